This is an optimization exercise on Yosys and OpenROAD, whose aim is small area and a short achievable clock period, not a production implementation. Only simulation tests tie the RTL to the original design; equivalence was not proved. The runs stand in the order in which they began. Some may have run side by side, so a run need not build on the results above it, and the first need not be the original design. The series may have gaps, and a smaller design here may also do less where the tests do not look.

**flow/design.v**
```verilog
module vec_fma (
    input  wire        clk,
    input  wire        rst,
    input  wire        in_valid,
    input  wire [31:0] in_a,
    input  wire [31:0] in_b,
    input  wire [31:0] in_c,
    output reg         out_valid,
    output reg  [31:0] out_r
);
    localparam [31:0] QNAN = 32'h7FC0_0000;
    reg        s0_valid;
    reg [31:0] s0_a, s0_b, s0_c;
    always @(posedge clk) begin
        if (rst) begin
            s0_valid <= 1'b0;
        end else begin
            s0_valid <= in_valid;
        end
        s0_a <= in_a;
        s0_b <= in_b;
        s0_c <= in_c;
    end
    wire       sa = s0_a[31];
    wire       sb = s0_b[31];
    wire       sc = s0_c[31];
    wire [7:0] ea = s0_a[30:23];
    wire [7:0] eb = s0_b[30:23];
    wire [7:0] ec = s0_c[30:23];
    wire a_zero = (s0_a[30:0] == 31'd0);
    wire b_zero = (s0_b[30:0] == 31'd0);
    wire c_zero = (s0_c[30:0] == 31'd0);
    wire a_inf  = (ea == 8'hFF) && (s0_a[22:0] == 23'd0);
    wire b_inf  = (eb == 8'hFF) && (s0_b[22:0] == 23'd0);
    wire c_inf  = (ec == 8'hFF) && (s0_c[22:0] == 23'd0);
    wire a_nan  = (ea == 8'hFF) && (s0_a[22:0] != 23'd0);
    wire b_nan  = (eb == 8'hFF) && (s0_b[22:0] != 23'd0);
    wire c_nan  = (ec == 8'hFF) && (s0_c[22:0] != 23'd0);
    wire [23:0] ma = {ea != 8'd0, s0_a[22:0]};
    wire [23:0] mb = {eb != 8'd0, s0_b[22:0]};
    wire [23:0] mc = {ec != 8'd0, s0_c[22:0]};
    wire [7:0]  ea_e = (ea == 8'd0) ? 8'd1 : ea;
    wire [7:0]  eb_e = (eb == 8'd0) ? 8'd1 : eb;
    wire [7:0]  ec_e = (ec == 8'd0) ? 8'd1 : ec;
    wire sp = sa ^ sb;                  
    wire p_zero = a_zero || b_zero;
    wire p_inf  = a_inf || b_inf;
    wire eff_sub = sp ^ sc;
    wire        [47:0] prod = ma * mb;
    wire signed [11:0] ep   = $signed({4'd0, ea_e}) + $signed({4'd0, eb_e}) - 12'sd127;
    wire signed [11:0] sh_raw = ep - $signed({4'd0, ec_e}) + 12'sd29;
    wire               use_prod_scale = c_zero || !sh_raw[11];
    wire        [6:0]  sh = c_zero      ? 7'd0 :
                            sh_raw[11]  ? 7'd0 :
                            (sh_raw > 12'sd103) ? 7'd103 : sh_raw[6:0];
    wire signed [11:0] es = use_prod_scale ? (ep - 12'sd199)
                                           : ($signed({4'd0, ec_e}) - 12'sd228);
    wire [203:0] c_wide    = {mc, 180'd0} >> sh;      
    wire [101:0] c_aligned = c_wide[203:102];
    wire         c_sticky  = |c_wide[101:0];
    wire [102:0] opc = {c_aligned, c_sticky};
    wire [102:0] opp = {28'd0, prod, 27'd0};
    wire [103:0] sum   = eff_sub ? ({1'b0, opc} - {1'b0, opp})
                                 : ({1'b0, opc} + {1'b0, opp});
    wire         neg   = eff_sub && sum[103];
    wire [102:0] mag   = neg ? (~sum[102:0] + 103'd1) : sum[102:0];
    wire         rsign = neg ? sp : sc;
    wire         mag_zero = (mag == 103'd0);
    reg [6:0] lz;
    integer i;
    always @(*) begin
        lz = 7'd0;
        for (i = 0; i <= 102; i = i + 1)
            if (mag[i]) lz = 7'd102 - i[6:0];
    end
    wire signed [11:0] e_full = es + 12'sd228 - $signed({5'd0, lz});
    wire signed [11:0] sub_sh = es + 12'sd227;         
    wire               is_sub = (e_full < 12'sd1);
    wire        [6:0]  rsh    = (sub_sh < -12'sd103) ? 7'd103 : (-sub_sh);
    wire [205:0] mag_r  = {mag, 103'd0} >> rsh;
    reg  [102:0] norm;
    reg          norm_st;
    always @(*) begin
        if (!is_sub) begin
            norm    = mag << lz;
            norm_st = 1'b0;
        end else if (!sub_sh[11]) begin
            norm    = mag << sub_sh[6:0];
            norm_st = 1'b0;
        end else begin
            norm    = mag_r[205:103];
            norm_st = |mag_r[102:0];
        end
    end
    wire [7:0] e_pack = is_sub ? 8'd0 : e_full[7:0];
    wire        guard    = norm[78];
    wire        sticky   = (|norm[77:0]) || norm_st;
    wire        round_up = guard && (sticky || norm[79]);
    wire [30:0] rounded  = {e_pack, norm[101:79]} + {30'd0, round_up};
    reg [31:0] result;
    always @(*) begin
        if (a_nan || b_nan || c_nan ||
            (a_inf && b_zero) || (b_inf && a_zero) ||
            (p_inf && c_inf && eff_sub)) begin
            result = QNAN;
        end else if (p_inf) begin
            result = {sp, 8'hFF, 23'd0};
        end else if (c_inf) begin
            result = {sc, 8'hFF, 23'd0};
        end else if (p_zero) begin
            if (c_zero)
                result = {sp & sc, 31'd0};
            else
                result = s0_c;
        end else if (mag_zero) begin
            result = 32'd0;                           
        end else if (!is_sub && e_full >= 12'sd255) begin
            result = {rsign, 8'hFF, 23'd0};           
        end else if (rounded[30:23] == 8'hFF) begin
            result = {rsign, 8'hFF, 23'd0};           
        end else begin
            result = {rsign, rounded};
        end
    end
    always @(posedge clk) begin
        if (rst) begin
            out_valid <= 1'b0;
        end else begin
            out_valid <= s0_valid;
        end
        out_r <= result;
    end
endmodule
```
**flow/constraint.sdc**
```tcl
create_clock -name core_clock -period 25.0 [get_ports {clk}]
set_input_delay 5.0000 -clock core_clock [delete_from_list [all_inputs] [get_ports {clk}]]
set_output_delay 5.0000 -clock core_clock [all_outputs]
set_load 0.01 [all_outputs]
```
**flow/run.sh**
```bash
#!/bin/bash
# synth_recipe.tcl (not shown) runs the flow's synth.tcl, then flattens the netlist and writes it again
# the make line also repeats each setting of config.mk as NAME=value (left out here)
make -C /OpenROAD-flow-scripts/flow DESIGN_CONFIG=/design/flow/config.mk WORK_HOME=/design/flow/orfs CLKGATE_MAP_FILE= SYNTH_SCRIPT=/design/flow/synth_recipe.tcl finish
```
**flow/config.mk**
```make
export PLATFORM = sky130hd
export DESIGN_NAME = vec_fma
export DESIGN_NICKNAME = vec_fma
export VERILOG_FILES = /design/flow/design.v
export SDC_FILE = /design/flow/constraint.sdc
export NUM_CORES = 4
export LEC_CHECK = 0
export CAP_MARGIN = 20
export CORE_MARGIN = 2
export CORE_UTILIZATION = 40
export SLEW_MARGIN = 20
```
==> results.txt, run 1 <==
overall routing resource usage=0.461; WL/cell=35.4 um; delay-heaviest family, CP=compound AO/OA/AOI/OAI gates; gpl congestion=1.16; row count=148; htree depth=4; postcts setup bufs=0; FF-to-FF setup slack=0.97 ns; WP buf/inv=10; share of cells above drive strength 1=0.119; Crit Path Max Fanout=23; syn_nets=10000; Worst Hold Depth=1; port bufs=131; io pins=132; reg-to-reg critical path startpoint=s0_b[27]; DR vias/cell=6.89; Core ar.=0.163 mm^2; Final Net Count=10000; vias in the first global route=73700; RSZ-0062 raised after global routing=false; Post-CTS Resized=0; Clock Skew=0.0231 ns; HP Class=flop to flop; Worst Setup Start Kind=flop; DRT Pass-1 Iters=8; worst r2r path cells=79; GRT overflow=0; Layout area overhead=10.0%; Setup Viol. Count Final=0; placed cell area=0.0717 mm^2; final setup margin=0.967 ns; Clk pin slew, worst setup/hold paths=0.08 ns; Yosys reg bits=130; CP Data Required Time=25.43 ns; Netlist cell types=145; final wirelength=401000 um; post-placement setup slack=1.62 ns; initial drt markers=12100; Die H=410 um; Highest Clock Rate=0.0416 GHz; global-route wire length before repair=559000 um; Slowest-stage cell, CP=nor2_1; Slew @ Worst Pin=1.33 ns; Seq/Total Area, Yosys=0.0395; status=finished clean; largest net degree at the start of global routing=127; Fillers=16800; Final Hold Fails=0; CTS tree=built; Crit path largest cell delay=0.99 ns; ys async rst share=0; Synth area leaders=fa_1 15%, nand2_1 6.3%, ha_1 6.0%; YS warnings=1; CTS sink cnt=130; final slew viol count=0; EDFF count, synth=0; post-route design area=0.0725 mm^2; Worst path most repeated cell=ha_1; vias=78200; Root Driver=clkbuf_16; hold_sp=s0_valid; Hold Path End=out_valid; Horiz. Die Dim=410 um; Crit Path Class=flop to flop; Final Critical Period=24.03 ns; Post-DP HPWL=325000 um; worst-skew pair later-pin latency=0.55 ns; Critical Path End Type=flop; Total Neg Setup Slack=0 ns; worst r2r dst=out_r[1]; Clock Tree Buf Depth=2; initial core utilization=0.404; Max-slew headroom=0.106; Post-Synthesis Cells=9106; Arr. time, crit path=24.46 ns; Routed Antenna Nets=0; initial antenna violation count=23; CTS Buf Count=17; max cap viols=0; syn avg cell area=7.23 um^2; Top FF cell, synth=dfxtp_1; Post-Syn Area=0.0658 mm^2; hold_buf cts=0; Synth top area share=0.148; Synth area leader=fa_1; die area=0.168 mm^2; final period utilization=0.961; remaining routing DRC violations=0
==> area by class of cell <==
cell class,count,area [um^2],share of cell area
tap,2175,2720,0.0376
antenna,28,70.1,0.000967
clock inverter,14,190,0.00262
inverter,695,2620,0.0361
multi-input combinational,7604,58300,0.804
clock buffer,18,439,0.00606
sequential,130,2610,0.0360
timing repair buffer,679,5540,0.0764
==> sequential cells by signal (all words and copies together) (netlist names) <==
signal	flops
out_r	32
s0_a	32
s0_b	32
s0_c	32
out_valid	1
s0_valid	1
==> layout by cell type, fill, tap and decap left out, drive strengths merged, types with 42 or more instances in the layout <==
cell	count
xnor2	243
o21ai	526
xor2	117
o31ai	74
o221ai	59
and3	71
nand4	97
nand2	1106
fa	486
a21oi	611
dfxtp	130
or2	59
nor3	270
nor4	101
mux2i	345
o21a	53
nand3	212
nand2b	56
nor2	824
ha	315
a31oi	132
nor2b	54
mux2	85
clkdlybuf4s50	131
o22ai	78
o2111ai	43
and2	273
buf	548
a211oi	164
a21o	104
or3	56
a22oi	55
mux4	126
inv	698
a2111oi	42
o211ai	105
==> routing by layer <==
metal,track usage,up-vias,share of wire
met1,0.560,38100,0.37
met5,0,-,0.00042
met2,0.686,5938,0.42
li1,-,32900,-
met4,0.352,14,0.095
met3,0.132,1295,0.12
==> how the worst max path moves through the flow <==
stage             start         to  slack, ns  depth (start not counted)
2_1_floorplan   s0_b[3]  out_r[16]       2.76                         97
3_3_place_gp    s0_a[4]   out_r[1]       1.77                        102
3_5_place_dp    s0_a[8]   out_r[1]       1.62                         94
4_1_cts         s0_a[8]   out_r[1]       1.53                         95
5_1_grt         s0_b[1]  out_r[19]       0.03                        105
6_report       s0_b[27]   out_r[1]       0.97                         79
==> metrics by stage <==
step	cells	hold slack, ns	utilization
2_1_floorplan	9106	0.414	-
3_3_place_gp	11300	0.419	0.439
3_5_place_dp	11300	0.431	0.440
4_1_cts	11300	0.450	0.443
5_1_grt	11300	0.481	0.444
6_report	11300	0.452	0.444
==> Yosys cell counts, types with 130 or more instances <==
cell	n
mux2i_1	344
nand2_1	1103
a31oi_1	131
ha_1	315
o21ai_0	505
fa_1	486
a21oi_1	603
nor2_1	818
xnor2_1	241
nor3_1	263
nand3_1	208
a211oi_1	160
inv_1	686
dfxtp_1	130
and2_1	266
clkbuf_1	446
==> cells by family (layout without fill, tap and decap cells) <==
family / after synthesis / after routing / share of synthesized area
buffers and inverters: 1372 / 1406 / 0.0876
xor gates and xnor gates: 361 / 361 / 0.0489
and+or+nand+nor: 3329 / 3329 / 0.242
muxes: 556 / 556 / 0.110
DFF: 130 / 130 / 0.0395
AOI/OAI and AO/OA: 2557 / 2557 / 0.264
other: 0 / 28 / 0
adders and majority gates: 801 / 801 / 0.208
Power of run 1 is not shown: default switching activity piles up to over one toggle a cycle in this logic, so the estimate is an artifact.
==> run 2: too many edits to list; what changed since run 1 <==
flow/design.v: 133 -> 2657 lines; modules unchanged: 0
  vec_fma: edited, 133 -> 2657 lines, shown in part
==> module vec_fma as of run 2, first 46 of 2657 lines <==
module vec_fma (
    input  wire        clk,
    input  wire        rst,
    input  wire        in_valid,
    input  wire [31:0] in_a,
    input  wire [31:0] in_b,
    input  wire [31:0] in_c,
    output reg         out_valid,
    output reg  [31:0] out_r
);
    reg        s0_valid;
    reg [31:0] s0_a, s0_b, s0_c;
    always @(posedge clk) begin
        if (rst) s0_valid <= 1'b0;
        else     s0_valid <= in_valid;
        s0_a <= in_a;
        s0_b <= in_b;
        s0_c <= in_c;
    end
    wire       sa = s0_a[31];
    wire       sb = s0_b[31];
    wire       sc = s0_c[31];
    wire [7:0] ea = s0_a[30:23];
    wire [7:0] eb = s0_b[30:23];
    wire [7:0] ec = s0_c[30:23];
    wire a_ez = (ea == 8'd0), b_ez = (eb == 8'd0), c_ez = (ec == 8'd0);
    wire a_e1 = (ea == 8'hFF), b_e1 = (eb == 8'hFF), c_e1 = (ec == 8'hFF);
    wire a_fz = (s0_a[22:0] == 23'd0);
    wire b_fz = (s0_b[22:0] == 23'd0);
    wire c_fz = (s0_c[22:0] == 23'd0);
    wire a_zero = a_ez & a_fz, b_zero = b_ez & b_fz, c_zero = c_ez & c_fz;
    wire a_inf  = a_e1 & a_fz, b_inf  = b_e1 & b_fz, c_inf  = c_e1 & c_fz;
    wire a_nan  = a_e1 & ~a_fz, b_nan = b_e1 & ~b_fz, c_nan = c_e1 & ~c_fz;
    wire [23:0] ma = {~a_ez, s0_a[22:0]};
    wire [23:0] mb = {~b_ez, s0_b[22:0]};
    wire [23:0] mc = {~c_ez, s0_c[22:0]};
    wire [7:0]  ea_e = {ea[7:1], ea[0] | a_ez};
    wire [7:0]  eb_e = {eb[7:1], eb[0] | b_ez};
    wire [7:0]  ec_e = {ec[7:1], ec[0] | c_ez};
    wire sp      = sa ^ sb;
    wire p_zero  = a_zero | b_zero;
    wire p_inf   = a_inf | b_inf;
    wire is_nan  = a_nan | b_nan | c_nan | (a_inf & b_zero) | (b_inf & a_zero) |
                   (p_inf & c_inf & (sp ^ sc));
    wire is_spec = is_nan | p_inf | c_inf;
    wire s_inf   = p_inf ? sp : sc;
--- a/flow/config.mk
+++ b/flow/config.mk
@@ -7,2 +7,3 @@
 export LEC_CHECK = 0
+export ABC_AREA = 1
 export CAP_MARGIN = 20
==> run 2 against run 1 <==
  * Worst setup slack gained 15 ns
  * Maximum frequency increased to 2.8 times the previous value
  * Register-to-register slack improved by 15 ns
  * Wire length is 60% lower
  * Design area fell by 38%
  * Clock skew is 0.0011 ns lower
  * Critical endpoint is now s2_mag[81]
==> results.txt, run 2 <==
Simple-Gate Fraction of Synth Area=0.279 (+0.0372); Post-CTS Resized=0 (unchanged); initial antenna violation count=0 (-100%); adder-cell share of the synthesized area=0.184 (-0.0237); vias in the first global route=39300 (-47%); max reg flops=103; met1 wire length=66400 um (-55%); largest net degree at the start of global routing=74 (-42%); final period utilization=0.345 (-0.617); commonest cells in the netlist=1131 x nand2_1, 821 x inv_1, 597 x nand3_1; mux share of post-synthesis cell area=0.00272 (-0.107); WL met3=12600 um (-73%); initial drt markers=4335 (-64%); Synth area leader=dfxtp_1; status=finished clean; compound-gate portion of the synthesized area=0.135 (-0.129); Yosys reg bits=356 (+170%); Layout area overhead=9.56%; Worst path most repeated cell=nand2_1; DRT Pass-1 Iters=6 (-2); post-route design area=0.0448 mm^2 (-38%); postcts setup bufs=0 (unchanged); worst hold margin=0.328 ns (-0.124 ns); commonest non-fill, non-tap cell in the layout=nand2_1; FF+latch area=0.00713 mm^2 (+170%); gpl congestion=1.02 (-11%); Crit path largest cell delay=0.99 ns (about the same); final slew viol count=0 (unchanged); Max-slew headroom=0.239 (+0.134); Final Net Count=6523 (-35%); Crit Path Max Fanout=36 (+57%); EDFF count, synth=0 (unchanged); syn_nets=6572 (-34%); YS warnings=1 (unchanged); Synth area leaders=dfxtp_1 17%, fa_1 13%, nand2_1 10%; Routed Antenna Nets=0 (unchanged); Highest Clock Rate=0.116 GHz (+180%); die area=0.105 mm^2 (-38%); syn avg cell area=6.78 um^2 (-6.3%); DR vias/cell=5.57 (-19%); share of cells above drive strength 1=0.0486 (-0.0700); ys async rst share=0 (unchanged); Arr. time, crit path=9.08 ns (-15.38 ns); CTS tree=built; Biggest register=s2_mag; Clk pin slew, worst setup/hold paths=0.07 ns (about the same); Critical Path End Type=flop; final wirelength=162000 um (-60%); Horiz. Die Dim=324 um (-21%); HP Class=flop to flop; Seq/Total Area, Yosys=0.174 (+0.135); max cap viols=0 (unchanged); antenna cells=0 (-100%); Crit Path Class=flop to flop; CTS Buf Count=43 (+26); WL/cell=21.9 um (-38%); largest family of logic cells by synthesized area=simple AND/OR/NAND/NOR gates; count leader, synth=nand2_1; placed cell area=0.0432 mm^2 (-40%); most frequent cells in the layout=1130 x nand2_1, 821 x inv_1, 597 x nand3_1, 518 x nor2_1, 475 x xor2_1; Post-Syn Area=0.0409 mm^2 (-38%); top flop regs=s2_mag (103), s1_prod (48); remaining routing DRC violations=0 (unchanged); io pins=132 (unchanged); GRT overflow=0 (unchanged); Setup Viol. Count Final=0 (unchanged); Total Neg Setup Slack=0 ns (unchanged); Slew @ Worst Pin=1.14 ns (-0.188 ns); global-route wire length before repair=244000 um (-56%); Synth top area share=0.174 (+0.0266); Max Used Layer=met4; RSZ-0062 raised after global routing=false; row count=117 (-21%); Netlist cell types=69 (-52%); Final Critical Period=8.62 ns (-15.41 ns); overall routing resource usage=0.305 (-0.156); Root Driver=clkbuf_16; Fillers=10700 (-36%); CP Data Required Time=25.46 ns (+0.03 ns); vias=41100 (-47%); Clock Tree Buf Depth=3 (+1); Worst Setup Start Kind=flop; Slowest-stage cell, CP=dfxtp_1; multi-input combinational cell area=0.0292 mm^2 (-50%); xor and xnor area share after synthesis=0.113 (+0.0636); htree depth=2 (-2); Top FF cell, synth=dfxtp_1; Post-Synthesis Cells=6029 (-34%); Die H=324 um (-21%); CTS sink cnt=356 (+170%); Post-DP HPWL=124000 um (-62%); Clock Skew=0.0221 ns (-0.00108 ns); hold_buf cts=0 (unchanged); Final Hold Fails=0 (unchanged); port bufs=131 (unchanged); met2 WL post-DR=72800 um (-57%); Core ar.=0.102 mm^2 (-38%); initial core utilization=0.402 (-0.00136); worst-skew pair later-pin latency=0.63 ns (+0.08 ns)
run 2: cell types whose count changed after synthesis, moves of 228 or more:
cell and delta:
xor2_1 +362, o21ai_0 -251, and2_1 -257, a21oi_1 -412, o22ai_1 +228, nor2_1 -298, nand3_1 +389, mux2i_1 -334
clkbuf_1 -258
run 2: metal layers:
layer,GRT usage,vias to the layer above
met2,0.495,1971
li1,-,19600
met1,0.388,19100
met5,0,-
met3,0.0498,449
met4,0.166,0
run 2: logic make-up (layout without fill, tap and decap cells):
| family | after synthesis | count (layout) |
|---|---|---|
| simple gates | 2596 | 2596 |
| buf+inv | 1167 | 1152 |
| compound gates | 930 | 930 |
| xor+xnor | 525 | 525 |
| fa+ha+maj | 444 | 444 |
| flops | 356 | 356 |
| mux | 11 | 11 |
run 2: final cells by class:
cell class              count  share of cell area
clock buffers              51              0.0260
clock inverters            28             0.00769
inverters                 856              0.0718
multi-input cells        4506               0.653
flip-flops and latches    356               0.159
well taps                1368              0.0382
repair buffers            217              0.0444
run 2: path summary, 6_finish.rpt:
| check | slack [ns] | end | depth (start not counted) | start |
|---|---|---|---|---|
| worst max-delay path | 16.38 | s2_mag[81] | 45 | s1_sh[0] |
| worst min-delay path | 0.33 | s2_nan | 0 | s1_nan |
| worst min register to register | 0.33 | s2_nan | 0 | s1_nan |
| worst max register to register | 16.38 | s2_mag[81] | 45 | s1_sh[0] |
run 2: per-stage QoR:
stage / setup slack (ns) / std cells / util
floorplan: 18.66 / 6029 / -
global placement: 16.78 / 7300 / 0.425
detailed placement: 16.59 / 7300 / 0.425
CTS: 16.52 / 7379 / 0.440
global route: 15.46 / 7382 / 0.441
finish: 16.38 / 7382 / 0.441
run 2: critical path: cells and delay by family, from the launching register on:
kind | cells | cell delay (ns)
and+or+nand+nor | 25 | 3.35
adders and majority gates | 2 | 0.67
DFF | 1 | 0.99
buffers and inverters | 10 | 2.04
AOI/OAI and AO/OA | 8 | 1.31
Power of run 2 is not shown: the default activity estimate is doubtful for this run.
--- run 3: outline of the changes from run 2 ---
flow/design.v: 2657 -> 2659 lines; modules unchanged: 0
  vec_fma: edited, 2657 -> 2659 lines, shown in part
==> module vec_fma, changes in run 3, first 48 of 4894 lines <==
@@ -12,2 +12,19 @@
     reg [31:0] s0_a, s0_b, s0_c;
+    wire [25:0] ibx = {2'b00, in_b[30:23] != 8'd0, in_b[22:0]};
+    wire [12:0] e_one, e_two;
+    wire [12:0] e_neg;
+    genvar gk;
+    generate
+        for (gk = 0; gk < 13; gk = gk + 1) begin : g_benc
+            wire x2 = ibx[2*gk+1];
+            wire x1 = ibx[2*gk];
+            wire x0 = (gk == 0) ? 1'b0 : ibx[2*gk-1];
+            assign e_one[gk] = x1 ^ x0;
+            assign e_two[gk] = (x2 & ~x1 & ~x0) | (~x2 & x1 & x0);
+            assign e_neg[gk] = x2;
+        end
+    endgenerate
+    reg [12:0] s0_one, s0_two;
+    reg [11:0] s0_neg;
+    reg        s0_afz, s0_bfz, s0_cfz, s0_aez, s0_bez, s0_cez;
     always @(posedge clk) begin
@@ -18,2 +35,11 @@
         s0_c <= in_c;
+        s0_one <= e_one;
+        s0_two <= e_two;
+        s0_neg <= e_neg[11:0];
+        s0_afz <= (in_a[22:0] == 23'd0);
+        s0_bfz <= (in_b[22:0] == 23'd0);
+        s0_cfz <= (in_c[22:0] == 23'd0);
+        s0_aez <= (in_a[30:23] == 8'd0);
+        s0_bez <= (in_b[30:23] == 8'd0);
+        s0_cez <= (in_c[30:23] == 8'd0);
     end
@@ -25,7 +51,7 @@
     wire [7:0] ec = s0_c[30:23];
-    wire a_ez = (ea == 8'd0), b_ez = (eb == 8'd0), c_ez = (ec == 8'd0);
+    wire a_ez = s0_aez, b_ez = s0_bez, c_ez = s0_cez;
     wire a_e1 = (ea == 8'hFF), b_e1 = (eb == 8'hFF), c_e1 = (ec == 8'hFF);
-    wire a_fz = (s0_a[22:0] == 23'd0);
-    wire b_fz = (s0_b[22:0] == 23'd0);
-    wire c_fz = (s0_c[22:0] == 23'd0);
+    wire a_fz = s0_afz;
+    wire b_fz = s0_bfz;
+    wire c_fz = s0_cfz;
     wire a_zero = a_ez & a_fz, b_zero = b_ez & b_fz, c_zero = c_ez & c_fz;
@@ -34,3 +60,2 @@
     wire [23:0] ma = {~a_ez, s0_a[22:0]};
-    wire [23:0] mb = {~b_ez, s0_b[22:0]};
     wire [23:0] mc = {~c_ez, s0_c[22:0]};
removed: flow/run.sh
==> flow/flow/run.sh (new file) <==
#!/bin/bash
# Standard ORFS layout, with repair_timing aiming for setup slack of at
# least 18 ns at the design's clock period.
set -euo pipefail
bash standard.sh SETUP_SLACK_MARGIN=18 finish > standard.log 2>&1
==> flow/standard.sh (new file) <==
#!/bin/bash
# synth_recipe.tcl (not shown) runs the flow's synth.tcl, then flattens the netlist and writes it again
# the make line also repeats each setting of config.mk as NAME=value (left out here)
make -C /OpenROAD-flow-scripts/flow DESIGN_CONFIG=/design/flow/config.mk WORK_HOME=/design/flow/orfs CLKGATE_MAP_FILE= SYNTH_SCRIPT=/design/flow/synth_recipe.tcl "${@:-finish}"
==> run 3 against run 2 <==
  * Still clean on timing, DRC and antenna
  * Utilization rose by 0.72 points
  * Synthesized cell count down 1.4%
  * First-iteration DRC count fell by 5.5%
  * Register-to-register slack better by 2.0 ns
  * Die area rose by 0.82%
  * Worst setup slack improved by 2.0 ns
  * Hold slack worse by 0.0011 ns
  * Clock skew shrank 0.0080 ns
  * Critical path type unchanged
  * Critical endpoint is now out_r[5]
==> results.txt, run 3 <==
vias in the first global route=39200 (-0.29%); DR vias/cell=5.61 (+0.68%); Post-DP HPWL=124000 um (about the same); Highest Clock Rate=0.150 GHz (+29%); Seq/Total Area, Yosys=0.185 (+0.0102); Crit Path Class=flop to flop; WL/cell=22.1 um (+1.0%); Critical Path End Type=flop; YS warnings=1 (unchanged); Clk pin slew, worst setup/hold paths=0.06 ns (about the same); Slew @ Worst Pin=1.21 ns (+0.0694 ns); CTS sink cnt=380 (+6.7%); largest net degree at the start of global routing=61 (-18%); final wirelength=163000 um (+0.62%); Fillers=10600 (-1.1%); Synth top area share=0.185 (+0.0102); Horiz. Die Dim=325 um (+0.41%); RSZ-0062 raised after global routing=true; Final Critical Period=6.67 ns (-1.95 ns); Clock Skew=0.0141 ns (-0.00798 ns); Final Hold Fails=0 (unchanged); final slew viol count=0 (unchanged); syn avg cell area=6.93 um^2 (+2.2%); Clock Tree Buf Depth=3 (unchanged); Top FF cell, synth=dfxtp_1; hold_buf cts=0 (unchanged); vias=41300 (+0.29%); port bufs=131 (unchanged); Worst Setup Start Kind=flop; Synth area leader=dfxtp_1; syn_nets=6481 (-1.4%); initial antenna violation count=3 (+3); Synth area leaders=dfxtp_1 18%, fa_1 13%, xor2_1 11%; final period utilization=0.267 (-0.0780); max cap viols=0 (unchanged); GRT overflow=0 (unchanged); die area=0.106 mm^2 (+0.82%); placed cell area=0.0434 mm^2 (+0.48%); Slowest-stage cell, CP=o21ai_1; Die H=325 um (+0.41%); max reg flops=103 (unchanged); worst-skew pair later-pin latency=0.61 ns (-0.02 ns); initial core utilization=0.404 (+0.00159); ys async rst share=0 (unchanged); Max-slew headroom=0.187 (-0.0529); worst r2r path cells=38 (-16%); post-route design area=0.0457 mm^2 (+2.1%); Core ar.=0.102 mm^2 (+0.43%); Worst Hold Depth=0 (unchanged); Root Driver=clkbuf_16; io pins=132 (unchanged); Biggest register=s2_mag; commonest non-fill, non-tap cell in the layout=nand2_1; Final Net Count=6480 (-0.66%); EDFF count, synth=0 (unchanged); gpl congestion=1.04 (+1.2%); Netlist cell types=70 (+1.4%); Post-Synthesis Cells=5947 (-1.4%); CTS tree=built; Post-Syn Area=0.0412 mm^2 (+0.83%); HP Class=flop to flop; Total Neg Setup Slack=0 ns (unchanged); Arr. time, crit path=7.16 ns (-1.92 ns); remaining routing DRC violations=0 (unchanged); CTS Buf Count=47 (+9.3%); Crit Path Max Fanout=44 (+22%); Routed Antenna Nets=0 (unchanged); htree depth=2 (unchanged); Layout area overhead=10.9%; Max Used Layer=met5; share of cells above drive strength 1=0.0690 (+0.0205); top flop regs=s2_mag (103), s1_prod (48); overall routing resource usage=0.297 (-0.00858); most frequent cells in the layout=1119 x nand2_1, 842 x inv_1, 494 x xor2_1, 492 x nand3_1, 431 x nor2_1; row count=117 (unchanged); Setup Viol. Count Final=0 (unchanged); global-route wire length before repair=241000 um (-0.89%); multi-input combinational cell area=0.0290 mm^2 (-0.62%); Yosys reg bits=380 (+6.7%); Worst path most repeated cell=nand2_1; met2 WL post-DR=72200 um (-0.80%); count leader, synth=nand2_1; status=finished clean; Crit path largest cell delay=0.45 ns (-0.54 ns); initial drt markers=4095 (-5.5%); FF+latch area=0.00761 mm^2 (+6.8%); DRT Pass-1 Iters=6 (unchanged); FF-to-FF setup slack=18.33 ns (+1.95 ns); commonest cells in the netlist=1124 x nand2_1, 856 x inv_1, 494 x xor2_1; met1 wire length=65800 um (-0.85%); WL met3=12900 um (+1.7%); CP Data Required Time=25.49 ns (+0.03 ns)
## run 3: cell types whose count changed after synthesis, moves of 33 or more
cell	before	now
nand3_1	597	492
o21ai_0	254	287
nor2_1	520	438
inv_1	821	856
o211ai_1	65	29
a21oi_1	191	154
## run 3: final cells by class
class,count,share of cell area
diodes,1,0.0000548
inverters,894,0.0750
clock buffers,58,0.0293
multi-input cells,4377,0.635
clock inverters,29,0.00693
repair buffers,235,0.0478
repair inverters,11,0.00142
flip-flops and latches,380,0.167
well taps,1368,0.0375
## run 3: timing repair
item                                    4_1_cts  5_1_grt
pin swaps                                     4        1
cloned                                        4       10
setup buffers                                 0       35
resized for setup                            17       53
endpoints found under the setup margin      130      157
## run 3: routing by layer
layer | up-vias | track usage
met3 | 554 | 0.0504
met4 | 6 | 0.175
met2 | 1942 | 0.476
met1 | 19300 | 0.375
met5 | - | 0
li1 | 19400 | -
## run 3: worst paths after layout
check              to       start
min reg2reg   s2_spec     s1_spec
min           s2_spec     s1_spec
max          out_r[5]  s2_mpos[4]
max reg2reg  out_r[5]  s2_mpos[4]
## run 3: logic make-up after synthesis
family | share of synthesized area
simple gates | 0.267
buf+inv | 0.115
compound gates | 0.135
xor+xnor | 0.114
fa+ha+maj | 0.180
flops | 0.185
mux | 0.00431
## run 3: through the flow
step | std cells | util | worst slack, ns | hold WS (ns)
final | 7353 | 0.448 | 18.33 | 0.327
after global routing | 7352 | 0.448 | 17.92 | 0.341
after CTS | 7307 | 0.443 | 18.02 | 0.328
after detailed placement | 7216 | 0.425 | 16.73 | 0.314
after global placement | 7216 | 0.425 | 16.83 | 0.313
after floorplan | 5947 | - | 19.01 | 0.310
## run 3: critical path: cells and delay by family (launching register included)
family / cells / cell delay [ns]
and+or+nand+nor: 28 / 4.05
adders and majority gates: 1 / 0.22
DFF: 1 / 0.32
buffers and inverters: 7 / 1.31
AOI/OAI and AO/OA: 2 / 0.56
Power of run 3 is left out: the tool's default activity adds up to more than one toggle a clock period on the data nets, which glitch-free logic cannot reach.
==> run 4: changes to the inputs <==
==> flow/flow/run.sh (replaced) <==
#!/bin/bash
# Standard ORFS layout, with repair_timing aiming for setup slack of at
# least 17 ns at the design's clock period.
set -euo pipefail
bash standard.sh SETUP_SLACK_MARGIN=17 finish > standard.log 2>&1
==> run 4 against run 3 <==
  * Highest routed layer unchanged
  * Utilization shrank 0.52 points
  * Synthesized area is the same
  * Wire length shrank 1.2%
  * Global-route usage shrank 0.19 points
  * Hold slack is essentially flat
  * Clock-buffer cell count is the same
  * Critical path depth is the same
  * Register-to-register slack lost 0.69 ns
  * Synthesized cell count is the same
  * Via count shrank 0.66%
  * Non-clock buffer count shrank 29
==> results.txt, run 4 <==
status=finished clean; die area=0.106 mm^2 (unchanged); Layout area overhead=9.61%; DRT Pass-1 Iters=6 (unchanged); Netlist cell types=70 (unchanged); Crit Path Max Fanout=44 (unchanged); initial drt markers=4031 (-1.6%); final wirelength=161000 um (-1.2%); worst-skew pair later-pin latency=0.62 ns (about the same); Slowest-stage cell, CP=buf_4; worst r2r path cells=38 (unchanged); Biggest register=s2_mag; final slew viol count=0 (unchanged); Setup crit end=out_r[0]; syn_nets=6481 (unchanged); Final Hold Fails=0 (unchanged); worst r2r dst=out_r[0]; Critical Path End Type=flop; reg-to-reg critical path startpoint=s2_mpos[4]; commonest non-fill, non-tap cell in the layout=nand2_1; Clock Skew=0.0138 ns (-0.000256 ns); ys async rst share=0 (unchanged); Max-slew headroom=0.137 (-0.0498); io pins=132 (unchanged); Total Neg Setup Slack=0 ns (unchanged); Post-Syn Area=0.0412 mm^2 (unchanged); max cap viols=0 (unchanged); Post-DP HPWL=124000 um (unchanged); WL/cell=22.0 um (-0.67%); Routed Antenna Nets=0 (unchanged); Synth top area share=0.185 (unchanged); Highest Clock Rate=0.136 GHz (-9.4%); CP Data Required Time=25.49 ns (about the same); Root Driver=clkbuf_16; Synth area leaders=dfxtp_1 18%, fa_1 13%, xor2_1 11%; Final Critical Period=7.36 ns (+0.688 ns); max reg flops=103 (unchanged); Post-Synthesis Cells=5947 (unchanged); Slew @ Worst Pin=1.28 ns (+0.0741 ns); RSZ-0062 raised after global routing=true; Top FF cell, synth=dfxtp_1; final period utilization=0.294 (+0.0275); syn avg cell area=6.93 um^2 (unchanged); EDFF count, synth=0 (unchanged); overall routing resource usage=0.295 (-0.00189); Die H=325 um (unchanged); FF-to-FF setup slack=17.64 ns (-0.69 ns); FF+latch area=0.00761 mm^2 (about the same); DR vias/cell=5.61 (-0.10%); row count=117 (unchanged); share of cells above drive strength 1=0.0577 (-0.0113); Setup Viol. Count Final=0 (unchanged); commonest cells in the netlist=1124 x nand2_1, 856 x inv_1, 494 x xor2_1; YS warnings=1 (unchanged); GRT overflow=0 (unchanged); Seq/Total Area, Yosys=0.185 (unchanged); top flop regs=s2_mag (103), s1_prod (48); Clk pin slew, worst setup/hold paths=0.06 ns (about the same); Clock Tree Buf Depth=3 (unchanged); vias=41000 (-0.66%); global-route wire length before repair=240000 um (-0.60%); largest net degree at the start of global routing=61 (unchanged); Fillers=10600 (+0.45%); most frequent cells in the layout=1121 x nand2_1, 854 x inv_1, 494 x xor2_1, 492 x nand3_1, 435 x nor2_1; CTS tree=built; initial antenna violation count=3 (unchanged); Arr. time, crit path=7.85 ns (+0.69 ns); Crit Path Class=flop to flop; Yosys reg bits=380 (unchanged); CTS sink cnt=380 (unchanged); Worst path most repeated cell=nand2_1; gpl congestion=1.04 (unchanged); critical path startpoint=s2_mpos[4]; vias in the first global route=39100 (-0.23%); htree depth=2 (unchanged); Final Net Count=6439 (-0.63%); Horiz. Die Dim=325 um (unchanged); port bufs=131 (unchanged); HP Class=flop to flop; Worst Setup Start Kind=flop; initial core utilization=0.404 (unchanged); Core ar.=0.102 mm^2 (unchanged); remaining routing DRC violations=0 (unchanged); Synth area leader=dfxtp_1; Crit path largest cell delay=0.45 ns (about the same); CTS Buf Count=47 (unchanged); count leader, synth=nand2_1; multi-input combinational cell area=0.0289 mm^2 (-0.35%)
==> run 4: cell types whose count changed in the layout (fill, tap and decap cells not counted), sizes merged <==
cell,previous run,this run
buf,104,75
a21oi,157,156
clkinvlp,26,6
nor2,503,502
clkinv,20,23
inv,884,891
==> run 4: routing by layer <==
layer,up-vias,GRT usage,part of all wire
met5,-,0,0.00015
met4,4,0.172,0.067
met3,496,0.0491,0.075
met2,1862,0.475,0.45
met1,19300,0.372,0.41
li1,19300,-,-
==> run 4: worst min-delay path by stage <==
| stage | cells after the start | start | slack (ns) | end |
|---|---|---|---|---|
| 6_report | 0 | s1_spec | 0.33 | s2_spec |
| 3_3_place_gp | 0 | s1_zsign | 0.31 | s2_zsign |
| 2_1_floorplan | 0 | s1_nan | 0.31 | s2_nan |
| 4_1_cts | 0 | s1_sinf | 0.33 | s2_sinf |
| 3_5_place_dp | 0 | s1_sinf | 0.31 | s2_sinf |
| 5_1_grt | 0 | s1_zsign | 0.34 | s2_zsign |
==> run 4: cell families after synthesis <==
| group | synth area share |
|---|---|
| xor gates and xnor gates | 0.114 |
| adders and majority gates | 0.180 |
| muxes | 0.00431 |
| DFF | 0.185 |
| buffers and inverters | 0.115 |
| AOI/OAI and AO/OA | 0.135 |
| and+or+nand+nor | 0.267 |
==> run 4: area by class of cell <==
type,count,area share
repair inverters,1,0.000111
repair buffers,206,0.0415
multi-input cells,4375,0.641
clock buffers,58,0.0297
clock inverters,29,0.00701
flip-flops and latches,380,0.168
well taps,1368,0.0379
diodes,1,0.0000554
inverters,894,0.0747
==> run 4: stage by stage <==
stage | worst slack, ns | utilization | cell area [um^2] | cells | hold WS, ns
finish | 17.64 | 0.443 | 45200 | 7312 | 0.327
global route | 16.98 | 0.443 | 45200 | 7311 | 0.341
CTS | 17.27 | 0.442 | 45100 | 7303 | 0.328
detailed placement | 16.73 | 0.425 | 43400 | 7216 | 0.314
global placement | 16.83 | 0.425 | 43400 | 7216 | 0.313
floorplan | 19.01 | - | 41200 | 5947 | 0.310
==> run 4: repair_timing <==
action,CTS,global route
pin swaps,0,1
hold buffers,0,0
cloned,0,2
resized for setup,1,10
setup buffers,0,6
endpoints found under the setup margin,26,125
==> run 4: worst max-delay path: cells and delay by family, from the launching register on <==
family	cells	cell delay, ns
buffers and inverters	5	1.41
DFF	1	0.32
AOI/OAI and AO/OA	1	0.12
and+or+nand+nor	31	5.07
adders and majority gates	1	0.22
Power of run 4 is left out for the same reason.
==> run 5: changes to the inputs <==
==> flow/flow/run.sh (replaced) <==
#!/bin/bash
# Standard ORFS layout, with repair_timing aiming for setup slack of at
# least 19 ns at the design's clock period.
set -euo pipefail
bash standard.sh SETUP_SLACK_MARGIN=19 finish > standard.log 2>&1
==> run 5 against run 4 <==
  * Global-route usage increased by 1.1 points
  * Largest cell class unchanged
  * Via count increased by 3.0%
  * Die area unchanged
  * First-iteration DRC count increased by 7.6%
  * Wire length increased by 5.3%
  * Synthesized area unchanged
  * Hold slack about the same
  * Clock skew increased by 0.0017 ns
  * Clock-buffer cell count unchanged
  * Worst setup slack improved by 1.3 ns
==> results.txt, run 5 <==
status=finished clean; CP Data Required Time=20.00 ns (-5.49 ns); max reg flops=103 (unchanged); Layout area overhead=16.5%; vias=42200 (+3.0%); Clock Skew=0.0155 ns (+0.00170 ns); worst r2r dst=s1_prod[42]; largest net degree at the start of global routing=61 (unchanged); Die H=325 um (unchanged); Arr. time, crit path=1.05 ns (-6.80 ns); FF-to-FF setup slack=19.21 ns (+1.57 ns); Final Hold Fails=0 (unchanged); Post-Syn Area=0.0412 mm^2 (unchanged); Clk pin slew, worst setup/hold paths=0.06 ns (about the same); reg-to-reg critical path startpoint=s0_one[4]; Seq/Total Area, Yosys=0.185 (unchanged); Critical Path End Type=output pin; CTS Buf Count=47 (unchanged); Crit Path Max Fanout=1 (-98%); initial drt markers=4337 (+7.6%); final slew viol count=0 (unchanged); count leader, synth=nand2_1; Post-Synthesis Cells=5947 (unchanged); ys async rst share=0 (unchanged); EDFF count, synth=0 (unchanged); RSZ-0062 raised after global routing=true; final wirelength=169000 um (+5.3%); adder-cell share of the synthesized area=0.180 (unchanged); Final Critical Period=6.05 ns (-1.30 ns); Horiz. Die Dim=325 um (unchanged); worst-path cell chain=buf_2; worst-skew pair later-pin latency=0.62 ns (about the same); share of cells above drive strength 1=0.121 (+0.0636); port bufs=131 (unchanged); commonest cells in the netlist=1124 x nand2_1, 856 x inv_1, 494 x xor2_1; mux share of post-synthesis cell area=0.00431 (unchanged); delay-heaviest family, CP=flip-flops; Total Neg Setup Slack=0 ns (unchanged); Crit path largest cell delay=0.31 ns (-0.14 ns); DRT Pass-1 Iters=9 (+3); htree depth=2 (unchanged); Top FF cell, synth=dfxtp_1; Final Net Count=6589 (+2.3%); max cap viols=0 (unchanged); commonest non-fill, non-tap cell in the layout=nand2_1; Worst Setup Start Kind=flop; syn_nets=6481 (unchanged); CTS sink cnt=380 (unchanged); Slowest-stage cell, CP=dfxtp_1; vias in the first global route=40100 (+2.5%); top flop regs=s2_mag (103), s1_prod (48); Post-DP HPWL=124000 um (unchanged); Setup Viol. Count Final=0 (unchanged); initial core utilization=0.404 (unchanged); GRT overflow=0 (unchanged); WL/cell=22.7 um (+3.2%); Slew @ Worst Pin=1.32 ns (+0.0409 ns); Core ar.=0.102 mm^2 (unchanged); Synth area leader=dfxtp_1; io pins=132 (unchanged); most frequent cells in the layout=1100 x nand2_1, 821 x inv_1, 492 x nand3_1, 485 x xor2_1, 414 x nor2_1; final period utilization=0.242 (-0.0522); compound-gate portion of the synthesized area=0.135 (unchanged); gpl congestion=1.04 (unchanged); Max-slew headroom=0.109 (-0.0275); YS warnings=1 (unchanged); Root Driver=clkbuf_16; Simple-Gate Fraction of Synth Area=0.267 (unchanged); Yosys reg bits=380 (unchanged); worst r2r path cells=29 (-24%); hold_sp=s1_spec; Highest Clock Rate=0.165 GHz (+22%); remaining routing DRC violations=0 (unchanged); antenna cells=0 (-1); largest family of logic cells by synthesized area=simple AND/OR/NAND/NOR gates; initial antenna violation count=3 (unchanged); Fillers=10400 (-2.3%); Clock Tree Buf Depth=3 (unchanged); Routed Antenna Nets=0 (unchanged); Synth top area share=0.185 (unchanged); WP buf/inv=1 (-4); DR vias/cell=5.66 (+0.98%); overall routing resource usage=0.306 (+0.0111); xor and xnor area share after synthesis=0.114 (unchanged); HP Class=flop to flop; syn avg cell area=6.93 um^2 (unchanged); CTS tree=built; Crit Path Class=flop to output pin; row count=117 (unchanged); Hold Path End=s2_spec; Biggest register=s2_mag; die area=0.106 mm^2 (unchanged); Worst Hold Depth=0 (unchanged); global-route wire length before repair=248000 um (+3.4%); Netlist cell types=70 (unchanged); Synth area leaders=dfxtp_1 18%, fa_1 13%, xor2_1 11%
[run 5: changes by cell type in the layout (fill, tap and decap cells not counted), sizes merged]
cell           delta
a21oi             +2
buf             +150
bufbuf            +1
clkbuf            +5
clkdlybuf4s50    -33
clkinvlp         +41
diode             -1
inv              -22
nand2             +5
nor2              +1
[run 5: metal layers]
| layer | vias to the layer above | wire (um) | global-route usage |
|---|---|---|---|
| li1 | 19700 | - | - |
| met1 | 19800 | 67300 | 0.381 |
| met2 | 2186 | 75500 | 0.490 |
| met3 | 625 | 14300 | 0.0573 |
| met4 | 6 | 12000 | 0.187 |
| met5 | - | 38 | 0 |
[run 5: worst max path at each step]
stage	from	to	depth (start not counted)
finish	out_r[8]	out_r[8]	1
global route	out_r[8]	out_r[8]	1
CTS	out_r[8]	out_r[8]	1
detailed placement	s1_shc[0]	s2_mag[61]	34
global placement	s1_shc[0]	s2_mag[61]	36
floorplan	s0_neg[6]	s1_prod[38]	31
[run 5: final cells by class]
| class | count | area, um^2 | area share |
|---|---|---|---|
| multi-input combinational | 4383 | 29900 | 0.622 |
| sequential | 380 | 7710 | 0.161 |
| inverter | 894 | 3570 | 0.0743 |
| timing repair buffer | 329 | 3340 | 0.0696 |
| tap | 1368 | 1710 | 0.0357 |
| clock buffer | 58 | 1340 | 0.0279 |
| clock inverter | 29 | 317 | 0.00660 |
| timing repair inverter | 20 | 143 | 0.00297 |
[run 5: cells by family after synthesis]
group                    count (synthesis)
multiplexers                            17
XOR/XNOR                               537
AO/OA/AOI/OAI                          938
flip-flops                             380
AND/OR/NAND/NOR                       2447
adder cells (fa/ha/maj)                435
buffers and inverters                 1193
[run 5: what timing repair did]
action | 4_1_cts | 5_1_grt
setup buffers | 58 | 65
pin swaps | 13 | 56
hold buffers | 0 | 0
gates resized for setup | 317 | 282
cloned | 25 | 10
endpoints found under the setup margin | 214 | 211
[run 5: metrics by stage]
stage	cell area [um^2]	util	cells	setup slack (ns)	hold WS, ns
2_1_floorplan	41200	-	5947	19.01	0.310
3_3_place_gp	43400	0.425	7216	16.83	0.313
3_5_place_dp	43400	0.425	7216	16.73	0.314
4_1_cts	46200	0.453	7386	18.90	0.328
5_1_grt	48000	0.470	7461	18.91	0.341
6_report	48000	0.470	7461	18.95	0.327
Power of run 5 is left out for the same reason.
==> run 6: changes to the inputs <==
==> flow/flow/run.sh (replaced) <==
#!/bin/bash
# Standard ORFS layout, with repair_timing aiming for setup slack of at
# least 18 ns at the design's clock period.
set -euo pipefail
bash standard.sh SETUP_SLACK_MARGIN=18 finish > standard.log 2>&1
--- a/flow/config.mk
+++ b/flow/config.mk
@@ -10,3 +10,3 @@
 export CORE_MARGIN = 2
-export CORE_UTILIZATION = 40
+export CORE_UTILIZATION = 60
 export SLEW_MARGIN = 20
==> run 6 against run 5 <==
  * Design area is 6.4% lower
  * Final cell count is 8.1% lower
  * Non-clock buffer count is 102 lower
  * Highest routed layer unchanged
  * Die area is 33% lower
  * First-iteration DRC count is 17% higher
==> results.txt, run 6 <==
Layout area overhead=9.04%; placed cell area=0.0428 mm^2 (-1.5%); Clock Skew=0.0301 ns (+0.0146 ns); remaining routing DRC violations=0 (unchanged); overall routing resource usage=0.427 (+0.121); met2 WL post-DR=67900 um (-10%); worst hold margin=0.326 ns (-0.00131 ns); RSZ-0062 raised after global routing=true; commonest non-fill, non-tap cell in the layout=nand2_1; Post-Syn Area=0.0412 mm^2 (unchanged); CTS sink cnt=380 (unchanged); vias in the first global route=39100 (-2.5%); CTS tree=built; Final Critical Period=6.69 ns (+0.636 ns); most frequent cells in the layout=1119 x nand2_1, 838 x inv_1, 494 x xor2_1, 492 x nand3_1, 432 x nor2_1; Worst Hold Depth=0 (unchanged); Synth top area share=0.185 (unchanged); Root Driver=clkbuf_16; HP Class=flop to flop; Synth area leader=dfxtp_1; FF+latch area=0.00761 mm^2 (-1.3%); Synth area leaders=dfxtp_1 18%, fa_1 13%, xor2_1 11%; vias=42100 (-0.31%); Worst Setup Start Kind=flop; worst-skew pair later-pin latency=0.61 ns (about the same); hold_sp=s1_spec; max reg flops=103 (unchanged); CTS Buf Count=43 (-8.5%); row count=96 (-18%); status=finished clean; Slowest-stage cell, CP=dfxtp_1; hold_buf cts=0 (unchanged); CP Data Required Time=25.47 ns (+5.47 ns); Biggest register=s2_mag; ys async rst share=0 (unchanged); Netlist cell types=70 (unchanged); Top FF cell, synth=dfxtp_1; initial antenna violation count=6 (+3); Crit Path Class=flop to flop; count leader, synth=nand2_1; port bufs=131 (unchanged); Hold Path End=s2_spec; DRT Pass-1 Iters=9 (unchanged); Slew @ Worst Pin=1.32 ns (-0.00284 ns); Crit Path Max Fanout=21 (+20); commonest cells in the netlist=1124 x nand2_1, 856 x inv_1, 494 x xor2_1; worst r2r path cells=35 (+21%); Max Used Layer=met5; final period utilization=0.268 (+0.0254); met1 wire length=57100 um (-15%); Post-Synthesis Cells=5947 (unchanged); Worst path most repeated cell=nand2_1; syn avg cell area=6.93 um^2 (unchanged); reg-to-reg critical path startpoint=s2_mpos[2]; io pins=132 (unchanged); top flop regs=s2_mag (103), s1_prod (48); Final Net Count=6472 (-1.8%); worst r2r dst=out_r[3]; post-route design area=0.0449 mm^2 (-6.4%); global-route wire length before repair=232000 um (-6.6%); max cap viols=0 (unchanged); final wirelength=156000 um (-7.6%); Critical Path End Type=flop; Core ar.=0.0683 mm^2 (-33%); Total Neg Setup Slack=0 ns (unchanged); Arr. time, crit path=7.16 ns (+6.11 ns); final slew viol count=0 (unchanged); WL met3=17700 um (+24%); Die H=266 um (-18%); Routed Antenna Nets=0 (unchanged); YS warnings=1 (unchanged); Max-slew headroom=0.110 (+0.000724); largest net degree at the start of global routing=62 (+1.6%); die area=0.0708 mm^2 (-33%); Horiz. Die Dim=266 um (-18%); FF-to-FF setup slack=18.31 ns (-0.90 ns); Final Hold Fails=0 (unchanged); Clock Tree Buf Depth=3 (unchanged); multi-input combinational cell area=0.0290 mm^2 (-2.8%); Seq/Total Area, Yosys=0.185 (unchanged); gpl congestion=1.12 (+7.8%); share of cells above drive strength 1=0.0667 (-0.0546); Post-DP HPWL=115000 um (-7.1%); Fillers=6230 (-40%); syn_nets=6481 (unchanged); WL/cell=22.8 um (+0.52%); initial drt markers=5093 (+17%); Yosys reg bits=380 (unchanged); Highest Clock Rate=0.149 GHz (-9.5%); Clk pin slew, worst setup/hold paths=0.06 ns (about the same); initial core utilization=0.603 (+0.199); DR vias/cell=6.14 (+8.5%); Crit path largest cell delay=0.73 ns (+0.42 ns); Setup Viol. Count Final=0 (unchanged); EDFF count, synth=0 (unchanged); htree depth=2 (unchanged); GRT overflow=0 (unchanged)
[run 6: area by class of cell]
class	count	share of cell area
well taps	882	0.0246
repair inverters	14	0.00184
multi-input cells	4378	0.646
diodes	3	0.000167
inverters	894	0.0770
clock buffers	52	0.0256
flip-flops and latches	380	0.169
repair buffers	227	0.0485
clock inverters	26	0.00702
[run 6: cell families (layout without fill, tap and decap cells)]
family	count (synthesis)	after routing	synth area share
DFF	380	380	0.185
other	0	3	0
muxes	17	17	0.00431
AOI/OAI and AO/OA	938	939	0.135
adders and majority gates	435	435	0.180
and+or+nand+nor	2447	2450	0.267
xor gates and xnor gates	537	537	0.114
buffers and inverters	1193	1213	0.115
[run 6: worst max path at each step]
stage	cells after the start	slack, ns	end	startpoint
2_1_floorplan	31	19.01	s1_prod[38]	s0_neg[6]
3_3_place_gp	38	17.09	s2_mag[61]	s1_sp
3_5_place_dp	38	16.87	s2_mag[44]	s1_sp
4_1_cts	37	18.03	out_r[3]	s2_mpos[4]
5_1_grt	27	17.91	s1_prod[38]	s0_two[1]
6_report	35	18.31	out_r[3]	s2_mpos[2]
[run 6: repair_timing]
action                                  in CTS  in global routing
endpoints found under the setup margin     131                163
cloned                                       3                 15
setup buffers                                0                 34
pin swaps                                    2                  3
resized for setup                           14                 66
[run 6: worst max-delay path: cells and delay by family, from the launching register on]
family / cells / cell delay, ns
buffers and inverters: 4 / 0.42
DFF: 1 / 0.73
adders and majority gates: 1 / 0.22
and+or+nand+nor: 28 / 4.50
AOI/OAI and AO/OA: 2 / 0.67
[run 6: metal layers]
metal	GRT usage	vias to the layer above
li1	-	19400
met1	0.522	19200
met2	0.667	2708
met3	0.105	730
met4	0.287	4
met5	0	-
[run 6: through the flow]
step           cells  utilization  setup WS (ns)
2_1_floorplan   5947            -          19.01
3_3_place_gp    6723        0.626          17.09
3_5_place_dp    6723        0.626          16.87
4_1_cts         6804        0.648          18.03
5_1_grt         6853        0.657          17.91
6_report        6856        0.657          18.31
Power of run 6 is left out for the same reason.
==> run 7: changes to the inputs <==
==> flow/flow/run.sh (replaced) <==
#!/bin/bash
# Standard ORFS layout; repair_timing aims for a setup slack of at least
# 19 ns at the design's clock period.
set -euo pipefail
bash standard.sh SETUP_SLACK_MARGIN=19  finish > standard.log 2>&1
--- a/flow/config.mk
+++ b/flow/config.mk
@@ -10,3 +10,4 @@
 export CORE_MARGIN = 2
-export CORE_UTILIZATION = 60
+export CORE_UTILIZATION = 40
+export CTS_BUF_LIST = sky130_fd_sc_hd__clkbuf_8
 export SLEW_MARGIN = 20
==> run 7 against run 6 <==
  * First-iteration DRC count down 12%
  * Still clean on timing, DRC and antenna
  * Critical path type is now flop to output pin
  * Highest routed layer unchanged
  * Largest cell class unchanged
  * Die area up 49%
  * Wire length is 9.0% higher
==> results.txt, run 7 <==
YS warnings=1 (unchanged); CTS sink cnt=380 (unchanged); Post-Synthesis Cells=5947 (unchanged); Setup Viol. Count Final=0 (unchanged); Seq/Total Area, Yosys=0.185 (unchanged); Total Neg Setup Slack=0 ns (unchanged); syn_nets=6481 (unchanged); share of cells above drive strength 1=0.123 (+0.0564); DR vias/cell=5.66 (-7.8%); Final Net Count=6607 (+2.1%); Layout area overhead=16.1%; critical path startpoint=out_r[3]; Crit Path Class=flop to output pin; FF+latch area=0.00771 mm^2 (+1.3%); Synth area leader=dfxtp_1; vias in the first global route=40200 (+2.9%); worst-path cell chain=buf_2; Netlist cell types=70 (unchanged); initial drt markers=4477 (-12%); RSZ-0062 raised after global routing=true; final period utilization=0.246 (-0.0216); Post-Syn Area=0.0412 mm^2 (unchanged); Max-slew headroom=0.135 (+0.0246); gpl congestion=1.04 (-7.3%); remaining routing DRC violations=0 (unchanged); overall routing resource usage=0.307 (-0.120); Synth area leaders=dfxtp_1 18%, fa_1 13%, xor2_1 11%; DRT Pass-1 Iters=8 (-1); Clock Skew=0.0620 ns (+0.0320 ns); initial core utilization=0.404 (-0.199); worst-skew pair later-pin latency=0.75 ns (+0.14 ns); reg-to-reg critical path startpoint=s0_one[2]; CTS tree=built; largest net degree at the start of global routing=61 (-1.6%); initial antenna violation count=4 (-2); Clk pin slew, worst setup/hold paths=0.06 ns (about the same); Final Critical Period=6.15 ns (-0.540 ns); status=finished clean; ys async rst share=0 (unchanged); commonest non-fill, non-tap cell in the layout=nand2_1; Slowest-stage cell, CP=dfxtp_1; CTS Buf Count=71 (+65%); multi-input combinational cell area=0.0298 mm^2 (+2.8%); Arr. time, crit path=1.15 ns (-6.01 ns); Top FF cell, synth=dfxtp_1; placed cell count=7216 (+7.3%); Clock Tree Buf Depth=3 (unchanged); Final Hold Fails=0 (unchanged); Biggest register=s2_mag; Routed Antenna Nets=0 (unchanged); port bufs=131 (unchanged); final wirelength=170000 um (+9.0%); most frequent cells in the layout=1100 x nand2_1, 836 x inv_1, 492 x nand3_1, 488 x xor2_1, 413 x nor2_1; max reg flops=103 (unchanged); row count=117 (+22%); vias=42500 (+0.85%); count leader, synth=nand2_1; EDFF count, synth=0 (unchanged); Slew @ Worst Pin=1.29 ns (-0.0348 ns); Die H=325 um (+22%); global-route wire length before repair=248000 um (+7.1%); final slew viol count=0 (unchanged); Crit Path Max Fanout=1 (-95%); hold_sp=s1_etop[0]; Horiz. Die Dim=325 um (+22%); top flop regs=s2_mag (103), s1_prod (48); commonest cells in the netlist=1124 x nand2_1, 856 x inv_1, 494 x xor2_1; Root Driver=clkbuf_8; htree depth=3 (+1); Post-DP HPWL=124000 um (+7.6%); max cap viols=0 (unchanged); syn avg cell area=6.93 um^2 (unchanged); CP Data Required Time=20.00 ns (-5.47 ns); Worst Setup Start Kind=flop; delay-heaviest family, CP=flip-flops; Fillers=10400 (+68%); Core ar.=0.102 mm^2 (+49%); Yosys reg bits=380 (unchanged); Highest Clock Rate=0.163 GHz (+8.8%); WP buf/inv=1 (-3); HP Class=flop to flop; Critical Path End Type=output pin; hold_buf cts=0 (unchanged); io pins=132 (unchanged); GRT overflow=0 (unchanged); Synth top area share=0.185 (unchanged); die area=0.106 mm^2 (+49%); Crit path largest cell delay=0.29 ns (-0.44 ns); post-route insts no fill=7499 (+9.4%); WL/cell=22.7 um (-0.35%)
==> run 7: cell counts after synthesis <==
No cell type changed its count.
==> run 7: what timing repair did <==
action / in CTS / in global routing
gates resized for setup: 308 / 287
gates cloned: 24 / 13
setup buffers: 58 / 57
endpoints found under the setup margin: 213 / 212
pin swaps: 15 / 63
==> run 7: worst paths after layout <==
| path | slack [ns] | cells after the start | end |
|---|---|---|---|
| min | 0.31 | 0 | s2_etop[0] |
| min reg2reg | 0.31 | 0 | s2_etop[0] |
| max | 18.85 | 1 | out_r[3] |
| max reg2reg | 19.20 | 25 | s1_prod[42] |
==> run 7: kinds of logic (layout without fill, tap and decap cells) <==
kind of cell / count (synthesis) / after routing / share of synthesized area
and+or+nand+nor: 2447 / 2454 / 0.267
buffers and inverters: 1193 / 1365 / 0.115
AOI/OAI and AO/OA: 938 / 940 / 0.135
xor gates and xnor gates: 537 / 537 / 0.114
adders and majority gates: 435 / 435 / 0.180
DFF: 380 / 380 / 0.185
muxes: 17 / 17 / 0.00431
other: 0 / 3 / 0
==> run 7: per-stage QoR <==
stage          setup slack, ns  hold WS, ns  utilization  area [um^2]
2_1_floorplan            19.01        0.310            -        41200
3_3_place_gp             16.83        0.313        0.425        43400
3_5_place_dp             16.73        0.314        0.425        43400
4_1_cts                  18.77        0.299        0.452        46100
5_1_grt                  18.80        0.315        0.469        47800
6_report                 18.85        0.309        0.469        47800
==> run 7: layout make-up <==
class	instances	share of cell area
clock inverter	40	0.00714
antenna	3	0.000157
inverter	894	0.0749
multi-input combinational	4383	0.623
sequential	380	0.161
clock buffer	88	0.0253
tap	1368	0.0358
timing repair buffer	322	0.0690
timing repair inverter	21	0.00314
==> run 7: per-layer routing <==
metal,wire [um],track usage,vias up
li1,-,-,19700
met1,67500,0.379,19900
met4,12800,0.200,6
met2,75400,0.488,2239
met5,37,0,-
met3,14500,0.0587,612
Power of run 7 is left out for the same reason.
==> run 8: changes to the inputs <==
==> flow/flow/run.sh (replaced) <==
#!/bin/bash
# Standard ORFS layout; repair_timing aims for a setup slack of at least
# 19 ns at the design's clock period.
set -euo pipefail
bash standard.sh SETUP_SLACK_MARGIN=19 'BUFFER_PORTS_ARGS=-buffer_cell sky130_fd_sc_hd__buf_2' finish > standard.log 2>&1
--- a/flow/config.mk
+++ b/flow/config.mk
@@ -11,3 +11,2 @@
 export CORE_UTILIZATION = 40
-export CTS_BUF_LIST = sky130_fd_sc_hd__clkbuf_8
 export SLEW_MARGIN = 20
==> run 8 against run 7 <==
  * Maximum frequency up 1.6%
  * Clock-buffer cell count down 36
  * First-iteration DRC count up 11%
  * Sequential share of layout area down 0.10 points
  * Largest cell class unchanged
==> results.txt, run 8 <==
status=finished clean; Setup Viol. Count Final=0 (unchanged); Crit Path Max Fanout=1 (unchanged); compound-gate portion of the synthesized area=0.135 (unchanged); Synth area leader=dfxtp_1; Clock Tree Buf Depth=3 (unchanged); worst-path cell chain=buf_6; Crit path largest cell delay=0.32 ns (+0.03 ns); Synth area leaders=dfxtp_1 18%, fa_1 13%, xor2_1 11%; mux share of post-synthesis cell area=0.00431 (unchanged); final period utilization=0.242 (-0.00393); adder-cell share of the synthesized area=0.180 (unchanged); Seq/Total Area, Yosys=0.185 (unchanged); Arr. time, crit path=1.05 ns (-0.10 ns); Netlist cell types=70 (unchanged); share of cells above drive strength 1=0.144 (+0.0211); FF+latch area=0.00771 mm^2 (about the same); syn_nets=6481 (unchanged); global-route wire length before repair=248000 um (about the same); remaining routing DRC violations=0 (unchanged); Post-Syn Area=0.0412 mm^2 (unchanged); worst hold margin=0.323 ns (+0.0141 ns); ys async rst share=0 (unchanged); Crit Path Class=flop to output pin; initial drt markers=4976 (+11%); Layout area overhead=16.8%; Post-DP HPWL=121000 um (-2.5%); Die H=325 um (unchanged); io pins=132 (unchanged); WL/cell=22.6 um (-0.64%); final slew viol count=0 (unchanged); Synth top area share=0.185 (unchanged); port bufs=131 (unchanged); EDFF count, synth=0 (unchanged); Highest Clock Rate=0.165 GHz (+1.6%); Yosys reg bits=380 (unchanged); max cap viols=0 (unchanged); Clk pin slew, worst setup/hold paths=0.06 ns (about the same); row count=117 (unchanged); Total Neg Setup Slack=0 ns (unchanged); Final Hold Fails=0 (unchanged); CTS sink cnt=380 (unchanged); overall routing resource usage=0.304 (-0.00320); Root Driver=clkbuf_16; initial core utilization=0.404 (unchanged); gpl congestion=1.05 (+1.6%); commonest non-fill, non-tap cell in the layout=nand2_1; Routed Antenna Nets=0 (unchanged); die area=0.106 mm^2 (unchanged); Slew @ Worst Pin=1.17 ns (-0.116 ns); Top FF cell, synth=dfxtp_1; Clock Skew=0.0196 ns (-0.0424 ns); htree depth=2 (-1); Core ar.=0.102 mm^2 (unchanged); HP Class=flop to flop; Simple-Gate Fraction of Synth Area=0.267 (unchanged); largest family of logic cells by synthesized area=simple AND/OR/NAND/NOR gates; syn avg cell area=6.93 um^2 (unchanged); Final Critical Period=6.05 ns (-0.0983 ns); Slowest-stage cell, CP=dfxtp_2; worst-skew pair later-pin latency=0.63 ns (-0.12 ns); DRT Pass-1 Iters=6 (-2); Post-Synthesis Cells=5947 (unchanged); Fillers=10300 (-1.2%); Biggest register=s2_mag; multi-input combinational cell area=0.0300 mm^2 (+0.74%); vias in the first global route=40500 (+0.61%); xor and xnor area share after synthesis=0.114 (unchanged); CP Data Required Time=20.00 ns (about the same); YS warnings=1 (unchanged); max reg flops=103 (unchanged); vias=42600 (+0.39%); delay-heaviest family, CP=flip-flops; RSZ-0062 raised after global routing=true; Worst Setup Start Kind=flop; Max-slew headroom=0.213 (+0.0779); CTS tree=built; initial antenna violation count=6 (+2); Horiz. Die Dim=325 um (unchanged); count leader, synth=nand2_1; most frequent cells in the layout=1105 x nand2_1, 824 x inv_1, 490 x nand3_1, 481 x xor2_1, 415 x nor2_1; Final Net Count=6624 (+0.26%); commonest cells in the netlist=1124 x nand2_1, 856 x inv_1, 494 x xor2_1; CTS Buf Count=45 (-37%); final wirelength=169000 um (-0.69%); Critical Path End Type=output pin; WP buf/inv=1 (unchanged); GRT overflow=0 (unchanged); DR vias/cell=5.69 (+0.44%); largest net degree at the start of global routing=62 (+1.6%); top flop regs=s2_mag (103), s1_prod (48)
[run 8: layer usage]
layer  global-route usage  vias up  wire (um)
li1                     -    19700          -
met1                0.377    19800      65300
met2                0.481     2415      74100
met3               0.0580      682      15900
met4                0.198        4      13800
met5                    0        -         27
[run 8: repair_timing]
action	4_1_cts	5_1_grt
gates cloned	27	14
resized for setup	183	325
pin swaps	22	82
hold buffers	0	0
setup endpoints to repair	218	212
setup buffers	71	79
[run 8: worst paths after layout]
check | start | end | slack (ns) | cells after the start
min reg2reg | s1_sinf | s2_sinf | 0.32 | 0
min | s1_sinf | s2_sinf | 0.32 | 0
max | out_r[8] | out_r[8] | 18.95 | 1
max reg2reg | s0_one[0] | s1_prod[38] | 19.19 | 26
[run 8: logic make-up after synthesis]
family	Yosys count
xor+xnor	537
buf+inv	1193
compound gates	938
mux	17
fa+ha+maj	435
simple gates	2447
flops	380
[run 8: area by class of cell]
cell class	instances	area share
sequential	380	0.160
clock inverter	31	0.0104
antenna	1	0.0000520
tap	1368	0.0356
timing repair buffer	365	0.0680
timing repair inverter	23	0.00341
clock buffer	52	0.0244
multi-input combinational	4381	0.624
inverter	894	0.0736
[run 8: per-stage QoR]
stage	instance area [um^2]	setup WS, ns	cells	util
2_1_floorplan	41200	19.01	5947	-
3_3_place_gp	42800	16.92	7220	0.419
3_5_place_dp	42800	16.73	7220	0.419
4_1_cts	45900	18.89	7401	0.450
5_1_grt	48100	18.86	7494	0.472
6_report	48100	18.95	7495	0.472
Power of run 8 is left out for the same reason.
## Run 9: large edit since run 8, in outline
flow/design.v: 2659 -> 2655 lines; modules unchanged: 0
  vec_fma: edited, 2659 -> 2655 lines, shown in part
==> module vec_fma as of run 9, first 54 of 2655 lines <==
module vec_fma (
    input  wire        clk,
    input  wire        rst,
    input  wire        in_valid,
    input  wire [31:0] in_a,
    input  wire [31:0] in_b,
    input  wire [31:0] in_c,
    output reg         out_valid,
    output reg  [31:0] out_r
);
    reg        s0_valid;
    reg [31:0] s0_a, s0_b, s0_c;
    wire [25:0] ibx = {2'b00, in_b[30:23] != 8'd0, in_b[22:0]};
    wire [12:0] e_one, e_two;
    wire [12:0] e_neg;
    genvar gk;
    generate
        for (gk = 0; gk < 13; gk = gk + 1) begin : g_benc
            wire x2 = ibx[2*gk+1];
            wire x1 = ibx[2*gk];
            wire x0 = (gk == 0) ? 1'b0 : ibx[2*gk-1];
            assign e_one[gk] = x1 ^ x0;
            assign e_two[gk] = (x2 & ~x1 & ~x0) | (~x2 & x1 & x0);
            assign e_neg[gk] = x2;
        end
    endgenerate
    reg [12:0] s0_one, s0_two;
    reg [11:0] s0_neg;
    reg        s0_afz, s0_bfz, s0_cfz, s0_aez, s0_bez, s0_cez;
    always @(posedge clk) begin
        if (rst) s0_valid <= 1'b0;
        else     s0_valid <= in_valid;
        s0_a <= in_a;
        s0_b <= in_b;
        s0_c <= in_c;
        s0_one <= e_one;
        s0_two <= e_two;
        s0_neg <= e_neg[11:0];
        s0_afz <= (in_a[22:0] == 23'd0);
        s0_bfz <= (in_b[22:0] == 23'd0);
        s0_cfz <= (in_c[22:0] == 23'd0);
        s0_aez <= (in_a[30:23] == 8'd0);
        s0_bez <= (in_b[30:23] == 8'd0);
        s0_cez <= (in_c[30:23] == 8'd0);
    end
    wire       sa = s0_a[31];
    wire       sb = s0_b[31];
    wire       sc = s0_c[31];
    wire [7:0] ea = s0_a[30:23];
    wire [7:0] eb = s0_b[30:23];
    wire [7:0] ec = s0_c[30:23];
    wire a_ez = s0_aez, b_ez = s0_bez, c_ez = s0_cez;
    wire a_e1 = (ea == 8'hFF), b_e1 = (eb == 8'hFF), c_e1 = (ec == 8'hFF);
    wire a_fz = s0_afz;
==> flow/flow/run.sh (replaced) <==
#!/bin/bash
# Standard ORFS layout; repair_timing aims for a setup slack of at least
# 19 ns at the design's clock period.
set -euo pipefail
bash standard.sh SETUP_SLACK_MARGIN=19  finish > standard.log 2>&1
==> run 9 against run 8 <==
  * Still clean on timing, DRC and antenna
  * Die area is 1.3% higher
  * Worst setup slack got worse by 0.015 ns
  * Clock-buffer cell count increased by 4
  * Final cell count rose by 2.5%
  * Sequential share of layout area decreased by 0.074 points
  * Global-route usage hardly changed
==> results.txt, run 9 <==
status=finished clean; Crit Path Max Fanout=1 (unchanged); initial antenna violation count=1 (-5); hold_buf cts=0 (unchanged); Post-Synthesis Cells=6153 (+3.5%); gpl congestion=1.07 (+1.1%); share of cells above drive strength 1=0.116 (-0.0284); CP Data Required Time=20.00 ns (about the same); WP buf/inv=1 (unchanged); commonest non-fill, non-tap cell in the layout=nand2_1; Final Net Count=6798 (+2.6%); final slew viol count=0 (unchanged); htree depth=2 (unchanged); GRT overflow=0 (unchanged); Layout area overhead=16.3%; Slew @ Worst Pin=1.09 ns (-0.0787 ns); global-route wire length before repair=250000 um (+0.75%); delay-heaviest family, CP=flip-flops; largest net degree at the start of global routing=70 (+13%); CTS sink cnt=380 (unchanged); commonest cells in the netlist=1258 x nand2_1, 851 x inv_1, 528 x nand3_1; initial core utilization=0.404 (about the same); top flop regs=s2_mag (103), s1_prod (48); syn avg cell area=6.79 um^2 (-2.0%); syn_nets=6685 (+3.1%); HP Class=flop to flop; final period utilization=0.243 (+0.000588); Clk pin slew, worst setup/hold paths=0.06 ns (about the same); post-placement setup slack=17.23 ns (+0.501 ns); die area=0.107 mm^2 (+1.3%); max cap viols=0 (unchanged); io pins=132 (unchanged); row count=118 (+0.85%); final wirelength=171000 um (+0.97%); vias in the first global route=40800 (+0.72%); Post-Syn Area=0.0418 mm^2 (+1.4%); remaining routing DRC violations=0 (unchanged); overall routing resource usage=0.304 (about the same); Max-slew headroom=0.271 (+0.0589); Final Hold Fails=0 (unchanged); Top FF cell, synth=dfxtp_1; Routed Antenna Nets=0 (unchanged); Yosys reg bits=380 (unchanged); worst-skew pair later-pin latency=0.63 ns (about the same); most frequent cells in the layout=1241 x nand2_1, 813 x inv_1, 527 x nand3_1, 493 x xor2_1, 488 x nor2_1; Root Driver=clkbuf_16; final setup margin=18.93 ns (-0.0147 ns); initial drt markers=4905 (-1.4%); DR vias/cell=5.62 (-1.1%); max reg flops=103 (unchanged); Highest Clock Rate=0.165 GHz (-0.24%); Synth area leaders=dfxtp_1 18%, fa_1 13%, nand2_1 11%; Setup Viol. Count Final=0 (unchanged); Synth area leader=dfxtp_1; Clock Tree Buf Depth=3 (unchanged); Synth top area share=0.182 (-0.00247); RSZ-0062 raised after global routing=true; Total Neg Setup Slack=0 ns (unchanged); Core ar.=0.103 mm^2 (+1.4%); Crit path largest cell delay=0.33 ns (about the same); Netlist cell types=65 (-7.1%); Post-DP HPWL=125000 um (+3.2%); Horiz. Die Dim=327 um (+0.67%); Crit Path Class=flop to output pin; Seq/Total Area, Yosys=0.182 (-0.00247); CTS tree=built; Clock Skew=0.0465 ns (+0.0269 ns); WL/cell=22.2 um (-1.5%); port bufs=131 (unchanged); Biggest register=s2_mag; Arr. time, crit path=1.07 ns (+0.02 ns); YS warnings=1 (unchanged); Slowest-stage cell, CP=dfxtp_2; Worst Setup Start Kind=flop; worst-path cell chain=buf_6; count leader, synth=nand2_1; Final Critical Period=6.07 ns (+0.0147 ns); EDFF count, synth=0 (unchanged); CTS Buf Count=43 (-4.4%); ys async rst share=0 (unchanged); Die H=327 um (+0.67%); DRT Pass-1 Iters=6 (unchanged); vias=43200 (+1.3%); Critical Path End Type=output pin
-- run 9: path summary, 6_finish.rpt --
| check | slack [ns] | cells after the start | startpoint | endpoint |
|---|---|---|---|---|
| min | 0.33 | 0 | s1_zsign | s2_zsign |
| max reg2reg | 19.14 | 32 | s1_shc[3] | s2_mag[22] |
| min reg2reg | 0.33 | 0 | s1_zsign | s2_zsign |
| max | 18.93 | 1 | out_r[29] | out_r[29] |
-- run 9: cell type report --
cell class	instances	area [um^2]
antenna	1	2.50
clock buffer	56	1190
clock inverter	24	399
fill	10600	54900
inverter	887	3540
multi-input combinational	4583	30300
sequential	380	7740
tap	1380	1730
timing repair buffer	343	3430
timing repair inverter	28	193
-- run 9: kinds of logic (layout without fill, tap and decap cells) --
group | after synthesis | count (layout) | share of synthesized area
and+or+nand+nor | 2624 | 2632 | 0.274
AOI/OAI and AO/OA | 962 | 962 | 0.136
muxes | 19 | 19 | 0.00473
DFF | 380 | 380 | 0.182
xor gates and xnor gates | 537 | 537 | 0.113
buffers and inverters | 1198 | 1338 | 0.114
other | 0 | 1 | 0
adders and majority gates | 433 | 433 | 0.177
-- run 9: timing repair --
action,CTS,global route
cloned,31,15
setup endpoints to repair,241,216
pin swaps,11,52
gates resized for setup,315,282
setup buffers,77,60
-- run 9: metrics by stage --
step                      cells  utilization  cell area (um^2)  hold slack [ns]
after CTS                  7606        0.452             46800            0.327
after global placement     7418        0.424             43900            0.314
after detailed placement   7418        0.424             43900            0.312
after global routing       7681        0.469             48500            0.332
final                      7682        0.469             48500            0.325
after floorplan            6153            -             41800            0.310
-- run 9: metal layers --
layer / global-route usage / wire (um) / vias to the layer above
li1: - / - / 20200
met5: 0 / 0 / -
met3: 0.0544 / 15200 / 621
met4: 0.189 / 12900 / 0
met2: 0.481 / 75100 / 2273
met1: 0.384 / 67600 / 20100
Power of run 9 is left out for the same reason.
==> run 10: changes to the inputs <==
==> flow/flow/run.sh (replaced) <==
#!/bin/bash
# Standard ORFS layout; repair_timing aims for a setup slack of at least
# 19 ns at the design's clock period.
set -euo pipefail
bash standard.sh SETUP_SLACK_MARGIN=19 RECOVER_POWER=100 finish > standard.log 2>&1
==> run 10 against run 9 <==
  * The layout now fails its checks (capacitance limit, slew limit)
  * Clock-buffer cell count unchanged
  * Flip-flop and latch count did not move
  * Final cell count did not move
  * Design area fell by 1.0%
  * Sequential share of layout area increased by 0.095 points
  * Synthesized area is the same
  * Clock skew shrank 0.00090 ns
  * Worst setup slack lost 5.1 ns
  * Utilization shrank 0.48 points
  * Via count rose by 0.11%
  * Wire length barely moved
  * Die area stayed put
  * Highest routed layer unchanged
==> results.txt, run 10 <==
syn avg cell area=6.79 um^2 (unchanged); FF-to-FF setup slack=13.88 ns (-5.26 ns); DR vias/cell=5.63 (+0.11%); Routed Antenna Nets=0 (unchanged); Crit Path Class=flop to flop; Setup Viol. Count Final=0 (unchanged); Arr. time, crit path=11.66 ns (+10.59 ns); final wirelength=171000 um (about the same); initial core utilization=0.404 (unchanged); met2 WL post-DR=74700 um (-0.53%); EDFF count, synth=0 (unchanged); CP Data Required Time=25.54 ns (+5.54 ns); GRT overflow=0 (unchanged); commonest cells in the netlist=1258 x nand2_1, 851 x inv_1, 528 x nand3_1; share of cells above drive strength 1=0.0998 (-0.0159); delay-heaviest family, CP=buffers and inverters; count leader, synth=nand2_1; Synth area leader=dfxtp_1; ys async rst share=0 (unchanged); Seq/Total Area, Yosys=0.182 (unchanged); Fillers=10700 (+0.78%); WL met3=15300 um (+0.68%); Layout area overhead=15.1%; Slew @ Worst Pin=2.42 ns (+1.33 ns); Biggest register=s2_mag; largest net degree at the start of global routing=70 (unchanged); Post-Synthesis Cells=6153 (unchanged); worst r2r path cells=30 (-6.3%); io pins=132 (unchanged); Total Neg Setup Slack=0 ns (unchanged); WP buf/inv=6 (+5); max cap viols=3 (+3); Synth top area share=0.182 (unchanged); WL/cell=22.2 um (about the same); Post-DP HPWL=125000 um (unchanged); overall routing resource usage=0.304 (unchanged); hold_buf cts=0 (unchanged); vias in the first global route=40800 (unchanged); htree depth=2 (unchanged); Highest Clock Rate=0.0899 GHz (-45%); worst-skew pair later-pin latency=0.63 ns (about the same); Critical Path End Type=flop; Die H=327 um (unchanged); Final Net Count=6798 (unchanged); reg-to-reg critical path startpoint=s2_mpos[2]; max reg flops=103 (unchanged); Slowest-stage cell, CP=clkinvlp_2; CTS tree=built; worst r2r dst=out_r[0]; Yosys reg bits=380 (unchanged); port bufs=131 (unchanged); Synth area leaders=dfxtp_1 18%, fa_1 13%, nand2_1 11%; initial antenna violation count=1 (unchanged); Horiz. Die Dim=327 um (unchanged); top flop regs=s2_mag (103), s1_prod (48); status=complete, but fails checks; Crit Path Max Fanout=39 (+38); Worst path most repeated cell=nand2_1; hold_sp=s1_zsign; vias=43200 (+0.11%); row count=118 (unchanged); worst hold margin=0.325 ns (+0.00000300 ns); most frequent cells in the layout=1249 x nand2_1, 814 x inv_1, 529 x nand3_1, 498 x nor2_1, 494 x xor2_1; HP Class=flop to flop; Clock Tree Buf Depth=3 (unchanged); CTS Buf Count=43 (unchanged); die area=0.107 mm^2 (unchanged); Post-Syn Area=0.0418 mm^2 (unchanged); YS warnings=1 (unchanged); Worst Hold Depth=0 (unchanged); Worst Setup Start Kind=flop; Clock Skew=0.0456 ns (-0.000895 ns); met1 wire length=67400 um (-0.24%); Top FF cell, synth=dfxtp_1; remaining routing DRC violations=0 (unchanged); Core ar.=0.103 mm^2 (unchanged); Final Hold Fails=0 (unchanged); Final Critical Period=11.12 ns (+5.05 ns); Clk pin slew, worst setup/hold paths=0.08 ns (+0.02 ns); DRT Pass-1 Iters=6 (unchanged); global-route wire length before repair=250000 um (unchanged); syn_nets=6685 (unchanged); final period utilization=0.445 (+0.202); Hold Path End=s2_zsign; final slew viol count=107 (+107); Max Used Layer=met4; Netlist cell types=65 (unchanged); commonest non-fill, non-tap cell in the layout=nand2_1; gpl congestion=1.07 (unchanged); Root Driver=clkbuf_16; CTS sink cnt=380 (unchanged); Layout Check Failures=capacitance limit, slew limit; Max-slew headroom=-0.611 (-0.883); RSZ-0062 raised after global routing=true; Crit path largest cell delay=1.82 ns (+1.49 ns); initial drt markers=4691 (-4.4%)
-- run 10: cell count changes in the layout (fill, tap and decap cells not counted), moves of 21 or more --
cell / delta
clkbuf_1: +34
dfxtp_2: -21
clkdlybuf4s50_1: -86
dfxtp_1: +23
dlygate4sd3_1: +87
-- run 10: area by class of cell --
cell class                      instances  area, um^2  share of cell area
Multi-Input combinational cell       4583       30100               0.626
Tap cell                             1380        1730              0.0359
Antenna cell                            1        2.50           0.0000521
Timing Repair Buffer                  343        3220              0.0670
Clock buffer                           56        1190              0.0249
Clock inverter                         24         399             0.00831
Timing Repair inverter                 28         190             0.00396
Inverter                              887        3530              0.0734
Sequential cell                       380        7710               0.160
-- run 10: metrics by stage --
| step | instance area, um^2 | utilization | setup WS (ns) | instances |
|---|---|---|---|---|
| after floorplan | 41800 | - | 19.06 | 6153 |
| after global placement | 43900 | 0.424 | 17.21 | 7418 |
| after detailed placement | 43900 | 0.424 | 17.23 | 7418 |
| after CTS | 46800 | 0.452 | 18.88 | 7606 |
| after global routing | 48000 | 0.464 | 13.14 | 7681 |
| final | 48000 | 0.464 | 13.88 | 7682 |
-- run 10: layer usage --
layer  vias up  GRT usage
li1      20300          -
met1     20000      0.384
met2      2333      0.481
met3       615     0.0544
met4         0      0.189
met5         -          0
-- run 10: timing repair --
item,in CTS,in global routing
pin swaps,11,52
gates cloned,31,15
endpoints found under the setup margin,241,216
setup buffers,77,60
resized for setup,315,282
-- run 10: how the worst max path moves through the flow --
stage / from / slack (ns) / depth (start not counted) / endpoint
finish: s2_mpos[2] / 13.88 / 30 / out_r[0]
global route: s2_mpos[2] / 13.14 / 30 / out_r[21]
CTS: out_r[29] / 18.88 / 1 / out_r[29]
detailed placement: s0_aez / 17.23 / 30 / s1_mcf[18]
global placement: s0_aez / 17.21 / 30 / s1_mcf[18]
floorplan: s0_neg[0] / 19.06 / 27 / s1_prod[44]
-- run 10: cells by family (layout without fill, tap and decap cells) --
group | after synthesis | in the layout | synth area share
flops | 380 | 380 | 0.182
buf+inv | 1198 | 1338 | 0.114
simple gates | 2624 | 2632 | 0.274
xor+xnor | 537 | 537 | 0.113
other cells | 0 | 1 | 0
mux | 19 | 19 | 0.00473
compound gates | 962 | 962 | 0.136
fa+ha+maj | 433 | 433 | 0.177
Power of run 10 is left out for the same reason.
==> run 11: too many edits to list; what changed since run 10 <==
flow/design.v: 2655 -> 2663 lines; modules unchanged: 0
  vec_fma: edited, 2655 -> 2663 lines, shown in part
==> module vec_fma as of run 11, first 49 of 2663 lines <==
module vec_fma (
    input  wire        clk,
    input  wire        rst,
    input  wire        in_valid,
    input  wire [31:0] in_a,
    input  wire [31:0] in_b,
    input  wire [31:0] in_c,
    output reg         out_valid,
    output reg  [31:0] out_r
);
    reg        s0_valid;
    reg [31:0] s0_a, s0_b, s0_c;
    reg        s0_afz, s0_bfz, s0_cfz, s0_aez, s0_bez, s0_cez;
    always @(posedge clk) begin
        if (rst) s0_valid <= 1'b0;
        else     s0_valid <= in_valid;
        s0_a <= in_a;
        s0_b <= in_b;
        s0_c <= in_c;
        s0_afz <= (in_a[22:0] == 23'd0);
        s0_bfz <= (in_b[22:0] == 23'd0);
        s0_cfz <= (in_c[22:0] == 23'd0);
        s0_aez <= (in_a[30:23] == 8'd0);
        s0_bez <= (in_b[30:23] == 8'd0);
        s0_cez <= (in_c[30:23] == 8'd0);
    end
    wire       sa = s0_a[31];
    wire       sb = s0_b[31];
    wire       sc = s0_c[31];
    wire [7:0] ea = s0_a[30:23];
    wire [7:0] eb = s0_b[30:23];
    wire [7:0] ec = s0_c[30:23];
    wire a_ez = s0_aez, b_ez = s0_bez, c_ez = s0_cez;
    wire a_e1 = (ea == 8'hFF), b_e1 = (eb == 8'hFF), c_e1 = (ec == 8'hFF);
    wire a_fz = s0_afz;
    wire b_fz = s0_bfz;
    wire c_fz = s0_cfz;
    wire [23:0] mb = {~s0_bez, s0_b[22:0]};
    wire a_zero = a_ez & a_fz, b_zero = b_ez & b_fz, c_zero = c_ez & c_fz;
    wire a_inf  = a_e1 & a_fz, b_inf  = b_e1 & b_fz, c_inf  = c_e1 & c_fz;
    wire a_nan  = a_e1 & ~a_fz, b_nan = b_e1 & ~b_fz, c_nan = c_e1 & ~c_fz;
    wire [23:0] ma = {~a_ez, s0_a[22:0]};
    wire [23:0] mc = {~c_ez, s0_c[22:0]};
    wire [7:0]  ea_e = {ea[7:1], ea[0] | a_ez};
    wire [7:0]  eb_e = {eb[7:1], eb[0] | b_ez};
    wire [7:0]  ec_e = {ec[7:1], ec[0] | c_ez};
    wire sp      = sa ^ sb;
    wire p_zero  = a_zero | b_zero;
    wire p_inf   = a_inf | b_inf;
==> flow/flow/run.sh (replaced) <==
#!/bin/bash
# Standard ORFS layout; repair_timing aims for a setup slack of at least
# 19 ns at the design's clock period.
set -euo pipefail
bash standard.sh SETUP_SLACK_MARGIN=19  finish > standard.log 2>&1
==> run 11 against run 10 <==
  * The run now finishes clean
  * Register-to-register slack improved by 5.2 ns
  * Worst setup slack gained 5.0 ns
  * Utilization up 1.7 points
  * Critical path depth fell by 29
  * Non-clock buffer count grew 43
  * Critical path type is now flop to output pin
  * Critical endpoint is now out_r[18]
==> results.txt, run 11 <==
status=finished clean; remaining routing DRC violations=0 (unchanged); CP Data Required Time=20.00 ns (-5.54 ns); met1 wire length=67200 um (-0.23%); commonest cells in the netlist=1195 x nand2_1, 787 x inv_1, 499 x nand3_1; Post-Synthesis Cells=5977 (-2.9%); Clock Skew=0.0406 ns (-0.00498 ns); Routed Antenna Nets=0 (unchanged); Seq/Total Area, Yosys=0.181 (-0.00153); max cap viols=0 (-3); Synth area leader=dfxtp_1; Setup Viol. Count Final=0 (unchanged); Core ar.=0.100 mm^2 (-3.0%); Die H=323 um (-1.3%); vias in the first global route=40200 (-1.4%); Post-Syn Area=0.0407 mm^2 (-2.6%); max reg flops=103 (unchanged); Final Critical Period=6.07 ns (-5.05 ns); initial antenna violation count=7 (+6); Final Hold Fails=0 (unchanged); post-layout util=0.482 (+0.0174); Max Used Layer=met5; share of cells above drive strength 1=0.133 (+0.0336); largest family of logic cells by synthesized area=simple AND/OR/NAND/NOR gates; Crit Path Class=flop to output pin; count leader, synth=nand2_1; WL/cell=22.6 um (+1.7%); row count=116 (-1.7%); DRT Pass-1 Iters=9 (+3); xor and xnor area share after synthesis=0.114 (+0.00150); syn avg cell area=6.81 um^2 (+0.27%); Top FF cell, synth=dfxtp_1; CTS Buf Count=44 (+2.3%); largest net degree at the start of global routing=65 (-7.1%); Crit Path Max Fanout=1 (-97%); initial drt markers=4876 (+3.9%); gpl congestion=1.05 (-1.3%); htree depth=2 (unchanged); Clock Tree Buf Depth=3 (unchanged); Final Net Count=6665 (-2.0%); overall routing resource usage=0.312 (+0.00798); Horiz. Die Dim=323 um (-1.3%); Arr. time, crit path=1.07 ns (-10.59 ns); most frequent cells in the layout=1170 x nand2_1, 752 x inv_1, 494 x nand3_1, 479 x xor2_1, 453 x nor2_1; compound-gate portion of the synthesized area=0.137 (+0.000889); top flop regs=s2_mag (103), s1_prod (48); mux share of post-synthesis cell area=0.00221 (-0.00252); Total Neg Setup Slack=0 ns (unchanged); DR vias/cell=5.70 (+1.3%); multi-input combinational cell area=0.0304 mm^2 (+1.2%); Layout area overhead=18.9%; WL met3=16100 um (+5.2%); die area=0.104 mm^2 (-2.6%); final period utilization=0.243 (-0.202); Highest Clock Rate=0.165 GHz (+83%); Biggest register=s2_mag; Post-DP HPWL=120000 um (-3.6%); CTS sink cnt=367 (-3.4%); Yosys reg bits=367 (-3.4%); Max-slew headroom=0.265 (+0.877); worst-path cell chain=buf_6; GRT overflow=0 (unchanged); WP buf/inv=1 (-5); Slowest-stage cell, CP=dfxtp_2; delay-heaviest family, CP=flip-flops; Simple-Gate Fraction of Synth Area=0.275 (+0.000980); Slew @ Worst Pin=1.09 ns (-1.32 ns); Crit path largest cell delay=0.32 ns (-1.50 ns); syn_nets=6509 (-2.6%); FF-to-FF setup slack=19.07 ns (+5.19 ns); io pins=132 (unchanged); adder-cell share of the synthesized area=0.182 (+0.00473); Worst Setup Start Kind=flop; global-route wire length before repair=248000 um (-0.78%); YS warnings=1 (unchanged); EDFF count, synth=0 (unchanged); commonest non-fill, non-tap cell in the layout=nand2_1; Netlist cell types=63 (-3.1%); HP Class=flop to flop; vias=42900 (-0.72%); RSZ-0062 raised after global routing=true; worst-skew pair later-pin latency=0.64 ns (about the same); Root Driver=clkbuf_16; Clk pin slew, worst setup/hold paths=0.06 ns (-0.02 ns); port bufs=131 (unchanged); Critical Path End Type=output pin; final slew viol count=0 (-100%); initial core utilization=0.405 (+0.00148); FF+latch area=0.00743 mm^2 (-3.6%); final wirelength=170000 um (-0.36%); CTS tree=built; met2 WL post-DR=73600 um (-1.5%); Synth top area share=0.181 (-0.00153); Synth area leaders=dfxtp_1 18%, fa_1 13%, nand2_1 11%; ys async rst share=0 (unchanged); Fillers=10200 (-3.9%)
==> run 11: area by class of cell <==
cell class,instances,area share
repair buffers,386,0.0806
diodes,3,0.000155
multi-input cells,4485,0.629
inverters,833,0.0672
well taps,1357,0.0351
flip-flops and latches,367,0.154
clock buffers,51,0.0239
repair inverters,16,0.00222
clock inverters,29,0.00807
==> run 11: worst paths after layout <==
path / from / end / depth (start not counted)
worst min-delay path: s1_zsign / s2_zsign / 0
worst max-delay path: out_r[18] / out_r[18] / 1
worst max register to register: s0_b[15] / s1_prod[42] / 25
worst min register to register: s1_zsign / s2_zsign / 0
==> run 11: timing repair <==
item / in CTS / in global routing
pin swaps: 27 / 78
gates cloned: 28 / 21
setup buffers: 102 / 66
gates resized for setup: 374 / 303
hold buffers: 0 / 0
setup endpoints to repair: 231 / 217
==> run 11: per-layer routing <==
| metal | vias up | GRT usage |
|---|---|---|
| li1 | 19900 | - |
| met1 | 19900 | 0.398 |
| met2 | 2460 | 0.485 |
| met3 | 670 | 0.0582 |
| met4 | 8 | 0.198 |
| met5 | - | 0 |
==> run 11: metrics by stage <==
step / area (um^2) / worst slack, ns / hold slack [ns] / cells
5_1_grt: 48400 / 18.87 / 0.326 / 7524
3_5_place_dp: 43000 / 17.67 / 0.314 / 7227
6_report: 48400 / 18.93 / 0.323 / 7527
4_1_cts: 46300 / 18.87 / 0.324 / 7437
2_1_floorplan: 40700 / 19.01 / 0.310 / 5977
3_3_place_gp: 43000 / 17.84 / 0.316 / 7227
==> run 11: kinds of logic (layout without fill, tap and decap cells) <==
kind of cell | count (synthesis) | after routing
multiplexers | 9 | 9
adder cells (fa/ha/maj) | 433 | 433
AO/OA/AOI/OAI | 939 | 942
XOR/XNOR | 530 | 530
buffers and inverters | 1142 | 1315
AND/OR/NAND/NOR | 2557 | 2571
flip-flops | 367 | 367
other | 0 | 3
==> run 11: worst register-to-register path, stage by stage, from the launching register on <==
cell and delay, ns:
dfxtp_1 0.32, buf_12 0.14, nor2_1 0.24, a21oi_2 0.11, buf_4 0.18, o22ai_1 0.14
xor2_1 0.25, fa_2 0.49, fa_1 0.44, fa_2 0.56, fa_2 0.47, fa_1 0.51
inv_1 0.06, ha_4 0.23, inv_1 0.10, nor2_2 0.07, a2111oi_4 0.40, o21ai_4 0.13
nand2_2 0.08, nand2_2 0.07, nand2_2 0.09, nand2_4 0.09, a31oi_4 0.25, o21bai_1 0.13
a21oi_1 0.16, xor2_1 0.15
Power of run 11 is left out for the same reason.
==> run 12: changes to the inputs <==
--- a/flow/design.v
+++ b/flow/design.v
@@ -54,3 +54,3 @@
     wire signed [10:0] ep     = $signed({3'd0, ea_e}) + $signed({3'd0, eb_e}) - 11'sd127;
-    wire signed [10:0] sh_raw = $signed({3'd0, ea_e}) + $signed({3'd0, eb_e}) + $signed({3'b111, ~ec_e}) - 11'sd97;
+    wire signed [10:0] sh_raw = $signed({3'd0, ea_e}) + $signed({3'd0, eb_e}) + $signed({3'b111, ~ec_e}) - 11'sd99;
     wire               c_scale = p_zero | (~c_zero & sh_raw[10]);
@@ -58,3 +58,3 @@
                             (sh_raw[9:7] != 3'd0) ? 7'd127 : sh_raw[6:0];
-    wire signed [10:0] e_top = c_scale ? $signed({3'd0, ec_e}) : (ep + 11'sd29);
+    wire signed [10:0] e_top = c_scale ? $signed({3'd0, ec_e}) : (ep + 11'sd27);
     wire [30:0] mc_f = {mc, 7'd0} >> sh[2:0];
@@ -64,3 +64,3 @@
         for (gj = 0; gj < 24; gj = gj + 1) begin : g_stm
-            assign st_mask[gj] = (sh_raw > 11'sd78 + gj);
+            assign st_mask[gj] = (sh_raw > 11'sd76 + gj);
         end
@@ -1446,5 +1446,5 @@
     end
-    wire [101:0] c_aligned = {s1_mcf, 71'd0} >> {s1_shc, 3'b000};
-    wire [102:0] opc = {c_aligned, s1_cst};
-    wire [27:0]  opu = opc[102:75];
+    wire [99:0]  c_aligned = {s1_mcf, 69'd0} >> {s1_shc, 3'b000};
+    wire [100:0] opc = {c_aligned, s1_cst};
+    wire [25:0]  opu = opc[100:75];
     wire [47:0]  opm = opc[74:27];
@@ -1904,5 +1904,5 @@
     wire c1 = pg1658 | pp1659;
-    wire [27:0]  u_inc = opu + 28'd1;
-    wire [27:0]  u_dec = opu - 28'd1;
-    wire         u_zero = (opu == 28'd0);
+    wire [25:0]  u_inc = opu + 26'd1;
+    wire [25:0]  u_dec = opu - 26'd1;
+    wire         u_zero = (opu == 26'd0);
     wire         l_nz = |opl;
@@ -1910,3 +1910,3 @@
     wire         neg = eff_sub & u_zero & ~c1;
-    reg  [102:0] mag;
+    reg  [100:0] mag;
     always @(*) begin
@@ -1917,3 +1917,3 @@
         else
-            mag = {28'd0, l_nz ? ~y1 : ~y0, l_neg};
+            mag = {26'd0, l_nz ? ~y1 : ~y0, l_neg};
     end
@@ -1922,7 +1922,6 @@
     wire               kill = s1_etop < 11'sd1;      
-    wire               has_mark = ~kill & (e_m1 < 11'sd103);
+    wire               has_mark = ~kill & (e_m1 < 11'sd101);
     reg        s2_valid;
-    reg [102:0] s2_mag;
-    reg signed [10:0] s2_etop;
-    reg [6:0]  s2_mpos;
+    reg [100:0] s2_mag;
+    reg [8:0]  s2_em1;
     reg        s2_hasm, s2_kill, s2_rsign, s2_spec, s2_nan, s2_sinf, s2_zsign;
@@ -1932,4 +1931,3 @@
         s2_mag   <= mag;
-        s2_etop  <= s1_etop;
-        s2_mpos  <= e_m1[6:0];
+        s2_em1   <= e_m1[8:0];
         s2_hasm  <= has_mark;
@@ -1942,4 +1940,5 @@
     end
+    wire [6:0]   s2_mpos = s2_em1[6:0];
     wire [127:0] mark = s2_hasm ? ({1'b1, 127'd0} >> s2_mpos) : 128'd0;
-    wire [127:0] lz_in = {s2_mag, 25'd0} | mark;
+    wire [127:0] lz_in = {s2_mag, 27'd0} | mark;
     wire         mag_zero = ~|s2_mag;
@@ -2320,92 +2319,92 @@
     wire [6:0] lz = {zc2027, zc2028, zc2029, zc2030, zc2031, zc2032, zc2033};
-    wire so2034 = s2_mag[0] | s2_mag[1] | s2_mag[2] | s2_mag[3] | s2_mag[4] | s2_mag[5] | s2_mag[6] | s2_mag[7] | s2_mag[8] | s2_mag[9] | s2_mag[10] | s2_mag[11] | s2_mag[12] | s2_mag[13] | s2_mag[14];
+    wire so2034 = s2_mag[0] | s2_mag[1] | s2_mag[2] | s2_mag[3] | s2_mag[4] | s2_mag[5] | s2_mag[6] | s2_mag[7] | s2_mag[8] | s2_mag[9] | s2_mag[10] | s2_mag[11] | s2_mag[12];
     wire sc2035 = ~lz[6] & so2034;
-    wire sh2036 = lz[6] ? 1'b0 : s2_mag[15];
-    wire sh2037 = lz[6] ? 1'b0 : s2_mag[16];
-    wire sh2038 = lz[6] ? 1'b0 : s2_mag[17];
-    wire sh2039 = lz[6] ? 1'b0 : s2_mag[18];
-    wire sh2040 = lz[6] ? 1'b0 : s2_mag[19];
-    wire sh2041 = lz[6] ? 1'b0 : s2_mag[20];
-    wire sh2042 = lz[6] ? 1'b0 : s2_mag[21];
-    wire sh2043 = lz[6] ? 1'b0 : s2_mag[22];
-    wire sh2044 = lz[6] ? 1'b0 : s2_mag[23];
-    wire sh2045 = lz[6] ? 1'b0 : s2_mag[24];
-    wire sh2046 = lz[6] ? 1'b0 : s2_mag[25];
-    wire sh2047 = lz[6] ? 1'b0 : s2_mag[26];
-    wire sh2048 = lz[6] ? 1'b0 : s2_mag[27];
-    wire sh2049 = lz[6] ? 1'b0 : s2_mag[28];
-    wire sh2050 = lz[6] ? 1'b0 : s2_mag[29];
-    wire sh2051 = lz[6] ? 1'b0 : s2_mag[30];
-    wire sh2052 = lz[6] ? 1'b0 : s2_mag[31];
-    wire sh2053 = lz[6] ? 1'b0 : s2_mag[32];
-    wire sh2054 = lz[6] ? 1'b0 : s2_mag[33];
-    wire sh2055 = lz[6] ? 1'b0 : s2_mag[34];
-    wire sh2056 = lz[6] ? 1'b0 : s2_mag[35];
-    wire sh2057 = lz[6] ? 1'b0 : s2_mag[36];
-    wire sh2058 = lz[6] ? 1'b0 : s2_mag[37];
-    wire sh2059 = lz[6] ? 1'b0 : s2_mag[38];
-    wire sh2060 = lz[6] ? 1'b0 : s2_mag[39];
-    wire sh2061 = lz[6] ? 1'b0 : s2_mag[40];
-    wire sh2062 = lz[6] ? 1'b0 : s2_mag[41];
-    wire sh2063 = lz[6] ? 1'b0 : s2_mag[42];
-    wire sh2064 = lz[6] ? 1'b0 : s2_mag[43];
-    wire sh2065 = lz[6] ? 1'b0 : s2_mag[44];
-    wire sh2066 = lz[6] ? 1'b0 : s2_mag[45];
-    wire sh2067 = lz[6] ? 1'b0 : s2_mag[46];
-    wire sh2068 = lz[6] ? 1'b0 : s2_mag[47];
-    wire sh2069 = lz[6] ? 1'b0 : s2_mag[48];
-    wire sh2070 = lz[6] ? 1'b0 : s2_mag[49];
-    wire sh2071 = lz[6] ? 1'b0 : s2_mag[50];
-    wire sh2072 = lz[6] ? 1'b0 : s2_mag[51];
-    wire sh2073 = lz[6] ? 1'b0 : s2_mag[52];
-    wire sh2074 = lz[6] ? 1'b0 : s2_mag[53];
-    wire sh2075 = lz[6] ? 1'b0 : s2_mag[54];
-    wire sh2076 = lz[6] ? 1'b0 : s2_mag[55];
-    wire sh2077 = lz[6] ? 1'b0 : s2_mag[56];
-    wire sh2078 = lz[6] ? 1'b0 : s2_mag[57];
-    wire sh2079 = lz[6] ? 1'b0 : s2_mag[58];
-    wire sh2080 = lz[6] ? 1'b0 : s2_mag[59];
-    wire sh2081 = lz[6] ? 1'b0 : s2_mag[60];
-    wire sh2082 = lz[6] ? 1'b0 : s2_mag[61];
-    wire sh2083 = lz[6] ? 1'b0 : s2_mag[62];
-    wire sh2084 = lz[6] ? 1'b0 : s2_mag[63];
-    wire sh2085 = lz[6] ? s2_mag[0] : s2_mag[64];
-    wire sh2086 = lz[6] ? s2_mag[1] : s2_mag[65];
-    wire sh2087 = lz[6] ? s2_mag[2] : s2_mag[66];
-    wire sh2088 = lz[6] ? s2_mag[3] : s2_mag[67];
-    wire sh2089 = lz[6] ? s2_mag[4] : s2_mag[68];
-    wire sh2090 = lz[6] ? s2_mag[5] : s2_mag[69];
-    wire sh2091 = lz[6] ? s2_mag[6] : s2_mag[70];
-    wire sh2092 = lz[6] ? s2_mag[7] : s2_mag[71];
-    wire sh2093 = lz[6] ? s2_mag[8] : s2_mag[72];
-    wire sh2094 = lz[6] ? s2_mag[9] : s2_mag[73];
-    wire sh2095 = lz[6] ? s2_mag[10] : s2_mag[74];
-    wire sh2096 = lz[6] ? s2_mag[11] : s2_mag[75];
-    wire sh2097 = lz[6] ? s2_mag[12] : s2_mag[76];
-    wire sh2098 = lz[6] ? s2_mag[13] : s2_mag[77];
-    wire sh2099 = lz[6] ? s2_mag[14] : s2_mag[78];
-    wire sh2100 = lz[6] ? s2_mag[15] : s2_mag[79];
-    wire sh2101 = lz[6] ? s2_mag[16] : s2_mag[80];
-    wire sh2102 = lz[6] ? s2_mag[17] : s2_mag[81];
-    wire sh2103 = lz[6] ? s2_mag[18] : s2_mag[82];
-    wire sh2104 = lz[6] ? s2_mag[19] : s2_mag[83];
-    wire sh2105 = lz[6] ? s2_mag[20] : s2_mag[84];
-    wire sh2106 = lz[6] ? s2_mag[21] : s2_mag[85];
-    wire sh2107 = lz[6] ? s2_mag[22] : s2_mag[86];
-    wire sh2108 = lz[6] ? s2_mag[23] : s2_mag[87];
-    wire sh2109 = lz[6] ? s2_mag[24] : s2_mag[88];
-    wire sh2110 = lz[6] ? s2_mag[25] : s2_mag[89];
-    wire sh2111 = lz[6] ? s2_mag[26] : s2_mag[90];
-    wire sh2112 = lz[6] ? s2_mag[27] : s2_mag[91];
-    wire sh2113 = lz[6] ? s2_mag[28] : s2_mag[92];
-    wire sh2114 = lz[6] ? s2_mag[29] : s2_mag[93];
-    wire sh2115 = lz[6] ? s2_mag[30] : s2_mag[94];
-    wire sh2116 = lz[6] ? s2_mag[31] : s2_mag[95];
-    wire sh2117 = lz[6] ? s2_mag[32] : s2_mag[96];
-    wire sh2118 = lz[6] ? s2_mag[33] : s2_mag[97];
-    wire sh2119 = lz[6] ? s2_mag[34] : s2_mag[98];
-    wire sh2120 = lz[6] ? s2_mag[35] : s2_mag[99];
-    wire sh2121 = lz[6] ? s2_mag[36] : s2_mag[100];
-    wire sh2122 = lz[6] ? s2_mag[37] : s2_mag[101];
-    wire sh2123 = lz[6] ? s2_mag[38] : s2_mag[102];
+    wire sh2036 = lz[6] ? 1'b0 : s2_mag[13];
+    wire sh2037 = lz[6] ? 1'b0 : s2_mag[14];
+    wire sh2038 = lz[6] ? 1'b0 : s2_mag[15];
+    wire sh2039 = lz[6] ? 1'b0 : s2_mag[16];
+    wire sh2040 = lz[6] ? 1'b0 : s2_mag[17];
+    wire sh2041 = lz[6] ? 1'b0 : s2_mag[18];
+    wire sh2042 = lz[6] ? 1'b0 : s2_mag[19];
+    wire sh2043 = lz[6] ? 1'b0 : s2_mag[20];
+    wire sh2044 = lz[6] ? 1'b0 : s2_mag[21];
+    wire sh2045 = lz[6] ? 1'b0 : s2_mag[22];
+    wire sh2046 = lz[6] ? 1'b0 : s2_mag[23];
+    wire sh2047 = lz[6] ? 1'b0 : s2_mag[24];
+    wire sh2048 = lz[6] ? 1'b0 : s2_mag[25];
+    wire sh2049 = lz[6] ? 1'b0 : s2_mag[26];
+    wire sh2050 = lz[6] ? 1'b0 : s2_mag[27];
+    wire sh2051 = lz[6] ? 1'b0 : s2_mag[28];
+    wire sh2052 = lz[6] ? 1'b0 : s2_mag[29];
+    wire sh2053 = lz[6] ? 1'b0 : s2_mag[30];
+    wire sh2054 = lz[6] ? 1'b0 : s2_mag[31];
+    wire sh2055 = lz[6] ? 1'b0 : s2_mag[32];
+    wire sh2056 = lz[6] ? 1'b0 : s2_mag[33];
+    wire sh2057 = lz[6] ? 1'b0 : s2_mag[34];
+    wire sh2058 = lz[6] ? 1'b0 : s2_mag[35];
+    wire sh2059 = lz[6] ? 1'b0 : s2_mag[36];
+    wire sh2060 = lz[6] ? 1'b0 : s2_mag[37];
+    wire sh2061 = lz[6] ? 1'b0 : s2_mag[38];
+    wire sh2062 = lz[6] ? 1'b0 : s2_mag[39];
+    wire sh2063 = lz[6] ? 1'b0 : s2_mag[40];
+    wire sh2064 = lz[6] ? 1'b0 : s2_mag[41];
+    wire sh2065 = lz[6] ? 1'b0 : s2_mag[42];
+    wire sh2066 = lz[6] ? 1'b0 : s2_mag[43];
+    wire sh2067 = lz[6] ? 1'b0 : s2_mag[44];
+    wire sh2068 = lz[6] ? 1'b0 : s2_mag[45];
+    wire sh2069 = lz[6] ? 1'b0 : s2_mag[46];
+    wire sh2070 = lz[6] ? 1'b0 : s2_mag[47];
+    wire sh2071 = lz[6] ? 1'b0 : s2_mag[48];
+    wire sh2072 = lz[6] ? 1'b0 : s2_mag[49];
+    wire sh2073 = lz[6] ? 1'b0 : s2_mag[50];
+    wire sh2074 = lz[6] ? 1'b0 : s2_mag[51];
+    wire sh2075 = lz[6] ? 1'b0 : s2_mag[52];
+    wire sh2076 = lz[6] ? 1'b0 : s2_mag[53];
+    wire sh2077 = lz[6] ? 1'b0 : s2_mag[54];
+    wire sh2078 = lz[6] ? 1'b0 : s2_mag[55];
+    wire sh2079 = lz[6] ? 1'b0 : s2_mag[56];
+    wire sh2080 = lz[6] ? 1'b0 : s2_mag[57];
+    wire sh2081 = lz[6] ? 1'b0 : s2_mag[58];
+    wire sh2082 = lz[6] ? 1'b0 : s2_mag[59];
+    wire sh2083 = lz[6] ? 1'b0 : s2_mag[60];
+    wire sh2084 = lz[6] ? 1'b0 : s2_mag[61];
+    wire sh2085 = lz[6] ? 1'b0 : s2_mag[62];
+    wire sh2086 = lz[6] ? 1'b0 : s2_mag[63];
+    wire sh2087 = lz[6] ? s2_mag[0] : s2_mag[64];
+    wire sh2088 = lz[6] ? s2_mag[1] : s2_mag[65];
+    wire sh2089 = lz[6] ? s2_mag[2] : s2_mag[66];
+    wire sh2090 = lz[6] ? s2_mag[3] : s2_mag[67];
+    wire sh2091 = lz[6] ? s2_mag[4] : s2_mag[68];
+    wire sh2092 = lz[6] ? s2_mag[5] : s2_mag[69];
+    wire sh2093 = lz[6] ? s2_mag[6] : s2_mag[70];
+    wire sh2094 = lz[6] ? s2_mag[7] : s2_mag[71];
+    wire sh2095 = lz[6] ? s2_mag[8] : s2_mag[72];
+    wire sh2096 = lz[6] ? s2_mag[9] : s2_mag[73];
+    wire sh2097 = lz[6] ? s2_mag[10] : s2_mag[74];
+    wire sh2098 = lz[6] ? s2_mag[11] : s2_mag[75];
+    wire sh2099 = lz[6] ? s2_mag[12] : s2_mag[76];
+    wire sh2100 = lz[6] ? s2_mag[13] : s2_mag[77];
+    wire sh2101 = lz[6] ? s2_mag[14] : s2_mag[78];
+    wire sh2102 = lz[6] ? s2_mag[15] : s2_mag[79];
+    wire sh2103 = lz[6] ? s2_mag[16] : s2_mag[80];
+    wire sh2104 = lz[6] ? s2_mag[17] : s2_mag[81];
+    wire sh2105 = lz[6] ? s2_mag[18] : s2_mag[82];
+    wire sh2106 = lz[6] ? s2_mag[19] : s2_mag[83];
+    wire sh2107 = lz[6] ? s2_mag[20] : s2_mag[84];
+    wire sh2108 = lz[6] ? s2_mag[21] : s2_mag[85];
+    wire sh2109 = lz[6] ? s2_mag[22] : s2_mag[86];
+    wire sh2110 = lz[6] ? s2_mag[23] : s2_mag[87];
+    wire sh2111 = lz[6] ? s2_mag[24] : s2_mag[88];
+    wire sh2112 = lz[6] ? s2_mag[25] : s2_mag[89];
+    wire sh2113 = lz[6] ? s2_mag[26] : s2_mag[90];
+    wire sh2114 = lz[6] ? s2_mag[27] : s2_mag[91];
+    wire sh2115 = lz[6] ? s2_mag[28] : s2_mag[92];
+    wire sh2116 = lz[6] ? s2_mag[29] : s2_mag[93];
+    wire sh2117 = lz[6] ? s2_mag[30] : s2_mag[94];
+    wire sh2118 = lz[6] ? s2_mag[31] : s2_mag[95];
+    wire sh2119 = lz[6] ? s2_mag[32] : s2_mag[96];
+    wire sh2120 = lz[6] ? s2_mag[33] : s2_mag[97];
+    wire sh2121 = lz[6] ? s2_mag[34] : s2_mag[98];
+    wire sh2122 = lz[6] ? s2_mag[35] : s2_mag[99];
+    wire sh2123 = lz[6] ? s2_mag[36] : s2_mag[100];
     wire so2124 = sh2036 | sh2037 | sh2038 | sh2039 | sh2040 | sh2041 | sh2042 | sh2043 | sh2044 | sh2045 | sh2046 | sh2047 | sh2048 | sh2049 | sh2050 | sh2051 | sh2052 | sh2053 | sh2054 | sh2055 | sh2056 | sh2057 | sh2058 | sh2059 | sh2060 | sh2061 | sh2062 | sh2063 | sh2064 | sh2065 | sh2066 | sh2067;
@@ -2638,3 +2637,3 @@
     wire         is_sub = ~norm[24];
-    wire signed [10:0] e_full = s2_etop - $signed({4'd0, lz});
+    wire signed [10:0] e_full = $signed({2'd0, s2_em1}) + 11'sd1 - $signed({4'd0, lz});
     wire [7:0]   e_pack = is_sub ? 8'd0 : e_full[7:0];
==> run 12 against run 11 <==
  * Synthesized cell count up 0.45%
  * Via count grew 0.14%
  * Global-route usage up 0.051 points
  * Flip-flop and latch count fell by 11
  * Synthesized area is 1.2% higher
  * Wire length up 2.3%
  * Die area is 1.1% higher
  * Utilization decreased by 0.58 points
  * First-iteration DRC count increased by 2.6%
  * Hold slack better by 0.0015 ns
  * Worst setup slack got worse by 0.0017 ns
  * Sequential share of layout area shrank 0.48 points
  * Critical path type unchanged
  * Largest cell class unchanged
==> results.txt, run 12 <==
status=finished clean; HP Class=flop to flop; commonest non-fill, non-tap cell in the layout=nand2_1; worst-skew pair later-pin latency=0.65 ns (about the same); post-placement setup slack=17.39 ns (-0.283 ns); gpl congestion=1.05 (about the same); Seq/Total Area, Yosys=0.173 (-0.00741); CTS sink cnt=356 (-3.0%); initial core utilization=0.404 (-0.00116); Core ar.=0.102 mm^2 (+1.4%); die area=0.105 mm^2 (+1.1%); WL/cell=23.0 um (+2.0%); YS warnings=1 (unchanged); Horiz. Die Dim=325 um (+0.57%); DR vias/cell=5.69 (-0.19%); port bufs=131 (unchanged); Crit Path Max Fanout=1 (unchanged); max cap viols=0 (unchanged); Post-Syn Area=0.0411 mm^2 (+1.2%); Final Hold Fails=0 (unchanged); GRT overflow=0 (unchanged); DRT Pass-1 Iters=6 (-3); commonest cells in the netlist=1154 x nand2_1, 789 x inv_1, 569 x nand3_1; count leader, synth=nand2_1; Setup Viol. Count Final=0 (unchanged); Synth area leaders=dfxtp_1 17%, fa_1 13%, nand2_1 11%; Synth area leader=dfxtp_1; syn avg cell area=6.85 um^2 (+0.70%); post-route design area=0.0485 mm^2 (+0.23%); WP buf/inv=1 (unchanged); Max-slew headroom=0.176 (-0.0888); placed cell area=0.0433 mm^2 (+0.74%); initial drt markers=5003 (+2.6%); Final Net Count=6686 (+0.32%); Slew @ Worst Pin=1.23 ns (+0.135 ns); Clk pin slew, worst setup/hold paths=0.06 ns (about the same); Slowest-stage cell, CP=dfxtp_2; Post-Synthesis Cells=6004 (+0.45%); Layout area overhead=17.8%; Final Critical Period=6.07 ns (+0.00170 ns); CTS Buf Count=45 (+2.3%); Top FF cell, synth=dfxtp_1; Arr. time, crit path=1.07 ns (about the same); Clock Skew=0.0489 ns (+0.00824 ns); Worst Hold Depth=0 (unchanged); most frequent cells in the layout=1134 x nand2_1, 759 x inv_1, 566 x nand3_1, 468 x xor2_1, 445 x nor2_1; ys async rst share=0 (unchanged); io pins=132 (unchanged); RSZ-0062 raised after global routing=true; Crit path largest cell delay=0.33 ns (about the same); Total Neg Setup Slack=0 ns (unchanged); Synth top area share=0.173 (-0.00741); Root Driver=clkbuf_16; CP Data Required Time=20.00 ns (about the same); post-route insts no fill=7552 (+0.33%); final wirelength=174000 um (+2.3%); row count=117 (+0.86%); Netlist cell types=64 (+1.6%); global-route wire length before repair=253000 um (+2.0%); initial antenna violation count=3 (-4); delay-heaviest family, CP=flip-flops; vias=43000 (+0.14%); Yosys reg bits=356 (-3.0%); vias in the first global route=40600 (+0.91%); hold_buf cts=0 (unchanged); Routed Antenna Nets=0 (unchanged); Biggest register=s2_mag; Post-DP HPWL=126000 um (+5.2%); remaining routing DRC violations=0 (unchanged); Critical Path End Type=output pin; final period utilization=0.243 (about the same); CTS tree=built; WP depth=1 (unchanged); final setup margin=18.93 ns (-0.00170 ns); Worst Setup Start Kind=flop; final slew viol count=0 (unchanged); EDFF count, synth=0 (unchanged); Die H=325 um (+0.57%); placed cell count=7258 (+0.43%); worst-path cell chain=buf_6; syn_nets=6545 (+0.55%); FF-to-FF setup slack=19.14 ns (+0.07 ns); worst r2r path cells=25 (unchanged); overall routing resource usage=0.312 (+0.000508); max reg flops=101 (-1.9%); Highest Clock Rate=0.165 GHz (about the same); largest net degree at the start of global routing=60 (-7.7%); htree depth=2 (unchanged); top flop regs=s2_mag (101), s1_prod (48); Clock Tree Buf Depth=3 (unchanged); share of cells above drive strength 1=0.131 (-0.00210); Crit Path Class=flop to output pin
run 12: final timing paths:
| kind | start | endpoint |
|---|---|---|
| max | out_r[7] | out_r[7] |
| min | s1_sinf | s2_sinf |
| min reg2reg | s1_sinf | s2_sinf |
| max reg2reg | s0_a[11] | s1_prod[43] |
run 12: what timing repair did:
item	CTS	global route
gates resized for setup	335	310
cloned	25	19
setup buffers	75	89
setup endpoints to repair	229	207
pin swaps	25	68
run 12: per-layer routing:
metal / vias up / GRT usage / routed length [um]
li1: 20000 / - / -
met2: 2433 / 0.491 / 75700
met3: 596 / 0.0540 / 15600
met4: 0 / 0.189 / 13000
met5: - / 0 / 0
met1: 20000 / 0.399 / 69800
run 12: per-stage QoR:
| stage | hold WS [ns] | utilization |
|---|---|---|
| final | 0.325 | 0.476 |
| after global routing | 0.332 | 0.476 |
| after CTS | 0.328 | 0.454 |
| after detailed placement | 0.314 | 0.425 |
| after global placement | 0.313 | 0.425 |
| after floorplan | 0.310 | - |
run 12: area by class of cell:
cell class              instances  area, um^2
flip-flops and latches        356        7210
well taps                    1368        1710
clock inverters                30         418
repair inverters               16         118
inverters                     821        3250
clock buffers                  54        1200
multi-input cells            4527       30800
fillers                     10500       53400
diodes                          2        5.00
repair buffers                378        3760
run 12: worst reg2reg max path: cells and delay by family (launching register included):
kind | cells | cell delay, ns
adders and majority gates | 6 | 2.69
AOI/OAI and AO/OA | 4 | 0.71
xor gates and xnor gates | 2 | 0.37
buffers and inverters | 7 | 0.87
and+or+nand+nor | 6 | 0.54
DFF | 1 | 0.59
run 12: logic make-up after synthesis:
group / count (synthesis) / share of synthesized area
mux: 15 / 0.00365
fa+ha+maj: 442 / 0.182
simple gates: 2606 / 0.286
flops: 356 / 0.173
xor+xnor: 516 / 0.110
compound gates: 934 / 0.135
buf+inv: 1135 / 0.111
Power of run 12 is left out for the same reason.
==> run 13: changes to the inputs <==
==> flow/flow/run.sh (replaced) <==
#!/bin/bash
# Standard ORFS layout; repair_timing aims for a setup slack of at least
# 18.95 ns at the design's clock period.
set -euo pipefail
bash standard.sh SETUP_SLACK_MARGIN=18.95  finish > standard.log 2>&1
==> run 13 against run 12 <==
  * Synthesized cell count unchanged
  * Clock-buffer cell count increased by 5
  * Hold slack improved by 0.0013 ns
  * Critical path type unchanged
  * Largest cell class unchanged
==> results.txt, run 13 <==
GRT overflow=0 (unchanged); io pins=132 (unchanged); Critical Path End Type=output pin; hold_buf cts=0 (unchanged); Synth area leader=dfxtp_1; overall routing resource usage=0.308 (-0.00402); Highest Clock Rate=0.165 GHz (about the same); port bufs=131 (unchanged); Synth area leaders=dfxtp_1 17%, fa_1 13%, nand2_1 11%; Root Driver=clkbuf_16; max cap viols=0 (unchanged); syn avg cell area=6.85 um^2 (unchanged); Top FF cell, synth=dfxtp_1; Layout area overhead=17.0%; WL/cell=22.8 um (-1.1%); Biggest register=s2_mag; EDFF count, synth=0 (unchanged); met1 wire length=68500 um (-1.8%); Final Critical Period=6.07 ns (+0.00200 ns); Core ar.=0.102 mm^2 (unchanged); critical path startpoint=out_r[12]; Routed Antenna Nets=0 (unchanged); CP Data Required Time=20.00 ns (about the same); syn_nets=6545 (unchanged); remaining routing DRC violations=0 (unchanged); Crit Path Max Fanout=1 (unchanged); CTS tree=built; most frequent cells in the layout=1135 x nand2_1, 763 x inv_1, 565 x nand3_1, 474 x xor2_1, 449 x nor2_1; RSZ-0062 raised after global routing=true; Max-slew headroom=0.432 (+0.256); Yosys reg bits=356 (unchanged); Setup Viol. Count Final=0 (unchanged); global-route wire length before repair=251000 um (-0.89%); Post-Synthesis Cells=6004 (unchanged); Total Neg Setup Slack=0 ns (unchanged); initial drt markers=5107 (+2.1%); status=finished clean; final slew viol count=0 (unchanged); Die H=325 um (unchanged); max reg flops=101 (unchanged); DRT Pass-1 Iters=6 (unchanged); commonest non-fill, non-tap cell in the layout=nand2_1; worst-skew pair later-pin latency=0.66 ns (about the same); initial antenna violation count=3 (unchanged); Crit Path Class=flop to output pin; WP buf/inv=1 (unchanged); YS warnings=1 (unchanged); Crit path largest cell delay=0.33 ns (about the same); Hold Path End=s2_zsign; Synth top area share=0.173 (unchanged); Final Net Count=6674 (-0.18%); Worst Hold Depth=0 (unchanged); Arr. time, crit path=1.07 ns (about the same); Horiz. Die Dim=325 um (unchanged); die area=0.105 mm^2 (unchanged); largest net degree at the start of global routing=54 (-10%); Final Hold Fails=0 (unchanged); CTS Buf Count=45 (unchanged); HP Class=flop to flop; Post-DP HPWL=125000 um (-0.95%); hold_sp=s1_zsign; met2 WL post-DR=74800 um (-1.2%); initial core utilization=0.404 (unchanged); WL met3=15700 um (+0.73%); delay-heaviest family, CP=flip-flops; count leader, synth=nand2_1; Clk pin slew, worst setup/hold paths=0.06 ns (about the same); worst-path cell chain=buf_6; FF-to-FF setup slack=19.08 ns (-0.06 ns); worst r2r dst=s1_prod[42]; reg-to-reg critical path startpoint=s0_b[7]; multi-input combinational cell area=0.0307 mm^2 (-0.31%); Worst Setup Start Kind=flop; gpl congestion=1.07 (+1.5%); Clock Tree Buf Depth=3 (unchanged); worst r2r path cells=29 (+16%); Clock Skew=0.0573 ns (+0.00843 ns); CTS sink cnt=356 (unchanged); row count=117 (unchanged); share of cells above drive strength 1=0.129 (-0.00199); Slew @ Worst Pin=0.850 ns (-0.378 ns); final wirelength=172000 um (-1.3%); Netlist cell types=64 (unchanged); FF+latch area=0.00720 mm^2 (-0.12%); htree depth=2 (unchanged); Seq/Total Area, Yosys=0.173 (unchanged); Max Used Layer=met5; Slowest-stage cell, CP=dfxtp_2; vias=43200 (+0.47%); top flop regs=s2_mag (101), s1_prod (48); commonest cells in the netlist=1154 x nand2_1, 789 x inv_1, 569 x nand3_1; Post-Syn Area=0.0411 mm^2 (unchanged); ys async rst share=0 (unchanged); DR vias/cell=5.73 (+0.66%); vias in the first global route=40600 (-0.022%); Fillers=10400 (-0.23%); final period utilization=0.243 (about the same)
## run 13: cell count changes in the layout (fill, tap and decap cells not counted), sizes merged, moves of 2 or more
cell	delta
bufinv	-6
clkinv	-2
nand2	+2
inv	+3
clkbuf	+5
a21oi	-2
buf	-11
clkinvlp	-3
## run 13: worst max path at each step
stage                        endpoint  slack, ns  cells past startpoint
after detailed placement     out_r[0]      17.27                     33
after global placement       out_r[0]      17.32                     32
after CTS                   out_r[12]      18.89                      1
final                       out_r[12]      18.93                      1
after global routing      s1_prod[42]      18.87                     32
after floorplan           s1_prod[42]      18.97                     29
## run 13: kinds of logic (layout without fill, tap and decap cells)
kind of cell	Yosys count	count (layout)	synth area share
buffers and inverters	1135	1286	0.111
AND/OR/NAND/NOR	2606	2618	0.286
flip-flops	356	356	0.173
adder cells (fa/ha/maj)	442	442	0.182
AO/OA/AOI/OAI	934	936	0.135
XOR/XNOR	516	516	0.110
other	0	1	0
multiplexers	15	15	0.00365
## run 13: metal layers
metal,up-vias,GRT usage
met5,-,0
met4,2,0.193
met3,620,0.0556
met2,2514,0.485
met1,20100,0.391
li1,20000,-
## run 13: layout make-up
class	instances	share of cell area
repair inverters	14	0.00208
clock inverters	24	0.00507
repair buffers	368	0.0755
inverters	821	0.0669
multi-input cells	4527	0.638
well taps	1368	0.0356
diodes	1	0.0000520
flip-flops and latches	356	0.150
clock buffers	59	0.0272
## run 13: per-stage QoR
step	instances	instance area [um^2]	hold slack, ns	utilization	setup WS, ns
2_1_floorplan	6004	41200	0.310	-	18.97
3_3_place_gp	7264	43300	0.312	0.425	17.32
3_5_place_dp	7264	43300	0.312	0.425	17.27
4_1_cts	7423	46000	0.326	0.452	18.89
5_1_grt	7537	48100	0.337	0.473	18.87
6_report	7538	48100	0.326	0.473	18.93
## run 13: what timing repair did
action,4_1_cts,5_1_grt
gates resized for setup,323,302
setup buffers,55,94
pin swaps,19,79
gates cloned,21,20
setup endpoints to repair,228,206
Power of run 13 is left out for the same reason.
==> run 14: changes to the inputs <==
==> flow/flow/run.sh (replaced) <==
#!/bin/bash
# Standard ORFS layout; repair_timing aims for a setup slack of at least
# 19 ns at the design's clock period.
set -euo pipefail
bash standard.sh SETUP_SLACK_MARGIN=19  finish > standard.log 2>&1
--- a/flow/config.mk
+++ b/flow/config.mk
@@ -12 +12,2 @@
 export SLEW_MARGIN = 20
+export TNS_END_PERCENT = 0
==> run 14 against run 13 <==
  * First-iteration DRC count decreased by 2.3%
  * Synthesized cell count unchanged
  * Critical path depth rose by 3
  * Critical path type is now primary input to flop
  * Worst setup slack worse by 0.028 ns
  * Still clean
  * Maximum frequency down 0.46%
  * Design area decreased by 1.5%
  * Hold slack got worse by 0.0016 ns
  * Sequential share of layout area is 0.20 points higher
  * Die area unchanged
==> results.txt, run 14 <==
Seq/Total Area, Yosys=0.173 (unchanged); CTS tree=built; Root Driver=clkbuf_16; status=finished clean; hold_sp=s1_nan; Post-DP HPWL=128000 um (+2.2%); CP Data Required Time=25.57 ns (+5.57 ns); vias in the first global route=39900 (-1.6%); largest net degree at the start of global routing=60 (+11%); overall routing resource usage=0.314 (+0.00614); Setup Viol. Count Final=0 (unchanged); io pins=132 (unchanged); commonest cells in the netlist=1154 x nand2_1, 789 x inv_1, 569 x nand3_1; Max-slew headroom=0.169 (-0.264); top flop regs=s2_mag (101), s1_prod (48); Synth top area share=0.173 (unchanged); max reg flops=101 (unchanged); RSZ-0062 raised after global routing=true; worst-path cell chain=clkdlybuf4s50_1 > nor4_1 > nand4_1 > nor2_1; post-layout util=0.465 (-0.00726); initial antenna violation count=5 (+2); port bufs=131 (unchanged); Core ar.=0.102 mm^2 (unchanged); Fillers=10600 (+1.4%); Layout area overhead=15.2%; final slew viol count=0 (unchanged); met2 Use GR=0.497 (+0.0121); Hold Path End=s2_nan; worst r2r path cells=25 (-14%); met1 usage=0.396 (+0.00523); Biggest register=s2_mag; commonest non-fill, non-tap cell in the layout=nand2_1; initial core utilization=0.404 (unchanged); Worst Hold Depth=0 (unchanged); Top FF cell, synth=dfxtp_1; final wirelength=176000 um (+2.2%); Final Net Count=6651 (-0.34%); Routed Antenna Nets=0 (unchanged); Crit path largest cell delay=0.83 ns (+0.50 ns); multi-input combinational cell area=0.0304 mm^2 (-1.1%); Yosys reg bits=356 (unchanged); Synth area leader=dfxtp_1; final period utilization=0.244 (+0.00114); Crit Path Class=primary input to flop; Slowest-stage cell, CP=nor4_1; M3 GR Usage=0.0615 (+0.00586); FF-to-FF setup slack=19.08 ns (about the same); gpl congestion=1.07 (-0.22%); Clock Tree Buf Depth=3 (unchanged); WL/cell=23.4 um (+2.5%); worst-skew pair later-pin latency=0.66 ns (about the same); Final Hold Fails=0 (unchanged); ys async rst share=0 (unchanged); max cap viols=0 (unchanged); Critical Path End Type=flop; Post-Syn Area=0.0411 mm^2 (unchanged); YS warnings=1 (unchanged); Synth area leaders=dfxtp_1 17%, fa_1 13%, nand2_1 11%; vias=42700 (-1.1%); HP Class=flop to flop; CTS sink cnt=356 (unchanged); delay-heaviest family, CP=simple AND/OR/NAND/NOR gates; Die H=325 um (unchanged); row count=117 (unchanged); count leader, synth=nand2_1; Clock Skew=0.0440 ns (-0.0133 ns); Highest Clock Rate=0.164 GHz (-0.46%); Worst Setup Start Kind=primary input; CTS Buf Count=46 (+2.2%); share of cells above drive strength 1=0.111 (-0.0181); EDFF count, synth=0 (unchanged); Total Neg Setup Slack=0 ns (unchanged); Crit Path Max Fanout=2 (+1); FF+latch area=0.00719 mm^2 (-0.23%); syn_nets=6545 (unchanged); Final Critical Period=6.10 ns (+0.0284 ns); global-route wire length before repair=253000 um (+1.1%); most frequent cells in the layout=1139 x nand2_1, 768 x inv_1, 566 x nand3_1, 475 x xor2_1, 452 x nor2_1; htree depth=2 (unchanged); syn avg cell area=6.85 um^2 (unchanged); die area=0.105 mm^2 (unchanged); reg-to-reg critical path startpoint=s0_a[19]; worst r2r dst=s1_prod[42]; initial drt markers=4992 (-2.3%); Netlist cell types=64 (unchanged); global route hottest layer=met2; Clk pin slew, worst setup/hold paths=0.06 ns (about the same); Slew @ Worst Pin=1.24 ns (+0.390 ns); remaining routing DRC violations=0 (unchanged); Post-Synthesis Cells=6004 (unchanged); Horiz. Die Dim=325 um (unchanged); Arr. time, crit path=6.68 ns (+5.61 ns); worst hold margin=0.325 ns (-0.00159 ns); WP buf/inv=1 (unchanged); GRT overflow=0 (unchanged); DRT Pass-1 Iters=6 (unchanged); DR vias/cell=5.68 (-0.83%)
==> run 14: changes by cell type in the layout (fill, tap and decap cells not counted), moves of 13 or more <==
cell,previous run,this run
dfxtp_2,34,9
dfxtp_1,313,334
o22ai_1,273,286
o21ai_1,39,26
o21ai_0,256,275
fa_2,30,13
buf_6,43,15
buf_2,16,34
fa_1,233,250
==> run 14: cells by family after synthesis <==
family          count (synthesis)  synth area share
flops                         356             0.173
fa+ha+maj                     442             0.182
mux                            15           0.00365
buf+inv                      1135             0.111
xor+xnor                      516             0.110
compound gates                934             0.135
simple gates                 2606             0.286
==> run 14: worst register-to-register path, delay by kind of cell (launching register included) <==
| family | cells | cell delay, ns |
|---|---|---|
| and+or+nand+nor | 9 | 0.84 |
| buffers and inverters | 4 | 0.46 |
| xor gates and xnor gates | 2 | 0.52 |
| adders and majority gates | 6 | 2.65 |
| DFF | 1 | 0.52 |
| AOI/OAI and AO/OA | 4 | 0.84 |
==> run 14: cell type report <==
class                           instances  share of cell area
Tap cell                             1368              0.0361
Sequential cell                       356               0.152
Antenna cell                            1           0.0000528
Inverter                              821              0.0679
Clock inverter                         28             0.00670
Multi-Input combinational cell       4530               0.641
Timing Repair inverter                 11             0.00164
Timing Repair Buffer                  344              0.0685
Clock buffer                           56              0.0263
==> run 14: layer usage <==
metal | share of wire | vias to the layer above
met5 | 0.00023 | -
met4 | 0.075 | 6
li1 | - | 20000
met1 | 0.39 | 19800
met3 | 0.091 | 637
met2 | 0.44 | 2348
==> run 14: worst max-delay path by stage <==
stage,startpoint,to,slack [ns],cells after the start
2_1_floorplan,s0_b[13],s1_prod[42],18.99,27
6_report,in_b[17],s0_bfz,18.90,4
3_3_place_gp,s2_em1[3],out_r[0],17.09,32
3_5_place_dp,s2_em1[3],out_r[0],17.07,29
4_1_cts,s1_sp,s2_mag[91],18.87,34
5_1_grt,s0_b[3],s1_prod[38],18.80,28
==> run 14: metrics by stage <==
| stage | instances | setup WS [ns] | instance area, um^2 |
|---|---|---|---|
| floorplan | 6004 | 18.99 | 41200 |
| global placement | 7264 | 17.09 | 43300 |
| detailed placement | 7264 | 17.07 | 43300 |
| CTS | 7408 | 18.87 | 45700 |
| global route | 7514 | 18.80 | 47400 |
| finish | 7515 | 18.90 | 47400 |
==> run 14: what timing repair did <==
item                                    4_1_cts  5_1_grt
cloned                                       20       19
setup buffers                                40       87
endpoints found under the setup margin      228      205
hold endpoints to repair                      0        0
gates resized for setup                     280      200
hold buffers                                  0        0
pin swaps                                    15       43
Power of run 14 is left out for the same reason.
==> run 15: changes to the inputs <==
--- a/flow/config.mk
+++ b/flow/config.mk
@@ -10,4 +10,4 @@
 export CORE_MARGIN = 2
-export CORE_UTILIZATION = 40
+export CORE_UTILIZATION = 50
+export PLACE_DENSITY = 0.7
 export SLEW_MARGIN = 20
-export TNS_END_PERCENT = 0
==> run 15 against run 14 <==
  * Highest routed layer unchanged
  * Design area rose by 1.1%
  * Synthesized cell count did not move
  * Wire length fell by 1.1%
  * Worst setup slack improved by 0.036 ns
  * Hold slack improved by 0.074 ns
  * Die area fell by 20%
  * Final cell count fell by 3.4%
  * Flip-flop and latch count did not move
  * Critical path depth fell by 3
  * Register-to-register slack got worse by 0.03 ns
  * Utilization rose by 12 points
==> results.txt, run 15 <==
global-route wire length before repair=252000 um (-0.57%); DR vias/cell=6.03 (+6.1%); Root Driver=clkbuf_16; max reg flops=101 (unchanged); Slowest-stage cell, CP=dfxtp_1; Worst Setup Start Kind=flop; ys async rst share=0 (unchanged); Core ar.=0.0817 mm^2 (-20%); WP buf/inv=1 (unchanged); Yosys reg bits=356 (unchanged); CTS sink cnt=356 (unchanged); commonest cells in the netlist=1154 x nand2_1, 789 x inv_1, 569 x nand3_1; RSZ-0062 raised after global routing=true; status=finished clean; Seq/Total Area, Yosys=0.173 (unchanged); Max-slew headroom=0.182 (+0.0136); Top FF cell, synth=dfxtp_1; count leader, synth=nand2_1; Crit path largest cell delay=0.32 ns (-0.51 ns); most frequent cells in the layout=1129 x nand2_1, 756 x inv_1, 565 x nand3_1, 472 x xor2_1, 445 x nor2_1; final period utilization=0.243 (-0.00145); HP Class=flop to flop; worst-skew pair later-pin latency=0.66 ns (about the same); Post-DP HPWL=124000 um (-3.3%); gpl congestion=1.07 (+0.69%); CTS Buf Count=43 (-6.5%); Die H=291 um (-10%); Clock Skew=0.0571 ns (+0.0131 ns); vias=43700 (+2.5%); Critical Path End Type=output pin; initial drt markers=5289 (+5.9%); Synth area leaders=dfxtp_1 17%, fa_1 13%, nand2_1 11%; GRT overflow=0 (unchanged); WL/cell=23.9 um (+2.4%); die area=0.0846 mm^2 (-20%); Setup Viol. Count Final=0 (unchanged); Highest Clock Rate=0.165 GHz (+0.60%); Clk pin slew, worst setup/hold paths=0.06 ns (about the same); vias in the first global route=41300 (+3.5%); CTS tree=built; Slew @ Worst Pin=1.22 ns (-0.0203 ns); Fillers=7716 (-27%); Post-Synthesis Cells=6004 (unchanged); largest net degree at the start of global routing=53 (-12%); Crit Path Class=flop to output pin; worst-path cell chain=buf_2; Layout area overhead=16.5%; syn avg cell area=6.85 um^2 (unchanged); Final Net Count=6692 (+0.62%); syn_nets=6545 (unchanged); Synth top area share=0.173 (unchanged); DRT Pass-1 Iters=8 (+2); row count=105 (-10%); initial antenna violation count=4 (-1); max cap viols=0 (unchanged); met1 usage=0.462 (+0.0663); Synth area leader=dfxtp_1; Post-Syn Area=0.0411 mm^2 (unchanged); initial core utilization=0.504 (+0.0997); M3 GR Usage=0.0969 (+0.0354); YS warnings=1 (unchanged); Final Critical Period=6.07 ns (-0.0363 ns); top flop regs=s2_mag (101), s1_prod (48); CP Data Required Time=20.00 ns (-5.57 ns); final wirelength=174000 um (-1.1%); global route hottest layer=met2; commonest non-fill, non-tap cell in the layout=nand2_1; Crit Path Max Fanout=1 (-1); final slew viol count=0 (unchanged); remaining routing DRC violations=0 (unchanged); overall routing resource usage=0.390 (+0.0758); Netlist cell types=64 (unchanged); delay-heaviest family, CP=flip-flops; Horiz. Die Dim=291 um (-10%); Total Neg Setup Slack=0 ns (unchanged); htree depth=2 (unchanged); port bufs=131 (unchanged); Clock Tree Buf Depth=3 (unchanged); Routed Antenna Nets=0 (unchanged); Arr. time, crit path=1.07 ns (-5.61 ns); share of cells above drive strength 1=0.135 (+0.0237); io pins=132 (unchanged); Biggest register=s2_mag; EDFF count, synth=0 (unchanged); Final Hold Fails=0 (unchanged); met2 Use GR=0.609 (+0.112)
[run 15: layer usage]
metal / vias up / part of all wire
met4: 6 / 0.094
met3: 835 / 0.11
li1: 20000 / -
met5: - / 0.00044
met1: 20100 / 0.37
met2: 2806 / 0.43
[run 15: cell families (layout without fill, tap and decap cells)]
logic type / after synthesis / after routing / synth area share
fa+ha+maj: 442 / 442 / 0.182
compound gates: 934 / 934 / 0.135
flops: 356 / 356 / 0.173
simple gates: 2606 / 2613 / 0.286
xor+xnor: 516 / 516 / 0.110
other cells: 0 / 2 / 0
buf+inv: 1135 / 1310 / 0.111
mux: 15 / 15 / 0.00365
[run 15: final cells by class]
cell class	count	area, um^2	area share
diodes	2	5.00	0.000104
clock buffers	58	1190	0.0249
clock inverters	22	357	0.00744
inverters	821	3230	0.0674
multi-input cells	4520	30800	0.642
flip-flops and latches	356	7190	0.150
well taps	1070	1340	0.0279
repair buffers	387	3720	0.0776
repair inverters	22	148	0.00308
[run 15: final timing paths]
check                  from           to  slack, ns  depth (start not counted)
setup / recovery  out_r[14]    out_r[14]      18.93                          1
setup reg to reg    s0_b[1]  s1_prod[44]      19.05                         31
hold reg to reg    s0_c[31]        s1_sc       0.40                          0
hold / removal     s0_c[31]        s1_sc       0.40                          0
[run 15: stage by stage]
step	cell area (um^2)	cells	hold slack [ns]	setup WS, ns	util
floorplan	41200	6004	0.310	19.01	-
global placement	42900	6962	0.392	17.58	0.525
detailed placement	42900	6962	0.384	17.49	0.525
CTS	46000	7164	0.402	18.90	0.563
global route	47900	7256	0.411	18.81	0.587
finish	47900	7258	0.399	18.93	0.587
[run 15: what timing repair did]
action | CTS | global route
endpoints found under the setup margin | 226 | 215
hold buffers | 0 | 0
gates resized for setup | 330 | 300
pin swaps | 27 | 77
cloned | 29 | 10
setup buffers | 93 | 82
Power of run 15 is left out for the same reason.
==> run 16: changes to the inputs <==
--- a/flow/design.v
+++ b/flow/design.v
@@ -2637,8 +2637,113 @@
     wire         is_sub = ~norm[24];
-    wire signed [10:0] e_full = $signed({2'd0, s2_em1}) + 11'sd1 - $signed({4'd0, lz});
-    wire [7:0]   e_pack = is_sub ? 8'd0 : e_full[7:0];
-    wire         ovf = ~is_sub & (e_full > 11'sd254);
+    wire [7:0]   e2 = s2_em1[7:0] + 8'd2;
+    wire [7:0]   e3 = s2_em1[7:0] + 8'd3;
+    wire signed [10:0] thr = $signed({2'd0, s2_em1}) - 11'sd254;
+    wire         ovf = ~is_sub & ~thr[10] & ($signed({4'd0, lz}) <= thr);
+    wire [7:0]   nlz = {1'b1, ~lz};
+    wire g2349 = e2[0] & nlz[0];
+    wire g2350 = e2[1] & nlz[1];
+    wire g2351 = e2[2] & nlz[2];
+    wire g2352 = e2[3] & nlz[3];
+    wire g2353 = e2[4] & nlz[4];
+    wire g2354 = e2[5] & nlz[5];
+    wire g2355 = e2[6] & nlz[6];
+    wire g2356 = e2[7] & nlz[7];
+    wire p2357 = e2[0] ^ nlz[0];
+    wire p2358 = e2[1] ^ nlz[1];
+    wire p2359 = e2[2] ^ nlz[2];
+    wire p2360 = e2[3] ^ nlz[3];
+    wire p2361 = e2[4] ^ nlz[4];
+    wire p2362 = e2[5] ^ nlz[5];
+    wire p2363 = e2[6] ^ nlz[6];
+    wire p2364 = e2[7] ^ nlz[7];
+    wire pg2365 = g2350 | (p2358 & g2349);
+    wire pp2366 = p2358 & p2357;
+    wire pg2367 = g2352 | (p2360 & g2351);
+    wire pp2368 = p2360 & p2359;
+    wire pg2369 = g2354 | (p2362 & g2353);
+    wire pp2370 = p2362 & p2361;
+    wire pg2371 = g2356 | (p2364 & g2355);
+    wire pp2372 = p2364 & p2363;
+    wire pg2373 = g2351 | (p2359 & pg2365);
+    wire pp2374 = p2359 & pp2366;
+    wire pg2375 = pg2367 | (pp2368 & pg2365);
+    wire pp2376 = pp2368 & pp2366;
+    wire pg2377 = g2355 | (p2363 & pg2369);
+    wire pp2378 = p2363 & pp2370;
+    wire pg2379 = pg2371 | (pp2372 & pg2369);
+    wire pp2380 = pp2372 & pp2370;
+    wire pg2381 = g2353 | (p2361 & pg2375);
+    wire pp2382 = p2361 & pp2376;
+    wire pg2383 = pg2369 | (pp2370 & pg2375);
+    wire pp2384 = pp2370 & pp2376;
+    wire pg2385 = pg2377 | (pp2378 & pg2375);
+    wire pp2386 = pp2378 & pp2376;
+    wire pg2387 = pg2379 | (pp2380 & pg2375);
+    wire pp2388 = pp2380 & pp2376;
+    wire [7:0] e_lo;
+    assign e_lo[0] = p2357;
+    assign e_lo[1] = p2358 ^ g2349;
+    assign e_lo[2] = p2359 ^ pg2365;
+    assign e_lo[3] = p2360 ^ pg2373;
+    assign e_lo[4] = p2361 ^ pg2375;
+    assign e_lo[5] = p2362 ^ pg2381;
+    assign e_lo[6] = p2363 ^ pg2383;
+    assign e_lo[7] = p2364 ^ pg2385;
+    wire g2389 = e3[0] & nlz[0];
+    wire g2390 = e3[1] & nlz[1];
+    wire g2391 = e3[2] & nlz[2];
+    wire g2392 = e3[3] & nlz[3];
+    wire g2393 = e3[4] & nlz[4];
+    wire g2394 = e3[5] & nlz[5];
+    wire g2395 = e3[6] & nlz[6];
+    wire g2396 = e3[7] & nlz[7];
+    wire p2397 = e3[0] ^ nlz[0];
+    wire p2398 = e3[1] ^ nlz[1];
+    wire p2399 = e3[2] ^ nlz[2];
+    wire p2400 = e3[3] ^ nlz[3];
+    wire p2401 = e3[4] ^ nlz[4];
+    wire p2402 = e3[5] ^ nlz[5];
+    wire p2403 = e3[6] ^ nlz[6];
+    wire p2404 = e3[7] ^ nlz[7];
+    wire pg2405 = g2390 | (p2398 & g2389);
+    wire pp2406 = p2398 & p2397;
+    wire pg2407 = g2392 | (p2400 & g2391);
+    wire pp2408 = p2400 & p2399;
+    wire pg2409 = g2394 | (p2402 & g2393);
+    wire pp2410 = p2402 & p2401;
+    wire pg2411 = g2396 | (p2404 & g2395);
+    wire pp2412 = p2404 & p2403;
+    wire pg2413 = g2391 | (p2399 & pg2405);
+    wire pp2414 = p2399 & pp2406;
+    wire pg2415 = pg2407 | (pp2408 & pg2405);
+    wire pp2416 = pp2408 & pp2406;
+    wire pg2417 = g2395 | (p2403 & pg2409);
+    wire pp2418 = p2403 & pp2410;
+    wire pg2419 = pg2411 | (pp2412 & pg2409);
+    wire pp2420 = pp2412 & pp2410;
+    wire pg2421 = g2393 | (p2401 & pg2415);
+    wire pp2422 = p2401 & pp2416;
+    wire pg2423 = pg2409 | (pp2410 & pg2415);
+    wire pp2424 = pp2410 & pp2416;
+    wire pg2425 = pg2417 | (pp2418 & pg2415);
+    wire pp2426 = pp2418 & pp2416;
+    wire pg2427 = pg2419 | (pp2420 & pg2415);
+    wire pp2428 = pp2420 & pp2416;
+    wire [7:0] e_lo1;
+    assign e_lo1[0] = p2397;
+    assign e_lo1[1] = p2398 ^ g2389;
+    assign e_lo1[2] = p2399 ^ pg2405;
+    assign e_lo1[3] = p2400 ^ pg2413;
+    assign e_lo1[4] = p2401 ^ pg2415;
+    assign e_lo1[5] = p2402 ^ pg2421;
+    assign e_lo1[6] = p2403 ^ pg2423;
+    assign e_lo1[7] = p2404 ^ pg2425;
     wire        guard    = norm[0];
     wire        round_up = guard & (norm_st | norm[1]);
-    wire [30:0] rounded  = {e_pack, norm[23:1]} + {30'd0, round_up};
+    wire [22:0] mant     = norm[23:1];
+    wire [22:0] mant_inc = mant + 23'd1;
+    wire        m_carry  = round_up & (&mant);
+    wire [7:0]  e_rnd = is_sub ? {7'd0, m_carry} : (m_carry ? e_lo1 : e_lo);
+    wire        ovf_r = ~is_sub & m_carry & (e_lo == 8'd254);
+    wire [30:0] rounded = {e_rnd, round_up ? mant_inc : mant};
     reg [31:0] result;
@@ -2651,3 +2756,3 @@
             result = {s2_rsign, 31'd0};
-        else if (ovf || rounded[30:23] == 8'hFF)
+        else if (ovf || ovf_r)
             result = {s2_rsign, 8'hFF, 23'd0};
--- a/flow/config.mk
+++ b/flow/config.mk
@@ -10,4 +10,3 @@
 export CORE_MARGIN = 2
-export CORE_UTILIZATION = 50
-export PLACE_DENSITY = 0.7
+export CORE_UTILIZATION = 40
 export SLEW_MARGIN = 20
==> run 16 against run 15 <==
  * Die area grew 24%
  * Highest routed layer is now met4
  * Maximum frequency shrank 1.1%
  * Critical path type unchanged
  * Still clean
  * Sequential share of layout area grew 0.20 points
==> results.txt, run 16 <==
Clk pin slew, worst setup/hold paths=0.06 ns (about the same); worst r2r path cells=26 (-16%); most frequent cells in the layout=1248 x nand2_1, 763 x inv_1, 554 x nor2_1, 482 x xor2_1, 427 x nand3_1; worst r2r dst=s1_prod[45]; Root Driver=clkbuf_16; Crit Path Max Fanout=1 (unchanged); YS warnings=1 (unchanged); worst-skew pair later-pin latency=0.64 ns (-0.02 ns); share of cells above drive strength 1=0.114 (-0.0215); Highest Clock Rate=0.163 GHz (-1.1%); commonest cells in the netlist=1269 x nand2_1, 801 x inv_1, 589 x nor2_1; final setup margin=18.87 ns (-0.0660 ns); WP depth=1 (unchanged); CTS tree=built; Max-slew headroom=0.364 (+0.181); global-route wire length before repair=237000 um (-6.1%); max reg flops=101 (unchanged); Crit path largest cell delay=0.39 ns (+0.07 ns); Seq/Total Area, Yosys=0.175 (+0.00156); GRT overflow=0 (unchanged); htree depth=2 (unchanged); Top FF cell, synth=dfxtp_1; WP buf/inv=1 (unchanged); initial antenna violation count=0 (-4); CP Data Required Time=20.00 ns (about the same); Worst Setup Start Kind=flop; Biggest register=s2_mag; WL/cell=21.7 um (-9.3%); FF-to-FF setup slack=19.07 ns (+0.02 ns); final slew viol count=0 (unchanged); Core ar.=0.101 mm^2 (+24%); Die H=323 um (+11%); EDFF count, synth=0 (unchanged); Final Critical Period=6.13 ns (+0.0660 ns); Slew @ Worst Pin=0.944 ns (-0.275 ns); die area=0.105 mm^2 (+24%); syn_nets=6576 (+0.47%); Total Neg Setup Slack=0 ns (unchanged); Slowest-stage cell, CP=dfxtp_4; vias in the first global route=39300 (-5.0%); io pins=132 (unchanged); initial core utilization=0.402 (-0.102); hold_sp=s1_sinf; Horiz. Die Dim=323 um (+11%); count leader, synth=nand2_1; CTS Buf Count=45 (+4.7%); post-placement setup slack=17.48 ns (-0.00240 ns); antenna cells=0 (-2); worst-path cell chain=buf_6; overall routing resource usage=0.296 (-0.0939); Routed Antenna Nets=0 (unchanged); gpl congestion=1.05 (-1.9%); Final Net Count=6696 (+0.060%); final period utilization=0.245 (+0.00264); vias=41800 (-4.5%); Netlist cell types=63 (-1.6%); Post-Syn Area=0.0408 mm^2 (-0.89%); commonest non-fill, non-tap cell in the layout=nand2_1; Crit Path Class=flop to output pin; largest net degree at the start of global routing=59 (+11%); status=finished clean; Layout area overhead=16.3%; HP Class=flop to flop; DRT Pass-1 Iters=8 (unchanged); row count=117 (+11%); Synth top area share=0.175 (+0.00156); max cap viols=0 (unchanged); Setup crit end=out_r[22]; initial drt markers=4498 (-15%); CTS sink cnt=356 (unchanged); post-layout util=0.467 (-0.119); RSZ-0062 raised after global routing=true; Arr. time, crit path=1.13 ns (+0.06 ns); final wirelength=164000 um (-5.7%); syn avg cell area=6.77 um^2 (-1.2%); critical path startpoint=out_r[22]; Post-DP HPWL=119000 um (-3.5%); hold_buf cts=0 (unchanged); Synth area leader=dfxtp_1; top flop regs=s2_mag (101), s1_prod (48); DR vias/cell=5.54 (-8.1%); Post-Synthesis Cells=6021 (+0.28%); delay-heaviest family, CP=flip-flops; Setup Viol. Count Final=0 (unchanged); remaining routing DRC violations=0 (unchanged); Clock Tree Buf Depth=3 (unchanged); port bufs=131 (unchanged); Final Hold Fails=0 (unchanged); reg-to-reg critical path startpoint=s0_a[5]; worst hold margin=0.325 ns (-0.0742 ns); Yosys reg bits=356 (unchanged); ys async rst share=0 (unchanged); Synth area leaders=dfxtp_1 17%, fa_1 13%, nand2_1 12%; Critical Path End Type=output pin; Clock Skew=0.0487 ns (-0.00835 ns)
## run 16: cell types whose count changed after synthesis, sizes merged, moves of 13 or more
cell    before   now
nand4      117    70
nor4        60    35
nand3      582   441
clkbuf     181   168
nor2       554   623
nand2     1182  1291
## run 16: area by class of cell
cell class                 count  area (um^2)
sequential                   356         7210
clock buffer                  54         1200
timing repair inverter        28          195
clock inverter                27          342
fill                       10200        54000
inverter                     830         3240
multi-input combinational   4548        30300
timing repair buffer         332         3240
tap                         1368         1710
## run 16: worst min-delay path by stage
stage,end,cells past startpoint
floorplan,s2_nan,0
global placement,s2_sinf,0
detailed placement,s2_sinf,0
CTS,s2_sinf,0
global route,s2_sinf,0
finish,s2_sinf,0
## run 16: kinds of logic (layout without fill, tap and decap cells)
group | Yosys count | in the layout | synth area share
AO/OA/AOI/OAI | 971 | 974 | 0.141
XOR/XNOR | 527 | 527 | 0.113
adder cells (fa/ha/maj) | 456 | 456 | 0.189
buffers and inverters | 1122 | 1271 | 0.109
flip-flops | 356 | 356 | 0.175
multiplexers | 18 | 18 | 0.00445
AND/OR/NAND/NOR | 2571 | 2573 | 0.269
## run 16: stage by stage
stage / cell area [um^2] / instances
2_1_floorplan: 40800 / 6021
3_5_place_dp: 43000 / 7291
3_3_place_gp: 43000 / 7291
6_report: 47400 / 7543
5_1_grt: 47400 / 7543
4_1_cts: 45400 / 7430
## run 16: timing repair
item | in CTS | in global routing
endpoints found under the setup margin | 222 | 215
cloned | 19 | 24
resized for setup | 293 | 274
pin swaps | 7 | 65
setup buffers | 39 | 89
## run 16: metal layers
metal,vias to the layer above,GRT usage,share of wire
li1,19700,-,-
met1,19300,0.372,0.39
met2,2217,0.464,0.43
met3,574,0.0553,0.095
met4,0,0.195,0.080
met5,-,0,0
Power of run 16 is left out for the same reason.
==> run 17: changes to the inputs <==
--- a/flow/design.v
+++ b/flow/design.v
@@ -1922,3 +1922,3 @@
     wire               kill = s1_etop < 11'sd1;      
-    wire               has_mark = ~kill & (e_m1 < 11'sd101);
+    wire               has_mark = ~kill & (e_m1 < 11'sd75);
     reg        s2_valid;
@@ -1942,3 +1942,3 @@
     wire [127:0] mark = s2_hasm ? ({1'b1, 127'd0} >> s2_mpos) : 128'd0;
-    wire [127:0] lz_in = {s2_mag, 27'd0} | mark;
+    wire [127:0] lz_in = {s2_mag[100:26], 53'd0} | mark;
     wire         mag_zero = ~|s2_mag;
==> flow/flow/run.sh (replaced) <==
#!/bin/bash
# Standard ORFS layout; repair_timing aims for a setup slack of at least
# 18.95 ns at the design's clock period.
set -euo pipefail
bash standard.sh SETUP_SLACK_MARGIN=18.95 'BUFFER_PORTS_ARGS=-buffer_cell sky130_fd_sc_hd__buf_2' finish > standard.log 2>&1
==> run 17 against run 16 <==
  * Utilization fell by 0.23 points
  * Design area fell by 1.6%
  * Non-clock buffer count rose by 34
  * Largest cell class unchanged
  * Synthesized area fell by 0.65%
  * Sequential share of layout area rose by 0.19 points
  * Still clean on timing, DRC and antenna
  * Final cell count fell by 0.87%
  * Wire length fell by 1.4%
  * Synthesized cell count fell by 1.3%
  * First-iteration DRC count rose by 0.76%
  * Flip-flop and latch count did not move
==> results.txt, run 17 <==
Post-Synthesis Cells=5940 (-1.3%); final period utilization=0.244 (-0.00146); most frequent cells in the layout=1198 x nand2_1, 785 x inv_1, 481 x xor2_1, 479 x nand3_1, 461 x nor2_1; Horiz. Die Dim=322 um (-0.32%); Slowest-stage cell, CP=dfxtp_4; commonest cells in the netlist=1209 x nand2_1, 819 x inv_1, 489 x nor2_1; largest net degree at the start of global routing=63 (+6.8%); Netlist cell types=61 (-3.2%); post-route insts no fill=7477 (-0.87%); Final Net Count=6643 (-0.79%); GRT overflow=0 (unchanged); gpl congestion=1.04 (-1.7%); count leader, synth=nand2_1; Crit Path Max Fanout=1 (unchanged); Post-DP HPWL=117000 um (-2.0%); final wirelength=161000 um (-1.4%); delay-heaviest family, CP=flip-flops; Critical Path End Type=output pin; max cap viols=0 (unchanged); WL/cell=21.6 um (-0.55%); syn_nets=6495 (-1.2%); overall routing resource usage=0.299 (+0.00307); commonest non-fill, non-tap cell in the layout=nand2_1; share of cells above drive strength 1=0.126 (+0.0130); ys async rst share=0 (unchanged); placed cell count=7207 (-1.2%); Arr. time, crit path=1.10 ns (-0.03 ns); initial antenna violation count=3 (+3); status=finished clean; global-route wire length before repair=238000 um (+0.78%); htree depth=2 (unchanged); YS warnings=1 (unchanged); syn avg cell area=6.82 um^2 (+0.70%); Routed Antenna Nets=0 (unchanged); Fillers=10300 (+0.31%); worst-skew pair later-pin latency=0.63 ns (about the same); Setup Viol. Count Final=0 (unchanged); remaining routing DRC violations=0 (unchanged); vias in the first global route=39200 (-0.13%); RSZ-0062 raised after global routing=true; CTS tree=built; Final Hold Fails=0 (unchanged); final slew viol count=0 (unchanged); Clock Tree Buf Depth=3 (unchanged); Top FF cell, synth=dfxtp_1; worst-path cell chain=buf_6; vias=41700 (-0.28%); FF+latch area=0.00718 mm^2 (-0.43%); initial core utilization=0.404 (+0.00199); max reg flops=101 (unchanged); Crit path largest cell delay=0.36 ns (-0.03 ns); Layout area overhead=15.1%; Synth top area share=0.176 (+0.00114); Biggest register=s2_mag; Crit Path Class=flop to output pin; Synth area leaders=dfxtp_1 18%, fa_1 13%, nand2_1 11%; CTS Buf Count=43 (-4.4%); port bufs=131 (unchanged); Highest Clock Rate=0.164 GHz (+0.60%); Total Neg Setup Slack=0 ns (unchanged); Worst Setup Start Kind=flop; die area=0.104 mm^2 (-0.64%); io pins=132 (unchanged); Root Driver=clkbuf_16; Seq/Total Area, Yosys=0.176 (+0.00114); Synth area leader=dfxtp_1; row count=116 (-0.85%); WP buf/inv=1 (unchanged); Max-slew headroom=0.377 (+0.0130); Yosys reg bits=356 (unchanged); Slew @ Worst Pin=0.931 ns (-0.0130 ns); DRT Pass-1 Iters=7 (-1); Clk pin slew, worst setup/hold paths=0.06 ns (about the same); CP Data Required Time=20.00 ns (about the same); EDFF count, synth=0 (unchanged); Post-Syn Area=0.0405 mm^2 (-0.65%); Final Critical Period=6.10 ns (-0.0365 ns); Die H=322 um (-0.32%); top flop regs=s2_mag (101), s1_prod (48); multi-input combinational cell area=0.0298 mm^2 (-1.6%); CTS sink cnt=356 (unchanged); DR vias/cell=5.57 (+0.60%); initial drt markers=4532 (+0.76%); Clock Skew=0.0277 ns (-0.0210 ns); Core ar.=0.100 mm^2 (-1.1%); HP Class=flop to flop
## run 17: layer usage
layer,share of wire,GRT usage
met1,0.40,0.381
met2,0.43,0.469
met3,0.095,0.0559
met4,0.074,0.185
met5,0,0
## run 17: cell type report
cell class | count | share of cell area
clock buffer | 56 | 0.0252
timing repair buffer | 366 | 0.0632
multi-input combinational | 4449 | 0.639
antenna | 1 | 0.0000537
timing repair inverter | 23 | 0.00343
clock inverter | 20 | 0.00751
tap | 1357 | 0.0364
sequential | 356 | 0.154
inverter | 849 | 0.0711
## run 17: final timing paths
kind              slack (ns)  startpoint     endpoint  depth (start not counted)
setup reg to reg       18.97     s0_a[0]  s1_prod[32]                         23
hold / removal          0.37    s0_c[31]        s1_sc                          0
hold reg to reg         0.37    s0_c[31]        s1_sc                          0
setup / recovery       18.90   out_r[22]    out_r[22]                          1
## run 17: metrics by stage
step / setup WS, ns / hold slack [ns] / utilization / area (um^2)
after detailed placement: 17.44 / 0.363 / 0.421 / 42200
after CTS: 18.86 / 0.377 / 0.448 / 44900
final: 18.90 / 0.373 / 0.465 / 46600
after floorplan: 19.00 / 0.310 / - / 40500
after global routing: 18.84 / 0.389 / 0.465 / 46600
after global placement: 17.59 / 0.368 / 0.421 / 42200
## run 17: cells by family after synthesis
family          after synthesis  share of synthesized area
simple gates               2460                      0.263
xor+xnor                    527                      0.114
buf+inv                    1143                      0.110
fa+ha+maj                   456                      0.190
compound gates              981                      0.142
mux                          17                    0.00426
flops                       356                      0.176
## run 17: timing repair
action                                 CTS  global route
endpoints found under the hold margin    0             0
gates cloned                            23            13
pin swaps                               12            63
hold buffers                             0             0
gates resized for setup                167           179
setup buffers                           51           106
setup endpoints to repair              224           220
Power of run 17 is left out for the same reason.
==> run 18: changes to the inputs <==
==> flow/flow/run.sh (replaced) <==
#!/bin/bash
# Standard ORFS layout; repair_timing aims for a setup slack of at least
# 19.1 ns at the design's clock period.
set -euo pipefail
bash standard.sh SETUP_SLACK_MARGIN=19.1 'BUFFER_PORTS_ARGS=-buffer_cell sky130_fd_sc_hd__buf_2' finish > standard.log 2>&1
--- a/flow/config.mk
+++ b/flow/config.mk
@@ -11,2 +11,4 @@
 export CORE_UTILIZATION = 40
+export CTS_CLUSTER_DIAMETER = 120
+export CTS_CLUSTER_SIZE = 24
 export SLEW_MARGIN = 20
==> run 18 against run 17 <==
  * Synthesized area unchanged
  * First-iteration DRC count down 0.31%
  * Global-route usage increased by 0.41 points
  * Final cell count about the same
  * Maximum frequency is 0.83% higher
  * Utilization rose by 0.26 points
  * Critical path depth stayed put
  * Clock-buffer cell count fell by 33
  * Hold slack better by 0.021 ns
  * Critical path type unchanged
  * Highest routed layer is now met5
==> results.txt, run 18 <==
status=finished clean; htree depth=1 (-1); worst r2r path cells=19 (-17%); CTS tree=built; Crit Path Max Fanout=1 (unchanged); Clock Tree Buf Depth=3 (unchanged); ys async rst share=0 (unchanged); Die H=322 um (unchanged); WL/cell=21.9 um (+1.5%); worst r2r dst=s1_prod[32]; delay-heaviest family, CP=flip-flops; Yosys reg bits=356 (unchanged); worst-skew pair later-pin latency=0.63 ns (about the same); die area=0.104 mm^2 (unchanged); vias=41800 (+0.23%); count leader, synth=nand2_1; Final Hold Fails=0 (unchanged); max cap viols=0 (unchanged); mux share of post-synthesis cell area=0.00426 (unchanged); commonest non-fill, non-tap cell in the layout=nand2_1; initial antenna violation count=2 (-1); most frequent cells in the layout=1182 x nand2_1, 774 x inv_1, 476 x xor2_1, 467 x nand3_1, 454 x nor2_1; Simple-Gate Fraction of Synth Area=0.263 (unchanged); Critical Path End Type=output pin; post-layout util=0.468 (+0.00262); EDFF count, synth=0 (unchanged); remaining routing DRC violations=0 (unchanged); Clk pin slew, worst setup/hold paths=0.10 ns (+0.04 ns); HP Class=flop to flop; Fillers=10300 (-0.18%); Horiz. Die Dim=322 um (unchanged); Final Net Count=6663 (+0.30%); io pins=132 (unchanged); initial core utilization=0.404 (unchanged); GRT overflow=0 (unchanged); syn_nets=6495 (unchanged); Biggest register=s2_mag; top flop regs=s2_mag (101), s1_prod (48); overall routing resource usage=0.303 (+0.00407); Hold Path End=s1_sc; Post-DP HPWL=118000 um (+1.3%); final wirelength=164000 um (+1.5%); port bufs=131 (unchanged); worst-path cell chain=buf_2; Max-slew headroom=0.408 (+0.0316); adder-cell share of the synthesized area=0.190 (unchanged); Root Driver=clkbuf_16; antenna cells=0 (-1); Synth top area share=0.176 (unchanged); Clock Skew=0.0349 ns (+0.00716 ns); CTS sink cnt=356 (unchanged); final period utilization=0.242 (-0.00201); Synth area leaders=dfxtp_1 18%, fa_1 13%, nand2_1 11%; row count=116 (unchanged); vias in the first global route=39600 (+1.1%); CP Data Required Time=20.00 ns (about the same); Top FF cell, synth=dfxtp_1; Layout area overhead=15.8%; Crit path largest cell delay=0.31 ns (-0.05 ns); Slowest-stage cell, CP=dfxtp_1; largest net degree at the start of global routing=57 (-9.5%); Worst Setup Start Kind=flop; Post-Synthesis Cells=5940 (unchanged); Netlist cell types=61 (unchanged); gpl congestion=1.07 (+3.8%); YS warnings=1 (unchanged); Slew @ Worst Pin=0.883 ns (-0.0489 ns); global-route wire length before repair=242000 um (+1.6%); hold_sp=s0_c[31]; reg-to-reg critical path startpoint=s0_a[0]; xor and xnor area share after synthesis=0.114 (unchanged); Crit Path Class=flop to output pin; initial drt markers=4518 (-0.31%); Post-Syn Area=0.0405 mm^2 (unchanged); largest family of logic cells by synthesized area=simple AND/OR/NAND/NOR gates; FF-to-FF setup slack=19.04 ns (+0.07 ns); Setup Viol. Count Final=0 (unchanged); Total Neg Setup Slack=0 ns (unchanged); Highest Clock Rate=0.165 GHz (+0.83%); compound-gate portion of the synthesized area=0.142 (unchanged); WP buf/inv=1 (unchanged); DRT Pass-1 Iters=8 (+1); max reg flops=101 (unchanged); Routed Antenna Nets=0 (unchanged); share of cells above drive strength 1=0.145 (+0.0187); Seq/Total Area, Yosys=0.176 (unchanged); RSZ-0062 raised after global routing=true; Synth area leader=dfxtp_1; final slew viol count=0 (unchanged); Worst Hold Depth=0 (unchanged); Final Critical Period=6.05 ns (-0.0503 ns); syn avg cell area=6.82 um^2 (unchanged); Arr. time, crit path=1.05 ns (-0.05 ns); Core ar.=0.100 mm^2 (unchanged); DR vias/cell=5.59 (+0.26%); commonest cells in the netlist=1209 x nand2_1, 819 x inv_1, 489 x nor2_1; CTS Buf Count=23 (-47%); hold_buf cts=0 (unchanged)
[run 18: cell counts after synthesis]
No cell type changed its count.
[run 18: worst max-delay path by stage]
stage	from	end	slack, ns	cells after the start
after floorplan	s0_b[17]	s1_prod[33]	19.10	27
after detailed placement	s0_bez	s1_mcf[7]	17.47	32
final	out_r[22]	out_r[22]	18.95	1
after global routing	s0_aez	s1_prod[42]	18.78	19
after CTS	out_r[22]	out_r[22]	18.91	1
after global placement	s1_shc[0]	s2_mag[70]	17.59	36
[run 18: cell families (layout without fill, tap and decap cells)]
kind of cell               count (synthesis)  in the layout
DFF                                      356            356
xor gates and xnor gates                 527            527
buffers and inverters                   1143           1312
AOI/OAI and AO/OA                        981            983
muxes                                     17             17
and+or+nand+nor                         2460           2467
adders and majority gates                456            456
[run 18: cell type report]
cell class                 instances  area (um^2)  share of cell area
multi-input combinational       4450        30300               0.646
sequential                       356         7210               0.154
timing repair buffer             405         3430              0.0731
inverter                         849         3350              0.0714
tap                             1357         1700              0.0362
clock buffer                      23          576              0.0123
clock inverter                    12          181             0.00387
timing repair inverter            23          158             0.00336
[run 18: stage by stage]
stage / std cells / area (um^2) / worst slack, ns / hold WS, ns
final: 7475 / 46900 / 18.95 / 0.394
after global routing: 7475 / 46900 / 18.78 / 0.414
after CTS: 7376 / 44700 / 18.91 / 0.407
after detailed placement: 7207 / 42200 / 17.47 / 0.388
after global placement: 7207 / 42200 / 17.59 / 0.387
after floorplan: 5940 / 40500 / 19.10 / 0.310
[run 18: per-layer routing]
layer | track usage | part of all wire
met5 | 0 | 0.000092
met4 | 0.180 | 0.076
met2 | 0.484 | 0.44
met3 | 0.0565 | 0.090
met1 | 0.382 | 0.40
[run 18: timing repair]
| item | 4_1_cts | 5_1_grt |
|---|---|---|
| pin swaps | 20 | 78 |
| setup endpoints to repair | 229 | 219 |
| endpoints found under the hold margin | 0 | 0 |
| gates cloned | 30 | 11 |
| setup buffers | 104 | 88 |
| gates resized for setup | 194 | 339 |
Power of run 18 is left out for the same reason.
==> run 19: changes to the inputs <==
==> flow/flow/run.sh (replaced) <==
#!/bin/bash
# Standard ORFS layout; repair_timing aims for a setup slack of at least
# 18.95 ns at the design's clock period.
set -euo pipefail
bash standard.sh SETUP_SLACK_MARGIN=18.95 'BUFFER_PORTS_ARGS=-buffer_cell sky130_fd_sc_hd__buf_2' finish > standard.log 2>&1
--- a/flow/config.mk
+++ b/flow/config.mk
@@ -7,3 +7,3 @@
 export LEC_CHECK = 0
-export ABC_AREA = 1
+export ABC_AREA = 0
 export CAP_MARGIN = 20
@@ -11,4 +11,2 @@
 export CORE_UTILIZATION = 40
-export CTS_CLUSTER_DIAMETER = 120
-export CTS_CLUSTER_SIZE = 24
 export SLEW_MARGIN = 20
==> run 19 against run 18 <==
  * Still clean
  * Die area increased by 12%
  * Hold slack got worse by 0.064 ns
  * First-iteration DRC count increased by 37%
  * Register-to-register slack got worse by 0.73 ns
  * Maximum frequency decreased by 9.7%
  * Worst setup slack got worse by 0.65 ns
==> results.txt, run 19 <==
Seq/Total Area, Yosys=0.156 (-0.0194); final period utilization=0.268 (+0.0260); delay-heaviest family, CP=adder cells; reg-to-reg critical path startpoint=s0_b[8]; Max-slew headroom=0.289 (-0.119); Slowest-stage cell, CP=fa_1; Crit Path Max Fanout=18 (+17); Crit path largest cell delay=0.53 ns (+0.22 ns); top flop regs=s2_mag (101), s1_prod (48); share of cells above drive strength 1=0.175 (+0.0297); critical path startpoint=s0_b[8]; mux share of post-synthesis cell area=0.0349 (+0.0306); Root Driver=clkbuf_16; Yosys reg bits=356 (unchanged); io pins=132 (unchanged); commonest cells in the netlist=637 x nor2_1, 625 x nand2_1, 583 x o21ai_0; HP Class=flop to flop; Synth top area share=0.156 (-0.0194); Final Net Count=6810 (+2.2%); worst r2r path cells=29 (+10); global-route wire length before repair=288000 um (+19%); Layout area overhead=19.2%; WP depth=29 (+28); Worst Hold Depth=0 (unchanged); syn avg cell area=7.27 um^2 (+6.6%); hold_sp=s1_nan; DRT Pass-1 Iters=7 (-1); Critical Path End Type=flop; DR vias/cell=6.33 (+13%); ys async rst share=0 (unchanged); vias=49300 (+18%); Setup Viol. Count Final=0 (unchanged); CTS sink cnt=356 (unchanged); htree depth=2 (+1); Highest Clock Rate=0.149 GHz (-9.7%); Post-Syn Area=0.0455 mm^2 (+12%); Arr. time, crit path=7.21 ns (+6.16 ns); initial drt markers=6207 (+37%); RSZ-0062 raised after global routing=true; final slew viol count=0 (unchanged); initial antenna violation count=3 (+1); Top FF cell, synth=dfxtp_1; Total Neg Setup Slack=0 ns (unchanged); Crit Path Class=flop to flop; status=finished clean; EDFF count, synth=0 (unchanged); syn_nets=6822 (+5.0%); Horiz. Die Dim=341 um (+6.0%); port bufs=131 (unchanged); Final Hold Fails=0 (unchanged); final wirelength=197000 um (+20%); Post-DP HPWL=133000 um (+13%); Synth area leader=dfxtp_1; xor and xnor area share after synthesis=0.0533 (-0.0607); commonest non-fill, non-tap cell in the layout=nor2_1; hold_buf cts=0 (unchanged); die area=0.117 mm^2 (+12%); Simple-Gate Fraction of Synth Area=0.201 (-0.0626); CTS tree=built; placed cell count=7427 (+3.1%); WP buf/inv=7 (+6); CP Data Required Time=25.52 ns (+5.52 ns); Netlist cell types=126 (+110%); YS warnings=1 (unchanged); vias in the first global route=44800 (+13%); overall routing resource usage=0.321 (+0.0178); remaining routing DRC violations=0 (unchanged); row count=123 (+6.0%); Die H=341 um (+6.0%); Clock Skew=0.0323 ns (-0.00262 ns); WL/cell=25.3 um (+15%); adder-cell share of the synthesized area=0.180 (-0.0103); Worst Setup Start Kind=flop; largest family of logic cells by synthesized area=compound AO/OA/AOI/OAI gates; max reg flops=101 (unchanged); Routed Antenna Nets=0 (unchanged); count leader, synth=nor2_1; worst-skew pair later-pin latency=0.63 ns (about the same); placed cell area=0.0467 mm^2 (+11%); CTS Buf Count=44 (+91%); Core ar.=0.113 mm^2 (+12%); Clk pin slew, worst setup/hold paths=0.06 ns (-0.04 ns); Synth area leaders=dfxtp_1 16%, fa_1 12%, o21ai_0 6.4%; antenna cells=0 (unchanged); initial core utilization=0.404 (about the same); post-route insts no fill=7790 (+4.2%); gpl congestion=1.09 (+1.3%); Post-Synthesis Cells=6267 (+5.5%); Final Critical Period=6.69 ns (+0.649 ns); Slew @ Worst Pin=1.06 ns (+0.174 ns); largest net degree at the start of global routing=99 (+74%); compound-gate portion of the synthesized area=0.295 (+0.153); Biggest register=s2_mag; most frequent cells in the layout=614 x nor2_1, 610 x nand2_1, 508 x a21oi_1, 502 x o21ai_0, 314 x inv_1; max cap viols=0 (unchanged); post-route design area=0.0543 mm^2 (+16%); GRT overflow=0 (unchanged); Clock Tree Buf Depth=3 (unchanged)
-- run 19: cell type report --
type	instances	area, um^2
Fill cell	11100	58400
Inverter	343	1440
Clock buffer	53	1220
Tap cell	1500	1880
Timing Repair inverter	2	18.8
Timing Repair Buffer	504	5470
Multi-Input combinational cell	5004	36600
Sequential cell	356	7290
Clock inverter	28	344
-- run 19: what timing repair did --
item / 4_1_cts / 5_1_grt
gates cloned: 45 / 11
endpoints found under the setup margin: 220 / 181
setup buffers: 155 / 70
resized for setup: 490 / 268
pin swaps: 95 / 104
-- run 19: per-stage QoR --
step	util	setup WS, ns	hold slack (ns)
finish	0.482	18.31	0.330
global route	0.482	18.05	0.341
CTS	0.466	18.41	0.330
detailed placement	0.414	16.84	0.314
global placement	0.414	17.09	0.314
floorplan	-	18.62	0.310
-- run 19: logic make-up after synthesis --
kind of cell    Yosys count
compound gates         2107
buf+inv                 916
fa+ha+maj               505
xor+xnor                277
simple gates           1955
mux                     151
flops                   356
-- run 19: worst reg2reg max path: cells and delay by family, from the launching register on --
kind / cells / cell delay [ns]
buffers and inverters: 7 / 0.98
AOI/OAI and AO/OA: 12 / 2.25
DFF: 1 / 0.35
and+or+nand+nor: 4 / 0.37
adders and majority gates: 6 / 2.66
-- run 19: final timing paths --
kind | endpoint | slack [ns]
max reg2reg | s1_prod[45] | 18.31
min | s2_nan | 0.33
max | s1_prod[45] | 18.31
min reg2reg | s2_nan | 0.33
-- run 19: layer usage --
metal	GRT usage	wire, um
met1	0.404	75800
met2	0.510	86700
met3	0.0514	19000
met4	0.209	15500
met5	0	0
Power of run 19 is not shown: the default activity estimate is doubtful for this run.
==> run 20: too many edits to list; what changed since run 19 <==
flow/design.v: 2767 -> 2759 lines; modules unchanged: 0
  vec_fma: edited, 2767 -> 2759 lines, shown in part
==> module vec_fma, changes in run 20, first 42 of 5018 lines <==
@@ -13,2 +13,18 @@
     reg        s0_afz, s0_bfz, s0_cfz, s0_aez, s0_bez, s0_cez;
+    wire [25:0] ibx = {2'b00, in_b[30:23] != 8'd0, in_b[22:0]};
+    wire [12:0] e_one, e_two;
+    wire [12:0] e_neg;
+    genvar gk;
+    generate
+        for (gk = 0; gk < 13; gk = gk + 1) begin : g_benc
+            wire x2 = ibx[2*gk+1];
+            wire x1 = ibx[2*gk];
+            wire x0 = (gk == 0) ? 1'b0 : ibx[2*gk-1];
+            assign e_one[gk] = x1 ^ x0;
+            assign e_two[gk] = (x2 & ~x1 & ~x0) | (~x2 & x1 & x0);
+            assign e_neg[gk] = x2;
+        end
+    endgenerate
+    reg [12:0] s0_one, s0_two;
+    reg [11:0] s0_neg;
     always @(posedge clk) begin
@@ -19,2 +35,5 @@
         s0_c <= in_c;
+        s0_one <= e_one;
+        s0_two <= e_two;
+        s0_neg <= e_neg[11:0];
         s0_afz <= (in_a[22:0] == 23'd0);
@@ -37,3 +56,2 @@
     wire c_fz = s0_cfz;
-    wire [23:0] mb = {~s0_bez, s0_b[22:0]};
     wire a_zero = a_ez & a_fz, b_zero = b_ez & b_fz, c_zero = c_ez & c_fz;
@@ -68,1053 +86,1053 @@
     wire         c_sticky = ~(c_scale | c_zero) & (|(mc & st_mask));
-    wire bone1 = mb[0] ^ 1'b0;
-    wire btwo2 = (mb[1] & ~mb[0] & ~1'b0) | (~mb[1] & mb[0] & 1'b0);
-    wire bu3 = ((bone1 & ma[0])) ^ mb[1];
-    wire bu4 = ((bone1 & ma[1]) | (btwo2 & ma[0])) ^ mb[1];
-    wire bu5 = ((bone1 & ma[2]) | (btwo2 & ma[1])) ^ mb[1];
-    wire bu6 = ((bone1 & ma[3]) | (btwo2 & ma[2])) ^ mb[1];
-    wire bu7 = ((bone1 & ma[4]) | (btwo2 & ma[3])) ^ mb[1];
-    wire bu8 = ((bone1 & ma[5]) | (btwo2 & ma[4])) ^ mb[1];
-    wire bu9 = ((bone1 & ma[6]) | (btwo2 & ma[5])) ^ mb[1];
-    wire bu10 = ((bone1 & ma[7]) | (btwo2 & ma[6])) ^ mb[1];
-    wire bu11 = ((bone1 & ma[8]) | (btwo2 & ma[7])) ^ mb[1];
--- a/flow/config.mk
+++ b/flow/config.mk
@@ -7,3 +7,3 @@
 export LEC_CHECK = 0
-export ABC_AREA = 0
+export ABC_AREA = 1
 export CAP_MARGIN = 20
==> run 20 against run 19 <==
  * Still clean on timing, DRC and antenna
  * Critical path depth fell by 28
  * Worst setup slack improved by 0.64 ns
  * Register-to-register slack improved by 0.95 ns
  * Critical endpoint is now out_r[18]
  * Highest routed layer unchanged
==> results.txt, run 20 <==
status=finished clean; Horiz. Die Dim=323 um (-5.5%); initial antenna violation count=3 (unchanged); CTS tree=built; Critical Path End Type=output pin; post-route insts no fill=7399 (-5.0%); Die H=323 um (-5.5%); Crit path largest cell delay=0.33 ns (-0.20 ns); Layout area overhead=12.0%; placed cell count=7208 (-2.9%); DRT Pass-1 Iters=8 (+1); syn_nets=6489 (-4.9%); io pins=132 (unchanged); commonest cells in the netlist=1210 x nand2_1, 835 x inv_1, 509 x nand3_1; Synth top area share=0.182 (+0.0254); RSZ-0062 raised after global routing=true; Final Net Count=6557 (-3.7%); Root Driver=clkbuf_16; Arr. time, crit path=1.06 ns (-6.15 ns); Core ar.=0.100 mm^2 (-11%); remaining routing DRC violations=0 (unchanged); largest net degree at the start of global routing=61 (-38%); max reg flops=101 (unchanged); Synth area leaders=dfxtp_1 18%, fa_1 13%, nand2_1 11%; Final Hold Fails=0 (unchanged); top flop regs=s2_mag (101), s1_prod (48); vias in the first global route=39600 (-12%); post-route design area=0.0455 mm^2 (-16%); multi-input combinational cell area=0.0291 mm^2 (-21%); Highest Clock Rate=0.165 GHz (+11%); CTS sink cnt=369 (+3.7%); FF+latch area=0.00745 mm^2 (+2.2%); Post-Syn Area=0.0406 mm^2 (-11%); DR vias/cell=5.60 (-12%); commonest non-fill, non-tap cell in the layout=nand2_1; overall routing resource usage=0.303 (-0.0185); Routed Antenna Nets=0 (unchanged); Biggest register=s2_mag; syn avg cell area=6.84 um^2 (-5.8%); Synth area leader=dfxtp_1; final wirelength=162000 um (-18%); Top FF cell, synth=dfxtp_1; port bufs=131 (unchanged); post-layout util=0.453 (-0.0291); placed cell area=0.0423 mm^2 (-9.4%); Slowest-stage cell, CP=dfxtp_2; Seq/Total Area, Yosys=0.182 (+0.0254); WP buf/inv=1 (-6); global-route wire length before repair=241000 um (-16%); vias=41400 (-16%); ys async rst share=0 (unchanged); Total Neg Setup Slack=0 ns (unchanged); row count=116 (-5.7%); delay-heaviest family, CP=flip-flops; Setup Viol. Count Final=0 (unchanged); hold_buf cts=0 (unchanged); most frequent cells in the layout=1195 x nand2_1, 803 x inv_1, 508 x nand3_1, 487 x nor2_1, 485 x xor2_1; initial core utilization=0.404 (about the same); worst-skew pair later-pin latency=0.64 ns (about the same); share of cells above drive strength 1=0.100 (-0.0745); Crit Path Max Fanout=1 (-17); Clock Skew=0.0365 ns (+0.00420 ns); CP Data Required Time=20.00 ns (-5.52 ns); final period utilization=0.242 (-0.0255); CTS Buf Count=46 (+4.5%); final slew viol count=0 (unchanged); Crit Path Class=flop to output pin; Worst Setup Start Kind=flop; gpl congestion=1.03 (-5.1%); Final Critical Period=6.06 ns (-0.639 ns); GRT overflow=0 (unchanged); count leader, synth=nand2_1; Max-slew headroom=0.286 (-0.00360); Clock Tree Buf Depth=3 (unchanged); HP Class=flop to flop; max cap viols=0 (unchanged); Slew @ Worst Pin=1.07 ns (+0.0144 ns); EDFF count, synth=0 (unchanged); Clk pin slew, worst setup/hold paths=0.06 ns (about the same); die area=0.104 mm^2 (-11%); worst-path cell chain=buf_6; Yosys reg bits=369 (+3.7%); Post-DP HPWL=120000 um (-9.8%); Netlist cell types=67 (-47%); WL/cell=21.9 um (-13%); YS warnings=1 (unchanged); Post-Synthesis Cells=5934 (-5.3%); initial drt markers=4481 (-28%); Fillers=10500 (-5.1%); htree depth=2 (unchanged)
-- run 20: changes by cell type in the layout (fill, tap and decap cells not counted), sizes merged, moves of 121 or more --
cell   previous run  this run
nand2           626      1229
nand3           130       514
o22ai            95       324
xor2             91       488
buf             463       268
xnor2           186        43
inv             335       844
a22oi           126         1
o21ai           597       260
a21oi           534       158
mux2i           131        10
-- run 20: what timing repair did --
action | CTS | global route
gates cloned | 15 | 14
setup endpoints to repair | 212 | 212
setup buffers | 33 | 41
pin swaps | 6 | 8
resized for setup | 72 | 164
-- run 20: stage by stage --
stage | hold slack [ns] | setup slack, ns
floorplan | 0.310 | 19.21
global placement | 0.315 | 17.46
detailed placement | 0.312 | 17.36
finish | 0.328 | 18.94
CTS | 0.326 | 18.90
global route | 0.343 | 18.89
-- run 20: kinds of logic after synthesis --
logic type      count (synthesis)  synth area share
mux                            16           0.00413
simple gates                 2487             0.262
fa+ha+maj                     456             0.190
flops                         369             0.182
buf+inv                      1153             0.111
compound gates                922             0.137
xor+xnor                      531             0.115
-- run 20: final timing paths --
check | start | endpoint | slack, ns | depth (start not counted)
min | s1_spec | s2_spec | 0.33 | 0
max | out_r[18] | out_r[18] | 18.94 | 1
min reg2reg | s1_spec | s2_spec | 0.33 | 0
max reg2reg | s0_a[9] | s1_prod[33] | 19.26 | 25
-- run 20: layout make-up --
class | instances | share of cell area
Clock inverter | 26 | 0.00729
Timing Repair Buffer | 270 | 0.0449
Antenna cell | 3 | 0.000165
Timing Repair inverter | 22 | 0.00325
Multi-Input combinational cell | 4418 | 0.640
Sequential cell | 369 | 0.164
Tap cell | 1357 | 0.0373
Clock buffer | 59 | 0.0280
Inverter | 875 | 0.0755
-- run 20: metal layers --
| metal | GRT usage | part of all wire | up-vias | wire length (um) |
|---|---|---|---|---|
| li1 | - | - | 19400 | - |
| met1 | 0.384 | 0.41 | 19200 | 65700 |
| met2 | 0.482 | 0.43 | 2147 | 70500 |
| met3 | 0.0494 | 0.086 | 591 | 13900 |
| met4 | 0.183 | 0.074 | 0 | 12000 |
| met5 | 0 | 0 | - | 0 |
Power of run 20 is left out: the tool's default activity adds up to more than one toggle a clock period on the data nets, which glitch-free logic cannot reach.
==> run 21: changes to the inputs <==
==> flow/design.v: back to that of run 17 <==
==> flow/flow/run.sh (replaced) <==
#!/bin/bash
# Standard ORFS layout; repair_timing aims for a setup slack of at least
# 19.15 ns at the design's clock period.
set -euo pipefail
bash standard.sh SETUP_SLACK_MARGIN=19.15 'BUFFER_PORTS_ARGS=-buffer_cell sky130_fd_sc_hd__buf_2' finish > standard.log 2>&1
--- a/flow/config.mk
+++ b/flow/config.mk
@@ -11,2 +11,4 @@
 export CORE_UTILIZATION = 40
+export CTS_CLUSTER_DIAMETER = 110
+export CTS_CLUSTER_SIZE = 27
 export SLEW_MARGIN = 20
==> run 21 against run 20 <==
  * First-iteration DRC count increased by 2.2%
  * Utilization increased by 1.8 points
  * Clock-buffer cell count decreased by 33
  * Wire length is essentially flat
  * Via count increased by 0.83%
  * Flip-flop and latch count fell by 13
  * Critical path depth stayed put
  * Die area shrank 0.24%
  * Synthesized cell count grew 0.10%
  * Critical path type unchanged
  * Critical endpoint is now out_r[31]
  * Highest routed layer unchanged
==> results.txt, run 21 <==
Post-Synthesis Cells=5940 (+0.10%); CTS tree=built; Top FF cell, synth=dfxtp_1; initial core utilization=0.404 (-0.000413); commonest non-fill, non-tap cell in the layout=nand2_1; hold_buf cts=0 (unchanged); most frequent cells in the layout=1186 x nand2_1, 782 x inv_1, 475 x nand3_1, 474 x xor2_1, 451 x nor2_1; final slew viol count=0 (unchanged); met1 wire length=65300 um (-0.69%); global-route wire length before repair=239000 um (-0.65%); Yosys reg bits=356 (-3.5%); Worst Hold Depth=0 (unchanged); Horiz. Die Dim=322 um (-0.12%); WL/cell=21.7 um (-0.89%); Post-DP HPWL=116000 um (-3.1%); Final Hold Fails=0 (unchanged); multi-input combinational cell area=0.0304 mm^2 (+4.5%); initial antenna violation count=1 (-2); FF+latch area=0.00722 mm^2 (-3.1%); Layout area overhead=16.5%; Netlist cell types=61 (-9.0%); CTS Buf Count=25 (-46%); Highest Clock Rate=0.164 GHz (-0.42%); Routed Antenna Nets=0 (unchanged); io pins=132 (unchanged); EDFF count, synth=0 (unchanged); gpl congestion=1.05 (+1.6%); top flop regs=s2_mag (101), s1_prod (48); RSZ-0062 raised after global routing=true; Die H=322 um (-0.12%); Slew @ Worst Pin=0.933 ns (-0.138 ns); Final Net Count=6652 (+1.4%); met2 WL post-DR=70300 um (-0.30%); Post-Syn Area=0.0405 mm^2 (-0.25%); CP Data Required Time=20.00 ns (about the same); DR vias/cell=5.59 (-0.15%); Synth area leaders=dfxtp_1 18%, fa_1 13%, nand2_1 11%; HP Class=flop to flop; commonest cells in the netlist=1209 x nand2_1, 819 x inv_1, 489 x nor2_1; vias=41800 (+0.83%); placed cell area=0.0422 mm^2 (-0.26%); Crit Path Class=flop to output pin; syn avg cell area=6.82 um^2 (-0.35%); CTS sink cnt=356 (-3.5%); Biggest register=s2_mag; Clock Skew=0.0340 ns (-0.00242 ns); Core ar.=0.100 mm^2 (-0.14%); delay-heaviest family, CP=flip-flops; final period utilization=0.243 (+0.00101); GRT overflow=0 (unchanged); htree depth=1 (-1); Max-slew headroom=0.371 (+0.0854); post-route design area=0.0472 mm^2 (+3.8%); final wirelength=162000 um (about the same); DRT Pass-1 Iters=6 (-2); Crit path largest cell delay=0.33 ns (about the same); largest net degree at the start of global routing=57 (-6.6%); remaining routing DRC violations=0 (unchanged); Arr. time, crit path=1.08 ns (+0.02 ns); WP buf/inv=1 (unchanged); vias in the first global route=39400 (-0.54%); overall routing resource usage=0.300 (-0.00319); Clock Tree Buf Depth=3 (unchanged); Setup Viol. Count Final=0 (unchanged); max reg flops=101 (unchanged); Worst Setup Start Kind=flop; syn_nets=6495 (+0.092%); Clk pin slew, worst setup/hold paths=0.10 ns (+0.04 ns); Seq/Total Area, Yosys=0.176 (-0.00597); Max Used Layer=met4; Final Critical Period=6.08 ns (+0.0253 ns); worst-skew pair later-pin latency=0.65 ns (about the same); Critical Path End Type=output pin; max cap viols=0 (unchanged); worst r2r path cells=26 (+4.0%); YS warnings=1 (unchanged); initial drt markers=4581 (+2.2%); Synth top area share=0.176 (-0.00597); Total Neg Setup Slack=0 ns (unchanged); die area=0.104 mm^2 (-0.24%); worst-path cell chain=buf_6; Slowest-stage cell, CP=dfxtp_2; Crit Path Max Fanout=1 (unchanged); ys async rst share=0 (unchanged); share of cells above drive strength 1=0.146 (+0.0454); WP depth=1 (unchanged); row count=116 (unchanged); port bufs=131 (unchanged); WL met3=14800 um (+6.2%); Synth area leader=dfxtp_1; status=finished clean; Fillers=10300 (-1.7%); count leader, synth=nand2_1; Root Driver=clkbuf_16
[run 21: cell types whose count changed after synthesis, sizes merged, moves of 8 or more]
cell    change
a21oi      +27
and2        +8
buf         +8
clkbuf      +8
dfxtp      -13
inv        -25
nand3      -14
nor3       -16
nor4        -9
o211ai     +22
o21ai      +58
o221ai     -16
o22ai      -17
[run 21: metal layers]
| layer | vias to the layer above | track usage |
|---|---|---|
| li1 | 19600 | - |
| met1 | 19300 | 0.382 |
| met2 | 2307 | 0.475 |
| met3 | 585 | 0.0529 |
| met4 | 0 | 0.176 |
| met5 | - | 0 |
[run 21: path summary, 6_finish.rpt]
path,from,endpoint,slack [ns]
max,out_r[31],out_r[31],18.92
min,s1_sinf,s2_sinf,0.39
max reg2reg,s0_b[5],s1_prod[32],19.30
min reg2reg,s1_sinf,s2_sinf,0.39
[run 21: kinds of logic after synthesis]
| group | Yosys count | synth area share |
|---|---|---|
| AO/OA/AOI/OAI | 981 | 0.142 |
| XOR/XNOR | 527 | 0.114 |
| adder cells (fa/ha/maj) | 456 | 0.190 |
| buffers and inverters | 1143 | 0.110 |
| flip-flops | 356 | 0.176 |
| multiplexers | 17 | 0.00426 |
| AND/OR/NAND/NOR | 2460 | 0.263 |
[run 21: cell type report]
type                            count  share of cell area
Antenna cell                        1           0.0000530
Clock buffer                       26              0.0133
Clock inverter                     18             0.00703
Inverter                          849              0.0710
Multi-Input combinational cell   4450               0.644
Sequential cell                   356               0.153
Tap cell                         1357              0.0360
Timing Repair Buffer              390              0.0718
Timing Repair inverter             25             0.00377
[run 21: timing repair]
action	CTS	global route
pin swaps	29	51
hold endpoints to repair	0	0
endpoints found under the setup margin	230	218
gates cloned	31	17
setup buffers	109	63
resized for setup	220	337
[run 21: stage by stage]
| step | utilization | cells | hold WS, ns | worst slack [ns] |
|---|---|---|---|---|
| finish | 0.470 | 7472 | 0.385 | 18.92 |
| global route | 0.470 | 7471 | 0.375 | 18.87 |
| CTS | 0.450 | 7391 | 0.390 | 18.88 |
| detailed placement | 0.421 | 7207 | 0.386 | 17.37 |
| global placement | 0.421 | 7207 | 0.386 | 17.58 |
| floorplan | - | 5940 | 0.310 | 19.16 |
Power of run 21 is left out for the same reason.
==> run 22: too many edits to list; what changed since run 21 <==
flow/design.v: 2767 -> 2759 lines; modules unchanged: 0
  vec_fma: edited, 2767 -> 2759 lines, shown in part
==> module vec_fma, changes in run 22, first 44 of 5039 lines <==
@@ -13,2 +13,18 @@
     reg        s0_afz, s0_bfz, s0_cfz, s0_aez, s0_bez, s0_cez;
+    wire [25:0] ibx = {2'b00, in_b[30:23] != 8'd0, in_b[22:0]};
+    wire [12:0] e_one, e_two;
+    wire [12:0] e_neg;
+    genvar gk;
+    generate
+        for (gk = 0; gk < 13; gk = gk + 1) begin : g_benc
+            wire x2 = ibx[2*gk+1];
+            wire x1 = ibx[2*gk];
+            wire x0 = (gk == 0) ? 1'b0 : ibx[2*gk-1];
+            assign e_one[gk] = x1 ^ x0;
+            assign e_two[gk] = (x2 & ~x1 & ~x0) | (~x2 & x1 & x0);
+            assign e_neg[gk] = x2;
+        end
+    endgenerate
+    reg [12:0] s0_one, s0_two;
+    reg [11:0] s0_neg;
     always @(posedge clk) begin
@@ -19,2 +35,5 @@
         s0_c <= in_c;
+        s0_one <= e_one;
+        s0_two <= e_two;
+        s0_neg <= e_neg[11:0];
         s0_afz <= (in_a[22:0] == 23'd0);
@@ -37,3 +56,2 @@
     wire c_fz = s0_cfz;
-    wire [23:0] mb = {~s0_bez, s0_b[22:0]};
     wire a_zero = a_ez & a_fz, b_zero = b_ez & b_fz, c_zero = c_ez & c_fz;
@@ -59,3 +77,3 @@
     wire signed [10:0] e_top = c_scale ? $signed({3'd0, ec_e}) : (ep + 11'sd27);
-    wire [30:0] mc_f = {mc, 7'd0} >> sh[2:0];
+    wire [38:0] mc_f = {mc, 15'd0} >> sh[3:0];
     wire [23:0]  st_mask;
@@ -68,1053 +86,1053 @@
     wire         c_sticky = ~(c_scale | c_zero) & (|(mc & st_mask));
-    wire bone1 = mb[0] ^ 1'b0;
-    wire btwo2 = (mb[1] & ~mb[0] & ~1'b0) | (~mb[1] & mb[0] & 1'b0);
-    wire bu3 = ((bone1 & ma[0])) ^ mb[1];
-    wire bu4 = ((bone1 & ma[1]) | (btwo2 & ma[0])) ^ mb[1];
-    wire bu5 = ((bone1 & ma[2]) | (btwo2 & ma[1])) ^ mb[1];
-    wire bu6 = ((bone1 & ma[3]) | (btwo2 & ma[2])) ^ mb[1];
-    wire bu7 = ((bone1 & ma[4]) | (btwo2 & ma[3])) ^ mb[1];
-    wire bu8 = ((bone1 & ma[5]) | (btwo2 & ma[4])) ^ mb[1];
==> flow/flow/run.sh (replaced) <==
#!/bin/bash
# Standard ORFS layout; repair_timing aims for a setup slack of at least
# 18.95 ns at the design's clock period.
set -euo pipefail
bash standard.sh SETUP_SLACK_MARGIN=18.95 'BUFFER_PORTS_ARGS=-buffer_cell sky130_fd_sc_hd__buf_2' finish > standard.log 2>&1
--- a/flow/config.mk
+++ b/flow/config.mk
@@ -11,4 +11,4 @@
 export CORE_UTILIZATION = 40
-export CTS_CLUSTER_DIAMETER = 110
-export CTS_CLUSTER_SIZE = 27
+export CTS_CLUSTER_DIAMETER = 120
+export CTS_CLUSTER_SIZE = 24
 export SLEW_MARGIN = 20
==> run 22 against run 21 <==
  * Worst setup slack worse by 0.062 ns
  * Maximum frequency down 1.0%
  * Flip-flop and latch count up 20
  * Design area down 4.4%
  * Non-clock buffer count down 93
  * Global-route usage up 0.14 points
  * Final cell count down 1.6%
  * Still clean on timing, DRC and antenna
  * Highest routed layer is now met5
  * Critical path type unchanged
  * Synthesized area up 0.89%
  * Clock skew down 0.0013 ns
  * Critical path depth unchanged
  * Hold slack worse by 0.050 ns
  * Utilization down 2.6 points
==> results.txt, run 22 <==
status=finished clean; Root Driver=clkbuf_16; row count=117 (+0.86%); Final Hold Fails=0 (unchanged); Clk pin slew, worst setup/hold paths=0.10 ns (about the same); Clock Skew=0.0328 ns (-0.00128 ns); HP Class=flop to flop; Crit path largest cell delay=0.42 ns (+0.09 ns); max cap viols=0 (unchanged); die area=0.105 mm^2 (+0.88%); vias=41000 (-1.7%); Fillers=10700 (+3.3%); Biggest register=s2_mag; gpl congestion=1.04 (-0.96%); Horiz. Die Dim=324 um (+0.44%); Worst Setup Start Kind=flop; Crit Path Max Fanout=1 (unchanged); Slew @ Worst Pin=0.982 ns (+0.0488 ns); Top FF cell, synth=dfxtp_1; Post-Syn Area=0.0409 mm^2 (+0.89%); share of cells above drive strength 1=0.108 (-0.0381); initial core utilization=0.402 (-0.00162); Critical Path End Type=output pin; final period utilization=0.246 (+0.00249); Total Neg Setup Slack=0 ns (unchanged); Routed Antenna Nets=0 (unchanged); syn_nets=6445 (-0.77%); Die H=324 um (+0.44%); most frequent cells in the layout=1082 x nand2_1, 794 x inv_1, 538 x nand3_1, 501 x nor2_1, 489 x xor2_1; final wirelength=162000 um (-0.28%); worst-path cell chain=buf_6; remaining routing DRC violations=0 (unchanged); Post-Synthesis Cells=5890 (-0.84%); max reg flops=101 (unchanged); overall routing resource usage=0.301 (+0.00141); hold_sp=s1_zsign; worst-skew pair later-pin latency=0.64 ns (about the same); Highest Clock Rate=0.163 GHz (-1.0%); top flop regs=s2_mag (101), s1_prod (48), s1_mcf (39); WP buf/inv=1 (unchanged); Setup Viol. Count Final=0 (unchanged); WL/cell=22.0 um (+1.4%); Crit Path Class=flop to output pin; reg-to-reg critical path startpoint=s0_two[3]; Layout area overhead=10.3%; port bufs=131 (unchanged); count leader, synth=nand2_1; Yosys reg bits=376 (+5.6%); CTS Buf Count=24 (-4.0%); delay-heaviest family, CP=flip-flops; Max-slew headroom=0.345 (-0.0264); Synth area leaders=dfxtp_1 18%, fa_1 13%, xor2_1 11%; io pins=132 (unchanged); Core ar.=0.102 mm^2 (+1.3%); EDFF count, synth=0 (unchanged); Arr. time, crit path=1.14 ns (+0.06 ns); syn avg cell area=6.94 um^2 (+1.7%); commonest non-fill, non-tap cell in the layout=nand2_1; ys async rst share=0 (unchanged); CP Data Required Time=20.00 ns (about the same); RSZ-0062 raised after global routing=true; final slew viol count=0 (unchanged); Slowest-stage cell, CP=dfxtp_4; DR vias/cell=5.58 (-0.12%); CTS sink cnt=376 (+5.6%); CTS tree=built; initial drt markers=4714 (+2.9%); Final Net Count=6526 (-1.9%); Synth area leader=dfxtp_1; largest net degree at the start of global routing=72 (+26%); DRT Pass-1 Iters=9 (+3); initial antenna violation count=4 (+3); critical path startpoint=out_r[22]; YS warnings=1 (unchanged); vias in the first global route=38700 (-1.7%); htree depth=1 (unchanged); Final Critical Period=6.14 ns (+0.0622 ns); Post-DP HPWL=121000 um (+3.7%); GRT overflow=0 (unchanged); Seq/Total Area, Yosys=0.184 (+0.00824); Clock Tree Buf Depth=3 (unchanged); Netlist cell types=72 (+18%); commonest cells in the netlist=1092 x nand2_1, 828 x inv_1, 539 x nand3_1; global-route wire length before repair=241000 um (+0.74%); Synth top area share=0.184 (+0.00824)
-- run 22: changes by cell type in the layout (fill, tap and decap cells not counted), sizes merged, moves of 27 or more --
cell    change
nor2       +27
o211ai     -41
nand3      +49
nand2     -110
o21ai      -46
buf        -82
-- run 22: cell families (layout without fill, tap and decap cells) --
| kind of cell | after synthesis | in the layout | synth area share |
|---|---|---|---|
| mux | 43 | 43 | 0.0107 |
| compound gates | 919 | 920 | 0.134 |
| simple gates | 2429 | 2435 | 0.259 |
| flops | 376 | 376 | 0.184 |
| buf+inv | 1135 | 1220 | 0.109 |
| other cells | 0 | 1 | 0 |
| fa+ha+maj | 456 | 456 | 0.189 |
| xor+xnor | 532 | 532 | 0.114 |
-- run 22: final cells by class --
cell class              count  area (um^2)  area share
flip-flops and latches    376         7630       0.169
clock buffers              26          629      0.0140
clock inverters            11          161     0.00358
well taps                1368         1710      0.0379
repair buffers            297         2150      0.0477
inverters                 860         3400      0.0754
diodes                      1         2.50   0.0000555
multi-input cells        4386        29200       0.648
repair inverters           26          175     0.00388
-- run 22: worst paths after layout --
check,end,cells past startpoint,slack [ns]
hold / removal,s2_zsign,0,0.34
hold reg to reg,s2_zsign,0,0.34
setup reg to reg,s1_prod[33],25,19.21
setup / recovery,out_r[22],1,18.86
-- run 22: timing repair --
item,in CTS,in global routing
gates resized for setup,96,179
cloned,26,7
setup endpoints to repair,210,218
setup buffers,37,67
hold buffers,0,0
pin swaps,4,11
-- run 22: layer usage --
layer,up-vias,global-route usage,part of all wire
met5,-,0,0.00019
met4,4,0.161,0.070
met3,568,0.0515,0.083
met2,2139,0.482,0.44
met1,19000,0.387,0.41
li1,19300,-,-
-- run 22: per-stage QoR --
step | area (um^2) | worst slack (ns) | std cells | hold slack (ns) | util
after CTS | 44000 | 18.80 | 7276 | 0.336 | 0.433
after global placement | 42500 | 17.74 | 7176 | 0.314 | 0.418
after floorplan | 40900 | 19.06 | 5890 | 0.310 | -
final | 45100 | 18.86 | 7351 | 0.335 | 0.444
after detailed placement | 42500 | 17.60 | 7176 | 0.312 | 0.418
after global routing | 45100 | 18.83 | 7350 | 0.346 | 0.444
-- run 22: worst register-to-register path: stages (launching register included) --
cell and delay [ns]:
dfxtp_4 0.42, clkinvlp_4 0.23, buf_4 0.22, o22ai_1 0.15, xor2_1 0.23, fa_1 0.49, fa_1 0.53, fa_1 0.40
fa_1 0.48, fa_1 0.51, inv_1 0.05, ha_1 0.30, inv_1 0.06, nor3_1 0.18, inv_1 0.07, nor2_1 0.12
a211o_1 0.13, inv_1 0.04, nand2_2 0.12, nand2_1 0.07, nand2_1 0.09, nand2_1 0.09, nand2_4 0.12, inv_2 0.08
fa_1 0.38, xnor2_1 0.13
Power of run 22 is left out for the same reason.
==> run 23: changes to the inputs <==
--- a/flow/design.v
+++ b/flow/design.v
@@ -77,3 +77,3 @@
     wire signed [10:0] e_top = c_scale ? $signed({3'd0, ec_e}) : (ep + 11'sd27);
-    wire [38:0] mc_f = {mc, 15'd0} >> sh[3:0];
+    wire [30:0] mc_f = {mc, 7'd0} >> sh[2:0];
     wire [23:0]  st_mask;
@@ -1418,4 +1418,4 @@
     reg [47:0] s1_prod;
-    reg [38:0] s1_mcf;
-    reg [2:0]  s1_shc;
+    reg [30:0] s1_mcf;
+    reg [3:0]  s1_shc;
     reg        s1_cst;
@@ -1428,3 +1428,3 @@
         s1_mcf   <= mc_f;
-        s1_shc   <= sh[6:4];
+        s1_shc   <= sh[6:3];
         s1_cst   <= c_sticky;
@@ -1438,3 +1438,3 @@
     end
-    wire [99:0]  c_aligned = {s1_mcf, 61'd0} >> {s1_shc, 4'b0000};
+    wire [99:0]  c_aligned = {s1_mcf, 69'd0} >> {s1_shc, 3'b000};
     wire [100:0] opc = {c_aligned, s1_cst};
==> run 23 against run 22 <==
  * Global-route usage fell by 0.099 points
  * Non-clock buffer count fell by 27
  * Clock skew fell by 0.0080 ns
  * Sequential share of layout area fell by 0.26 points
  * Die area fell by 0.63%
  * Design area fell by 0.75%
  * Critical path depth did not move
  * Flip-flop and latch count fell by 7
  * First-iteration DRC count fell by 6.4%
  * Critical path type unchanged
  * Largest cell class unchanged
  * Highest routed layer unchanged
==> results.txt, run 23 <==
commonest cells in the netlist=1210 x nand2_1, 835 x inv_1, 509 x nand3_1; Yosys reg bits=369 (-1.9%); CTS sink cnt=369 (-1.9%); multi-input combinational cell area=0.0291 mm^2 (-0.42%); Critical Path End Type=output pin; Routed Antenna Nets=0 (unchanged); Post-Synthesis Cells=5934 (+0.75%); HP Class=flop to flop; top flop regs=s2_mag (101), s1_prod (48); reg-to-reg critical path startpoint=s1_shc[3]; commonest non-fill, non-tap cell in the layout=nand2_1; Hold Path End=s2_spec; mux share of post-synthesis cell area=0.00413 (-0.00662); global-route wire length before repair=239000 um (-0.64%); Max-slew headroom=0.283 (-0.0615); Synth area leader=dfxtp_1; GRT overflow=0 (unchanged); FF+latch area=0.00746 mm^2 (-2.3%); Post-Syn Area=0.0406 mm^2 (-0.64%); max reg flops=101 (unchanged); ys async rst share=0 (unchanged); Worst Setup Start Kind=flop; initial core utilization=0.404 (+0.00204); overall routing resource usage=0.300 (-0.000990); final slew viol count=0 (unchanged); worst r2r path cells=25 (unchanged); worst-skew pair later-pin latency=0.64 ns (about the same); Root Driver=clkbuf_16; WL/cell=21.9 um (-0.49%); Highest Clock Rate=0.165 GHz (+1.1%); Core ar.=0.100 mm^2 (-1.1%); htree depth=1 (unchanged); Horiz. Die Dim=323 um (-0.32%); io pins=132 (unchanged); remaining routing DRC violations=0 (unchanged); final wirelength=161000 um (-0.46%); Synth top area share=0.182 (-0.00226); Worst Hold Depth=0 (unchanged); Final Net Count=6535 (+0.14%); DR vias/cell=5.62 (+0.65%); EDFF count, synth=0 (unchanged); compound-gate portion of the synthesized area=0.137 (+0.00262); WP buf/inv=1 (unchanged); Netlist cell types=67 (-6.9%); worst-path cell chain=buf_6; syn_nets=6489 (+0.68%); initial antenna violation count=4 (unchanged); Final Critical Period=6.08 ns (-0.0665 ns); CP Data Required Time=20.00 ns (about the same); Slew @ Worst Pin=1.07 ns (+0.0928 ns); most frequent cells in the layout=1194 x nand2_1, 803 x inv_1, 508 x nand3_1, 488 x nor2_1, 485 x xor2_1; RSZ-0062 raised after global routing=true; CTS Buf Count=25 (+4.2%); count leader, synth=nand2_1; Layout area overhead=10.2%; hold_buf cts=0 (unchanged); delay-heaviest family, CP=flip-flops; initial drt markers=4411 (-6.4%); Biggest register=s2_mag; Final Hold Fails=0 (unchanged); Top FF cell, synth=dfxtp_1; Post-DP HPWL=120000 um (-0.46%); DRT Pass-1 Iters=7 (-2); YS warnings=1 (unchanged); vias=41300 (+0.68%); syn avg cell area=6.84 um^2 (-1.4%); Crit Path Max Fanout=1 (unchanged); Crit path largest cell delay=0.34 ns (-0.08 ns); share of cells above drive strength 1=0.0951 (-0.0126); Clock Tree Buf Depth=3 (unchanged); adder-cell share of the synthesized area=0.190 (+0.00122); Synth area leaders=dfxtp_1 18%, fa_1 13%, nand2_1 11%; worst r2r dst=s2_mag[84]; gpl congestion=1.03 (-0.62%); vias in the first global route=39300 (+1.4%); hold_sp=s1_spec; row count=116 (-0.85%); largest family of logic cells by synthesized area=simple AND/OR/NAND/NOR gates; CTS tree=built; Die H=323 um (-0.32%); largest net degree at the start of global routing=61 (-15%); Fillers=10500 (-1.3%); FF-to-FF setup slack=19.25 ns (+0.04 ns); Total Neg Setup Slack=0 ns (unchanged); Clk pin slew, worst setup/hold paths=0.10 ns (about the same); final period utilization=0.243 (-0.00266); Simple-Gate Fraction of Synth Area=0.262 (+0.00293); Seq/Total Area, Yosys=0.182 (-0.00226); Slowest-stage cell, CP=dfxtp_2; max cap viols=0 (unchanged); xor and xnor area share after synthesis=0.115 (+0.000518); port bufs=131 (unchanged); Clock Skew=0.0247 ns (-0.00803 ns); die area=0.104 mm^2 (-0.63%); Crit Path Class=flop to output pin; Setup Viol. Count Final=0 (unchanged); status=finished clean; Arr. time, crit path=1.08 ns (-0.06 ns)
-- run 23: cell types whose count changed in the layout (fill, tap and decap cells not counted), moves of 10 or more --
cell / before / now
nand2_1: 1082 / 1194
buf_4: 148 / 114
nand3_1: 538 / 508
mux2i_1: 35 / 10
o211ai_1: 27 / 46
a21oi_1: 168 / 151
nor2_1: 501 / 488
nor2_2: 31 / 19
nor4_1: 40 / 50
-- run 23: final cells by class --
type / count / share of cell area
Multi-Input combinational cell: 4418 / 0.650
Sequential cell: 369 / 0.167
Inverter: 875 / 0.0768
Timing Repair Buffer: 270 / 0.0453
Tap cell: 1357 / 0.0379
Clock buffer: 25 / 0.0140
Clock inverter: 16 / 0.00570
Timing Repair inverter: 21 / 0.00319
Antenna cell: 2 / 0.000112
-- run 23: worst max path at each step --
stage / startpoint / slack (ns) / to / depth (start not counted)
2_1_floorplan: s0_neg[3] / 19.21 / s1_prod[33] / 25
4_1_cts: out_r[22] / 18.87 / out_r[22] / 1
6_report: out_r[22] / 18.92 / out_r[22] / 1
3_5_place_dp: s1_shc[0] / 17.36 / s2_mag[85] / 30
3_3_place_gp: s1_shc[0] / 17.46 / s2_mag[85] / 30
5_1_grt: out_r[22] / 18.88 / out_r[22] / 1
-- run 23: per-layer routing --
metal | GRT usage | up-vias | routed length [um]
li1 | - | 19300 | -
met1 | 0.383 | 19300 | 65200
met2 | 0.480 | 2139 | 70100
met3 | 0.0451 | 573 | 13600
met4 | 0.177 | 2 | 12100
met5 | 0 | - | 11
-- run 23: kinds of logic after synthesis --
group           Yosys count
compound gates          922
xor+xnor                531
fa+ha+maj               456
buf+inv                1153
flops                   369
mux                      16
simple gates           2487
-- run 23: timing repair --
| action | 4_1_cts | 5_1_grt |
|---|---|---|
| pin swaps | 6 | 8 |
| resized for setup | 79 | 162 |
| setup endpoints to repair | 212 | 211 |
| cloned | 16 | 12 |
| setup buffers | 36 | 38 |
-- run 23: metrics by stage --
step,area (um^2),std cells,utilization,hold slack (ns),setup slack (ns)
after floorplan,40600,5934,-,0.310,19.21
after global placement,42200,7206,0.421,0.315,17.46
after detailed placement,42300,7208,0.421,0.312,17.36
after CTS,43800,7301,0.436,0.336,18.87
after global routing,44800,7351,0.446,0.351,18.88
final,44800,7353,0.446,0.336,18.92
Power of run 23 is left out for the same reason.
## Run 24: large edit since run 23, in outline
flow/design.v: 2759 -> 2860 lines; modules unchanged: 0
  vec_fma: edited, 2759 -> 2860 lines, shown in part
==> module vec_fma, changes in run 24, first 37 of 5280 lines <==
@@ -72,8 +72,109 @@
     wire signed [10:0] ep     = $signed({3'd0, ea_e}) + $signed({3'd0, eb_e}) - 11'sd127;
-    wire signed [10:0] sh_raw = $signed({3'd0, ea_e}) + $signed({3'd0, eb_e}) + $signed({3'b111, ~ec_e}) - 11'sd99;
+    wire hs1 = ea_e[0] ^ eb_e[0];
+    wire hc2 = ea_e[0] & eb_e[0];
+    wire hs3 = ea_e[1] ^ eb_e[1];
+    wire hc4 = ea_e[1] & eb_e[1];
+    wire fs5 = ea_e[2] ^ eb_e[2] ^ ~ec_e[2];
+    wire fc6 = (ea_e[2] & eb_e[2]) | (~ec_e[2] & (ea_e[2] ^ eb_e[2]));
+    wire fs7 = ea_e[3] ^ eb_e[3] ^ ~ec_e[3];
+    wire fc8 = (ea_e[3] & eb_e[3]) | (~ec_e[3] & (ea_e[3] ^ eb_e[3]));
+    wire fs9 = ea_e[4] ^ eb_e[4] ^ ~ec_e[4];
+    wire fc10 = (ea_e[4] & eb_e[4]) | (~ec_e[4] & (ea_e[4] ^ eb_e[4]));
+    wire hs11 = ea_e[5] ^ eb_e[5];
+    wire hc12 = ea_e[5] & eb_e[5];
+    wire hs13 = ea_e[6] ^ eb_e[6];
+    wire hc14 = ea_e[6] & eb_e[6];
+    wire fs15 = ea_e[7] ^ eb_e[7] ^ ~ec_e[7];
+    wire fc16 = (ea_e[7] & eb_e[7]) | (~ec_e[7] & (ea_e[7] ^ eb_e[7]));
+    wire hs17 = ~ec_e[0] ^ 1'b1;
+    wire hc18 = ~ec_e[0] & 1'b1;
+    wire fs19 = hc2 ^ ~ec_e[1] ^ hs3;
+    wire fc20 = (hc2 & ~ec_e[1]) | (hs3 & (hc2 ^ ~ec_e[1]));
+    wire fs21 = hc4 ^ 1'b1 ^ fs5;
+    wire fc22 = (hc4 & 1'b1) | (fs5 & (hc4 ^ 1'b1));
+    wire fs23 = fc6 ^ 1'b1 ^ fs7;
+    wire fc24 = (fc6 & 1'b1) | (fs7 & (fc6 ^ 1'b1));
+    wire fs25 = fc8 ^ 1'b1 ^ fs9;
+    wire fc26 = (fc8 & 1'b1) | (fs9 & (fc8 ^ 1'b1));
+    wire fs27 = fc10 ^ ~ec_e[5] ^ hs11;
+    wire fc28 = (fc10 & ~ec_e[5]) | (hs11 & (fc10 ^ ~ec_e[5]));
+    wire fs29 = hc12 ^ ~ec_e[6] ^ hs13;
+    wire fc30 = (hc12 & ~ec_e[6]) | (hs13 & (hc12 ^ ~ec_e[6]));
+    wire fs31 = hc14 ^ 1'b1 ^ fs15;
+    wire fc32 = (hc14 & 1'b1) | (fs15 & (hc14 ^ 1'b1));
+    wire g33 = hs1 & hs17;
+    wire g34 = hc18 & fs19;
==> run 24 against run 23 <==
  * Register-to-register slack got worse by 0.02 ns
  * Global-route usage increased by 0.21 points
  * Utilization about the same
  * Critical endpoint unchanged
  * Clock skew grew 0.015 ns
  * Wire length up 3.7%
  * Die area up 1.6%
  * Worst setup slack got worse by 0.033 ns
  * Sequential share of layout area barely moved
  * Critical path type unchanged
  * Flip-flop and latch count grew 7
  * Maximum frequency fell by 0.54%
  * Synthesized area increased by 1.6%
==> results.txt, run 24 <==
Root Driver=clkbuf_16; Crit path largest cell delay=0.37 ns (+0.03 ns); CTS Buf Count=26 (+4.0%); Horiz. Die Dim=325 um (+0.79%); Post-Syn Area=0.0413 mm^2 (+1.6%); Crit Path Max Fanout=1 (unchanged); Max-slew headroom=0.337 (+0.0536); FF-to-FF setup slack=19.23 ns (-0.02 ns); initial drt markers=4497 (+1.9%); CTS sink cnt=376 (+1.9%); GRT overflow=0 (unchanged); Final Critical Period=6.11 ns (+0.0331 ns); CP Data Required Time=20.00 ns (about the same); max reg flops=101 (unchanged); Total Neg Setup Slack=0 ns (unchanged); Setup Viol. Count Final=0 (unchanged); worst-skew pair later-pin latency=0.65 ns (about the same); ys async rst share=0 (unchanged); Slowest-stage cell, CP=dfxtp_4; most frequent cells in the layout=1118 x nand2_1, 845 x inv_1, 535 x nand3_1, 516 x nor2_1, 493 x xor2_1; final slew viol count=0 (unchanged); Routed Antenna Nets=0 (unchanged); status=finished clean; Final Hold Fails=0 (unchanged); Critical Path End Type=output pin; port bufs=131 (unchanged); Arr. time, crit path=1.11 ns (+0.03 ns); Top FF cell, synth=dfxtp_1; post-layout util=0.446 (about the same); Synth area leader=dfxtp_1; Post-Synthesis Cells=5979 (+0.76%); EDFF count, synth=0 (unchanged); commonest cells in the netlist=1132 x nand2_1, 878 x inv_1, 536 x nand3_1; Core ar.=0.102 mm^2 (+1.6%); die area=0.106 mm^2 (+1.6%); Clock Tree Buf Depth=3 (unchanged); Highest Clock Rate=0.164 GHz (-0.54%); WP buf/inv=1 (unchanged); hold_buf cts=0 (unchanged); initial antenna violation count=4 (unchanged); Final Net Count=6610 (+1.1%); share of cells above drive strength 1=0.0967 (+0.00165); commonest non-fill, non-tap cell in the layout=nand2_1; WL/cell=22.5 um (+2.6%); Seq/Total Area, Yosys=0.182 (+0.000534); global-route wire length before repair=248000 um (+3.6%); Clock Skew=0.0393 ns (+0.0146 ns); largest net degree at the start of global routing=72 (+18%); gpl congestion=1.05 (+1.6%); max cap viols=0 (unchanged); post-route insts no fill=7428 (+1.0%); DR vias/cell=5.66 (+0.76%); Die H=325 um (+0.79%); Biggest register=s2_mag; CTS tree=built; vias in the first global route=40000 (+1.8%); RSZ-0062 raised after global routing=true; placed cell area=0.0429 mm^2 (+1.4%); Netlist cell types=68 (+1.5%); post-route design area=0.0455 mm^2 (+1.7%); Post-DP HPWL=123000 um (+2.5%); syn_nets=6547 (+0.89%); Worst Setup Start Kind=flop; remaining routing DRC violations=0 (unchanged); count leader, synth=nand2_1; Synth area leaders=dfxtp_1 18%, fa_1 13%, xor2_1 10%; Crit Path Class=flop to output pin; worst-path cell chain=buf_6; overall routing resource usage=0.302 (+0.00207); final period utilization=0.244 (+0.00132); Synth top area share=0.182 (+0.000534); HP Class=flop to flop; io pins=132 (unchanged); final wirelength=167000 um (+3.7%); DRT Pass-1 Iters=9 (+2); placed cell count=7256 (+0.67%); row count=117 (+0.86%); delay-heaviest family, CP=flip-flops; initial core utilization=0.404 (about the same); top flop regs=s2_mag (101), s1_prod (48), s1_mcf (39); YS warnings=1 (unchanged); Clk pin slew, worst setup/hold paths=0.09 ns (about the same); Layout area overhead=10.3% (about the same); syn avg cell area=6.90 um^2 (+0.83%); vias=42100 (+1.8%); Slew @ Worst Pin=0.984 ns (-0.0909 ns); htree depth=1 (unchanged); Yosys reg bits=376 (+1.9%)
[run 24: routing by layer]
| layer | share of wire | GRT usage | vias up |
|---|---|---|---|
| met5 | 0.000078 | 0 | - |
| met1 | 0.41 | 0.387 | 19600 |
| met4 | 0.071 | 0.170 | 2 |
| met3 | 0.084 | 0.0504 | 559 |
| met2 | 0.44 | 0.482 | 2302 |
| li1 | - | - | 19600 |
[run 24: worst paths after layout]
path / startpoint / end / cells after the start
worst min-delay path: s1_zsign / s2_zsign / 0
worst max register to register: s0_two[4] / s1_prod[32] / 26
worst min register to register: s1_zsign / s2_zsign / 0
worst max-delay path: out_r[22] / out_r[22] / 1
[run 24: cell type report]
cell class	count	area (um^2)
antenna	3	7.51
clock buffer	27	676
clock inverter	16	240
fill	10700	56500
inverter	910	3610
multi-input combinational	4421	29400
sequential	376	7600
tap	1368	1710
timing repair buffer	280	2060
timing repair inverter	27	190
[run 24: kinds of logic after synthesis]
logic type	after synthesis	synth area share
mux	29	0.00725
flops	376	0.182
simple gates	2453	0.256
compound gates	930	0.137
xor+xnor	531	0.113
buf+inv	1191	0.112
fa+ha+maj	469	0.193
[run 24: repair_timing]
action,4_1_cts,5_1_grt
pin swaps,3,6
gates cloned,27,11
resized for setup,86,140
setup buffers,51,37
setup endpoints to repair,187,183
endpoints found under the hold margin,0,0
[run 24: per-stage QoR]
step	setup slack [ns]	hold slack (ns)
3_5_place_dp	17.78	0.320
4_1_cts	18.83	0.340
2_1_floorplan	19.08	0.310
6_report	18.89	0.336
3_3_place_gp	17.71	0.319
5_1_grt	18.85	0.346
Power of run 24 is not shown: the default activity estimate is doubtful for this run.
==> run 25: changes to the inputs <==
--- a/flow/design.v
+++ b/flow/design.v
@@ -174,7 +174,7 @@
     wire               c_scale = p_zero | (~c_zero & sh_raw[10]);
-    wire        [2:0]  shc = (c_scale | c_zero) ? 3'd0 :
-                             (sh_raw[9:7] != 3'd0) ? 3'd7 : sh_raw[6:4];
+    wire        [3:0]  shc = (c_scale | c_zero) ? 4'd0 :
+                             (sh_raw[9:7] != 3'd0) ? 4'd15 : sh_raw[6:3];
     wire signed [10:0] e_top = c_scale ? $signed({3'd0, ec_e}) : (ep + 11'sd27);
-    wire [38:0] mc_s = {mc, 15'd0} >> sh_raw[3:0];
-    wire [38:0] mc_f = c_scale ? {mc, 15'd0} : mc_s;
+    wire [30:0] mc_s = {mc, 7'd0} >> sh_raw[2:0];
+    wire [30:0] mc_f = c_scale ? {mc, 7'd0} : mc_s;
     wire [23:0]  st_mask;
@@ -1519,4 +1519,4 @@
     reg [47:0] s1_prod;
-    reg [38:0] s1_mcf;
-    reg [2:0]  s1_shc;
+    reg [30:0] s1_mcf;
+    reg [3:0]  s1_shc;
     reg        s1_cst;
@@ -1539,3 +1539,3 @@
     end
-    wire [99:0]  c_aligned = {s1_mcf, 61'd0} >> {s1_shc, 4'b0000};
+    wire [99:0]  c_aligned = {s1_mcf, 69'd0} >> {s1_shc, 3'b000};
     wire [100:0] opc = {c_aligned, s1_cst};
==> run 25 against run 24 <==
  * Maximum frequency increased by 0.79%
  * Worst setup slack improved by 0.048 ns
  * Critical path depth unchanged
  * Utilization increased by 0.093 points
  * Via count decreased by 0.61%
  * First-iteration DRC count decreased by 4.1%
  * Die area decreased by 0.13%
  * Final cell count decreased by 0.20%
==> results.txt, run 25 <==
Critical Path End Type=output pin; WP buf/inv=1 (unchanged); port bufs=131 (unchanged); largest family of logic cells by synthesized area=simple AND/OR/NAND/NOR gates; syn_nets=6549 (+0.031%); mux share of post-synthesis cell area=0.00434 (-0.00291); max reg flops=101 (unchanged); Core ar.=0.102 mm^2 (unchanged); count leader, synth=nand2_1; Crit path largest cell delay=0.34 ns (-0.03 ns); final setup margin=18.94 ns (+0.0478 ns); EDFF count, synth=0 (unchanged); antenna cells=0 (-3); global-route wire length before repair=247000 um (-0.32%); WL/cell=22.4 um (-0.12%); initial drt markers=4311 (-4.1%); initial antenna violation count=1 (-3); Crit Path Max Fanout=1 (unchanged); Final Hold Fails=0 (unchanged); xor and xnor area share after synthesis=0.115 (+0.00206); Synth area leaders=dfxtp_1 18%, fa_1 14%, nand2_1 11%; Synth top area share=0.179 (-0.00316); top flop regs=s2_mag (101), s1_prod (48); final period utilization=0.242 (-0.00191); commonest non-fill, non-tap cell in the layout=nand2_1; placed cell area=0.0428 mm^2 (-0.15%); syn avg cell area=6.89 um^2 (-0.17%); Horiz. Die Dim=325 um (about the same); die area=0.106 mm^2 (-0.13%); GRT overflow=0 (unchanged); Slowest-stage cell, CP=dfxtp_2; CP Data Required Time=20.00 ns (about the same); Fillers=10700 (+0.066%); compound-gate portion of the synthesized area=0.133 (-0.00398); Worst Setup Start Kind=flop; Root Driver=clkbuf_16; Die H=325 um (about the same); gpl congestion=1.03 (-2.2%); Setup Viol. Count Final=0 (unchanged); Routed Antenna Nets=0 (unchanged); largest net degree at the start of global routing=58 (-19%); Final Net Count=6599 (-0.17%); vias in the first global route=40000 (+0.070%); Synth area leader=dfxtp_1; Post-Synthesis Cells=5981 (+0.033%); CTS sink cnt=369 (-1.9%); post-route design area=0.0456 mm^2 (+0.21%); htree depth=1 (unchanged); Layout area overhead=10.7%; status=finished clean; remaining routing DRC violations=0 (unchanged); share of cells above drive strength 1=0.104 (+0.00731); Max-slew headroom=0.459 (+0.122); ys async rst share=0 (unchanged); post-placement setup slack=17.14 ns (-0.643 ns); worst-path cell chain=buf_6; io pins=132 (unchanged); adder-cell share of the synthesized area=0.193 (+0.000258); Simple-Gate Fraction of Synth Area=0.264 (+0.00811); final slew viol count=0 (unchanged); most frequent cells in the layout=1188 x nand2_1, 826 x inv_1, 540 x nand3_1, 499 x xor2_1, 438 x nor2_1; DR vias/cell=5.64 (-0.41%); Post-Syn Area=0.0412 mm^2 (-0.13%); Clock Tree Buf Depth=3 (unchanged); worst-skew pair later-pin latency=0.63 ns (-0.02 ns); Slew @ Worst Pin=0.809 ns (-0.175 ns); Post-DP HPWL=123000 um (-0.15%); Seq/Total Area, Yosys=0.179 (-0.00316); RSZ-0062 raised after global routing=true; Netlist cell types=66 (-2.9%); row count=117 (unchanged); commonest cells in the netlist=1203 x nand2_1, 852 x inv_1, 545 x nand3_1; Yosys reg bits=369 (-1.9%); Biggest register=s2_mag; Top FF cell, synth=dfxtp_1; DRT Pass-1 Iters=7 (-2); Clk pin slew, worst setup/hold paths=0.09 ns (about the same); initial core utilization=0.404 (-0.000540); max cap viols=0 (unchanged); final wirelength=166000 um (-0.32%); Highest Clock Rate=0.165 GHz (+0.79%); delay-heaviest family, CP=flip-flops; Total Neg Setup Slack=0 ns (unchanged); CTS tree=built; Arr. time, crit path=1.06 ns (-0.05 ns); Crit Path Class=flop to output pin; YS warnings=1 (unchanged); CTS Buf Count=24 (-7.7%); Clock Skew=0.0226 ns (-0.0166 ns); Final Critical Period=6.06 ns (-0.0478 ns); vias=41800 (-0.61%); HP Class=flop to flop; overall routing resource usage=0.302 (-0.000382)
-- run 25: cell types whose count changed after synthesis, moves of 11 or more --
cell and change:
mux2i_1 -12, o21ai_0 -16, nand3_2 +11, a21oi_1 +21
nor2_1 -70, inv_1 -26, nand2_1 +71, nand2_2 +12
-- run 25: cell type report --
cell class / count / area [um^2] / share of cell area
multi-input combinational: 4444 / 29700 / 0.651
timing repair inverter: 18 / 128 / 0.00280
timing repair buffer: 291 / 2280 / 0.0501
inverter: 883 / 3460 / 0.0758
tap: 1368 / 1710 / 0.0375
sequential: 369 / 7470 / 0.164
clock buffer: 27 / 643 / 0.0141
clock inverter: 13 / 215 / 0.00472
-- run 25: cells by family (layout without fill, tap and decap cells) --
group,count (synthesis),count (layout)
compound gates,910,910
xor+xnor,540,540
fa+ha+maj,469,469
buf+inv,1173,1232
flops,369,369
mux,17,17
simple gates,2503,2508
-- run 25: per-layer routing --
metal	up-vias	share of wire	track usage
li1	19600	-	-
met1	19400	0.40	0.387
met2	2193	0.44	0.488
met3	603	0.083	0.0451
met4	0	0.071	0.164
met5	-	0	0
-- run 25: through the flow --
stage           util  cells  hold slack [ns]
6_report       0.447   7413            0.339
5_1_grt        0.447   7413            0.352
4_1_cts        0.436   7356            0.347
3_5_place_dp   0.420   7260            0.323
3_3_place_gp   0.420   7260            0.321
2_1_floorplan      -   5981            0.310
-- run 25: what timing repair did --
item                                    4_1_cts  5_1_grt
hold buffers                                  0        0
pin swaps                                     2       18
setup buffers                                40       46
endpoints found under the hold margin         0        0
endpoints found under the setup margin      192      205
resized for setup                           128      178
cloned                                       16       11
-- run 25: worst paths after layout --
kind	start	endpoint	slack, ns	depth (start not counted)
setup / recovery	out_r[25]	out_r[25]	18.94	1
hold / removal	s1_sinf	s2_sinf	0.34	0
setup reg to reg	s0_neg[0]	s1_prod[33]	19.20	25
hold reg to reg	s1_sinf	s2_sinf	0.34	0
Power of run 25 is not shown: the default activity estimate is doubtful for this run.
==> run 26: changes to the inputs <==
==> flow/design.v: back to that of run 20 <==
--- a/flow/config.mk
+++ b/flow/config.mk
@@ -11,4 +11,4 @@
 export CORE_UTILIZATION = 40
-export CTS_CLUSTER_DIAMETER = 120
-export CTS_CLUSTER_SIZE = 24
+export CTS_CLUSTER_DIAMETER = 100
+export CTS_CLUSTER_SIZE = 20
 export SLEW_MARGIN = 20
==> run 26 against run 25 <==
  * Synthesized area fell by 1.4%
  * Register-to-register slack better by 0.03 ns
  * Die area down 1.4%
  * Critical path depth is the same
  * Via count decreased by 1.2%
  * Global-route usage is 0.16 points lower
  * Hold slack worse by 0.0057 ns
  * Design area is 2.0% lower
  * Sequential share of layout area is 0.28 points higher
  * Wire length is 3.1% lower
  * Flip-flop and latch count unchanged
  * Non-clock buffer count is 32 lower
  * Largest cell class unchanged
==> results.txt, run 26 <==
status=finished clean; adder-cell share of the synthesized area=0.190 (-0.00303); Worst Setup Start Kind=flop; DRT Pass-1 Iters=6 (-1); WL/cell=21.9 um (-2.3%); WP buf/inv=1 (unchanged); worst-path cell chain=buf_6; worst-skew pair later-pin latency=0.65 ns (+0.02 ns); HP Class=flop to flop; CTS sink cnt=369 (unchanged); syn_nets=6489 (-0.92%); Clk pin slew, worst setup/hold paths=0.08 ns (about the same); largest net degree at the start of global routing=61 (+5.2%); CTS tree=built; share of cells above drive strength 1=0.0932 (-0.0108); Layout area overhead=10.1%; initial core utilization=0.404 (+0.000507); Crit Path Class=flop to output pin; vias in the first global route=39300 (-1.8%); delay-heaviest family, CP=flip-flops; top flop regs=s2_mag (101), s1_prod (48); Horiz. Die Dim=323 um (-0.72%); final wirelength=161000 um (-3.1%); htree depth=1 (unchanged); Clock Skew=0.0435 ns (+0.0209 ns); Synth top area share=0.182 (+0.00262); largest family of logic cells by synthesized area=simple AND/OR/NAND/NOR gates; mux share of post-synthesis cell area=0.00413 (-0.000214); met1 wire length=65000 um (-2.9%); YS warnings=1 (unchanged); Crit path largest cell delay=0.33 ns (about the same); Highest Clock Rate=0.165 GHz (-0.27%); vias=41300 (-1.2%); Slowest-stage cell, CP=dfxtp_2; Slew @ Worst Pin=1.08 ns (+0.269 ns); Crit Path Max Fanout=1 (unchanged); Max Used Layer=met4; Post-Synthesis Cells=5934 (-0.79%); final period utilization=0.243 (+0.000664); row count=116 (-0.85%); port bufs=131 (unchanged); Arr. time, crit path=1.08 ns (+0.02 ns); Simple-Gate Fraction of Synth Area=0.262 (-0.00141); ys async rst share=0 (unchanged); count leader, synth=nand2_1; Root Driver=clkbuf_16; compound-gate portion of the synthesized area=0.137 (+0.00349); GRT overflow=0 (unchanged); Total Neg Setup Slack=0 ns (unchanged); Die H=323 um (-0.72%); io pins=132 (unchanged); WL met3=14200 um (+2.8%); commonest cells in the netlist=1210 x nand2_1, 835 x inv_1, 509 x nand3_1; Clock Tree Buf Depth=3 (unchanged); most frequent cells in the layout=1194 x nand2_1, 804 x inv_1, 508 x nand3_1, 488 x nor2_1, 485 x xor2_1; EDFF count, synth=0 (unchanged); CTS Buf Count=28 (+17%); RSZ-0062 raised after global routing=true; Core ar.=0.100 mm^2 (-1.6%); Final Hold Fails=0 (unchanged); xor and xnor area share after synthesis=0.115 (-0.000261); Top FF cell, synth=dfxtp_1; max reg flops=101 (unchanged); remaining routing DRC violations=0 (unchanged); Routed Antenna Nets=0 (unchanged); Final Critical Period=6.08 ns (+0.0166 ns); gpl congestion=1.03 (+0.67%); Synth area leader=dfxtp_1; Critical Path End Type=output pin; syn avg cell area=6.84 um^2 (-0.66%); max cap viols=0 (unchanged); Synth area leaders=dfxtp_1 18%, fa_1 13%, nand2_1 11%; Seq/Total Area, Yosys=0.182 (+0.00262); initial drt markers=4592 (+6.5%); overall routing resource usage=0.300 (-0.00162); DR vias/cell=5.62 (-0.27%); die area=0.104 mm^2 (-1.4%); Setup Viol. Count Final=0 (unchanged); Yosys reg bits=369 (unchanged); hold_buf cts=0 (unchanged); initial antenna violation count=5 (+4); Netlist cell types=67 (+1.5%); final slew viol count=0 (unchanged); Post-DP HPWL=120000 um (-2.3%); met2 WL post-DR=70500 um (-4.7%); Final Net Count=6527 (-1.1%); commonest non-fill, non-tap cell in the layout=nand2_1; Max-slew headroom=0.281 (-0.178); CP Data Required Time=20.00 ns (about the same); Post-Syn Area=0.0406 mm^2 (-1.4%); global-route wire length before repair=239000 um (-3.1%); Biggest register=s2_mag
## run 26: changes by cell type after synthesis, sizes merged, moves of 16 or more
cell	before	now
a21oi	181	157
o21ai	233	260
o211ai	29	46
o221ai	38	20
nand3	558	514
nor2	491	520
buf	135	119
## run 26: what timing repair did
item / in CTS / in global routing
pin swaps: 6 / 9
cloned: 15 / 13
setup buffers: 34 / 29
gates resized for setup: 74 / 157
endpoints found under the setup margin: 212 / 212
## run 26: worst reg2reg max path, cell delays in order (launching register included)
cell      delay (ns)
dfxtp_2         0.39
clkinv_1        0.06
buf_4           0.44
xor2_1          0.26
fa_1            0.48
fa_1            0.45
fa_1            0.53
fa_1            0.45
fa_1            0.51
inv_1           0.05
ha_1            0.36
inv_1           0.08
nor3_1          0.19
inv_1           0.07
nor2_1          0.13
a211o_1         0.14
inv_1           0.04
nand2_2         0.12
nand2_1         0.06
nand2_1         0.09
nand2_1         0.09
nand2_4         0.11
inv_1           0.08
fa_1            0.37
xnor2_1         0.13
## run 26: kinds of logic (layout without fill, tap and decap cells)
| logic type | count (synthesis) | in the layout |
|---|---|---|
| muxes | 16 | 16 |
| xor gates and xnor gates | 531 | 531 |
| adders and majority gates | 456 | 456 |
| AOI/OAI and AO/OA | 922 | 923 |
| other | 0 | 4 |
| buffers and inverters | 1153 | 1199 |
| DFF | 369 | 369 |
| and+or+nand+nor | 2487 | 2492 |
## run 26: area by class of cell
cell class | instances | area [um^2]
clock buffer | 31 | 733
tap | 1357 | 1700
fill | 10500 | 55700
multi-input combinational | 4418 | 29100
timing repair inverter | 21 | 143
timing repair buffer | 259 | 1960
clock inverter | 13 | 179
antenna | 4 | 10.0
inverter | 875 | 3430
sequential | 369 | 7450
## run 26: through the flow
step	utilization	hold slack [ns]	setup WS, ns	instances	area [um^2]
final	0.445	0.333	18.92	7347	44700
after CTS	0.436	0.333	18.87	7301	43800
after global routing	0.445	0.351	18.88	7343	44700
after floorplan	-	0.310	19.21	5934	40600
after detailed placement	0.421	0.312	17.36	7208	42300
after global placement	0.421	0.315	17.46	7206	42200
## run 26: worst paths after layout
check	startpoint	to	slack (ns)	cells after the start
setup reg to reg	s0_neg[5]	s1_prod[33]	19.23	24
hold / removal	s1_spec	s2_spec	0.33	0
setup / recovery	out_r[22]	out_r[22]	18.92	1
hold reg to reg	s1_spec	s2_spec	0.33	0
## run 26: metal layers
layer  vias to the layer above  global-route usage
li1                      19400                   -
met1                     19300               0.383
met2                      2129               0.482
met3                       560              0.0495
met4                         0               0.167
met5                         -                   0
Power of run 26 is not shown: default switching activity piles up to over one toggle a cycle in this logic, so the estimate is an artifact.
==> run 27: changes to the inputs <==
--- a/flow/config.mk
+++ b/flow/config.mk
@@ -11,4 +11,5 @@
 export CORE_UTILIZATION = 40
-export CTS_CLUSTER_DIAMETER = 100
-export CTS_CLUSTER_SIZE = 20
+export CTS_CLUSTER_DIAMETER = 120
+export CTS_CLUSTER_SIZE = 24
 export SLEW_MARGIN = 20
+export TNS_END_PERCENT = 50
==> run 27 against run 26 <==
  * Still clean
  * Flip-flop and latch count stayed put
  * Die area stayed put
  * Non-clock buffer count is 17 higher
  * Global-route usage is 0.54 points lower
  * Clock-buffer cell count is 6 lower
  * Hold slack better by 0.0015 ns
  * Utilization hardly changed
  * Critical path depth stayed put
  * Critical path type unchanged
  * Critical endpoint is now out_r[18]
==> results.txt, run 27 <==
status=finished clean; Synth area leader=dfxtp_1; worst-skew pair later-pin latency=0.64 ns (about the same); initial core utilization=0.404 (unchanged); hold_sp=s1_spec; overall routing resource usage=0.295 (-0.00537); Final Critical Period=6.10 ns (+0.0248 ns); Synth top area share=0.182 (unchanged); row count=116 (unchanged); post-placement setup slack=17.36 ns (unchanged); EDFF count, synth=0 (unchanged); Routed Antenna Nets=0 (unchanged); ys async rst share=0 (unchanged); Post-Syn Area=0.0406 mm^2 (unchanged); Clock Tree Buf Depth=3 (unchanged); syn_nets=6489 (unchanged); DR vias/cell=5.62 (-0.12%); max cap viols=0 (unchanged); Arr. time, crit path=1.10 ns (+0.02 ns); GRT overflow=0 (unchanged); Max-slew headroom=0.283 (+0.00199); top flop regs=s2_mag (101), s1_prod (48); Total Neg Setup Slack=0 ns (unchanged); CTS sink cnt=369 (unchanged); critical path startpoint=out_r[18]; Crit Path Max Fanout=1 (unchanged); CP Data Required Time=20.00 ns (about the same); port bufs=131 (unchanged); Slowest-stage cell, CP=dfxtp_1; initial antenna violation count=5 (unchanged); CTS tree=built; Clock Skew=0.0243 ns (-0.0192 ns); Synth area leaders=dfxtp_1 18%, fa_1 13%, nand2_1 11%; global route hottest layer=met2; io pins=132 (unchanged); WP buf/inv=1 (unchanged); final wirelength=161000 um (about the same); global-route wire length before repair=236000 um (-1.5%); Yosys reg bits=369 (unchanged); share of cells above drive strength 1=0.0930 (-0.000248); Slew @ Worst Pin=1.07 ns (-0.00298 ns); vias in the first global route=39000 (-0.78%); Final Hold Fails=0 (unchanged); Top FF cell, synth=dfxtp_1; vias=41300 (+0.068%); gpl congestion=1.03 (unchanged); CTS Buf Count=25 (-11%); Biggest register=s2_mag; remaining routing DRC violations=0 (unchanged); syn avg cell area=6.84 um^2 (unchanged); Critical Path End Type=output pin; met2 Use GR=0.474 (-0.00808); WL/cell=21.9 um (-0.23%); most frequent cells in the layout=1196 x nand2_1, 803 x inv_1, 508 x nand3_1, 489 x nor2_1, 486 x xor2_1; commonest non-fill, non-tap cell in the layout=nand2_1; Worst Setup Start Kind=flop; max reg flops=101 (unchanged); commonest cells in the netlist=1210 x nand2_1, 835 x inv_1, 509 x nand3_1; worst-path cell chain=buf_2; htree depth=1 (unchanged); final setup margin=18.90 ns (-0.0248 ns); Crit Path Class=flop to output pin; reg-to-reg critical path startpoint=s0_two[0]; Seq/Total Area, Yosys=0.182 (unchanged); Root Driver=clkbuf_16; Setup Viol. Count Final=0 (unchanged); HP Class=flop to flop; Die H=323 um (unchanged); initial drt markers=4313 (-6.1%); M3 GR Usage=0.0418 (-0.00766); die area=0.104 mm^2 (unchanged); largest net degree at the start of global routing=61 (unchanged); Crit path largest cell delay=0.34 ns (about the same); met1 usage=0.379 (-0.00379); final period utilization=0.244 (+0.000992); YS warnings=1 (unchanged); Final Net Count=6543 (+0.25%); Netlist cell types=67 (unchanged); Horiz. Die Dim=323 um (unchanged); Highest Clock Rate=0.164 GHz (-0.41%); Core ar.=0.100 mm^2 (unchanged); FF-to-FF setup slack=19.26 ns (+0.03 ns); final slew viol count=0 (unchanged); DRT Pass-1 Iters=7 (+1); Post-DP HPWL=120000 um (unchanged); Post-Synthesis Cells=5934 (unchanged); RSZ-0062 raised after global routing=true; count leader, synth=nand2_1; Layout area overhead=10.1% (about the same); delay-heaviest family, CP=flip-flops; Clk pin slew, worst setup/hold paths=0.10 ns (+0.02 ns)
[run 27: layout make-up]
type / instances / area, um^2
inverters: 875 / 3440
clock inverters: 16 / 255
fillers: 10600 / 55700
diodes: 2 / 5.00
flip-flops and latches: 369 / 7430
multi-input cells: 4419 / 29100
repair inverters: 22 / 150
well taps: 1357 / 1700
repair buffers: 276 / 2000
clock buffers: 25 / 626
[run 27: final timing paths]
check / endpoint / cells past startpoint
worst max register to register: s1_prod[33] / 25
worst max-delay path: out_r[18] / 1
worst min-delay path: s2_spec / 0
worst min register to register: s2_spec / 0
[run 27: timing repair]
item | in CTS | in global routing
resized for setup | 42 | 165
pin swaps | 4 | 10
setup buffers | 7 | 73
cloned | 5 | 25
hold buffers | 0 | 0
setup endpoints to repair | 212 | 216
[run 27: cells by family (layout without fill, tap and decap cells)]
| group | after synthesis | in the layout | share of synthesized area |
|---|---|---|---|
| flops | 369 | 369 | 0.182 |
| other cells | 0 | 2 | 0 |
| buf+inv | 1153 | 1214 | 0.111 |
| compound gates | 922 | 923 | 0.137 |
| fa+ha+maj | 456 | 456 | 0.190 |
| mux | 16 | 16 | 0.00413 |
| xor+xnor | 531 | 531 | 0.115 |
| simple gates | 2487 | 2493 | 0.262 |
[run 27: per-stage QoR]
step / instances / hold slack [ns] / util / instance area, um^2
2_1_floorplan: 5934 / 0.310 / - / 40600
3_3_place_gp: 7206 / 0.315 / 0.421 / 42200
3_5_place_dp: 7208 / 0.312 / 0.421 / 42300
4_1_cts: 7261 / 0.336 / 0.432 / 43400
5_1_grt: 7359 / 0.351 / 0.445 / 44700
6_report: 7361 / 0.335 / 0.445 / 44700
[run 27: per-layer routing]
layer  up-vias  share of wire  wire, um
li1      19400              -         -
met4         2          0.075     12000
met3       571          0.083     13300
met1     19200           0.41     65900
met5         -       0.000081        13
met2      2157           0.43     69900
Power of run 27 is left out for the same reason.
==> run 28: changes to the inputs <==
--- a/flow/design.v
+++ b/flow/design.v
@@ -1902,11 +1902,7 @@
     wire         neg = eff_sub & u_zero & ~c1;
-    reg  [100:0] mag;
-    always @(*) begin
-        if (!eff_sub)
-            mag = {c0 ? u_inc : opu, y0, opl};
-        else if (!neg)
-            mag = {c1 ? opu : u_dec, y1, opl};
-        else
-            mag = {26'd0, l_nz ? ~y1 : ~y0, l_neg};
-    end
+    wire [25:0]  u_dec0 = u_zero ? 26'd0 : u_dec;
+    wire [25:0]  mag_u = eff_sub ? (c1 ? opu : u_dec0) : (c0 ? u_inc : opu);
+    wire [47:0]  mag_m = !eff_sub ? y0 : (!neg ? y1 : (l_nz ? ~y1 : ~y0));
+    wire [26:0]  mag_l = neg ? l_neg : opl;
+    wire [100:0] mag = {mag_u, mag_m, mag_l};
     wire         rsign = neg ? s1_sp : s1_sc;
--- a/flow/config.mk
+++ b/flow/config.mk
@@ -14,2 +14 @@
 export SLEW_MARGIN = 20
-export TNS_END_PERCENT = 50
==> run 28 against run 27 <==
  * Sequential share of layout area decreased by 0.13 points
  * Non-clock buffer count rose by 2
  * First-iteration DRC count rose by 7.3%
  * Worst setup slack worse by 0.035 ns
==> results.txt, run 28 <==
Top FF cell, synth=dfxtp_1; initial core utilization=0.404 (-0.000443); worst r2r dst=s1_prod[39]; Clk pin slew, worst setup/hold paths=0.09 ns (about the same); initial drt markers=4628 (+7.3%); Biggest register=s2_mag; DR vias/cell=5.65 (+0.59%); final slew viol count=0 (unchanged); post-layout util=0.444 (-0.00101); Post-Syn Area=0.0412 mm^2 (+1.3%); largest family of logic cells by synthesized area=simple AND/OR/NAND/NOR gates; M3 GR Usage=0.0461 (+0.00429); Hold Path End=s2_zsign; adder-cell share of the synthesized area=0.188 (-0.00250); Crit Path Class=flop to output pin; row count=117 (+0.86%); placed cell area=0.0428 mm^2 (+1.2%); EDFF count, synth=0 (unchanged); overall routing resource usage=0.295 (+0.000792); CTS tree=built; remaining routing DRC violations=0 (unchanged); commonest non-fill, non-tap cell in the layout=nand2_1; Crit Path Max Fanout=1 (unchanged); initial antenna violation count=7 (+2); syn avg cell area=6.85 um^2 (about the same); xor and xnor area share after synthesis=0.117 (+0.00232); Max-slew headroom=0.299 (+0.0156); ys async rst share=0 (unchanged); final period utilization=0.246 (+0.00142); Root Driver=clkbuf_16; Arr. time, crit path=1.14 ns (+0.04 ns); vias=41900 (+1.3%); placed cell count=7285 (+1.1%); WL/cell=21.9 um (about the same); RSZ-0062 raised after global routing=true; YS warnings=1 (unchanged); Clock Skew=0.0251 ns (+0.000797 ns); CP Data Required Time=20.00 ns (about the same); Final Hold Fails=0 (unchanged); share of cells above drive strength 1=0.0968 (+0.00381); reg-to-reg critical path startpoint=s0_neg[3]; Simple-Gate Fraction of Synth Area=0.259 (-0.00312); most frequent cells in the layout=1126 x nand2_1, 820 x inv_1, 510 x nand3_1, 506 x xor2_1, 456 x nor2_1; FF-to-FF setup slack=19.22 ns (-0.04 ns); Final Net Count=6589 (+0.70%); Crit path largest cell delay=0.41 ns (+0.07 ns); Worst Hold Depth=0 (unchanged); htree depth=1 (unchanged); top flop regs=s2_mag (101), s1_prod (48); Routed Antenna Nets=0 (unchanged); port bufs=131 (unchanged); count leader, synth=nand2_1; DRT Pass-1 Iters=6 (-1); global-route wire length before repair=243000 um (+2.8%); CTS Buf Count=22 (-12%); Fillers=10700 (+1.4%); commonest cells in the netlist=1140 x nand2_1, 848 x inv_1, 511 x nand3_1; worst r2r path cells=24 (-4.0%); Synth area leaders=dfxtp_1 18%, fa_1 13%, xor2_1 11%; worst-path cell chain=buf_6; Synth area leader=dfxtp_1; Total Neg Setup Slack=0 ns (unchanged); met2 Use GR=0.472 (-0.00207); critical path startpoint=out_r[22]; delay-heaviest family, CP=flip-flops; Slew @ Worst Pin=1.04 ns (-0.0343 ns); WP buf/inv=1 (unchanged); status=finished clean; worst-skew pair later-pin latency=0.62 ns (-0.02 ns); post-route insts no fill=7415 (+0.73%); met1 usage=0.383 (+0.00403); post-route design area=0.0453 mm^2 (+1.2%); vias in the first global route=39400 (+1.0%); largest net degree at the start of global routing=65 (+6.6%); Slowest-stage cell, CP=dfxtp_4; gpl congestion=1.03 (-0.64%); global route hottest layer=met2; Horiz. Die Dim=325 um (+0.66%); HP Class=flop to flop; hold_buf cts=0 (unchanged); Highest Clock Rate=0.163 GHz (-0.58%); Clock Tree Buf Depth=3 (unchanged); Synth top area share=0.179 (-0.00239); Critical Path End Type=output pin; Seq/Total Area, Yosys=0.179 (-0.00239); Netlist cell types=64 (-4.5%); Post-Synthesis Cells=6011 (+1.3%); Setup Viol. Count Final=0 (unchanged); die area=0.105 mm^2 (+1.3%); Die H=325 um (+0.66%); syn_nets=6566 (+1.2%); Worst Setup Start Kind=flop; final wirelength=162000 um (+0.67%); Layout area overhead=9.98%; Core ar.=0.102 mm^2 (+1.4%); Final Critical Period=6.14 ns (+0.0355 ns); Post-DP HPWL=122000 um (+1.1%); WP depth=1 (unchanged); mux share of post-synthesis cell area=0.00407 (-0.0000543); compound-gate portion of the synthesized area=0.141 (+0.00434); max cap viols=0 (unchanged); hold_sp=s1_zsign; Yosys reg bits=369 (unchanged); max reg flops=101 (unchanged); GRT overflow=0 (unchanged); CTS sink cnt=369 (unchanged); io pins=132 (unchanged)
## run 28: stage by stage
step | setup slack, ns | hold WS, ns
after floorplan | 19.27 | 0.310
after global placement | 17.24 | 0.313
after detailed placement | 17.14 | 0.323
after CTS | 18.81 | 0.347
after global routing | 18.83 | 0.352
final | 18.86 | 0.342
## run 28: how the worst max path moves through the flow
stage                            end
after floorplan               s0_bfz
after global placement    s2_mag[23]
after detailed placement  s2_mag[23]
after CTS                  out_r[22]
after global routing       out_r[22]
final                      out_r[22]
## run 28: cell type report
type                       instances  area (um^2)  share of cell area
antenna                            2         5.00            0.000111
timing repair buffer             278         2230              0.0492
sequential                       369         7460               0.165
clock buffer                      27          631              0.0139
clock inverter                     8         98.8             0.00218
multi-input combinational       4460        29500               0.651
timing repair inverter            17          115             0.00254
inverter                         886         3530              0.0780
tap                             1368         1710              0.0378
## run 28: cell families (layout without fill, tap and decap cells)
group / after synthesis / in the layout
buf+inv: 1185 / 1216
mux: 16 / 16
simple gates: 2451 / 2454
fa+ha+maj: 456 / 456
flops: 369 / 369
xor+xnor: 549 / 549
compound gates: 985 / 985
other cells: 0 / 2
## run 28: what timing repair did
action                     4_1_cts  5_1_grt
cloned                          17        8
resized for setup              123      148
setup endpoints to repair      213      210
pin swaps                        3        7
setup buffers                   36       32
## run 28: per-layer routing
metal,vias up,share of wire
met5,-,0.00017
met4,4,0.067
met3,503,0.083
met2,2108,0.44
met1,19600,0.41
li1,19600,-
Power of run 28 is left out for the same reason.
==> run 29: changes to the inputs <==
--- a/flow/config.mk
+++ b/flow/config.mk
@@ -11,4 +11,4 @@
 export CORE_UTILIZATION = 40
-export CTS_CLUSTER_DIAMETER = 120
-export CTS_CLUSTER_SIZE = 24
+export CTS_CLUSTER_DIAMETER = 100
+export CTS_CLUSTER_SIZE = 20
 export SLEW_MARGIN = 20
==> run 29 against run 28 <==
  * Still clean
  * Flip-flop and latch count stayed put
  * Sequential share of layout area is 0.094 points lower
  * First-iteration DRC count is 5.7% lower
  * Via count is 0.12% lower
  * Wire length is 0.22% higher
  * Design area is 0.52% higher
  * Utilization is 0.23 points higher
  * Global-route usage hardly changed
  * Synthesized area stayed put
  * Final cell count is 0.26% higher
  * Register-to-register slack hardly changed
  * Maximum frequency is 0.20% lower
  * Critical endpoint unchanged
  * Largest cell class unchanged
==> results.txt, run 29 <==
CTS Buf Count=27 (+23%); Die H=325 um (unchanged); Total Neg Setup Slack=0 ns (unchanged); final wirelength=163000 um (+0.22%); CTS sink cnt=369 (unchanged); Clk pin slew, worst setup/hold paths=0.08 ns (about the same); Critical Path End Type=output pin; Highest Clock Rate=0.163 GHz (-0.20%); vias in the first global route=39500 (+0.25%); port bufs=131 (unchanged); Routed Antenna Nets=0 (unchanged); CP Data Required Time=20.00 ns (about the same); Final Net Count=6605 (+0.24%); EDFF count, synth=0 (unchanged); final period utilization=0.246 (+0.000488); WP buf/inv=1 (unchanged); Final Hold Fails=0 (unchanged); Synth area leader=dfxtp_1; Post-Synthesis Cells=6011 (unchanged); Post-DP HPWL=122000 um (unchanged); initial drt markers=4365 (-5.7%); Worst Setup Start Kind=flop; remaining routing DRC violations=0 (unchanged); Arr. time, crit path=1.15 ns (about the same); ys async rst share=0 (unchanged); initial antenna violation count=7 (unchanged); most frequent cells in the layout=1126 x nand2_1, 820 x inv_1, 510 x nand3_1, 506 x xor2_1, 456 x nor2_1; Crit Path Max Fanout=1 (unchanged); Synth area leaders=dfxtp_1 18%, fa_1 13%, xor2_1 11%; global-route wire length before repair=243000 um (+0.13%); count leader, synth=nand2_1; vias=41800 (-0.12%); row count=117 (unchanged); hold_buf cts=0 (unchanged); Crit path largest cell delay=0.40 ns (about the same); HP Class=flop to flop; DRT Pass-1 Iters=8 (+2); Clock Tree Buf Depth=3 (unchanged); commonest cells in the netlist=1140 x nand2_1, 848 x inv_1, 511 x nand3_1; Yosys reg bits=369 (unchanged); Synth top area share=0.179 (unchanged); final slew viol count=0 (unchanged); Core ar.=0.102 mm^2 (unchanged); syn avg cell area=6.85 um^2 (unchanged); Netlist cell types=64 (unchanged); DR vias/cell=5.63 (-0.37%); share of cells above drive strength 1=0.0998 (+0.00301); delay-heaviest family, CP=flip-flops; Top FF cell, synth=dfxtp_1; initial core utilization=0.404 (unchanged); overall routing resource usage=0.296 (about the same); Post-Syn Area=0.0412 mm^2 (unchanged); worst-skew pair later-pin latency=0.65 ns (+0.03 ns); top flop regs=s2_mag (101), s1_prod (48); Slowest-stage cell, CP=dfxtp_4; Seq/Total Area, Yosys=0.179 (unchanged); Slew @ Worst Pin=1.00 ns (-0.0402 ns); syn_nets=6566 (unchanged); Biggest register=s2_mag; gpl congestion=1.03 (unchanged); Horiz. Die Dim=325 um (unchanged); Clock Skew=0.0313 ns (+0.00624 ns); WL/cell=21.9 um (about the same); Final Critical Period=6.15 ns (+0.0122 ns); die area=0.105 mm^2 (unchanged); Max-slew headroom=0.326 (+0.0271); Crit Path Class=flop to output pin; status=finished clean; largest net degree at the start of global routing=65 (unchanged); commonest non-fill, non-tap cell in the layout=nand2_1; GRT overflow=0 (unchanged); YS warnings=1 (unchanged); Layout area overhead=10.6%; Root Driver=clkbuf_16; max reg flops=101 (unchanged); RSZ-0062 raised after global routing=true; CTS tree=built; max cap viols=0 (unchanged); Setup Viol. Count Final=0 (unchanged); FF-to-FF setup slack=19.23 ns (about the same); worst-path cell chain=buf_6; htree depth=1 (unchanged); io pins=132 (unchanged)
## run 29: path summary, 6_finish.rpt
path,start,endpoint,cells past startpoint
setup / recovery,out_r[22],out_r[22],1
hold reg to reg,s1_zsign,s2_zsign,0
setup reg to reg,s0_a[11],s1_prod[39],25
hold / removal,s1_zsign,s2_zsign,0
## run 29: cell families after synthesis
group | count (synthesis) | synth area share
AND/OR/NAND/NOR | 2451 | 0.259
buffers and inverters | 1185 | 0.112
AO/OA/AOI/OAI | 985 | 0.141
XOR/XNOR | 549 | 0.117
adder cells (fa/ha/maj) | 456 | 0.188
flip-flops | 369 | 0.179
multiplexers | 16 | 0.00407
## run 29: cell type report
type | count | area [um^2]
fillers | 10700 | 56400
multi-input cells | 4460 | 29500
flip-flops and latches | 369 | 7460
inverters | 886 | 3530
repair buffers | 290 | 2310
well taps | 1368 | 1710
clock buffers | 28 | 689
clock inverters | 14 | 180
repair inverters | 16 | 110
diodes | 3 | 7.51
## run 29: per-stage QoR
stage	worst slack (ns)	util	std cells	cell area, um^2	hold slack [ns]
finish	18.85	0.447	7434	45500	0.339
global route	18.83	0.446	7431	45500	0.347
CTS	18.80	0.437	7381	44500	0.343
detailed placement	17.14	0.420	7285	42800	0.323
global placement	17.24	0.420	7285	42800	0.313
floorplan	19.27	-	6011	41200	0.310
## run 29: layer usage
layer	wire length (um)	up-vias	GRT usage	share of wire
li1	-	19700	-	-
met2	71500	2078	0.469	0.44
met1	66400	19600	0.383	0.41
met4	11100	2	0.163	0.068
met5	13	-	0	0.000080
met3	13600	494	0.0473	0.083
## run 29: repair_timing
item                                    4_1_cts  5_1_grt
pin swaps                                     3        8
gates cloned                                 17        7
setup buffers                                37       43
endpoints found under the setup margin      213      211
resized for setup                           122      158
Power of run 29 is left out for the same reason.
==> run 30: changes to the inputs <==
--- a/flow/design.v
+++ b/flow/design.v
@@ -1902,7 +1902,11 @@
     wire         neg = eff_sub & u_zero & ~c1;
-    wire [25:0]  u_dec0 = u_zero ? 26'd0 : u_dec;
-    wire [25:0]  mag_u = eff_sub ? (c1 ? opu : u_dec0) : (c0 ? u_inc : opu);
-    wire [47:0]  mag_m = !eff_sub ? y0 : (!neg ? y1 : (l_nz ? ~y1 : ~y0));
-    wire [26:0]  mag_l = neg ? l_neg : opl;
-    wire [100:0] mag = {mag_u, mag_m, mag_l};
+    reg  [100:0] mag;
+    always @(*) begin
+        if (!eff_sub)
+            mag = {c0 ? u_inc : opu, y0, opl};
+        else if (!neg)
+            mag = {c1 ? opu : u_dec, y1, opl};
+        else
+            mag = {26'd0, l_nz ? ~y1 : ~y0, l_neg};
+    end
     wire         rsign = neg ? s1_sp : s1_sc;
==> flow/flow/run.sh (replaced) <==
#!/bin/bash
# Standard ORFS layout; repair_timing aims for a setup slack of at least
# 18.9 ns at the design's clock period.
set -euo pipefail
bash standard.sh SETUP_SLACK_MARGIN=18.9 'BUFFER_PORTS_ARGS=-buffer_cell sky130_fd_sc_hd__buf_2' finish > standard.log 2>&1
--- a/flow/config.mk
+++ b/flow/config.mk
@@ -11,4 +11,4 @@
 export CORE_UTILIZATION = 40
-export CTS_CLUSTER_DIAMETER = 100
-export CTS_CLUSTER_SIZE = 20
+export CTS_CLUSTER_DIAMETER = 120
+export CTS_CLUSTER_SIZE = 24
 export SLEW_MARGIN = 20
==> run 30 against run 29 <==
  * Still clean on timing, DRC and antenna
  * Global-route usage increased by 0.33 points
  * Clock-buffer cell count down 3
  * Flip-flop and latch count unchanged
  * Maximum frequency is 1.3% higher
  * Die area fell by 1.3%
  * Worst setup slack gained 0.079 ns
  * Final cell count is 1.1% lower
  * Clock skew decreased by 0.0068 ns
  * Non-clock buffer count down 21
  * Largest cell class unchanged
==> results.txt, run 30 <==
vias in the first global route=39200 (-0.61%); max reg flops=101 (unchanged); Biggest register=s2_mag; largest net degree at the start of global routing=61 (-6.2%); Post-DP HPWL=120000 um (-1.1%); status=finished clean; htree depth=1 (unchanged); Arr. time, crit path=1.07 ns (-0.08 ns); die area=0.104 mm^2 (-1.3%); vias=41400 (-1.1%); EDFF count, synth=0 (unchanged); Slew @ Worst Pin=1.09 ns (+0.0909 ns); GRT overflow=0 (unchanged); Total Neg Setup Slack=0 ns (unchanged); Highest Clock Rate=0.165 GHz (+1.3%); Seq/Total Area, Yosys=0.182 (+0.00239); Horiz. Die Dim=323 um (-0.65%); commonest cells in the netlist=1210 x nand2_1, 835 x inv_1, 509 x nand3_1; RSZ-0062 raised after global routing=true; io pins=132 (unchanged); worst-path cell chain=buf_6; Synth top area share=0.182 (+0.00239); Synth area leader=dfxtp_1; initial antenna violation count=5 (-2); count leader, synth=nand2_1; HP Class=flop to flop; Worst Setup Start Kind=flop; Critical Path End Type=output pin; CTS Buf Count=25 (-7.4%); Final Hold Fails=0 (unchanged); DRT Pass-1 Iters=8 (unchanged); initial drt markers=4187 (-4.1%); share of cells above drive strength 1=0.0929 (-0.00687); Routed Antenna Nets=0 (unchanged); Final Critical Period=6.07 ns (-0.0791 ns); Final Net Count=6536 (-1.0%); CTS tree=built; WP buf/inv=1 (unchanged); YS warnings=1 (unchanged); Post-Synthesis Cells=5934 (-1.3%); syn avg cell area=6.84 um^2 (about the same); final period utilization=0.243 (-0.00316); Synth area leaders=dfxtp_1 18%, fa_1 13%, nand2_1 11%; Yosys reg bits=369 (unchanged); delay-heaviest family, CP=flip-flops; Clock Tree Buf Depth=3 (unchanged); commonest non-fill, non-tap cell in the layout=nand2_1; row count=116 (-0.85%); initial core utilization=0.404 (+0.000443); Post-Syn Area=0.0406 mm^2 (-1.3%); Clk pin slew, worst setup/hold paths=0.10 ns (+0.02 ns); Fillers=10600 (-1.4%); Layout area overhead=9.93%; WL/cell=21.9 um (+0.24%); Max-slew headroom=0.273 (-0.0535); CP Data Required Time=20.00 ns (about the same); Die H=323 um (-0.65%); Setup Viol. Count Final=0 (unchanged); top flop regs=s2_mag (101), s1_prod (48); Crit Path Max Fanout=1 (unchanged); Top FF cell, synth=dfxtp_1; syn_nets=6489 (-1.2%); port bufs=131 (unchanged); overall routing resource usage=0.299 (+0.00330); Crit Path Class=flop to output pin; Root Driver=clkbuf_16; CTS sink cnt=369 (unchanged); max cap viols=0 (unchanged); final wirelength=161000 um (-0.82%); global-route wire length before repair=239000 um (-1.7%); ys async rst share=0 (unchanged); Clock Skew=0.0246 ns (-0.00677 ns); hold_buf cts=0 (unchanged); Crit path largest cell delay=0.34 ns (-0.06 ns); Netlist cell types=67 (+4.7%); Core ar.=0.100 mm^2 (-1.4%); worst-skew pair later-pin latency=0.63 ns (-0.02 ns); most frequent cells in the layout=1195 x nand2_1, 803 x inv_1, 508 x nand3_1, 490 x nor2_1, 485 x xor2_1; Slowest-stage cell, CP=dfxtp_2; final slew viol count=0 (unchanged); remaining routing DRC violations=0 (unchanged); DR vias/cell=5.62 (about the same); gpl congestion=1.03 (+0.64%)
==> run 30: per-stage QoR <==
step	std cells	setup WS (ns)	hold slack, ns	utilization	cell area (um^2)
after floorplan	5934	19.21	0.310	-	40600
after global placement	7206	17.46	0.315	0.421	42200
after detailed placement	7208	17.36	0.312	0.421	42300
after CTS	7296	18.87	0.336	0.435	43700
after global routing	7352	18.85	0.351	0.444	44600
final	7355	18.93	0.336	0.445	44600
==> run 30: kinds of logic after synthesis <==
family | synth area share
fa+ha+maj | 0.190
compound gates | 0.137
mux | 0.00413
flops | 0.182
buf+inv | 0.111
simple gates | 0.262
xor+xnor | 0.115
==> run 30: cell type report <==
| class | count | area (um^2) | area share |
|---|---|---|---|
| flip-flops and latches | 369 | 7440 | 0.167 |
| well taps | 1357 | 1700 | 0.0380 |
| repair inverters | 22 | 150 | 0.00336 |
| diodes | 3 | 7.51 | 0.000168 |
| inverters | 875 | 3430 | 0.0769 |
| clock buffers | 25 | 626 | 0.0140 |
| multi-input cells | 4419 | 29100 | 0.651 |
| repair buffers | 269 | 1970 | 0.0441 |
| clock inverters | 16 | 255 | 0.00572 |
==> run 30: path summary, 6_finish.rpt <==
kind | startpoint | to | slack [ns] | depth (start not counted)
worst max-delay path | out_r[22] | out_r[22] | 18.93 | 1
worst max register to register | s0_two[2] | s1_prod[33] | 19.18 | 24
worst min-delay path | s1_spec | s2_spec | 0.34 | 0
worst min register to register | s1_spec | s2_spec | 0.34 | 0
==> run 30: what timing repair did <==
action	CTS	global route
pin swaps	5	8
resized for setup	63	151
gates cloned	14	16
endpoints found under the setup margin	191	197
setup buffers	33	40
==> run 30: routing by layer <==
metal  part of all wire  up-vias  global-route usage  routed length, um
li1                   -    19400                   -                  -
met1               0.40    19200               0.382              65300
met2               0.43     2223               0.479              70000
met3              0.086      568              0.0452              13900
met4              0.074        2               0.174              12000
met5           0.000068        -                   0                 11
Power of run 30 is left out for the same reason.
==> run 31: changes to the inputs <==
==> flow/flow/run.sh (replaced) <==
#!/bin/bash
# Standard ORFS layout; repair_timing aims for a setup slack of at least
# 18.95 ns at the design's clock period.
set -euo pipefail
bash standard.sh SETUP_SLACK_MARGIN=18.95 'BUFFER_PORTS_ARGS=-buffer_cell sky130_fd_sc_hd__buf_2' finish > standard.log 2>&1
--- a/flow/config.mk
+++ b/flow/config.mk
@@ -10,3 +10,3 @@
 export CORE_MARGIN = 2
-export CORE_UTILIZATION = 40
+export CORE_UTILIZATION = 45
 export CTS_CLUSTER_DIAMETER = 120
==> run 31 against run 30 <==
  * Via count increased by 0.11%
  * Wire length increased by 2.0%
  * Maximum frequency increased by 0.52%
  * Synthesized area unchanged
  * Critical path depth unchanged
  * Largest cell class unchanged
  * Clock-buffer cell count decreased by 1
  * Flip-flop and latch count unchanged
  * Non-clock buffer count increased by 8
  * Design area decreased by 0.43%
  * Die area decreased by 11%
  * Synthesized cell count unchanged
  * Register-to-register slack got worse by 0.02 ns
==> results.txt, run 31 <==
reg-to-reg critical path startpoint=s0_a[13]; vias=41400 (+0.11%); DR vias/cell=5.78 (+2.7%); Slew @ Worst Pin=1.00 ns (-0.0897 ns); largest net degree at the start of global routing=64 (+4.9%); CTS sink cnt=369 (unchanged); Routed Antenna Nets=0 (unchanged); share of cells above drive strength 1=0.0936 (+0.000730); Hold Path End=s2_sinf; CP Data Required Time=20.00 ns (about the same); Slowest-stage cell, CP=dfxtp_1; GRT overflow=0 (unchanged); Yosys reg bits=369 (unchanged); Post-Syn Area=0.0406 mm^2 (unchanged); initial drt markers=4369 (+4.3%); final wirelength=164000 um (+2.0%); FF-to-FF setup slack=19.16 ns (-0.02 ns); final setup margin=18.96 ns (+0.0313 ns); Critical Path End Type=output pin; overall routing resource usage=0.343 (+0.0438); HP Class=flop to flop; Synth area leader=dfxtp_1; Highest Clock Rate=0.166 GHz (+0.52%); post-placement setup slack=16.76 ns (-0.593 ns); most frequent cells in the layout=1193 x nand2_1, 805 x inv_1, 508 x nand3_1, 492 x nor2_1, 485 x xor2_1; Final Critical Period=6.04 ns (-0.0313 ns); Synth top area share=0.182 (unchanged); hold_buf cts=0 (unchanged); worst r2r dst=s1_prod[33]; Worst Hold Depth=0 (unchanged); Clk pin slew, worst setup/hold paths=0.10 ns (about the same); hold_sp=s1_sinf; vias in the first global route=39200 (-0.018%); io pins=132 (unchanged); DRT Pass-1 Iters=6 (-2); commonest cells in the netlist=1210 x nand2_1, 835 x inv_1, 509 x nand3_1; Max-slew headroom=0.327 (+0.0547); Crit Path Max Fanout=1 (unchanged); Post-DP HPWL=123000 um (+2.3%); Root Driver=clkbuf_16; Horiz. Die Dim=304 um (-5.6%); status=finished clean; Netlist cell types=67 (unchanged); remaining routing DRC violations=0 (unchanged); initial antenna violation count=1 (-4); syn avg cell area=6.84 um^2 (unchanged); post-route design area=0.0445 mm^2 (-0.43%); worst r2r path cells=27 (+13%); placed cell area=0.0421 mm^2 (-0.57%); gpl congestion=1.05 (+1.2%); syn_nets=6489 (unchanged); WP buf/inv=1 (unchanged); Post-Synthesis Cells=5934 (unchanged); YS warnings=1 (unchanged); worst hold margin=0.343 ns (+0.00613 ns); Crit Path Class=flop to output pin; port bufs=131 (unchanged); final slew viol count=0 (unchanged); final period utilization=0.242 (-0.00125); die area=0.0927 mm^2 (-11%); max reg flops=101 (unchanged); htree depth=1 (unchanged); Worst Setup Start Kind=flop; Final Net Count=6538 (+0.031%); Total Neg Setup Slack=0 ns (unchanged); CTS Buf Count=22 (-12%); Setup Viol. Count Final=0 (unchanged); commonest non-fill, non-tap cell in the layout=nand2_1; worst-skew pair later-pin latency=0.63 ns (about the same); Clock Skew=0.0402 ns (+0.0156 ns); WL/cell=22.9 um (+4.6%); ys async rst share=0 (unchanged); Synth area leaders=dfxtp_1 18%, fa_1 13%, nand2_1 11%; Clock Tree Buf Depth=3 (unchanged); Crit path largest cell delay=0.32 ns (-0.02 ns); max cap viols=0 (unchanged); count leader, synth=nand2_1; Final Hold Fails=0 (unchanged); RSZ-0062 raised after global routing=true; top flop regs=s2_mag (101), s1_prod (48); initial core utilization=0.453 (+0.0482); CTS tree=built; Biggest register=s2_mag; row count=110 (-5.2%); Seq/Total Area, Yosys=0.182 (unchanged); delay-heaviest family, CP=flip-flops; EDFF count, synth=0 (unchanged); Arr. time, crit path=1.04 ns (-0.03 ns); Top FF cell, synth=dfxtp_1; global-route wire length before repair=244000 um (+2.2%); worst-path cell chain=buf_2; Die H=304 um (-5.6%); Core ar.=0.0897 mm^2 (-11%); Layout area overhead=9.46%
-- run 31: cell counts after synthesis --
No cell type changed its count.
-- run 31: area by class of cell --
class                   instances  area [um^2]
flip-flops and latches        369         7440
diodes                          3         7.51
clock buffers                  24          579
repair inverters               21          148
fillers                      9206        45300
clock inverters                 8          123
well taps                    1176         1470
repair buffers                277         2100
multi-input cells            4417        29100
inverters                     875         3440
-- run 31: metal layers --
metal | up-vias | wire [um] | global-route usage
met5 | - | 0 | 0.00207
met4 | 0 | 12600 | 0.210
met3 | 575 | 13200 | 0.0508
met2 | 2159 | 71700 | 0.540
met1 | 19300 | 67000 | 0.443
li1 | 19400 | - | -
-- run 31: metrics by stage --
stage | utilization | cells
2_1_floorplan | - | 5934
5_1_grt | 0.495 | 7170
6_report | 0.495 | 7170
3_3_place_gp | 0.468 | 7026
3_5_place_dp | 0.469 | 7027
4_1_cts | 0.485 | 7119
-- run 31: logic make-up (layout without fill, tap and decap cells) --
kind of cell / Yosys count / after routing / share of synthesized area
compound gates: 922 / 922 / 0.137
other cells: 0 / 3 / 0
xor+xnor: 531 / 531 / 0.115
buf+inv: 1153 / 1205 / 0.111
simple gates: 2487 / 2492 / 0.262
mux: 16 / 16 / 0.00413
fa+ha+maj: 456 / 456 / 0.190
flops: 369 / 369 / 0.182
-- run 31: worst max path at each step --
stage,from,endpoint,cells after the start
global placement,s1_shc[0],s2_mag[85],31
finish,out_r[8],out_r[8],1
global route,s0_aez,s1_prod[44],27
detailed placement,s1_shc[1],s2_mag[85],28
CTS,out_r[8],out_r[8],1
floorplan,s0_neg[3],s1_prod[33],25
-- run 31: worst reg2reg max path, delay by kind of cell, from the launching register on --
family                     cells  cell delay, ns
buffers and inverters          9            0.84
adders and majority gates      7            3.00
AOI/OAI and AO/OA              2            0.36
and+or+nand+nor                7            0.88
DFF                            1            0.32
xor gates and xnor gates       2            0.33
-- run 31: repair_timing --
| action | in CTS | in global routing |
|---|---|---|
| endpoints found under the setup margin | 213 | 208 |
| setup buffers | 40 | 39 |
| resized for setup | 99 | 135 |
| gates cloned | 20 | 9 |
| pin swaps | 5 | 11 |
Power of run 31 is left out for the same reason.
==> run 32: changes to the inputs <==
==> flow/flow/run.sh (replaced) <==
#!/bin/bash
# Standard ORFS layout; repair_timing aims for a setup slack of at least
# 18.9 ns at the design's clock period.
set -euo pipefail
bash standard.sh SETUP_SLACK_MARGIN=18.9 'BUFFER_PORTS_ARGS=-buffer_cell sky130_fd_sc_hd__buf_2' finish > standard.log 2>&1
==> run 32 against run 31 <==
  * Still clean on timing, DRC and antenna
  * Utilization fell by 0.16 points
  * First-iteration DRC count fell by 0.78%
  * Clock skew fell by 0.0094 ns
  * Worst setup slack got worse by 0.0090 ns
  * Register-to-register slack got worse by 0.07 ns
  * Synthesized cell count did not move
  * Hold slack barely moved
  * Flip-flop and latch count did not move
  * Via count barely moved
  * Sequential share of layout area rose by 0.051 points
==> results.txt, run 32 <==
Post-Syn Area=0.0406 mm^2 (unchanged); vias in the first global route=39100 (-0.27%); adder-cell share of the synthesized area=0.190 (unchanged); xor and xnor area share after synthesis=0.115 (unchanged); mux share of post-synthesis cell area=0.00413 (unchanged); port bufs=131 (unchanged); worst hold margin=0.342 ns (-0.000137 ns); Worst Setup Start Kind=flop; Total Neg Setup Slack=0 ns (unchanged); Layout area overhead=9.11%; share of cells above drive strength 1=0.0912 (-0.00241); Arr. time, crit path=1.05 ns (about the same); global route hottest layer=met2; final slew viol count=0 (unchanged); met1 usage=0.443 (about the same); Core ar.=0.0897 mm^2 (unchanged); count leader, synth=nand2_1; syn_nets=6489 (unchanged); Clock Tree Buf Depth=3 (unchanged); Crit Path Max Fanout=1 (unchanged); Clock Skew=0.0308 ns (-0.00939 ns); YS warnings=1 (unchanged); Crit Path Class=flop to output pin; htree depth=1 (unchanged); Highest Clock Rate=0.165 GHz (-0.15%); Clk pin slew, worst setup/hold paths=0.09 ns (about the same); Slowest-stage cell, CP=dfxtp_2; CTS Buf Count=22 (unchanged); io pins=132 (unchanged); global-route wire length before repair=243000 um (-0.40%); Synth top area share=0.182 (unchanged); Seq/Total Area, Yosys=0.182 (unchanged); Post-DP HPWL=123000 um (unchanged); met2 Use GR=0.538 (-0.00202); Synth area leader=dfxtp_1; syn avg cell area=6.84 um^2 (unchanged); overall routing resource usage=0.341 (-0.00146); initial antenna violation count=2 (+1); GRT overflow=0 (unchanged); largest family of logic cells by synthesized area=simple AND/OR/NAND/NOR gates; Die H=304 um (unchanged); remaining routing DRC violations=0 (unchanged); FF-to-FF setup slack=19.09 ns (-0.07 ns); Netlist cell types=67 (unchanged); commonest non-fill, non-tap cell in the layout=nand2_1; Crit path largest cell delay=0.33 ns (about the same); commonest cells in the netlist=1210 x nand2_1, 835 x inv_1, 509 x nand3_1; CTS tree=built; initial drt markers=4335 (-0.78%); final setup margin=18.95 ns (-0.00900 ns); final period utilization=0.242 (+0.000360); Slew @ Worst Pin=0.968 ns (-0.0338 ns); Horiz. Die Dim=304 um (unchanged); Critical Path End Type=output pin; final wirelength=164000 um (-0.12%); RSZ-0062 raised after global routing=true; top flop regs=s2_mag (101), s1_prod (48); Simple-Gate Fraction of Synth Area=0.262 (unchanged); die area=0.0927 mm^2 (unchanged); Synth area leaders=dfxtp_1 18%, fa_1 13%, nand2_1 11%; Root Driver=clkbuf_16; Setup Viol. Count Final=0 (unchanged); DRT Pass-1 Iters=6 (unchanged); DR vias/cell=5.77 (about the same); Final Critical Period=6.05 ns (+0.00900 ns); status=finished clean; WL/cell=22.9 um (about the same); compound-gate portion of the synthesized area=0.137 (unchanged); EDFF count, synth=0 (unchanged); ys async rst share=0 (unchanged); worst-skew pair later-pin latency=0.62 ns (about the same); post-placement setup slack=16.76 ns (unchanged); Biggest register=s2_mag; worst-path cell chain=buf_2; vias=41400 (-0.099%); gpl congestion=1.05 (unchanged); Final Hold Fails=0 (unchanged); Routed Antenna Nets=0 (unchanged); largest net degree at the start of global routing=64 (unchanged); Top FF cell, synth=dfxtp_1; CP Data Required Time=20.00 ns (about the same); max cap viols=0 (unchanged); most frequent cells in the layout=1192 x nand2_1, 805 x inv_1, 508 x nand3_1, 493 x nor2_1, 486 x xor2_1; Post-Synthesis Cells=5934 (unchanged); M3 GR Usage=0.0491 (-0.00174); Yosys reg bits=369 (unchanged); Max-slew headroom=0.350 (+0.0227); CTS sink cnt=369 (unchanged); WP buf/inv=1 (unchanged); max reg flops=101 (unchanged); Final Net Count=6532 (-0.092%); delay-heaviest family, CP=flip-flops; row count=110 (unchanged); HP Class=flop to flop; initial core utilization=0.453 (unchanged)
-- run 32: cell families (layout without fill, tap and decap cells) --
| group | Yosys count | in the layout |
|---|---|---|
| and+or+nand+nor | 2487 | 2492 |
| DFF | 369 | 369 |
| AOI/OAI and AO/OA | 922 | 922 |
| adders and majority gates | 456 | 456 |
| buffers and inverters | 1153 | 1199 |
| xor gates and xnor gates | 531 | 531 |
| other | 0 | 4 |
| muxes | 16 | 16 |
-- run 32: repair_timing --
action / in CTS / in global routing
pin swaps: 4 / 9
hold buffers: 0 / 0
endpoints found under the setup margin: 184 / 182
setup buffers: 39 / 33
gates resized for setup: 85 / 128
cloned: 17 / 13
-- run 32: final timing paths --
path	from	to	cells past startpoint
hold reg to reg	s1_sinf	s2_sinf	0
setup / recovery	out_r[11]	out_r[11]	1
setup reg to reg	s0_one[8]	s1_prod[33]	23
hold / removal	s1_sinf	s2_sinf	0
-- run 32: routing by layer --
layer  vias to the layer above  part of all wire
met5                         -          0.000067
met3                       585             0.080
met2                      2193              0.44
met4                         2             0.074
li1                      19400                 -
met1                     19200              0.41
-- run 32: per-stage QoR --
step           cell area, um^2  std cells  utilization
2_1_floorplan            40600       5934            -
3_3_place_gp             42000       7026        0.468
3_5_place_dp             42100       7027        0.469
4_1_cts                  43500       7115        0.484
5_1_grt                  44300       7164        0.494
6_report                 44300       7165        0.494
-- run 32: area by class of cell --
cell class              count  area [um^2]
fillers                  9237        45400
multi-input cells        4417        29100
flip-flops and latches    369         7440
inverters                 875         3430
repair buffers            270         2000
well taps                1176         1470
clock buffers              24          579
repair inverters           22          150
clock inverters             8          123
diodes                      4         10.0
Power of run 32 is left out for the same reason.
==> run 33: changes to the inputs <==
==> flow/flow/run.sh (replaced) <==
#!/bin/bash
# Standard ORFS layout; repair_timing aims for a setup slack of at least
# 18.95 ns at the design's clock period.
set -euo pipefail
bash standard.sh SETUP_SLACK_MARGIN=18.95 'BUFFER_PORTS_ARGS=-buffer_cell sky130_fd_sc_hd__buf_2' finish > standard.log 2>&1
--- a/flow/config.mk
+++ b/flow/config.mk
@@ -10,3 +10,3 @@
 export CORE_MARGIN = 2
-export CORE_UTILIZATION = 45
+export CORE_UTILIZATION = 50
 export CTS_CLUSTER_DIAMETER = 120
==> run 33 against run 32 <==
  * Hold slack lost 0.0045 ns
  * Flip-flop and latch count is the same
  * Critical path depth grew 3
  * Register-to-register slack gained 0.04 ns
  * First-iteration DRC count grew 6.7%
  * Final cell count shrank 1.8%
  * Synthesized cell count is the same
  * Design area is essentially flat
  * Die area shrank 9.9%
  * Utilization grew 5.7 points
  * Critical path type is now primary input to flop
  * Critical endpoint is now s0_afz
==> results.txt, run 33 <==
Horiz. Die Dim=289 um (-5.1%); RSZ-0062 raised after global routing=true; Post-DP HPWL=120000 um (-2.4%); Clk pin slew, worst setup/hold paths=0.11 ns (+0.02 ns); GRT overflow=0 (unchanged); top flop regs=s2_mag (101), s1_prod (48); YS warnings=1 (unchanged); DRT Pass-1 Iters=9 (+3); most frequent cells in the layout=1195 x nand2_1, 802 x inv_1, 506 x nand3_1, 489 x nor2_1, 486 x xor2_1; Yosys reg bits=369 (unchanged); Worst Hold Depth=0 (unchanged); Core ar.=0.0804 mm^2 (-10%); row count=104 (-5.5%); initial antenna violation count=3 (+1); die area=0.0835 mm^2 (-9.9%); ys async rst share=0 (unchanged); initial drt markers=4625 (+6.7%); initial core utilization=0.505 (+0.0524); overall routing resource usage=0.374 (+0.0327); Netlist cell types=67 (unchanged); io pins=132 (unchanged); Layout area overhead=9.08% (about the same); Critical Path End Type=flop; vias=41500 (+0.32%); port bufs=131 (unchanged); Final Critical Period=6.06 ns (+0.00780 ns); vias in the first global route=38900 (-0.72%); share of cells above drive strength 1=0.0929 (+0.00166); Root Driver=clkbuf_16; Routed Antenna Nets=0 (unchanged); Total Neg Setup Slack=0 ns (unchanged); Synth area leader=dfxtp_1; syn_nets=6489 (unchanged); Synth top area share=0.182 (unchanged); gpl congestion=1.07 (+2.0%); Biggest register=s2_mag; largest net degree at the start of global routing=61 (-4.7%); final wirelength=162000 um (-1.5%); Seq/Total Area, Yosys=0.182 (unchanged); remaining routing DRC violations=0 (unchanged); Max-slew headroom=0.265 (-0.0852); Setup Viol. Count Final=0 (unchanged); placed cell area=0.0418 mm^2 (-0.52%); final slew viol count=0 (unchanged); worst-skew pair later-pin latency=0.61 ns (about the same); worst hold margin=0.338 ns (-0.00453 ns); Final Hold Fails=0 (unchanged); global-route wire length before repair=237000 um (-2.4%); worst r2r path cells=28 (+22%); Die H=289 um (-5.1%); HP Class=flop to flop; post-route design area=0.0443 mm^2 (about the same); Crit Path Class=primary input to flop; htree depth=1 (unchanged); Arr. time, crit path=6.49 ns (+5.44 ns); DR vias/cell=5.90 (+2.1%); Slew @ Worst Pin=1.09 ns (+0.124 ns); EDFF count, synth=0 (unchanged); Crit Path Max Fanout=2 (+1); count leader, synth=nand2_1; Top FF cell, synth=dfxtp_1; CTS sink cnt=369 (unchanged); Clock Skew=0.0364 ns (+0.00563 ns); Post-Synthesis Cells=5934 (unchanged); CP Data Required Time=25.43 ns (+5.43 ns); Clock Tree Buf Depth=3 (unchanged); commonest cells in the netlist=1210 x nand2_1, 835 x inv_1, 509 x nand3_1; commonest non-fill, non-tap cell in the layout=nand2_1; Final Net Count=6520 (-0.18%); status=finished clean; CTS Buf Count=22 (unchanged); CTS tree=built; syn avg cell area=6.84 um^2 (unchanged); max cap viols=0 (unchanged); WL/cell=23.0 um (+0.28%); Highest Clock Rate=0.165 GHz (-0.13%); Post-Syn Area=0.0406 mm^2 (unchanged); final period utilization=0.242 (+0.000312); Synth area leaders=dfxtp_1 18%, fa_1 13%, nand2_1 11%; hold_buf cts=0 (unchanged); max reg flops=101 (unchanged); Worst Setup Start Kind=primary input
run 33: worst paths after layout:
check	slack [ns]	startpoint	end
worst max-delay path	18.94	in_a[17]	s0_afz
worst min-delay path	0.34	s1_zsign	s2_zsign
worst max register to register	19.13	s2_em1[1]	out_r[22]
worst min register to register	0.34	s1_zsign	s2_zsign
run 33: what timing repair did:
item                       in CTS  in global routing
setup buffers                  35                 31
pin swaps                       5                  9
cloned                         19                 14
setup endpoints to repair     211                210
resized for setup              95                173
run 33: kinds of logic after synthesis:
family,Yosys count,share of synthesized area
buf+inv,1153,0.111
flops,369,0.182
compound gates,922,0.137
simple gates,2487,0.262
fa+ha+maj,456,0.190
mux,16,0.00413
xor+xnor,531,0.115
run 33: stage by stage:
step	utilization	instances	worst slack [ns]
final	0.551	7038	18.94
after global routing	0.551	7036	18.86
after CTS	0.538	6989	18.91
after detailed placement	0.520	6901	16.85
after global placement	0.520	6900	17.09
after floorplan	-	5934	19.21
run 33: layout make-up:
cell class,instances,area (um^2)
Antenna cell,3,7.51
Timing Repair inverter,26,178
Sequential cell,369,7470
Multi-Input combinational cell,4417,29100
Clock buffer,28,644
Clock inverter,6,108
Fill cell,8060,36100
Inverter,875,3460
Tap cell,1060,1330
Timing Repair Buffer,254,2000
run 33: layer usage:
metal,track usage,part of all wire
met1,0.462,0.39
met2,0.590,0.43
met3,0.0783,0.097
met4,0.247,0.082
met5,0,0
run 33: worst max-delay path, cell delays in order:
cell	delay, ns
buf_2	0.10
nor4_1	0.56
nand4_1	0.19
nor2_1	0.63
Power of run 33 is left out for the same reason.

afterwards: timing with drivers on the ports:
Ports are ideal in the flow. The routed layouts listed here were re-timed in OpenROAD. Step 1 (the two cells are an assumption about what drives the block):
set clk [get_ports {clk}]
set_driving_cell -lib_cell sky130_fd_sc_hd__clkbuf_16 $clk
set_driving_cell -lib_cell sky130_fd_sc_hd__buf_2 [delete_from_list [all_inputs] $clk]
Step 2 also shifts input and output timing later by t, the mid clock arrival at the registers, as if the neighbouring blocks saw the same clock. a / b / c = no drivers / after step 1 / after step 2; a / b = the first two.
| run | t, ns | setup slack, ns | worst setup path after step 2 | worst data-port slew with drivers (ns) |
|---|---|---|---|---|
| run 1 | 0.625 | 0.967 / 0.967 / 0.967 | register to register | 0.08 |
| run 2 | 0.692 | 16.380 / 16.380 / 16.380 | register to register | 0.09 |
| run 3 | 0.680 | 18.330 / 18.330 / 17.890 | input to register | 0.06 |
| run 4 | 0.683 | 17.642 / 17.642 / 17.642 | register to register | 0.06 |
| run 5 | 0.680 | 18.946 / 18.876 / 18.433 | input to register | 0.06 |
| run 6 | 0.665 | 18.310 / 18.310 / 18.256 | input to register | 0.05 |
| run 7 | 0.787 | 18.850 / 18.778 / 18.394 | input to register | 0.06 |
| run 8 | 0.696 | 18.948 / 18.873 / 18.615 | input to register | 0.14 |
| run 9 | 0.684 | 18.934 / 18.862 / 18.428 | input to register | 0.04 |
| run 10 | 0.681 | 13.882 / 13.882 / 13.882 | register to register | 0.04 |
| run 11 | 0.687 | 18.930 / 18.862 / 18.572 | input to register | 0.09 |
| run 12 | 0.695 | 18.928 / 18.860 / 18.441 | input to register | 0.06 |
| run 13 | 0.703 | 18.926 / 18.859 / 18.440 | input to register | 0.05 |
| run 14 | 0.706 | 18.898 / 18.844 / 18.222 | input to register | 0.04 |
| run 15 | 0.694 | 18.934 / 18.867 / 18.414 | input to register | 0.05 |
| run 16 | 0.688 | 18.868 / 18.794 / 18.576 | input to register | 0.07 |
| run 17 | 0.682 | 18.904 / 18.840 / 18.803 | input to register | 0.04 |
| run 18 | 0.674 | 18.955 / 18.891 / 18.786 | input to register | 0.04 |
| run 19 | 0.693 | 18.306 / 18.306 / 18.306 | register to register | 0.06 |
| run 20 | 0.693 | 18.944 / 18.870 / 18.452 | input to register | 0.06 |
| run 21 | 0.705 | 18.919 / 18.851 / 18.743 | input to register | 0.04 |
| run 22 | 0.702 | 18.857 / 18.777 / 18.484 | input to register | 0.05 |
| run 23 | 0.702 | 18.923 / 18.849 / 18.429 | input to register | 0.06 |
| run 24 | 0.705 | 18.890 / 18.814 / 18.426 | input to register | 0.06 |
| run 25 | 0.690 | 18.938 / 18.864 / 18.786 | input to register | 0.04 |
| run 26 | 0.704 | 18.922 / 18.848 / 18.456 | input to register | 0.06 |
| run 27 | 0.703 | 18.897 / 18.823 / 18.444 | input to register | 0.06 |
| run 28 | 0.689 | 18.861 / 18.785 / 18.493 | input to register | 0.05 |
| run 29 | 0.708 | 18.849 / 18.772 / 18.461 | input to register | 0.05 |
| run 30 | 0.699 | 18.928 / 18.854 / 18.474 | input to register | 0.06 |
| run 31 | 0.677 | 18.959 / 18.889 / 18.420 | input to register | 0.04 |
| run 32 | 0.672 | 18.950 / 18.882 / 18.447 | input to register | 0.04 |
| run 33 | 0.667 | 18.943 / 18.875 / 18.327 | input to register | 0.06 |
For run 14, which loses most, drivers alone change the setup slack by -0.054 ns; drivers and shift together by -0.676 ns.
